This design comes from an exercise in tuning for small area and a short achievable clock period on the open sky130 flow, not from production work.
The RTL was checked by simulation tests, not by an equivalence proof against the original design.
Runs are listed by start time; runs that overlapped did not see each other's results, and the first one shown may already differ from the original design.
Not every run is shown, and edits may drop behaviour that the tests do not exercise.
No activity file was given, so power comes from the tool's default toggle rates.

==> flow/design.v <==
module tscalar_exec (
    input  wire        clk,
    input  wire        rst,          
    input  wire        in_valid,
    input  wire [39:0] instr,        
    input  wire [31:0] rs_val,
    input  wire [31:0] rt_val,
    output reg         out_valid,
    output reg         out_we,       
    output reg  [4:0]  out_rd,
    output reg  [31:0] out_wdata,
    output reg         out_we2,      
    output reg  [31:0] out_wdata2,
    output reg         out_sat,      
    output reg         out_ill       
);
    reg        r_valid;
    reg [39:0] r_ins;
    reg [31:0] r_rs, r_rt;
    always @(posedge clk) begin
        if (rst)
            r_valid <= 1'b0;
        else
            r_valid <= in_valid;
        r_ins <= instr;
        r_rs  <= rs_val;
        r_rt  <= rt_val;
    end
    wire [7:0]  opc   = r_ins[39:32];
    wire [4:0]  rd    = r_ins[31:27];
    wire [4:0]  rs_f  = r_ins[26:22];
    wire [4:0]  rt_f  = r_ins[21:17];
    wire [16:0] imm   = r_ins[16:0];
    wire [4:0]  shamt = r_ins[4:0];
    wire [1:0]  rnd   = r_ins[6:5];
    wire [4:0]  wm1   = r_ins[11:7];
    wire fmt_rr   = (opc >= 8'h01 && opc <= 8'h0E) || opc == 8'h20 || opc == 8'h21;
    wire fmt_ri   = (opc == 8'h11) || (opc >= 8'h13 && opc <= 8'h18);
    wire fmt_lui  = (opc == 8'h19);
    wire fmt_sats = (opc == 8'h22);
    wire mine     = fmt_rr | fmt_ri | fmt_lui | fmt_sats;
    reg ill;
    always @(*) begin
        ill = 1'b0;
        if (fmt_rr)
            ill = (imm != 17'd0) || (opc == 8'h20 && rd[0]);
        else if (fmt_ri)
            ill = (rt_f != 5'd0);
        else if (fmt_lui)
            ill = (rs_f != 5'd0) || (rt_f != 5'd0);
        else if (fmt_sats)
            ill = (r_ins[21:12] != 10'd0) || (rnd == 2'd3);
    end
    wire [31:0] a = r_rs;
    wire [31:0] b = r_rt;
    wire [31:0] imm_s = {{15{imm[16]}}, imm};
    wire [31:0] imm_z = {15'd0, imm};
    wire [31:0] mul_lo = a * b;
    wire signed [63:0] mul_full = $signed(a) * $signed(b);
    wire [31:0] a_abs = a[31] ? ~a : a;
    reg  [5:0]  cls;
    integer k;
    always @(*) begin
        cls = 6'd31;
        for (k = 0; k < 31; k = k + 1)
            if (a_abs[k])
                cls = 6'd30 - k[5:0];
    end
    wire signed [31:0] sa   = a;
    wire signed [32:0] q    = $signed({sa[31], sa}) >>> shamt;
    wire [31:0]        mask = (32'd1 << shamt) - 32'd1;
    wire [31:0]        rem  = a & mask;
    wire [31:0]        half = (shamt == 5'd0) ? 32'd0 : (32'd1 << (shamt - 5'd1));
    reg                inc;
    always @(*) begin
        inc = 1'b0;
        if (shamt != 5'd0) begin
            case (rnd)
                2'd1:    inc = (rem >= half);
                2'd2:    inc = (rem > half) || ((rem == half) && q[0]);
                default: inc = 1'b0;
            endcase
        end
    end
    wire signed [32:0] qr   = q + {32'd0, inc};
    wire signed [32:0] smax = (33'sd1 <<< wm1) - 33'sd1;
    wire signed [32:0] smin = -(33'sd1 <<< wm1);
    wire               s_hi = (qr > smax);
    wire               s_lo = (qr < smin);
    wire signed [32:0] sres = s_hi ? smax : (s_lo ? smin : qr);
    reg [31:0] res;
    always @(*) begin
        case (opc)
            8'h01: res = a + b;
            8'h02: res = a - b;
            8'h03: res = a & b;
            8'h04: res = a | b;
            8'h05: res = a ^ b;
            8'h06: res = a << b[4:0];
            8'h07: res = a >> b[4:0];
            8'h08: res = $signed(a) >>> b[4:0];
            8'h09: res = {31'd0, $signed(a) < $signed(b)};
            8'h0A: res = {31'd0, a < b};
            8'h0B: res = mul_lo;
            8'h0C: res = mul_full[63:32];
            8'h0D: res = ($signed(a) < $signed(b)) ? a : b;
            8'h0E: res = ($signed(a) > $signed(b)) ? a : b;
            8'h11: res = a + imm_s;
            8'h13: res = a & imm_z;
            8'h14: res = a | imm_z;
            8'h15: res = a ^ imm_z;
            8'h16: res = a << imm[4:0];
            8'h17: res = a >> imm[4:0];
            8'h18: res = $signed(a) >>> imm[4:0];
            8'h19: res = {imm[14:0], 17'd0};
            8'h20: res = a << cls;
            8'h21: res = {24'd0, a[30:23]} - 32'd127;
            8'h22: res = sres[31:0];
            default: res = 32'd0;
        endcase
    end
    always @(posedge clk) begin
        if (rst)
            out_valid <= 1'b0;
        else
            out_valid <= r_valid;
        out_we     <= mine & ~ill;
        out_rd     <= rd;
        out_wdata  <= res;
        out_we2    <= (opc == 8'h20) & ~ill;
        out_wdata2 <= {26'd0, cls};
        out_sat    <= fmt_sats & ~ill & (s_hi | s_lo);
        out_ill    <= mine & ill;
    end
endmodule
==> flow/run.sh <==
#!/bin/bash
# synth_recipe.tcl (not shown) runs the flow's synth.tcl, then flattens the netlist and writes it again
# the make line also repeats each setting of config.mk as NAME=value (left out here)
make -C /OpenROAD-flow-scripts/flow DESIGN_CONFIG=/design/flow/config.mk WORK_HOME=/design/flow/orfs CLKGATE_MAP_FILE= SYNTH_SCRIPT=/design/flow/synth_recipe.tcl finish
==> flow/config.mk <==
export PLATFORM = sky130hd
export DESIGN_NAME = tscalar_exec
export DESIGN_NICKNAME = tscalar_exec
export VERILOG_FILES = /design/flow/design.v
export SDC_FILE = /design/flow/constraint.sdc
export NUM_CORES = 4
export LEC_CHECK = 0
export CAP_MARGIN = 20
export CORE_MARGIN = 2
export CORE_UTILIZATION = 50
export CTS_CLUSTER_DIAMETER = 30
export CTS_CLUSTER_SIZE = 8
export PLACE_DENSITY = 0.65
export SLEW_MARGIN = 20
==> flow/constraint.sdc <==
create_clock -name core_clock -period 10.5 [get_ports {clk}]
set_input_delay 2.1000 -clock core_clock [delete_from_list [all_inputs] [get_ports {clk}]]
set_output_delay 2.1000 -clock core_clock [all_outputs]
set_load 0.01 [all_outputs]
==> results of run 1 <==
cells in the mapped netlist (all sizes together) (32+ instances only):
library cell	count
mux2i	216
nor3	92
o21a	35
dfxtp	152
nor2	557
mux4	73
o211ai	47
buf	159
nand3	127
inv	1561
nand4	44
nand2b	47
nor2b	47
a221oi	65
o21ai	217
fa	1234
nand2	1090
a21o	91
a31oi	41
ha	495
xor2	48
a21oi	288
xnor2	121
a211oi	74
clkbuf	346
o22ai	49
and3	37
mux2	32
registers in the layout (all words and copies together) (netlist names):
signal      count
out_we          1
out_wdata2      5
out_we2         1
out_rd          5
r_ins          40
out_wdata      32
out_sat         1
r_rs           32
out_valid       1
r_valid         1
r_rt           32
out_ill         1
layer usage:
metal | global-route usage, % | part of all wire [%] | vias to the layer above
met1 | 61.8 | 37 | 31400
met5 | 0.327 | 0.089 | -
met3 | 17.9 | 14 | 1211
li1 | - | - | 25300
met2 | 69.4 | 41 | 4614
met4 | 33.7 | 8.5 | 38
repair_timing:
action,in CTS,in global routing
setup endpoints to repair,0,13
resized for setup,0,5
hold buffers,0,0
metrics by stage:
stage          instances  util, %  area [um^2]
2_1_floorplan       7859        -        65300
3_3_place_gp        9699     54.5        70600
3_5_place_dp        9699     54.5        70600
4_1_cts             9731     55.0        71200
5_1_grt             9778     55.2        71400
6_report            9790     55.2        71400
logic make-up after synthesis:
kind of cell / count (synthesis) / synth area share, %
xor+xnor: 172 / 2.38
simple gates: 2171 / 14.3
mux: 321 / 6.39
flops: 152 / 4.67
buf+inv: 2074 / 12.3
other cells: 2 / 0.0115
fa+ha+maj: 1730 / 47.4
compound gates: 1207 / 12.5
cell type report:
type,count,share of cell area [%]
well taps,1742,3.05
repair buffers,604,7.09
inverters,1569,8.25
clock buffers,17,0.595
flip-flops and latches,152,4.35
diodes,58,0.203
multi-input cells,5633,76.2
clock inverters,15,0.278
critical path: cells and delay by family (launching register included):
family | cells | cell delay [ns]
xor+xnor | 1 | 0.65
fa+ha+maj | 9 | 3.84
compound gates | 11 | 3.13
buf+inv | 7 | 0.94
simple gates | 2 | 0.72
flops | 1 | 0.80
how the worst min path moves through the flow:
stage | end | slack, ns | cells past startpoint
5_1_grt | out_rd[1] | 0.35 | 0
3_3_place_gp | out_rd[2] | 0.31 | 0
6_report | out_rd[1] | 0.34 | 0
3_5_place_dp | out_rd[2] | 0.32 | 0
2_1_floorplan | out_rd[1] | 0.31 | 0
4_1_cts | out_rd[2] | 0.34 | 0
==> metrics.md, run 1 <==
| Metric | Value |
|---|---|
| CTS root buf | clkbuf_16 |
| Hold Vio Cnt, Final | 0 |
| DIE WIDTH | 365 um |
| Die Y | between 300 and 400 um |
| First-pass iteration count of the detailed router | 10 |
| Worst hold start | r_ins[28] |
| Fillers | 12,200 |
| GRT Overall Usage | 48.9% |
| Hold WC Path Type | reg2reg |
| Area leader, netlist | fa_1 |
| WL final | 324 mm |
| Final setup vio count | 0 |
| Area taken by multi-input logic gates | 0.0544 mm^2 |
| Share of layout cells above drive strength 1 | under 10% |
| DR vias/cell | 6.39 |
| Reg2reg setup slack | between 0.3 and 0.4 ns |
| I/O pins | 181 |
| Synthesized flop and latch total | 152 |
| Clock tree buffer depth | 2 |
| Largest net degree at the start of global routing | ~70 |
| Gpl congestion | approximately 1.1 |
| Critical path origin | r_rs[20] |
| Max-slew headroom | 19.1% |
| CTS Buf Count | 17 |
| DP HPWL | around 260 mm |
| RR Endpoint | out_wdata[17] |
| Data arrival, critical path | between 10 and 15 ns |
| Yosys Warn Count | 1 |
| RSZ-0062 raised after global routing | no |
| Synth area leaders | fa_1 38%, ha_1 9.5%, inv_1 9.0%, nand2_1 6.3%, dfxtp_1 4.7% |
| Post-synth EDFFs | 0 |
| Skew final | 0.0372 ns |
| Synth cell types | around 110 |
| R2R Path Start | r_rs[20] |
| Final Slew Violations | 0 |
| Core ar. | approximately 0.13 mm^2 |
| Cell mode on critical path | fa_1 |
| Setup crit start kind | flip-flop |
| Worst path required time | 10.97 ns |
| TritonCTS clock tree | done |
| Tcrit/Tclk final | about 97% |
| Register Area | 0.00311 mm^2 |
| Ys flop type | dfxtp_1 |
| Outcome | finished clean |
| Commonest non-fill, non-tap cells in the layout | 1,558 x inv_1, 1,234 x fa_1, 1,088 x nand2_1 |
| Drt first-iter violations | roughly 8,400 |
| Pre-CTS setup slack | 0.231 ns |
| Crit Path Category | reg2reg |
| Synthesized area per cell | approximately 8.3 um^2 |
| Post-synthesis cell area | between 0.06 and 0.07 mm^2 |
| Initial Utilization | 50.4% |
| Max_cap viols | 0 |
| Wirelength per Cell | 33.1 um |
| Hold_ws | 0.338 ns |
| Row Count | 132 |
| Clock sink total | ~150 |
| First-pass GRT wire length | 458 mm |
| Vias in the first global route | 63,500 |
| Worst Reg-to-Reg Cells | 30 |
| Crit-path max FO | 15 |
| Grt ovf | 0 |
| Seq/Total Area, Yosys | 4.67% |
| Fmax | 98.0 MHz |
| Final worst setup slack | ~0.3 ns |
| DRC | 0 |
| Crit end category | flip-flop |
| Worst-margin pin slew | roughly 1.2 ns |
| H-Tree Depth | 4 |
| Most common cell after layout, fill and taps aside | inv_1 |
| Cell count after synthesis | just under 8,000 |
| Initial antenna violation count | 46 |
| Post-layout min period | between 10 and 15 ns |
| Synth-to-Final Area Change | 9.53% |
| Crit-path max cell delay | roughly 0.80 ns |
| Vias post-DR | about 63,000 |
| Share of the synthesized area in the top cell type | 37.9% |
| CP max stage cell | dfxtp_2 |
| Setup bufs post-CTS | 0 |
| Die ar. | 0.133 mm^2 |
| Final net count | 9,813 |
| TNS Setup | 0 ns |
| Post-synth ARST share | 0% |
| Crit path to | out_wdata[17] |
| Clock transition at path regs | around 0.1 ns |
| # port buffers | ~150 |
| Post-route ant nets | 0 |
| Clock Latency Late Sink | 0.58 ns |
Power of run 1 is not shown: default switching activity piles up to over one toggle a cycle in this logic, so the estimate is an artifact.
==> run 2: too many edits to list; what changed since run 1 <==
flow/design.v: 135 -> 1799 lines; modules unchanged: 0
  tscalar_exec: edited, 135 -> 1799 lines, shown in part
==> module tscalar_exec, changes in run 2, first 47 of 1893 lines <==
@@ -10,5 +10,5 @@
     output reg  [4:0]  out_rd,
-    output reg  [31:0] out_wdata,
+    output wire [31:0] out_wdata,
     output reg         out_we2,      
-    output reg  [31:0] out_wdata2,
+    output wire [31:0] out_wdata2,
     output reg         out_sat,      
@@ -16,5 +16,140 @@
 );
+    wire [7:0]  opc  = instr[39:32];
+    wire [4:0]  i_rd = instr[31:27];
+    wire [16:0] imm  = instr[16:0];
+    wire d_add  = opc == 8'h01;
+    wire d_sub  = opc == 8'h02;
+    wire d_and  = opc == 8'h03;
+    wire d_or   = opc == 8'h04;
+    wire d_xor  = opc == 8'h05;
+    wire d_sll  = opc == 8'h06;
+    wire d_srl  = opc == 8'h07;
+    wire d_sra  = opc == 8'h08;
+    wire d_slt  = opc == 8'h09;
+    wire d_sltu = opc == 8'h0A;
+    wire d_mul  = opc == 8'h0B;
+    wire d_mulh = opc == 8'h0C;
+    wire d_min  = opc == 8'h0D;
+    wire d_max  = opc == 8'h0E;
+    wire d_addi = opc == 8'h11;
+    wire d_andi = opc == 8'h13;
+    wire d_ori  = opc == 8'h14;
+    wire d_xori = opc == 8'h15;
+    wire d_slli = opc == 8'h16;
+    wire d_srli = opc == 8'h17;
+    wire d_srai = opc == 8'h18;
+    wire d_lui  = opc == 8'h19;
+    wire d_norm = opc == 8'h20;
+    wire d_exp  = opc == 8'h21;
+    wire d_sats = opc == 8'h22;
+    wire fmt_rr   = d_add | d_sub | d_and | d_or | d_xor | d_sll | d_srl | d_sra |
+                    d_slt | d_sltu | d_mul | d_mulh | d_min | d_max | d_norm | d_exp;
+    wire fmt_ri   = d_addi | d_andi | d_ori | d_xori | d_slli | d_srli | d_srai;
+    wire fmt_lui  = d_lui;
+    wire fmt_sats = d_sats;
+    wire mine     = fmt_rr | fmt_ri | fmt_lui | fmt_sats;
+    wire ill = (fmt_rr   & ((imm != 17'd0) | (d_norm & i_rd[0]))) |
+               (fmt_ri   & (instr[21:17] != 5'd0)) |
+               (fmt_lui  & (instr[26:17] != 10'd0)) |
--- a/flow/config.mk
+++ b/flow/config.mk
@@ -7,2 +7,3 @@
 export LEC_CHECK = 0
+export ABC_AREA = 1
 export CAP_MARGIN = 20
==> run 2 against run 1 <==
  * Synthesized area shrank 44%
  * Core utilization shrank 1.1 points
  * Setup slack better by 3.1 ns
  * Synthesized cell count is 36% lower
  * Highest routed layer unchanged
  * Design area decreased by 45%
  * First-iteration DRC count down 32%
  * Critical path depth down 13
  * Critical endpoint is now out_wdata[30]
  * Largest cell class unchanged
  * Via count shrank 39%
  * Clock skew decreased by 0.020 ns
  * Worst hold slack got worse by 0.010 ns
  * Routed wire length shrank 47%
  * Count of clock-buffer cells in the layout unchanged
  * Still clean on timing, DRC and antenna
==> metrics.md, run 2 <==
| Metric | Value |
|---|---|
| P_leak | about 19 nW |
| Worst path cell trace | a21o_1 -> a21oi_1 -> o21bai_1 -> fa_1 -> fa_1 -> a31oi_1 -> o21ai_0 -> a21boi_0 -> o21ai_0 -> a21boi_0 -> o21ai_0 -> a21boi_0 -> o21ai_0 -> nand2_1 -> o21ai_0 -> xor2_1 -> clkdlybuf4s50_1 |
| DRC | 0 |
| Cts hold-fix bufs | 0 |
| Final total power | 5.93 mW |
| Post-route ant nets | 0 |
| Largest net degree at the start of global routing | 70 |
| Pre-CTS setup slack | roughly 3.8 ns |
| Core ar. | 0.0726 mm^2 |
| WL final | 172 mm |
| TritonCTS clock tree | done |
| Yosys Warn Count | 1 |
| Share of layout cells above drive strength 1 | 4.58% |
| Most frequent cell after synthesis | inv_1 |
| Die Y | 274 um |
| Crit Path Category | reg2out |
| Tcrit/Tclk final | about two thirds |
| Final net count | approximately 5,600 |
| CP max stage cell | clkdlybuf4s50_1 |
| Area leader, netlist | fa_1 |
| Synthesized flop and latch total | 172 |
| Max-slew headroom | 23.2% |
| Crit-path max cell delay | around 0.54 ns |
| CTS Buf Count | 17 |
| Max_cap viols | 0 |
| Final non-filler cell total | between 5,000 and 6,000 |
| Fin area | 0.0393 mm^2 |
| First-pass GRT wire length | 246 mm |
| Cell mode on critical path | o21ai_0 |
| Commonest non-fill, non-tap cells in the layout | 764 x inv_1, 734 x nand2_1, 531 x o22ai_1 |
| RSZ-0062 raised after global routing | no |
| Final design utilization | 54.1% |
| DR vias/cell | approximately 6.5 |
| Final worst setup slack | 3.44 ns |
| DIE WIDTH | roughly 270 um |
| Share of the synthesized area in the top cell type | 23.4% |
| Clock sink total | 172 |
| Register Area | 0.00345 mm^2 |
| Post-synth ARST share | 0% |
| Initial Utilization | 50.3% |
| CTS root buf | clkbuf_16 |
| Grt ovf | 0 |
| Die ar. | 0.0752 mm^2 |
| Final setup vio count | 0 |
| Worst-margin pin slew | 1.14 ns |
| I/O pins | approximately 180 |
| Wirelength per Cell | 29.3 um |
| Worst VDD drop | slightly above 0.2 mV |
| Hold_ws | 0.327 ns |
| Vias in the first global route | between 30,000 and 40,000 |
| Crit end category | primary output |
| Clock transition at path regs | 0.08 ns |
| Vias post-DR | 38,300 |
| H-Tree Depth | 4 |
| Post-synth EDFFs | 0 |
| Most common cell after layout, fill and taps aside | inv_1 |
| Synth area leaders | fa_1 23%, xor2_1 13%, dfxtp_1 9.4%, o22ai_1 9.1%, inv_1 7.9% |
| Crit-path max FO | 3 |
| Data arrival, critical path | 4.96 ns |
| Area after DPL | 0.0386 mm^2 |
| Cell count after synthesis | 4,983 |
| Setup bufs post-CTS | 0 |
| Initial antenna violation count | 8 |
| Area taken by multi-input logic gates | about 0.029 mm^2 |
| Dpl cells | 5,843 |
| Hold WC Path Type | reg2reg |
| Hold Vio Cnt, Final | 0 |
| Post-synthesis cell area | between 0.03 and 0.04 mm^2 |
| Fmax | 142 MHz |
| Post-cts repair resize count | 0 |
| Setup crit start kind | flip-flop |
| Drt first-iter violations | 5,704 |
| First-pass iteration count of the detailed router | 8 |
| Pwr/cell area | between 150 and 200 mW/mm^2 |
| GRT Overall Usage | 45.0% |
| Clock Latency Late Sink | 0.48 ns |
| Synth cell types | 56 |
| Seq/Total Area, Yosys | under 10% |
| Worst path required time | between 8 and 9 ns |
| Clock tree buffer depth | 2 |
| Row Count | 99 |
| Gpl congestion | between 1 and 1.5 |
| Fillers | just over 7,000 |
| TNS Setup | 0 ns |
| Synth-to-Final Area Change | 7.61% |
| Synthesized area per cell | 7.33 um^2 |
| Ys flop type | dfxtp_1 |
| Skew final | 0.0170 ns |
| Post-layout min period | about 7.1 ns |
| # port buffers | 153 |
| Final Slew Violations | 0 |
| DP HPWL | 125 mm |
| Synth cell count leaders | 767 x inv_1, 734 x nand2_1, 531 x o22ai_1 |
| Outcome | finished clean |
-- run 2: cell count changes after synthesis, moves of 237 or more --
cell     delta
fa_1      -807
ha_1      -315
inv_1     -792
nand2_1   -355
nand3_1   +237
nor2_1    -378
o22ai_1   +482
xor2_1    +474
-- run 2: path summary, 6_finish.rpt --
path | from | end | slack (ns) | cells after the start
max | o_p[1] | out_wdata[30] | 3.44 | 17
min | r_rd[2] | out_rd[2] | 0.33 | 0
max reg2reg | r_b[3] | o_s[5] | 3.61 | 19
min reg2reg | r_rd[2] | out_rd[2] | 0.33 | 0
-- run 2: kinds of logic after synthesis --
| kind of cell | after synthesis | synth area share (%) |
|---|---|---|
| buf+inv | 1196 | 12.9 |
| simple gates | 1374 | 16.2 |
| fa+ha+maj | 607 | 29.6 |
| other cells | 1 | 0.0103 |
| compound gates | 1073 | 18.5 |
| flops | 172 | 9.43 |
| xor+xnor | 560 | 13.4 |
-- run 2: worst max-delay path, delay by kind of cell (launching register included) --
family	cells	cell delay, ns
DFF	1	0.30
AOI/OAI and AO/OA	12	2.55
adders and majority gates	2	0.82
buffers and inverters	1	0.54
xor gates and xnor gates	1	0.13
and+or+nand+nor	1	0.12
-- run 2: cell type report --
class | instances | share of cell area (%)
sequential | 172 | 8.78
multi-input combinational | 3641 | 72.6
timing repair buffer | 273 | 6.23
tap | 959 | 3.05
antenna | 1 | 0.00637
clock inverter | 14 | 0.592
inverter | 800 | 7.65
clock buffer | 17 | 1.08
-- run 2: layer usage --
| layer | GRT usage, % | routed length [um] | vias up |
|---|---|---|---|
| li1 | - | - | 16200 |
| met5 | 0 | 49 | - |
| met3 | 16.7 | 26000 | 752 |
| met2 | 63.1 | 68700 | 3125 |
| met1 | 57.4 | 62800 | 18200 |
| met4 | 30.1 | 14400 | 8 |
-- run 2: power breakdown --
part           leakage (nW)  internal [mW]  total (mW)  switching [mW]
registers              1.41          0.683       0.736          0.0524
clock network         0.319          0.427       0.733           0.306
logic                  16.8           1.51        4.47            2.96
total                  18.5           2.62        5.93            3.32
==> run 3: changes to the inputs <==
--- a/flow/config.mk
+++ b/flow/config.mk
@@ -14,2 +14,3 @@
 export PLACE_DENSITY = 0.65
+export SETUP_SLACK_MARGIN = 5
 export SLEW_MARGIN = 20
==> run 3 against run 2 <==
  * Still clean on timing, DRC and antenna
  * Global-route usage is 2.6 points higher
  * Register-to-register slack improved by 1.4 ns
  * Core utilization increased by 4.0 points
  * Critical endpoint is now out_wdata[12]
  * Largest cell class unchanged
  * Largest power group unchanged
==> metrics.md, run 3 <==
| Metric | Value |
|---|---|
| Yosys Warn Count | 1 |
| Crit end category | primary output |
| Wirelength per Cell | around 31 um |
| Final net count | between 5,000 and 6,000 |
| Crit Path Category | reg2out |
| Largest net degree at the start of global routing | between 40 and 50 |
| Fillers | ~7,000 |
| Seq/Total Area, Yosys | about a tenth |
| Core ar. | 0.0726 mm^2 |
| # port buffers | 153 |
| Synth-to-Final Area Change | 15.6% |
| Grt ovf | 0 |
| Post-layout min period | 5.93 ns |
| Sw Ratio | 56.8% |
| Final non-filler cell total | 6,032 |
| Hold WC Path Type | reg2reg |
| Area leader, netlist | fa_1 |
| CTS root buf | clkbuf_16 |
| GRT Overall Usage | a little under half |
| Crit-path max cell delay | 0.38 ns |
| Pwr/cell area | 149 mW/mm^2 |
| Cell mode on critical path | buf_6 |
| Synth cell types | 56 |
| Synthesized flop and latch total | 172 |
| I/O pins | 181 |
| DRC | 0 |
| First-pass iteration count of the detailed router | 6 |
| Reg power frac | a little under an eighth |
| Post-synth ARST share | 0% |
| P_leak | 19.9 nW |
| Outcome | finished clean |
| Share of layout cells above drive strength 1 | a little over a tenth |
| DP HPWL | about 130 mm |
| Crit-path max FO | 2 |
| Vias post-DR | around 40,000 |
| Skew final | about 0.014 ns |
| Clock transition at path regs | 0.07 ns |
| DR vias/cell | 6.59 |
| Internal power | 2.71 mW |
| Worst path required time | 8.40 ns |
| Post-route ant nets | 0 |
| Initial Utilization | 50.3% |
| Max_cap viols | 0 |
| Reg2reg setup slack | 5.04 ns |
| Data arrival, critical path | 3.83 ns |
| Cell count after synthesis | 4,983 |
| Worst VDD drop | 0.467 mV |
| Tcrit/Tclk final | 56.5% |
| CP max stage cell | fa_2 |
| Initial antenna violation count | 8 |
| Fmax | 169 MHz |
| Gpl congestion | 1.06 |
| Most common cell after layout, fill and taps aside | inv_1 |
| Post-synth EDFFs | 0 |
| TNS Setup | 0 ns |
| Worst path cell trace | a21o_1 -> a21oi_2 -> o21bai_2 -> fa_2 -> fa_2 -> a31oi_4 -> o21ai_2 -> a21boi_2 -> o21ai_2 -> a21boi_2 -> buf_4 -> buf_6 -> buf_6 -> buf_6 -> buf_6 -> buf_6 -> buf_6 -> buf_6 -> buf_6 -> buf_6 -> buf_6 -> xnor2_2 -> buf_2 |
| Share of the synthesized area in the top cell type | 23.4% |
| Synth cell count leaders | 767 x inv_1, 734 x nand2_1, 531 x o22ai_1 |
| Logic pwr share | 77.9% |
| Synthesized area per cell | 7.33 um^2 |
| Hold_ws | between 0.3 and 0.4 ns |
| Row Count | 99 |
| Clock network power share | about a tenth |
| Commonest non-fill, non-tap cells in the layout | 748 x inv_1, 711 x nand2_1, 522 x o22ai_1 |
| Final Slew Violations | 0 |
| TritonCTS clock tree | done |
| Clock sink total | 172 |
| DIE WIDTH | 274 um |
| Clock Latency Late Sink | 0.47 ns |
| RSZ-0062 raised after global routing | yes |
| Clock tree buffer depth | 2 |
| Worst-margin pin slew | 1.24 ns |
| Most frequent cell after synthesis | inv_1 |
| Post-synthesis cell area | 0.0365 mm^2 |
| Hold Vio Cnt, Final | 0 |
| Ys flop type | dfxtp_1 |
| First-pass GRT wire length | about 260 mm |
| Vias in the first global route | 36,600 |
| Drt first-iter violations | 5,696 |
| Final setup vio count | 0 |
| Die ar. | 0.0752 mm^2 |
| Dpl cells | about 5,800 |
| WL final | approximately 190 mm |
| Die Y | between 200 and 300 um |
| CTS Buf Count | 17 |
| Setup crit start kind | flip-flop |
| Synth area leaders | fa_1 23%, xor2_1 13%, dfxtp_1 9.4%, o22ai_1 9.1%, inv_1 7.9% |
| Psw | 3.57 mW |
| H-Tree Depth | 4 |
| Max-slew headroom | 16.1% |
[run 3: cell counts after synthesis]
No cell type changed its count.
[run 3: final cells by class]
type                    instances  area [um^2]  share of cell area [%]
multi-input cells            3642        29200                    69.1
repair buffers                424         4580                    10.9
flip-flops and latches        172         3520                    8.33
inverters                     800         3120                    7.41
well taps                     959         1200                    2.84
clock buffers                  18          439                    1.04
clock inverters                14          146                   0.347
repair inverters                1         8.76                  0.0208
diodes                          2         5.00                  0.0119
[run 3: repair_timing]
action,CTS,global route
setup endpoints to repair,93,69
setup buffers,44,88
pin swaps,31,70
cloned,9,14
resized for setup,290,162
hold buffers,0,0
[run 3: worst paths after layout]
kind,from,to,cells past startpoint
worst max-delay path,o_g[0],out_wdata[12],23
worst max register to register,r_b[7],o_g[3],22
worst min-delay path,r_rd[0],out_rd[0],0
worst min register to register,r_rd[0],out_rd[0],0
[run 3: per-stage QoR]
step / utilization (%) / setup slack [ns] / total power [mW] / cell area, um^2
floorplan: - / 4.90 / 3.25 / 36600
global placement: 53.2 / 3.93 / 5.12 / 38600
detailed placement: 53.2 / 3.85 / 5.15 / 38600
CTS: 55.9 / 4.49 / 5.89 / 40600
global route: 58.1 / 4.42 / 6.55 / 42200
finish: 58.1 / 4.57 / 6.28 / 42200
[run 3: cell families (layout without fill, tap and decap cells)]
logic type | Yosys count | count (layout) | synth area share, %
compound gates | 1073 | 1073 | 18.5
xor+xnor | 560 | 560 | 13.4
fa+ha+maj | 607 | 607 | 29.6
buf+inv | 1196 | 1257 | 12.9
flops | 172 | 172 | 9.43
other cells | 1 | 29 | 0.0103
simple gates | 1374 | 1375 | 16.2
[run 3: metal layers]
| layer | wire, um | track usage [%] |
|---|---|---|
| met5 | 128 | 0.385 |
| met4 | 14500 | 28.3 |
| met3 | 28700 | 18.8 |
| met2 | 75100 | 67.5 |
| met1 | 67800 | 60.7 |
[run 3: worst max-delay path: cells and delay by family, from the launching register on]
kind,cells,cell delay (ns)
adders and majority gates,2,0.74
buffers and inverters,12,1.08
AOI/OAI and AO/OA,8,1.13
DFF,1,0.30
xor gates and xnor gates,1,0.09
[run 3: power groups by stage]
stage | Clock (mW) | Sequential, mW | Combinational [mW]
after global placement | 0 | 0.742 | 4.38
after global routing | 0.680 | 0.733 | 5.13
final | 0.653 | 0.736 | 4.89
after floorplan | 0 | 0.715 | 2.53
after detailed placement | 0 | 0.742 | 4.41
after CTS | 0.654 | 0.730 | 4.51
==> run 4: changes to the inputs <==
--- a/flow/design.v
+++ b/flow/design.v
@@ -54,3 +54,64 @@
                (fmt_sats & ((instr[21:12] != 10'd0) | (instr[6:5] == 2'd3)));
-    wire lt_u = rs_val < rt_val;
+    wire cl_0_1 = (~rs_val[1] & rt_val[1]) | (~(rs_val[1] ^ rt_val[1]) & (~rs_val[0] & rt_val[0]));
+    wire ce_0_1 = ~(rs_val[1] ^ rt_val[1]) & ~(rs_val[0] ^ rt_val[0]);
+    wire cl_2_3 = (~rs_val[3] & rt_val[3]) | (~(rs_val[3] ^ rt_val[3]) & (~rs_val[2] & rt_val[2]));
+    wire ce_2_3 = ~(rs_val[3] ^ rt_val[3]) & ~(rs_val[2] ^ rt_val[2]);
+    wire cl_0_3 = cl_2_3 | (ce_2_3 & cl_0_1);
+    wire ce_0_3 = ce_2_3 & ce_0_1;
+    wire cl_4_5 = (~rs_val[5] & rt_val[5]) | (~(rs_val[5] ^ rt_val[5]) & (~rs_val[4] & rt_val[4]));
+    wire ce_4_5 = ~(rs_val[5] ^ rt_val[5]) & ~(rs_val[4] ^ rt_val[4]);
+    wire cl_6_7 = (~rs_val[7] & rt_val[7]) | (~(rs_val[7] ^ rt_val[7]) & (~rs_val[6] & rt_val[6]));
+    wire ce_6_7 = ~(rs_val[7] ^ rt_val[7]) & ~(rs_val[6] ^ rt_val[6]);
+    wire cl_4_7 = cl_6_7 | (ce_6_7 & cl_4_5);
+    wire ce_4_7 = ce_6_7 & ce_4_5;
+    wire cl_0_7 = cl_4_7 | (ce_4_7 & cl_0_3);
+    wire ce_0_7 = ce_4_7 & ce_0_3;
+    wire cl_8_9 = (~rs_val[9] & rt_val[9]) | (~(rs_val[9] ^ rt_val[9]) & (~rs_val[8] & rt_val[8]));
+    wire ce_8_9 = ~(rs_val[9] ^ rt_val[9]) & ~(rs_val[8] ^ rt_val[8]);
+    wire cl_10_11 = (~rs_val[11] & rt_val[11]) | (~(rs_val[11] ^ rt_val[11]) & (~rs_val[10] & rt_val[10]));
+    wire ce_10_11 = ~(rs_val[11] ^ rt_val[11]) & ~(rs_val[10] ^ rt_val[10]);
+    wire cl_8_11 = cl_10_11 | (ce_10_11 & cl_8_9);
+    wire ce_8_11 = ce_10_11 & ce_8_9;
+    wire cl_12_13 = (~rs_val[13] & rt_val[13]) | (~(rs_val[13] ^ rt_val[13]) & (~rs_val[12] & rt_val[12]));
+    wire ce_12_13 = ~(rs_val[13] ^ rt_val[13]) & ~(rs_val[12] ^ rt_val[12]);
+    wire cl_14_15 = (~rs_val[15] & rt_val[15]) | (~(rs_val[15] ^ rt_val[15]) & (~rs_val[14] & rt_val[14]));
+    wire ce_14_15 = ~(rs_val[15] ^ rt_val[15]) & ~(rs_val[14] ^ rt_val[14]);
+    wire cl_12_15 = cl_14_15 | (ce_14_15 & cl_12_13);
+    wire ce_12_15 = ce_14_15 & ce_12_13;
+    wire cl_8_15 = cl_12_15 | (ce_12_15 & cl_8_11);
+    wire ce_8_15 = ce_12_15 & ce_8_11;
+    wire cl_0_15 = cl_8_15 | (ce_8_15 & cl_0_7);
+    wire ce_0_15 = ce_8_15 & ce_0_7;
+    wire cl_16_17 = (~rs_val[17] & rt_val[17]) | (~(rs_val[17] ^ rt_val[17]) & (~rs_val[16] & rt_val[16]));
+    wire ce_16_17 = ~(rs_val[17] ^ rt_val[17]) & ~(rs_val[16] ^ rt_val[16]);
+    wire cl_18_19 = (~rs_val[19] & rt_val[19]) | (~(rs_val[19] ^ rt_val[19]) & (~rs_val[18] & rt_val[18]));
+    wire ce_18_19 = ~(rs_val[19] ^ rt_val[19]) & ~(rs_val[18] ^ rt_val[18]);
+    wire cl_16_19 = cl_18_19 | (ce_18_19 & cl_16_17);
+    wire ce_16_19 = ce_18_19 & ce_16_17;
+    wire cl_20_21 = (~rs_val[21] & rt_val[21]) | (~(rs_val[21] ^ rt_val[21]) & (~rs_val[20] & rt_val[20]));
+    wire ce_20_21 = ~(rs_val[21] ^ rt_val[21]) & ~(rs_val[20] ^ rt_val[20]);
+    wire cl_22_23 = (~rs_val[23] & rt_val[23]) | (~(rs_val[23] ^ rt_val[23]) & (~rs_val[22] & rt_val[22]));
+    wire ce_22_23 = ~(rs_val[23] ^ rt_val[23]) & ~(rs_val[22] ^ rt_val[22]);
+    wire cl_20_23 = cl_22_23 | (ce_22_23 & cl_20_21);
+    wire ce_20_23 = ce_22_23 & ce_20_21;
+    wire cl_16_23 = cl_20_23 | (ce_20_23 & cl_16_19);
+    wire ce_16_23 = ce_20_23 & ce_16_19;
+    wire cl_24_25 = (~rs_val[25] & rt_val[25]) | (~(rs_val[25] ^ rt_val[25]) & (~rs_val[24] & rt_val[24]));
+    wire ce_24_25 = ~(rs_val[25] ^ rt_val[25]) & ~(rs_val[24] ^ rt_val[24]);
+    wire cl_26_27 = (~rs_val[27] & rt_val[27]) | (~(rs_val[27] ^ rt_val[27]) & (~rs_val[26] & rt_val[26]));
+    wire ce_26_27 = ~(rs_val[27] ^ rt_val[27]) & ~(rs_val[26] ^ rt_val[26]);
+    wire cl_24_27 = cl_26_27 | (ce_26_27 & cl_24_25);
+    wire ce_24_27 = ce_26_27 & ce_24_25;
+    wire cl_28_29 = (~rs_val[29] & rt_val[29]) | (~(rs_val[29] ^ rt_val[29]) & (~rs_val[28] & rt_val[28]));
+    wire ce_28_29 = ~(rs_val[29] ^ rt_val[29]) & ~(rs_val[28] ^ rt_val[28]);
+    wire cl_30_31 = (~rs_val[31] & rt_val[31]) | (~(rs_val[31] ^ rt_val[31]) & (~rs_val[30] & rt_val[30]));
+    wire ce_30_31 = ~(rs_val[31] ^ rt_val[31]) & ~(rs_val[30] ^ rt_val[30]);
+    wire cl_28_31 = cl_30_31 | (ce_30_31 & cl_28_29);
+    wire ce_28_31 = ce_30_31 & ce_28_29;
+    wire cl_24_31 = cl_28_31 | (ce_28_31 & cl_24_27);
+    wire ce_24_31 = ce_28_31 & ce_24_27;
+    wire cl_16_31 = cl_24_31 | (ce_24_31 & cl_16_23);
+    wire ce_16_31 = ce_24_31 & ce_16_23;
+    wire cl_0_31 = cl_16_31 | (ce_16_31 & cl_0_15);
+    wire lt_u = cl_0_31;
     wire lt_s = lt_u ^ rs_val[31] ^ rt_val[31];
@@ -140,4 +201,17 @@
         ({32{~(d_slt | d_sltu | d_min | d_max | d_exp | d_lui | d_shl)}} & rs_val);
+    wire [32:0] bo_b = {rt_val, 1'b0};
+    wire [31:0] bo_code;
+    wire [15:0] op_neg;
+    genvar gi;
+    generate
+        for (gi = 0; gi < 16; gi = gi + 1) begin : g_booth
+            assign bo_code[2 * gi]     = bo_b[2 * gi + 1] ^ bo_b[2 * gi];
+            assign bo_code[2 * gi + 1] = (bo_b[2 * gi + 2] & ~bo_b[2 * gi + 1] & ~bo_b[2 * gi]) |
+                                         (~bo_b[2 * gi + 2] & bo_b[2 * gi + 1] & bo_b[2 * gi]);
+            assign op_neg[gi]          = bo_b[2 * gi + 2];
+        end
+    endgenerate
     wire [31:0] op_b =
-        ({32{fmt_rr & ~(d_sub | d_slt | d_sltu | d_min | d_max | d_exp | d_norm)}} & rt_val) |
+        ({32{d_mul | d_mulh}} & bo_code) |
+        ({32{fmt_rr & ~(d_mul | d_mulh | d_sub | d_slt | d_sltu | d_min | d_max | d_exp | d_norm)}} & rt_val) |
         ({32{d_sub}} & ~rt_val) |
@@ -150,2 +224,3 @@
     reg [31:0] r_a, r_b;
+    reg [15:0] r_neg;
     reg [4:0]  r_rd;
@@ -161,2 +236,3 @@
         r_b     <= op_b;
+        r_neg   <= op_neg;
         r_rd    <= i_rd;
@@ -185,3 +261,3 @@
     assign ip[31:0] = y;
-    genvar gl, gi;
+    genvar gl;
     generate
@@ -206,12 +282,10 @@
     wire [31:0] m_a = r_a;
-    wire [32:0] bo_b = {r_b, 1'b0};
     wire [15:0] bo_one, bo_two, bo_neg;
     generate
-        for (gi = 0; gi < 16; gi = gi + 1) begin : g_booth
-            assign bo_one[gi] = bo_b[2 * gi + 1] ^ bo_b[2 * gi];
-            assign bo_two[gi] = (bo_b[2 * gi + 2] & ~bo_b[2 * gi + 1] & ~bo_b[2 * gi]) |
-                                (~bo_b[2 * gi + 2] & bo_b[2 * gi + 1] & bo_b[2 * gi]);
-            assign bo_neg[gi] = bo_b[2 * gi + 2];
+        for (gi = 0; gi < 16; gi = gi + 1) begin : g_bdig
+            assign bo_one[gi] = r_b[2 * gi];
+            assign bo_two[gi] = r_b[2 * gi + 1];
         end
     endgenerate
+    assign bo_neg = r_neg;
     wire pp0_0 = ((m_a[0] & bo_one[0]) | (1'b0 & bo_two[0])) ^ bo_neg[0];
@@ -1762,3 +1836,3 @@
     wire [3:0] m_lo_p = {cp_28_31, cp_24_27, cp_16_23, 1'b0};
-    wire [31:0] res_s =
+    wire [31:0] res_s_e =
         ({32{r_kadd}}  & r_a) |
@@ -1767,3 +1841,5 @@
         ({32{r_kshl}}  & rev32(y)) |
-        ({32{r_ksats}} & sres) |
+        ({32{r_ksats}} & sres);
+    wire [31:0] res_s =
+        res_s_e |
         ({32{r_kmul}}  & m_s[31:0]) |
@@ -1796,3 +1872,227 @@
     wire o_ci = o_g[3] | (o_p[3] & (o_g[2] | (o_p[2] & (o_g[1] | (o_p[1] & o_g[0])))));
-    assign out_wdata  = o_s + o_c + {31'd0, o_ci};
+    wire ag0_0 = o_s[0] & o_c[0];
+    wire ap0_0 = o_s[0] ^ o_c[0];
+    wire ag0_1 = o_s[1] & o_c[1];
+    wire ap0_1 = o_s[1] ^ o_c[1];
+    wire ag0_2 = o_s[2] & o_c[2];
+    wire ap0_2 = o_s[2] ^ o_c[2];
+    wire ag0_3 = o_s[3] & o_c[3];
+    wire ap0_3 = o_s[3] ^ o_c[3];
+    wire ag0_4 = o_s[4] & o_c[4];
+    wire ap0_4 = o_s[4] ^ o_c[4];
+    wire ag0_5 = o_s[5] & o_c[5];
+    wire ap0_5 = o_s[5] ^ o_c[5];
+    wire ag0_6 = o_s[6] & o_c[6];
+    wire ap0_6 = o_s[6] ^ o_c[6];
+    wire ag0_7 = o_s[7] & o_c[7];
+    wire ap0_7 = o_s[7] ^ o_c[7];
+    wire ag0_8 = o_s[8] & o_c[8];
+    wire ap0_8 = o_s[8] ^ o_c[8];
+    wire ag0_9 = o_s[9] & o_c[9];
+    wire ap0_9 = o_s[9] ^ o_c[9];
+    wire ag0_10 = o_s[10] & o_c[10];
+    wire ap0_10 = o_s[10] ^ o_c[10];
+    wire ag0_11 = o_s[11] & o_c[11];
+    wire ap0_11 = o_s[11] ^ o_c[11];
+    wire ag0_12 = o_s[12] & o_c[12];
+    wire ap0_12 = o_s[12] ^ o_c[12];
+    wire ag0_13 = o_s[13] & o_c[13];
+    wire ap0_13 = o_s[13] ^ o_c[13];
+    wire ag0_14 = o_s[14] & o_c[14];
+    wire ap0_14 = o_s[14] ^ o_c[14];
+    wire ag0_15 = o_s[15] & o_c[15];
+    wire ap0_15 = o_s[15] ^ o_c[15];
+    wire ag0_16 = o_s[16] & o_c[16];
+    wire ap0_16 = o_s[16] ^ o_c[16];
+    wire ag0_17 = o_s[17] & o_c[17];
+    wire ap0_17 = o_s[17] ^ o_c[17];
+    wire ag0_18 = o_s[18] & o_c[18];
+    wire ap0_18 = o_s[18] ^ o_c[18];
+    wire ag0_19 = o_s[19] & o_c[19];
+    wire ap0_19 = o_s[19] ^ o_c[19];
+    wire ag0_20 = o_s[20] & o_c[20];
+    wire ap0_20 = o_s[20] ^ o_c[20];
+    wire ag0_21 = o_s[21] & o_c[21];
+    wire ap0_21 = o_s[21] ^ o_c[21];
+    wire ag0_22 = o_s[22] & o_c[22];
+    wire ap0_22 = o_s[22] ^ o_c[22];
+    wire ag0_23 = o_s[23] & o_c[23];
+    wire ap0_23 = o_s[23] ^ o_c[23];
+    wire ag0_24 = o_s[24] & o_c[24];
+    wire ap0_24 = o_s[24] ^ o_c[24];
+    wire ag0_25 = o_s[25] & o_c[25];
+    wire ap0_25 = o_s[25] ^ o_c[25];
+    wire ag0_26 = o_s[26] & o_c[26];
+    wire ap0_26 = o_s[26] ^ o_c[26];
+    wire ag0_27 = o_s[27] & o_c[27];
+    wire ap0_27 = o_s[27] ^ o_c[27];
+    wire ag0_28 = o_s[28] & o_c[28];
+    wire ap0_28 = o_s[28] ^ o_c[28];
+    wire ag0_29 = o_s[29] & o_c[29];
+    wire ap0_29 = o_s[29] ^ o_c[29];
+    wire ag0_30 = o_s[30] & o_c[30];
+    wire ap0_30 = o_s[30] ^ o_c[30];
+    wire ag0_31 = o_s[31] & o_c[31];
+    wire ap0_31 = o_s[31] ^ o_c[31];
+    wire ag1_1 = ag0_1 | (ap0_1 & ag0_0);
+    wire ap1_1 = ap0_1 & ap0_0;
+    wire ag1_3 = ag0_3 | (ap0_3 & ag0_2);
+    wire ap1_3 = ap0_3 & ap0_2;
+    wire ag1_5 = ag0_5 | (ap0_5 & ag0_4);
+    wire ap1_5 = ap0_5 & ap0_4;
+    wire ag1_7 = ag0_7 | (ap0_7 & ag0_6);
+    wire ap1_7 = ap0_7 & ap0_6;
+    wire ag1_9 = ag0_9 | (ap0_9 & ag0_8);
+    wire ap1_9 = ap0_9 & ap0_8;
+    wire ag1_11 = ag0_11 | (ap0_11 & ag0_10);
+    wire ap1_11 = ap0_11 & ap0_10;
+    wire ag1_13 = ag0_13 | (ap0_13 & ag0_12);
+    wire ap1_13 = ap0_13 & ap0_12;
+    wire ag1_15 = ag0_15 | (ap0_15 & ag0_14);
+    wire ap1_15 = ap0_15 & ap0_14;
+    wire ag1_17 = ag0_17 | (ap0_17 & ag0_16);
+    wire ap1_17 = ap0_17 & ap0_16;
+    wire ag1_19 = ag0_19 | (ap0_19 & ag0_18);
+    wire ap1_19 = ap0_19 & ap0_18;
+    wire ag1_21 = ag0_21 | (ap0_21 & ag0_20);
+    wire ap1_21 = ap0_21 & ap0_20;
+    wire ag1_23 = ag0_23 | (ap0_23 & ag0_22);
+    wire ap1_23 = ap0_23 & ap0_22;
+    wire ag1_25 = ag0_25 | (ap0_25 & ag0_24);
+    wire ap1_25 = ap0_25 & ap0_24;
+    wire ag1_27 = ag0_27 | (ap0_27 & ag0_26);
+    wire ap1_27 = ap0_27 & ap0_26;
+    wire ag1_29 = ag0_29 | (ap0_29 & ag0_28);
+    wire ap1_29 = ap0_29 & ap0_28;
+    wire ag1_31 = ag0_31 | (ap0_31 & ag0_30);
+    wire ap1_31 = ap0_31 & ap0_30;
+    wire ag2_2 = ag0_2 | (ap0_2 & ag1_1);
+    wire ap2_2 = ap0_2 & ap1_1;
+    wire ag2_3 = ag1_3 | (ap1_3 & ag1_1);
+    wire ap2_3 = ap1_3 & ap1_1;
+    wire ag2_6 = ag0_6 | (ap0_6 & ag1_5);
+    wire ap2_6 = ap0_6 & ap1_5;
+    wire ag2_7 = ag1_7 | (ap1_7 & ag1_5);
+    wire ap2_7 = ap1_7 & ap1_5;
+    wire ag2_10 = ag0_10 | (ap0_10 & ag1_9);
+    wire ap2_10 = ap0_10 & ap1_9;
+    wire ag2_11 = ag1_11 | (ap1_11 & ag1_9);
+    wire ap2_11 = ap1_11 & ap1_9;
+    wire ag2_14 = ag0_14 | (ap0_14 & ag1_13);
+    wire ap2_14 = ap0_14 & ap1_13;
+    wire ag2_15 = ag1_15 | (ap1_15 & ag1_13);
+    wire ap2_15 = ap1_15 & ap1_13;
+    wire ag2_18 = ag0_18 | (ap0_18 & ag1_17);
+    wire ap2_18 = ap0_18 & ap1_17;
+    wire ag2_19 = ag1_19 | (ap1_19 & ag1_17);
+    wire ap2_19 = ap1_19 & ap1_17;
+    wire ag2_22 = ag0_22 | (ap0_22 & ag1_21);
+    wire ap2_22 = ap0_22 & ap1_21;
+    wire ag2_23 = ag1_23 | (ap1_23 & ag1_21);
+    wire ap2_23 = ap1_23 & ap1_21;
+    wire ag2_26 = ag0_26 | (ap0_26 & ag1_25);
+    wire ap2_26 = ap0_26 & ap1_25;
+    wire ag2_27 = ag1_27 | (ap1_27 & ag1_25);
+    wire ap2_27 = ap1_27 & ap1_25;
+    wire ag2_30 = ag0_30 | (ap0_30 & ag1_29);
+    wire ap2_30 = ap0_30 & ap1_29;
+    wire ag2_31 = ag1_31 | (ap1_31 & ag1_29);
+    wire ap2_31 = ap1_31 & ap1_29;
+    wire ag3_4 = ag0_4 | (ap0_4 & ag2_3);
+    wire ap3_4 = ap0_4 & ap2_3;
+    wire ag3_5 = ag1_5 | (ap1_5 & ag2_3);
+    wire ap3_5 = ap1_5 & ap2_3;
+    wire ag3_6 = ag2_6 | (ap2_6 & ag2_3);
+    wire ap3_6 = ap2_6 & ap2_3;
+    wire ag3_7 = ag2_7 | (ap2_7 & ag2_3);
+    wire ap3_7 = ap2_7 & ap2_3;
+    wire ag3_12 = ag0_12 | (ap0_12 & ag2_11);
+    wire ap3_12 = ap0_12 & ap2_11;
+    wire ag3_13 = ag1_13 | (ap1_13 & ag2_11);
+    wire ap3_13 = ap1_13 & ap2_11;
+    wire ag3_14 = ag2_14 | (ap2_14 & ag2_11);
+    wire ap3_14 = ap2_14 & ap2_11;
+    wire ag3_15 = ag2_15 | (ap2_15 & ag2_11);
+    wire ap3_15 = ap2_15 & ap2_11;
+    wire ag3_20 = ag0_20 | (ap0_20 & ag2_19);
+    wire ap3_20 = ap0_20 & ap2_19;
+    wire ag3_21 = ag1_21 | (ap1_21 & ag2_19);
+    wire ap3_21 = ap1_21 & ap2_19;
+    wire ag3_22 = ag2_22 | (ap2_22 & ag2_19);
+    wire ap3_22 = ap2_22 & ap2_19;
+    wire ag3_23 = ag2_23 | (ap2_23 & ag2_19);
+    wire ap3_23 = ap2_23 & ap2_19;
+    wire ag3_28 = ag0_28 | (ap0_28 & ag2_27);
+    wire ap3_28 = ap0_28 & ap2_27;
+    wire ag3_29 = ag1_29 | (ap1_29 & ag2_27);
+    wire ap3_29 = ap1_29 & ap2_27;
+    wire ag3_30 = ag2_30 | (ap2_30 & ag2_27);
+    wire ap3_30 = ap2_30 & ap2_27;
+    wire ag3_31 = ag2_31 | (ap2_31 & ag2_27);
+    wire ap3_31 = ap2_31 & ap2_27;
+    wire ag4_8 = ag0_8 | (ap0_8 & ag3_7);
+    wire ap4_8 = ap0_8 & ap3_7;
+    wire ag4_9 = ag1_9 | (ap1_9 & ag3_7);
+    wire ap4_9 = ap1_9 & ap3_7;
+    wire ag4_10 = ag2_10 | (ap2_10 & ag3_7);
+    wire ap4_10 = ap2_10 & ap3_7;
+    wire ag4_11 = ag2_11 | (ap2_11 & ag3_7);
+    wire ap4_11 = ap2_11 & ap3_7;
+    wire ag4_12 = ag3_12 | (ap3_12 & ag3_7);
+    wire ap4_12 = ap3_12 & ap3_7;
+    wire ag4_13 = ag3_13 | (ap3_13 & ag3_7);
+    wire ap4_13 = ap3_13 & ap3_7;
+    wire ag4_14 = ag3_14 | (ap3_14 & ag3_7);
+    wire ap4_14 = ap3_14 & ap3_7;
+    wire ag4_15 = ag3_15 | (ap3_15 & ag3_7);
+    wire ap4_15 = ap3_15 & ap3_7;
+    wire ag4_24 = ag0_24 | (ap0_24 & ag3_23);
+    wire ap4_24 = ap0_24 & ap3_23;
+    wire ag4_25 = ag1_25 | (ap1_25 & ag3_23);
+    wire ap4_25 = ap1_25 & ap3_23;
+    wire ag4_26 = ag2_26 | (ap2_26 & ag3_23);
+    wire ap4_26 = ap2_26 & ap3_23;
+    wire ag4_27 = ag2_27 | (ap2_27 & ag3_23);
+    wire ap4_27 = ap2_27 & ap3_23;
+    wire ag4_28 = ag3_28 | (ap3_28 & ag3_23);
+    wire ap4_28 = ap3_28 & ap3_23;
+    wire ag4_29 = ag3_29 | (ap3_29 & ag3_23);
+    wire ap4_29 = ap3_29 & ap3_23;
+    wire ag4_30 = ag3_30 | (ap3_30 & ag3_23);
+    wire ap4_30 = ap3_30 & ap3_23;
+    wire ag4_31 = ag3_31 | (ap3_31 & ag3_23);
+    wire ap4_31 = ap3_31 & ap3_23;
+    wire ag5_16 = ag0_16 | (ap0_16 & ag4_15);
+    wire ap5_16 = ap0_16 & ap4_15;
+    wire ag5_17 = ag1_17 | (ap1_17 & ag4_15);
+    wire ap5_17 = ap1_17 & ap4_15;
+    wire ag5_18 = ag2_18 | (ap2_18 & ag4_15);
+    wire ap5_18 = ap2_18 & ap4_15;
+    wire ag5_19 = ag2_19 | (ap2_19 & ag4_15);
+    wire ap5_19 = ap2_19 & ap4_15;
+    wire ag5_20 = ag3_20 | (ap3_20 & ag4_15);
+    wire ap5_20 = ap3_20 & ap4_15;
+    wire ag5_21 = ag3_21 | (ap3_21 & ag4_15);
+    wire ap5_21 = ap3_21 & ap4_15;
+    wire ag5_22 = ag3_22 | (ap3_22 & ag4_15);
+    wire ap5_22 = ap3_22 & ap4_15;
+    wire ag5_23 = ag3_23 | (ap3_23 & ag4_15);
+    wire ap5_23 = ap3_23 & ap4_15;
+    wire ag5_24 = ag4_24 | (ap4_24 & ag4_15);
+    wire ap5_24 = ap4_24 & ap4_15;
+    wire ag5_25 = ag4_25 | (ap4_25 & ag4_15);
+    wire ap5_25 = ap4_25 & ap4_15;
+    wire ag5_26 = ag4_26 | (ap4_26 & ag4_15);
+    wire ap5_26 = ap4_26 & ap4_15;
+    wire ag5_27 = ag4_27 | (ap4_27 & ag4_15);
+    wire ap5_27 = ap4_27 & ap4_15;
+    wire ag5_28 = ag4_28 | (ap4_28 & ag4_15);
+    wire ap5_28 = ap4_28 & ap4_15;
+    wire ag5_29 = ag4_29 | (ap4_29 & ag4_15);
+    wire ap5_29 = ap4_29 & ap4_15;
+    wire ag5_30 = ag4_30 | (ap4_30 & ag4_15);
+    wire ap5_30 = ap4_30 & ap4_15;
+    wire ag5_31 = ag4_31 | (ap4_31 & ag4_15);
+    wire ap5_31 = ap4_31 & ap4_15;
+    assign out_wdata = {(ap0_31 ^ (ag5_30 | (ap5_30 & o_ci))), (ap0_30 ^ (ag5_29 | (ap5_29 & o_ci))), (ap0_29 ^ (ag5_28 | (ap5_28 & o_ci))), (ap0_28 ^ (ag5_27 | (ap5_27 & o_ci))), (ap0_27 ^ (ag5_26 | (ap5_26 & o_ci))), (ap0_26 ^ (ag5_25 | (ap5_25 & o_ci))), (ap0_25 ^ (ag5_24 | (ap5_24 & o_ci))), (ap0_24 ^ (ag5_23 | (ap5_23 & o_ci))), (ap0_23 ^ (ag5_22 | (ap5_22 & o_ci))), (ap0_22 ^ (ag5_21 | (ap5_21 & o_ci))), (ap0_21 ^ (ag5_20 | (ap5_20 & o_ci))), (ap0_20 ^ (ag5_19 | (ap5_19 & o_ci))), (ap0_19 ^ (ag5_18 | (ap5_18 & o_ci))), (ap0_18 ^ (ag5_17 | (ap5_17 & o_ci))), (ap0_17 ^ (ag5_16 | (ap5_16 & o_ci))), (ap0_16 ^ (ag4_15 | (ap4_15 & o_ci))), (ap0_15 ^ (ag4_14 | (ap4_14 & o_ci))), (ap0_14 ^ (ag4_13 | (ap4_13 & o_ci))), (ap0_13 ^ (ag4_12 | (ap4_12 & o_ci))), (ap0_12 ^ (ag4_11 | (ap4_11 & o_ci))), (ap0_11 ^ (ag4_10 | (ap4_10 & o_ci))), (ap0_10 ^ (ag4_9 | (ap4_9 & o_ci))), (ap0_9 ^ (ag4_8 | (ap4_8 & o_ci))), (ap0_8 ^ (ag3_7 | (ap3_7 & o_ci))), (ap0_7 ^ (ag3_6 | (ap3_6 & o_ci))), (ap0_6 ^ (ag3_5 | (ap3_5 & o_ci))), (ap0_5 ^ (ag3_4 | (ap3_4 & o_ci))), (ap0_4 ^ (ag2_3 | (ap2_3 & o_ci))), (ap0_3 ^ (ag2_2 | (ap2_2 & o_ci))), (ap0_2 ^ (ag1_1 | (ap1_1 & o_ci))), (ap0_1 ^ (ag0_0 | (ap0_0 & o_ci))), (ap0_0 ^ o_ci)};
     assign out_wdata2 = {27'd0, o_w2};
==> run 4 against run 3 <==
  * Final cell count decreased by 1.9%
  * Critical path depth decreased by 10
  * Global-route usage increased by 2.2 points
  * Core utilization decreased by 2.5 points
  * First-iteration DRC count increased by 12%
  * Synthesized cell count decreased by 0.34%
  * Die area increased by 0.43%
  * Worst hold slack got worse by 0.0021 ns
  * Design area decreased by 4.0%
  * Critical path type is now reg2reg
  * Largest cell class unchanged
==> metrics.md, run 4 <==
| Metric | Value |
|---|---|
| Outcome | finished clean |
| Crit end category | flip-flop |
| Seq/Total Area, Yosys | around 10% |
| Worst path required time | 10.85 ns |
| TNS Setup | 0 ns |
| Die Y | 275 um |
| Final setup vio count | 0 |
| DR vias/cell | 6.65 |
| P_leak | approximately 19 nW |
| Wirelength per Cell | 32.3 um |
| Crit-path max cell delay | between 0.6 and 0.7 ns |
| Register Area | 0.00379 mm^2 |
| Pre-CTS setup slack | 4.20 ns |
| Area after DPL | about 0.039 mm^2 |
| Worst hold start | r_ill |
| Tcrit/Tclk final | 52.8% |
| Clock transition at path regs | 0.09 ns |
| Vias in the first global route | 37,900 |
| Internal power | roughly 3.6 mW |
| I/O pins | 181 |
| Met3 WL | 28.9 mm |
| Clock Latency Late Sink | 0.49 ns |
| Initial Utilization | roughly 50% |
| Max_cap viols | 0 |
| Drt first-iter violations | about 6,400 |
| Psw | 5.07 mW |
| Setup crit start kind | flip-flop |
| Hold WC Path Type | reg2reg |
| H-Tree Depth | 4 |
| Area taken by multi-input logic gates | 0.0289 mm^2 |
| Metal-1 WL | around 69 mm |
| Core ar. | approximately 0.073 mm^2 |
| Hold_ws | 0.329 ns |
| Max-slew headroom | about a fifth |
| Reg2reg setup slack | between 4 and 5 ns |
| Synth area leaders | fa_1 23%, xor2_1 14%, dfxtp_1 10%, o22ai_1 8.2%, nand2_1 7.6% |
| # port buffers | 153 |
| Most frequent cell after synthesis | nand2_1 |
| Post-layout min period | 5.54 ns |
| Synthesized flop and latch total | between 150 and 200 |
| Reg power frac | 9.6% |
| Cell mode on critical path | fa_1 |
| Hold Vio Cnt, Final | 0 |
| Gpl congestion | 1.07 |
| Grt ovf | 0 |
| Area leader, netlist | fa_1 |
| Crit Path Category | reg2reg |
| Dpl cells | between 5,000 and 6,000 |
| Worst-margin pin slew | 1.22 ns |
| Pwr/cell area | between 200 and 250 mW/mm^2 |
| Crit-path max FO | 30 |
| TritonCTS clock tree | done |
| Clock network power share | under 10% |
| Worst VDD drop | roughly 0.39 mV |
| Final non-filler cell total | 5,918 |
| Yosys Warn Count | 1 |
| Skew final | 0.0198 ns |
| Final worst setup slack | 4.96 ns |
| DRC | 0 |
| WL final | 191 mm |
| Share of the synthesized area in the top cell type | 23.3% |
| Data arrival, critical path | 5.89 ns |
| Largest net degree at the start of global routing | 51 |
| Row Count | 99 |
| First-pass GRT wire length | 269 mm |
| CP max stage cell | o21ai_0 |
| Final net count | 5,651 |
| Post-route ant nets | 0 |
| Share of layout cells above drive strength 1 | 6.84% |
| GRT Overall Usage | 49.8% |
| Final Slew Violations | 0 |
| First-pass iteration count of the detailed router | 7 |
| Ys flop type | dfxtp_1 |
| Cell count after synthesis | 4,966 |
| Critical path origin | r_a[16] |
| CTS root buf | clkbuf_16 |
| Synth cell types | 58 |
| RSZ-0062 raised after global routing | yes |
| Fmax | approximately 180 MHz |
| Worst path cell trace | inv_1 -> buf_4 -> o21ai_0 -> xor2_1 -> ha_1 -> fa_1 -> fa_1 -> fa_1 -> fa_1 -> nand2_1 -> nand2_1 -> nor4_2 -> nand2_1 |
| Synthesized area per cell | 7.38 um^2 |
| Most common cell after layout, fill and taps aside | nand2_1 |
| R2R Path Start | r_a[16] |
| Logic pwr share | between 80% and 90% |
| Die ar. | 0.0755 mm^2 |
| Clock sink total | 188 |
| Post-synth ARST share | 0% |
| Max Used Layer | met5 |
| Final design utilization | a little under three fifths |
| Synth cell count leaders | 739 x nand2_1, 727 x inv_1, 587 x xor2_1 |
| Fin area | 0.0405 mm^2 |
| Clock tree buffer depth | 2 |
| Vias post-DR | around 39,000 |
| Synth-to-Final Area Change | 10.4% |
| Post-synth EDFFs | 0 |
| Sw Ratio | 58.2% |
| Fillers | 7,082 |
| DIE WIDTH | around 270 um |
| Commonest non-fill, non-tap cells in the layout | 733 x nand2_1, 713 x inv_1, 581 x xor2_1 |
| Initial antenna violation count | 18 |
| CTS Buf Count | 17 |
| DP HPWL | 138 mm |
| Met2 wire length | 76.4 mm |
| Post-synthesis cell area | 0.0367 mm^2 |
| Final total power | 8.71 mW |
## run 4: timing repair
| item | CTS | global route |
|---|---|---|
| cloned | 0 | 2 |
| hold buffers | 0 | 0 |
| setup buffers | 20 | 10 |
| resized for setup | 98 | 131 |
| endpoints found under the setup margin | 85 | 94 |
| pin swaps | 14 | 17 |
## run 4: final cells by class
type,count,area share (%)
repair buffers,325,7.67
multi-input cells,3656,71.3
clock inverters,13,0.355
diodes,5,0.0309
clock buffers,19,1.12
flip-flops and latches,188,9.36
well taps,959,2.96
inverters,753,7.17
## run 4: power by group through the flow
stage	Combinational [mW]	Clock (mW)	Sequential [mW]
4_1_cts	6.75	0.684	0.824
2_1_floorplan	3.95	0	0.806
5_1_grt	7.60	0.710	0.831
6_report	7.18	0.688	0.834
3_5_place_dp	6.69	0	0.838
3_3_place_gp	6.64	0	0.838
## run 4: kinds of logic after synthesis
group / after synthesis / synth area share, %
flops: 188 / 10.3
simple gates: 1338 / 15.3
compound gates: 1090 / 18.5
xor+xnor: 597 / 14.3
other cells: 1 / 0.0102
buf+inv: 1149 / 12.3
fa+ha+maj: 603 / 29.3
## run 4: worst max-delay path: cells and delay by family, from the launching register on
family          cells  cell delay (ns)
flops               1             0.58
simple gates        4             1.11
fa+ha+maj           5             2.35
xor+xnor            1             0.28
buf+inv             2             0.37
compound gates      1             0.65
## run 4: final timing paths
kind,end,depth (start not counted)
max,o_s[19],13
min,out_ill,0
max reg2reg,o_s[19],13
min reg2reg,out_ill,0
## run 4: per-layer routing
metal	GRT usage, %	vias to the layer above
met4	32.4	22
met1	63.0	18700
met2	70.4	3451
met5	0.251	-
met3	19.2	923
li1	-	16300
## Run 5: large edit since run 4, in outline
flow/design.v: 2099 -> 2107 lines; modules unchanged: 0
  tscalar_exec: edited, 2099 -> 2099 lines, shown in part
  tsx_fa: new, 4 lines
  tsx_ha: new, 4 lines
==> module tscalar_exec as of run 5, first 50 of 2099 lines <==
module tscalar_exec (
    input  wire        clk,
    input  wire        rst,          
    input  wire        in_valid,
    input  wire [39:0] instr,        
    input  wire [31:0] rs_val,
    input  wire [31:0] rt_val,
    output reg         out_valid,
    output reg         out_we,       
    output reg  [4:0]  out_rd,
    output wire [31:0] out_wdata,
    output reg         out_we2,      
    output wire [31:0] out_wdata2,
    output reg         out_sat,      
    output reg         out_ill       
);
    wire [7:0]  opc  = instr[39:32];
    wire [4:0]  i_rd = instr[31:27];
    wire [16:0] imm  = instr[16:0];
    wire d_add  = opc == 8'h01;
    wire d_sub  = opc == 8'h02;
    wire d_and  = opc == 8'h03;
    wire d_or   = opc == 8'h04;
    wire d_xor  = opc == 8'h05;
    wire d_sll  = opc == 8'h06;
    wire d_srl  = opc == 8'h07;
    wire d_sra  = opc == 8'h08;
    wire d_slt  = opc == 8'h09;
    wire d_sltu = opc == 8'h0A;
    wire d_mul  = opc == 8'h0B;
    wire d_mulh = opc == 8'h0C;
    wire d_min  = opc == 8'h0D;
    wire d_max  = opc == 8'h0E;
    wire d_addi = opc == 8'h11;
    wire d_andi = opc == 8'h13;
    wire d_ori  = opc == 8'h14;
    wire d_xori = opc == 8'h15;
    wire d_slli = opc == 8'h16;
    wire d_srli = opc == 8'h17;
    wire d_srai = opc == 8'h18;
    wire d_lui  = opc == 8'h19;
    wire d_norm = opc == 8'h20;
    wire d_exp  = opc == 8'h21;
    wire d_sats = opc == 8'h22;
    wire fmt_rr   = d_add | d_sub | d_and | d_or | d_xor | d_sll | d_srl | d_sra |
                    d_slt | d_sltu | d_mul | d_mulh | d_min | d_max | d_norm | d_exp;
    wire fmt_ri   = d_addi | d_andi | d_ori | d_xori | d_slli | d_srli | d_srai;
    wire fmt_lui  = d_lui;
    wire fmt_sats = d_sats;
    wire mine     = fmt_rr | fmt_ri | fmt_lui | fmt_sats;
==> module tsx_fa as of run 5 <==
module tsx_fa (input wire a, input wire b, input wire ci, output wire s, output wire co);
    assign s  = a ^ b ^ ci;
    assign co = (a & b) | (a & ci) | (b & ci);
endmodule
==> module tsx_ha as of run 5 <==
module tsx_ha (input wire a, input wire b, output wire s, output wire co);
    assign s  = a ^ b;
    assign co = a & b;
endmodule
--- a/flow/config.mk
+++ b/flow/config.mk
@@ -16 +16,2 @@
 export SLEW_MARGIN = 20
+export SYNTH_HIERARCHICAL = 1
==> run 5 against run 4 <==
  * Highest routed layer unchanged
  * Sequential share of layout area increased by 0.48 points
  * Largest power group unchanged
  * Design area decreased by 4.0%
  * Still clean on timing, DRC and antenna
  * Sequential power decreased by 2%
  * Sequential cell count unchanged
==> metrics.md, run 5 <==
| Metric | Value |
|---|---|
| P_leak | 17.3 nW |
| Ys flop type | dfxtp_1 |
| Crit-path max FO | 19 |
| Final net count | 5,304 |
| Post-layout min period | 5.53 ns |
| Dpl cells | 5,476 |
| Crit Path Category | reg2reg |
| Final setup vio count | 0 |
| Outcome | finished clean |
| Max_cap viols | 0 |
| Die ar. | 0.0734 mm^2 |
| Max-slew headroom | 32.0% |
| Seq/Total Area, Yosys | 10.6% |
| Die Y | 271 um |
| Crit end category | flip-flop |
| Initial Utilization | roughly half |
| CTS root buf | clkbuf_16 |
| Largest net degree at the start of global routing | 65 |
| Core ar. | 0.0703 mm^2 |
| WL final | 177 mm |
| Skew final | roughly 0.027 ns |
| Synth area leaders | fa_1 24%, xor2_1 13%, dfxtp_1 11%, nand2_1 8.6%, o22ai_1 8.5% |
| CTS Buf Count | 17 |
| Pwr/cell area | 196 mW/mm^2 |
| I/O pins | 181 |
| Clock tree buffer depth | 2 |
| Worst VDD drop | ~0.32 mV |
| TNS Setup | 0 ns |
| Post-route ant nets | 0 |
| Share of the synthesized area in the top cell type | 24.5% |
| Hold_ws | 0.331 ns |
| Wirelength per Cell | 31.9 um |
| Area leader, netlist | fa_1 |
| GRT Overall Usage | a little under half |
| First-pass GRT wire length | 255 mm |
| Fillers | between 6,000 and 7,000 |
| Clock transition at path regs | 0.08 ns |
| Synthesized flop and latch total | roughly 190 |
| Worst path required time | 10.83 ns |
| Hold WC Path Type | reg2reg |
| Synth-to-Final Area Change | 9.06% |
| Gpl congestion | 1.07 |
| Post-synth EDFFs | 0 |
| Initial antenna violation count | 13 |
| Final Slew Violations | 0 |
| DR vias/cell | 6.89 |
| Post-synthesis cell area | roughly 0.036 mm^2 |
| Fmax | around 180 MHz |
| Synthesized area per cell | around 7.7 um^2 |
| DIE WIDTH | 271 um |
| DRC | 0 |
| Setup crit start kind | flip-flop |
| DP HPWL | 126 mm |
| Vias post-DR | 38,200 |
| Hold Vio Cnt, Final | 0 |
| Data arrival, critical path | 5.86 ns |
| Synth cell types | 58 |
| Clock Latency Late Sink | around 0.48 ns |
| Grt ovf | 0 |
| TritonCTS clock tree | done |
| Drt first-iter violations | between 6,000 and 7,000 |
| Commonest non-fill, non-tap cells in the layout | 811 x nand2_1, 529 x xor2_1, 485 x o22ai_1 |
| Share of layout cells above drive strength 1 | 6.87% |
| Cts hold-fix bufs | 0 |
| Worst-margin pin slew | 0.994 ns |
| Post-synth ARST share | 0% |
| Final non-filler cell total | 5,547 |
| Vias in the first global route | 36,800 |
| Cell count after synthesis | 4,642 |
| Synth cell count leaders | 812 x nand2_1, 532 x xor2_1, 485 x o22ai_1 |
| # port buffers | 153 |
| Row Count | 97 |
| Yosys Warn Count | 7 |
| Clock sink total | 188 |
| Final design utilization | 55.3% |
| Most frequent cell after synthesis | nand2_1 |
| H-Tree Depth | 4 |
| RSZ-0062 raised after global routing | yes |
| Tcrit/Tclk final | a little over half |
| Reg2reg setup slack | 4.97 ns |
| First-pass iteration count of the detailed router | 7 |
| Most common cell after layout, fill and taps aside | nand2_1 |
==> run 5: worst max-delay path, cell delays in order (launching register included) <==
cell and delay (ns):
dfxtp_1 0.34, buf_6 0.24, clkinv_1 0.09, buf_4 0.27
nor2_2 0.20, xor2_2 0.41, fa_2 0.58, fa_1 0.56
fa_1 0.45, fa_1 0.39, fa_1 0.47, fa_2 0.46
nand2_1 0.13, nand2_1 0.12, a2111oi_2 0.46, nand2_1 0.18
==> run 5: layout make-up <==
cell class                      count  area [um^2]  share of cell area, %
Sequential cell                   188         3830                   9.84
Clock inverter                     14          170                  0.438
Antenna cell                        7         17.5                 0.0451
Inverter                          301         1170                   3.01
Clock buffer                       17          425                   1.09
Tap cell                          940         1180                   3.03
Multi-Input combinational cell   3788        29400                   75.7
Timing Repair Buffer              292         2670                   6.88
==> run 5: path summary, 6_finish.rpt <==
kind,startpoint,to,cells after the start
worst max-delay path,r_a[31],o_s[4],15
worst min register to register,r_rd[4],out_rd[4],0
worst min-delay path,r_rd[4],out_rd[4],0
worst max register to register,r_a[31],o_s[4],15
==> run 5: logic make-up after synthesis <==
family	count (synthesis)	synth area share, %
buffers and inverters	707	8.06
other	2	0.0211
XOR/XNOR	595	14.6
AND/OR/NAND/NOR	1491	17.8
flip-flops	188	10.6
adder cells (fa/ha/maj)	609	30.6
AO/OA/AOI/OAI	1050	18.3
==> run 5: per-module statistics from Yosys, one instance, submodules excluded <==
module | times used | flops+latches | cell area, um^2
tscalar_exec | 1 | 188 | 26400
tsx_fa | 435 | 0 | 20.0
tsx_ha | 45 | 0 | 12.5
==> run 5: per-layer routing <==
layer  GRT usage, %  part of all wire, %  wire length, um  up-vias
met3           18.8                   16            27800      828
li1               -                    -                -    15700
met5          0.658                0.034               60        -
met1           59.9                   36            64000    18200
met2           66.5                   40            71400     3425
met4           28.8                  7.7            13600       10
==> run 5: repair_timing <==
action	CTS	global route
setup buffers	9	24
pin swaps	6	12
setup endpoints to repair	50	77
resized for setup	43	105
==> run 5: power breakdown <==
| part | total (mW) | internal, mW | leakage, nW | switching, mW |
|---|---|---|---|---|
| logic | 6.10 | 2.25 | 15.5 | 3.84 |
| clock network | 0.688 | 0.322 | 0.290 | 0.366 |
| registers | 0.818 | 0.756 | 1.55 | 0.0611 |
==> run 5: metrics by stage <==
step           instance area, um^2  power [mW]  setup slack [ns]
2_1_floorplan                35800        4.09              5.37
3_3_place_gp                 37600        6.50              4.38
3_5_place_dp                 37600        6.51              4.37
4_1_cts                      38400        7.21              4.89
5_1_grt                      38900        7.93              4.87
6_report                     38900        7.61              4.97
==> run 6: changes to the inputs <==
--- a/flow/design.v
+++ b/flow/design.v
@@ -194,2 +194,4 @@
     wire d_shl  = d_sll | d_slli | d_norm;
+    wire        lg_op = d_and | d_or | d_xor | d_andi | d_ori | d_xori;
+    wire [31:0] lg_b  = fmt_ri ? {15'd0, imm} : rt_val;
     wire [31:0] op_a =
@@ -200,3 +202,6 @@
         ({32{d_shl}} & rev32(rs_val)) |
-        ({32{~(d_slt | d_sltu | d_min | d_max | d_exp | d_lui | d_shl)}} & rs_val);
+        ({32{d_and | d_andi}} & (rs_val & lg_b)) |
+        ({32{d_or | d_ori}} & (rs_val | lg_b)) |
+        ({32{d_xor | d_xori}} & (rs_val ^ lg_b)) |
+        ({32{~(d_slt | d_sltu | d_min | d_max | d_exp | d_lui | d_shl | lg_op)}} & rs_val);
     wire [32:0] bo_b = {rt_val, 1'b0};
@@ -215,6 +220,7 @@
         ({32{d_mul | d_mulh}} & bo_code) |
-        ({32{fmt_rr & ~(d_mul | d_mulh | d_sub | d_slt | d_sltu | d_min | d_max | d_exp | d_norm)}} & rt_val) |
+        ({32{fmt_rr & ~(d_mul | d_mulh | d_sub | d_slt | d_sltu | d_min | d_max | d_exp | d_norm |
+                        d_and | d_or | d_xor)}} & rt_val) |
         ({32{d_sub}} & ~rt_val) |
         ({32{d_addi}} & {{15{imm[16]}}, imm}) |
-        ({32{(fmt_ri & ~d_addi) | d_sats}} & {15'd0, imm}) |
+        ({32{d_slli | d_srli | d_srai | d_sats}} & {15'd0, imm}) |
         ({32{d_exp}} & 32'hFFFFFF81) |
@@ -227,3 +233,3 @@
     reg        r_we, r_we2, r_ill, r_sat;
-    reg        r_kadd, r_cin, r_kand, r_kor, r_kxor, r_kshr, r_kshl, r_ksats,
+    reg        r_kadd, r_cin, r_kshr, r_kshl, r_ksats,
                r_fill, r_inc, r_kmul, r_kmulh;
@@ -242,7 +248,4 @@
         r_sat   <= d_sats & ~ill;
-        r_kadd  <= d_add | d_sub | d_addi | d_slt | d_sltu | d_min | d_max | d_exp | d_lui;
+        r_kadd  <= d_add | d_sub | d_addi | d_slt | d_sltu | d_min | d_max | d_exp | d_lui | lg_op;
         r_cin   <= d_sub;
-        r_kand  <= d_and | d_andi;
-        r_kor   <= d_or | d_ori;
-        r_kxor  <= d_xor | d_xori;
         r_kshr  <= d_srl | d_sra | d_srli | d_srai;
@@ -278,5 +281,2 @@
     wire [31:0] sres = satv ? (qr[31] ? wmsk : ~wmsk) : qr;
-    wire [31:0] lg = ({32{r_kand}} & (r_a & r_b)) |
-                     ({32{r_kor}}  & (r_a | r_b)) |
-                     ({32{r_kxor}} & (r_a ^ r_b));
     wire [31:0] m_a = r_a;
@@ -1838,3 +1838,2 @@
         ({32{r_kadd}}  & r_a) |
-        lg |
         ({32{r_kshr}}  & y) |
==> run 6 against run 5 <==
  * Clock skew rose by 0.0011 ns
  * Worst hold slack got worse by 0.00058 ns
  * Via count decreased by 0.74%
  * Sequential power is 1% lower
  * Non-clock buffer count fell by 12
  * Setup slack gained 0.0026 ns
==> metrics.md, run 6 <==
| Metric | Value |
|---|---|
| Ys flop type | dfxtp_1 |
| Final worst setup slack | 4.97 ns |
| Tcrit/Tclk final | 52.6% |
| Hold WC Path Type | reg2reg |
| I/O pins | 181 |
| CP max stage cell | fa_1 |
| Crit-path max FO | 32 |
| CTS Buf Count | 17 |
| Pre-CTS setup slack | 3.92 ns |
| Worst hold start | r_rd[2] |
| DP HPWL | 122 mm |
| Most frequent cell after synthesis | nand2_1 |
| Post-synthesis adder-cell area fraction | between 30% and 40% |
| Pwr/cell area | 229 mW/mm^2 |
| Drt first-iter violations | 5,797 |
| Initial antenna violation count | 3 |
| DR vias/cell | 6.77 |
| Grt ovf | 0 |
| Max-slew headroom | 21.1% |
| Core ar. | 0.0712 mm^2 |
| Clock Latency Late Sink | 0.52 ns |
| Cell count after synthesis | around 4,700 |
| RR Endpoint | o_s[4] |
| Most common cell after layout, fill and taps aside | nand2_1 |
| Worst Reg-to-Reg Cells | 16 |
| Worst path required time | 10.88 ns |
| DIE WIDTH | between 200 and 300 um |
| Cts hold-fix bufs | 0 |
| WL final | 173 mm |
| Worst path cell trace | inv_1 -> buf_4 -> o22ai_1 -> xor2_1 -> fa_1 -> fa_1 -> fa_1 -> fa_1 -> fa_1 -> fa_1 -> nand2_1 -> o21ai_0 -> a21oi_1 -> o21ai_0 -> a21oi_1 -> nand2_1 |
| Clock transition at path regs | about 0.08 ns |
| R2R Path Start | r_a[19] |
| Worst VDD drop | 0.383 mV |
| Synth cell types | 55 |
| Row Count | 98 |
| H-Tree Depth | 4 |
| TNS Setup | 0 ns |
| Largest net degree at the start of global routing | 66 |
| Hold EP | out_rd[2] |
| First-pass GRT wire length | between 200 and 250 mm |
| Clock tree buffer depth | 2 |
| Post-synth EDFFs | 0 |
| P_leak | 17.5 nW |
| Crit-path max cell delay | 0.61 ns |
| CTS root buf | clkbuf_16 |
| Synth cell count leaders | 736 x nand2_1, 575 x xor2_1, 501 x o22ai_1 |
| Final setup vio count | 0 |
| Cell mode on critical path | fa_1 |
| Die ar. | 0.0739 mm^2 |
| Max_cap viols | 0 |
| WHS Path Cells | 0 |
| Crit end category | flip-flop |
| Data arrival, critical path | between 5 and 6 ns |
| Synthesized area per cell | 7.64 um^2 |
| Share of layout cells above drive strength 1 | 5.65% |
| Gpl congestion | 1.01 |
| TritonCTS clock tree | done |
| Commonest non-fill, non-tap cells in the layout | 729 x nand2_1, 569 x xor2_1, 501 x o22ai_1 |
| Share of the synthesized area in the top cell type | 24.3% |
| Post-synth ARST share | 0% |
| DRC | 0 |
| Skew final | around 0.028 ns |
| Initial Utilization | roughly half |
| Final design utilization | 54.7% |
| XOR/XNOR Fraction of Synth Area | 14.5% |
| Synthesized flop and latch total | 185 |
| Synth-to-Final Area Change | 8.57% |
| Outcome | finished clean |
| Fmax | 181 MHz |
| Final net count | 5,344 |
| Compound-Gate Fraction of Synth Area | 19.3% |
| First-pass iteration count of the detailed router | 9 |
| Vias in the first global route | 36,500 |
| GRT Overall Usage | 45.8% |
| Setup crit start kind | flip-flop |
| Final Slew Violations | 0 |
| Clock sink total | 185 |
| Reg2reg setup slack | 4.97 ns |
| Area leader, netlist | fa_1 |
| Post-layout min period | 5.53 ns |
| Wirelength per Cell | approximately 31 um |
| # port buffers | 153 |
| Die Y | 272 um |
| RSZ-0062 raised after global routing | yes |
| Post-route ant nets | 0 |
| Yosys Warn Count | 7 |
| Worst-margin pin slew | 1.17 ns |
| Vias post-DR | 37,900 |
| Hold Vio Cnt, Final | 0 |
| Seq/Total Area, Yosys | 10.3% |
| Synth area leaders | fa_1 24%, xor2_1 14%, dfxtp_1 10%, o22ai_1 8.7%, nand2_1 7.7% |
| Post-synthesis simple-gate area fraction | 16.9% |
| Largest family of logic cells by synthesized area | adder cells |
| Crit Path Category | reg2reg |
| Post-synthesis cell area | 0.0359 mm^2 |
| Mux cell area share after synthesis | 0% |
run 6: cell types whose count changed after synthesis, moves of 8 or more:
cell,before,now
xor2_1,532,575
clkbuf_1,308,284
nand2_1,812,736
nand4_1,16,33
o221ai_1,38,56
o2111ai_1,24,3
xnor2_1,63,21
o211ai_1,37,52
nand3_1,376,384
inv_1,282,334
buf_1,39,69
o21ai_0,177,218
a22oi_1,18,1
o22ai_1,485,501
run 6: per-module statistics from Yosys, one instance, submodules excluded:
module        cells  cell area (um^2)  copies in the design
tscalar_exec   4219             26600                     1
tsx_fa            1              20.0                   435
tsx_ha            1              12.5                    45
run 6: worst max-delay path by stage:
| stage | startpoint | to | slack, ns | depth (start not counted) |
|---|---|---|---|---|
| after global routing | o_s[1] | out_wdata[19] | 4.88 | 18 |
| after floorplan | r_b[4] | o_g[3] | 5.30 | 16 |
| final | r_a[19] | o_s[4] | 4.97 | 16 |
| after global placement | rs_val[1] | r_a[2] | 4.00 | 22 |
| after detailed placement | rs_val[1] | r_a[2] | 3.92 | 22 |
| after CTS | o_s[1] | out_wdata[19] | 4.87 | 18 |
run 6: report_power, final:
| part | total [mW] | switching [mW] | internal (mW) | leakage, nW |
|---|---|---|---|---|
| clock network | 0.691 | 0.362 | 0.329 | 0.289 |
| logic | 7.42 | 4.76 | 2.66 | 15.7 |
| registers | 0.809 | 0.0527 | 0.756 | 1.52 |
run 6: critical path: cells and delay by family (launching register included):
family                     cells  cell delay, ns
AOI/OAI and AO/OA              5            1.00
xor gates and xnor gates       1            0.21
adders and majority gates      6            2.93
buffers and inverters          2            0.57
DFF                            1            0.39
and+or+nand+nor                2            0.24
run 6: logic make-up after synthesis:
| logic type | count (synthesis) |
|---|---|
| XOR/XNOR | 596 |
| buffers and inverters | 767 |
| other | 2 |
| flip-flops | 185 |
| AND/OR/NAND/NOR | 1421 |
| adder cells (fa/ha/maj) | 609 |
| AO/OA/AOI/OAI | 1119 |
run 6: layout make-up:
class                   instances  area [um^2]
clock buffers                  18          439
flip-flops and latches        185         3740
diodes                          5         12.5
well taps                     950         1190
inverters                     356         1360
multi-input cells            3788        29500
fillers                      6932        32300
clock inverters                14          176
repair buffers                280         2560
run 6: metrics by stage:
stage	hold WS [ns]	cell area, um^2	power [mW]	std cells
final	0.330	39000	8.92	5596
after global routing	0.335	39000	9.29	5591
after floorplan	0.310	36000	4.88	4740
after CTS	0.334	38700	8.45	5582
after detailed placement	0.312	37900	7.75	5545
after global placement	0.310	37900	7.70	5545
run 6: per-layer routing:
metal	up-vias	part of all wire [%]	global-route usage [%]
met5	-	0.0064	0
met4	2	7.2	27.6
met3	685	15	15.8
met2	3269	41	66.1
met1	18100	37	59.1
li1	15900	-	-
run 6: timing repair:
item,4_1_cts,5_1_grt
resized for setup,47,70
gates cloned,0,0
pin swaps,2,7
setup endpoints to repair,59,68
setup buffers,5,9
==> run 7: changes to the inputs <==
--- a/flow/design.v
+++ b/flow/design.v
@@ -221,6 +221,8 @@
         ({32{fmt_rr & ~(d_mul | d_mulh | d_sub | d_slt | d_sltu | d_min | d_max | d_exp | d_norm |
-                        d_and | d_or | d_xor)}} & rt_val) |
+                        d_and | d_or | d_xor | d_srl | d_sra)}} & rt_val) |
+        ({32{d_srl | d_sra}} & {20'd0, 5'd31, 2'd0, rt_val[4:0]}) |
+        ({32{d_srli | d_srai}} & {20'd0, 5'd31, 2'd0, imm[4:0]}) |
         ({32{d_sub}} & ~rt_val) |
         ({32{d_addi}} & {{15{imm[16]}}, imm}) |
-        ({32{d_slli | d_srli | d_srai | d_sats}} & {15'd0, imm}) |
+        ({32{d_slli | d_sats}} & {15'd0, imm}) |
         ({32{d_exp}} & 32'hFFFFFF81) |
@@ -233,3 +235,3 @@
     reg        r_we, r_we2, r_ill, r_sat;
-    reg        r_kadd, r_cin, r_kshr, r_kshl, r_ksats,
+    reg        r_kadd, r_cin, r_kshl, r_ksats,
                r_fill, r_inc, r_kmul, r_kmulh;
@@ -250,7 +252,6 @@
         r_cin   <= d_sub;
-        r_kshr  <= d_srl | d_sra | d_srli | d_srai;
         r_kshl  <= d_shl;
-        r_ksats <= d_sats;
+        r_ksats <= d_srl | d_sra | d_srli | d_srai | d_sats;
         r_fill  <= d_sra | d_srai | d_sats;
-        r_inc   <= inc;
+        r_inc   <= inc & d_sats;
         r_kmul  <= d_mul;
@@ -858,4 +859,4 @@
     tsx_ha u_fs19 (.a(pp9_13), .b(pp10_11), .s(fs19), .co(fc19));
-    wire fs20, fc20;
-    tsx_fa u_fs20 (.a(1'b1), .b(pp0_32), .ci(pp1_30), .s(fs20), .co(fc20));
+    wire fs20 = ~(pp0_32 ^ pp1_30);
+    wire fc20 = pp0_32 | pp1_30;
     wire fs21, fc21;
@@ -866,4 +867,4 @@
     tsx_fa u_fs23 (.a(pp8_16), .b(pp9_14), .ci(pp10_12), .s(fs23), .co(fc23));
-    wire fs24, fc24;
-    tsx_fa u_fs24 (.a(1'b1), .b(pp1_31), .ci(pp2_29), .s(fs24), .co(fc24));
+    wire fs24 = ~(pp1_31 ^ pp2_29);
+    wire fc24 = pp1_31 | pp2_29;
     wire fs25, fc25;
@@ -880,4 +881,4 @@
     tsx_fa u_fs30 (.a(pp7_20), .b(pp8_18), .ci(pp9_16), .s(fs30), .co(fc30));
-    wire fs31, fc31;
-    tsx_fa u_fs31 (.a(1'b1), .b(pp2_31), .ci(pp3_29), .s(fs31), .co(fc31));
+    wire fs31 = ~(pp2_31 ^ pp3_29);
+    wire fc31 = pp2_31 | pp3_29;
     wire fs32, fc32;
@@ -890,4 +891,4 @@
     tsx_fa u_fs35 (.a(pp5_26), .b(pp6_24), .ci(pp7_22), .s(fs35), .co(fc35));
-    wire fs36, fc36;
-    tsx_fa u_fs36 (.a(1'b1), .b(pp3_31), .ci(pp4_29), .s(fs36), .co(fc36));
+    wire fs36 = ~(pp3_31 ^ pp4_29);
+    wire fc36 = pp3_31 | pp4_29;
     wire fs37, fc37;
@@ -896,4 +897,4 @@
     tsx_fa u_fs38 (.a(pp3_32), .b(pp4_30), .ci(pp5_28), .s(fs38), .co(fc38));
-    wire fs39, fc39;
-    tsx_ha u_fs39 (.a(1'b1), .b(pp4_31), .s(fs39), .co(fc39));
+    wire fs39 = ~pp4_31;
+    wire fc39 = pp4_31;
     wire fs40, fc40;
@@ -1074,4 +1075,4 @@
     tsx_fa u_fs127 (.a(pp13_14), .b(pp14_12), .ci(pp15_10), .s(fs127), .co(fc127));
-    wire fs128, fc128;
-    tsx_fa u_fs128 (.a(1'b1), .b(pp5_31), .ci(pp6_29), .s(fs128), .co(fc128));
+    wire fs128 = ~(pp5_31 ^ pp6_29);
+    wire fc128 = pp5_31 | pp6_29;
     wire fs129, fc129;
@@ -1088,4 +1089,4 @@
     tsx_fa u_fs134 (.a(pp11_20), .b(pp12_18), .ci(pp13_16), .s(fs134), .co(fc134));
-    wire fs135, fc135;
-    tsx_fa u_fs135 (.a(1'b1), .b(pp6_31), .ci(pp7_29), .s(fs135), .co(fc135));
+    wire fs135 = ~(pp6_31 ^ pp7_29);
+    wire fc135 = pp6_31 | pp7_29;
     wire fs136, fc136;
@@ -1098,4 +1099,4 @@
     tsx_fa u_fs139 (.a(pp9_26), .b(pp10_24), .ci(pp11_22), .s(fs139), .co(fc139));
-    wire fs140, fc140;
-    tsx_fa u_fs140 (.a(1'b1), .b(pp7_31), .ci(pp8_29), .s(fs140), .co(fc140));
+    wire fs140 = ~(pp7_31 ^ pp8_29);
+    wire fc140 = pp7_31 | pp8_29;
     wire fs141, fc141;
@@ -1104,4 +1105,4 @@
     tsx_fa u_fs142 (.a(pp7_32), .b(pp8_30), .ci(pp9_28), .s(fs142), .co(fc142));
-    wire fs143, fc143;
-    tsx_ha u_fs143 (.a(1'b1), .b(pp8_31), .s(fs143), .co(fc143));
+    wire fs143 = ~pp8_31;
+    wire fc143 = pp8_31;
     wire fs144, fc144;
@@ -1328,4 +1329,4 @@
     tsx_fa u_fs254 (.a(pp14_20), .b(pp15_18), .ci(fc143), .s(fs254), .co(fc254));
-    wire fs255, fc255;
-    tsx_fa u_fs255 (.a(1'b1), .b(pp9_31), .ci(pp10_29), .s(fs255), .co(fc255));
+    wire fs255 = ~(pp9_31 ^ pp10_29);
+    wire fc255 = pp9_31 | pp10_29;
     wire fs256, fc256;
@@ -1338,4 +1339,4 @@
     tsx_fa u_fs259 (.a(pp12_26), .b(pp13_24), .ci(pp14_22), .s(fs259), .co(fc259));
-    wire fs260, fc260;
-    tsx_fa u_fs260 (.a(1'b1), .b(pp10_31), .ci(pp11_29), .s(fs260), .co(fc260));
+    wire fs260 = ~(pp10_31 ^ pp11_29);
+    wire fc260 = pp10_31 | pp11_29;
     wire fs261, fc261;
@@ -1344,4 +1345,4 @@
     tsx_fa u_fs262 (.a(pp10_32), .b(pp11_30), .ci(pp12_28), .s(fs262), .co(fc262));
-    wire fs263, fc263;
-    tsx_ha u_fs263 (.a(1'b1), .b(pp11_31), .s(fs263), .co(fc263));
+    wire fs263 = ~pp11_31;
+    wire fc263 = pp11_31;
     wire fs264, fc264;
@@ -1538,4 +1539,4 @@
     tsx_fa u_fs359 (.a(pp14_26), .b(pp15_24), .ci(fc263), .s(fs359), .co(fc359));
-    wire fs360, fc360;
-    tsx_fa u_fs360 (.a(1'b1), .b(pp12_31), .ci(pp13_29), .s(fs360), .co(fc360));
+    wire fs360 = ~(pp12_31 ^ pp13_29);
+    wire fc360 = pp12_31 | pp13_29;
     wire fs361, fc361;
@@ -1544,4 +1545,4 @@
     tsx_fa u_fs362 (.a(pp12_32), .b(pp13_30), .ci(pp14_28), .s(fs362), .co(fc362));
-    wire fs363, fc363;
-    tsx_ha u_fs363 (.a(1'b1), .b(pp13_31), .s(fs363), .co(fc363));
+    wire fs363 = ~pp13_31;
+    wire fc363 = pp13_31;
     wire fs364, fc364;
@@ -1656,4 +1657,4 @@
     tsx_fa u_fs418 (.a(pp13_32), .b(pp14_30), .ci(pp15_28), .s(fs418), .co(fc418));
-    wire fs419, fc419;
-    tsx_ha u_fs419 (.a(1'b1), .b(pp14_31), .s(fs419), .co(fc419));
+    wire fs419 = ~pp14_31;
+    wire fc419 = pp14_31;
     wire fs420, fc420;
@@ -1776,4 +1777,4 @@
     tsx_fa u_fs478 (.a(pp14_32), .b(pp15_30), .ci(fc419), .s(fs478), .co(fc478));
-    wire fs479, fc479;
-    tsx_ha u_fs479 (.a(1'b1), .b(pp15_31), .s(fs479), .co(fc479));
+    wire fs479 = ~pp15_31;
+    wire fc479 = pp15_31;
     wire [63:0] m_s = {1'b1, fc479, fc478, fc477, fc476, fc475, fc474, fc473, fc472, fc471, fc470, fc469, fc468, fc467, fc466, fc465, fc464, fc463, fc462, fc461, fc460, fc459, fc458, fc457, fc456, fc455, fc454, fc453, fc452, fc451, fc450, fc449, fc448, fc447, fc446, fc445, fc444, fc443, fc442, fc441, fc440, fc439, fc438, fc437, fc436, fc435, fc434, fc433, fc432, fc431, fc430, fc429, fc428, fc427, fc426, fc425, fc424, fc423, fc422, fc421, fc420, fs420, pp0_1, bo_neg[0]};
@@ -1838,3 +1839,2 @@
         ({32{r_kadd}}  & r_a) |
-        ({32{r_kshr}}  & y) |
         ({32{r_kshl}}  & rev32(y)) |
--- a/flow/config.mk
+++ b/flow/config.mk
@@ -8,3 +8,3 @@
 export ABC_AREA = 1
-export CAP_MARGIN = 20
+export CAP_MARGIN = 5
 export CORE_MARGIN = 2
@@ -15,3 +15,3 @@
 export SETUP_SLACK_MARGIN = 5
-export SLEW_MARGIN = 20
+export SLEW_MARGIN = 5
 export SYNTH_HIERARCHICAL = 1
==> run 7 against run 6 <==
  * Maximum frequency is 0.73% lower
  * Via count is 1.2% lower
  * Largest cell class unchanged
  * Critical endpoint is now o_s[3]
  * Register-to-register slack worse by 0.04 ns
  * Still clean on timing, DRC and antenna
  * Count of clock-buffer cells in the layout is 1 lower
==> metrics.md, run 7 <==
| Metric | Value |
|---|---|
| Outcome | finished clean |
| Post-layout min period | 5.57 ns |
| Row Count | 97 |
| Tcrit/Tclk final | 53.0% |
| # port buffers | 153 |
| Fillers | between 6,000 and 7,000 |
| Max-slew headroom | 23.4% |
| Clock sink total | around 180 |
| Crit-path max cell delay | 0.66 ns |
| Post-route ant nets | 0 |
| Post-synth EDFFs | 0 |
| Die ar. | 0.0735 mm^2 |
| Setup crit start kind | flip-flop |
| Area taken by multi-input logic gates | 0.0289 mm^2 |
| Largest net degree at the start of global routing | 65 |
| GRT Overall Usage | 45.5% |
| Share of the synthesized area in the top cell type | between 20% and 30% |
| Internal power | around 3.6 mW |
| Dpl cells | 5,496 |
| Wirelength per Cell | 30.7 um |
| Hold Vio Cnt, Final | 0 |
| Largest family of logic cells by synthesized area | adder cells |
| Compound-Gate Fraction of Synth Area | between 10% and 20% |
| Psw | 4.94 mW |
| Clock Latency Late Sink | 0.52 ns |
| Synthesized flop and latch total | 184 |
| Area leader, netlist | fa_1 |
| Die Y | 271 um |
| Sw Ratio | approximately three fifths |
| Crit end category | flip-flop |
| Fmax | roughly 180 MHz |
| Post-synthesis simple-gate area fraction | 16.0% |
| CTS root buf | clkbuf_16 |
| Worst-margin pin slew | about 1.1 ns |
| Clock transition at path regs | 0.09 ns |
| RSZ-0062 raised after global routing | yes |
| Crit-path max FO | 31 |
| Gpl congestion | about 1.0 |
| Final setup vio count | 0 |
| Core ar. | around 0.070 mm^2 |
| Register Area | 0.00371 mm^2 |
| P_leak | 17.4 nW |
| Most common cell after layout, fill and taps aside | nand2_1 |
| Cell count after synthesis | 4,682 |
| DP HPWL | 118 mm |
| Post-synthesis adder-cell area fraction | 30.1% |
| WP buf/inv | 3 |
| DRC | 0 |
| Crit Path Category | reg2reg |
| Most frequent cell after synthesis | nand2_1 |
| Worst path required time | 10.85 ns |
| Post-synthesis cell area | 0.0357 mm^2 |
| Vias post-DR | 37,500 |
| Largest delay share family, worst path | adder cells |
| WL final | 170 mm |
| H-Tree Depth | 4 |
| Seq/Total Area, Yosys | slightly above 10% |
| Worst VDD drop | 0.374 mV |
| Critical path origin | r_a[30] |
| Reg power frac | under 10% |
| Skew final | 0.0312 ns |
| Cell mode on critical path | fa_1 |
| First-pass iteration count of the detailed router | 9 |
| I/O pins | around 180 |
| Clock network power share | 8.3% |
| Commonest non-fill, non-tap cells in the layout | 717 x nand2_1, 573 x xor2_1, 493 x o22ai_1 |
| R2R Path Start | r_a[30] |
| Initial antenna violation count | 8 |
| Worst path cell trace | inv_1 -> buf_4 -> o21ai_0 -> xor2_1 -> fa_1 -> fa_1 -> fa_1 -> fa_1 -> fa_1 -> fa_1 -> a21oi_1 -> o21ai_0 -> inv_1 -> nand2_1 |
| Final Slew Violations | 0 |
| Final design utilization | 54.7% |
| XOR/XNOR Fraction of Synth Area | 14.8% |
| Clock tree buffer depth | 2 |
| Vias in the first global route | 36,300 |
| Final non-filler cell total | 5,537 |
| Data arrival, critical path | 5.92 ns |
| Fin area | 0.0385 mm^2 |
| Post-synth ARST share | 0% |
| Synthesized area per cell | around 7.6 um^2 |
| Hold WC Path Type | reg2reg |
| Ys flop type | dfxtp_1 |
| Synth area leaders | fa_1 24%, xor2_1 14%, dfxtp_1 10%, o22ai_1 8.6%, nand2_1 7.6% |
| Pwr/cell area | 221 mW/mm^2 |
| TritonCTS clock tree | done |
| DR vias/cell | between 6 and 7 |
| CTS Buf Count | 17 |
| Final net count | ~5,300 |
| Initial Utilization | 50.7% |
| First-pass GRT wire length | 247 mm |
| Grt ovf | 0 |
| Max_cap viols | 0 |
| Yosys Warn Count | 7 |
| TNS Setup | 0 ns |
| Area after DPL | around 0.038 mm^2 |
| CP max stage cell | fa_1 |
| Worst hold start | r_rd[1] |
| Synth cell count leaders | 722 x nand2_1, 575 x xor2_1, 493 x o22ai_1 |
| Synth cell types | 58 |
| Cts hold-fix bufs | 0 |
| Synth-to-Final Area Change | 7.84% |
| DIE WIDTH | ~270 um |
| Logic pwr share | 82.3% |
| Mux cell area share after synthesis | 0% |
| Share of layout cells above drive strength 1 | 5.09% |
| Drt first-iter violations | 5,722 |
## run 7: cell types whose count changed after synthesis, sizes merged, moves of 13 or more
cell,change
a211oi,-13
a21oi,-19
buf,-23
clkbuf,+19
inv,+79
nand2,-16
nand3,-42
nand4,-15
nor2,+17
o2111ai,+14
o21ai,-19
o221ai,+13
## run 7: what timing repair did
item | in CTS | in global routing
cloned | 0 | 1
resized for setup | 24 | 49
setup endpoints to repair | 57 | 89
setup buffers | 2 | 3
pin swaps | 1 | 8
## run 7: power by group through the flow
stage / logic, mW / registers [mW] / clock network, mW
2_1_floorplan: 3.67 / 0.786 / 0
3_3_place_gp: 6.41 / 0.815 / 0
3_5_place_dp: 6.43 / 0.815 / 0
4_1_cts: 6.47 / 0.799 / 0.706
5_1_grt: 7.33 / 0.806 / 0.730
6_report: 6.99 / 0.805 / 0.703
## run 7: layout make-up
cell class	instances	area share (%)
multi-input cells	3687	75.2
flip-flops and latches	184	9.63
repair buffers	261	6.19
inverters	430	4.26
well taps	940	3.06
clock buffers	17	1.11
clock inverters	15	0.507
diodes	3	0.0195
## run 7: cells by family after synthesis
kind of cell | Yosys count
compound gates | 1100
xor+xnor | 601
fa+ha+maj | 603
buf+inv | 837
flops | 184
other cells | 1
simple gates | 1356
## run 7: metrics by stage
| stage | worst slack, ns | hold slack [ns] | power [mW] |
|---|---|---|---|
| final | 4.93 | 0.331 | 8.49 |
| after global routing | 4.78 | 0.338 | 8.87 |
| after CTS | 4.72 | 0.332 | 7.98 |
| after detailed placement | 3.96 | 0.312 | 7.25 |
| after global placement | 4.07 | 0.310 | 7.22 |
| after floorplan | 5.48 | 0.310 | 4.46 |
## run 7: final timing paths
kind | to | slack (ns) | cells past startpoint
setup / recovery | o_s[3] | 4.93 | 14
hold / removal | out_rd[1] | 0.33 | 0
setup reg to reg | o_s[3] | 4.93 | 14
hold reg to reg | out_rd[1] | 0.33 | 0
## run 7: per-module statistics from Yosys (local to each module, per instance)
module,cells inside,times used
tsx_ha,1,39
tscalar_exec,4218,1
tsx_fa,1,425
## run 7: layer usage
metal	wire length (um)	share of wire (%)	global-route usage (%)
met2	69400	41	65.3
met1	61000	36	57.3
met5	30	0.018	0
met3	24100	14	15.1
met4	15200	9.0	32.3
==> run 8: changes to the inputs <==
==> flow/flow/run.sh (new file) <==
#!/bin/bash
# The standard layout, except that the port buffers that placement adds are
# plain buf_1 cells (the resizer upsizes them where timing needs it) rather
# than the delay cells buffer_ports picks on its own.
set -euo pipefail
bash standard.sh "BUFFER_PORTS_ARGS=-buffer_cell sky130_fd_sc_hd__buf_1" finish > standard_flow.log 2>&1
==> flow/standard.sh (new file) <==
#!/bin/bash
# synth_recipe.tcl (not shown) runs the flow's synth.tcl, then flattens the netlist and writes it again
# the make line also repeats each setting of config.mk as NAME=value (left out here)
make -C /OpenROAD-flow-scripts/flow DESIGN_CONFIG=/design/flow/config.mk WORK_HOME=/design/flow/orfs CLKGATE_MAP_FILE= SYNTH_SCRIPT=/design/flow/synth_recipe.tcl "${@:-finish}"
--- a/flow/config.mk
+++ b/flow/config.mk
@@ -8,3 +8,3 @@
 export ABC_AREA = 1
-export CAP_MARGIN = 5
+export CAP_MARGIN = 20
 export CORE_MARGIN = 2
@@ -15,3 +15,3 @@
 export SETUP_SLACK_MARGIN = 5
-export SLEW_MARGIN = 5
+export SLEW_MARGIN = 20
 export SYNTH_HIERARCHICAL = 1
removed: flow/run.sh
==> run 8 against run 7 <==
  * Clock power about the same
  * Setup slack better by 0.045 ns
  * Clock skew about the same
  * Final cell count up 0.13%
  * Via count up 0.43%
  * Die area unchanged
  * Synthesized area unchanged
  * Critical path type unchanged
  * Largest power group unchanged
==> metrics.md, run 8 <==
| Metric | Value |
|---|---|
| Data arrival, critical path | 5.91 ns |
| Logic pwr share | around 80% |
| Worst path required time | 10.89 ns |
| Ys flop type | dfxtp_1 |
| Area after DPL | 0.0367 mm^2 |
| TNS Setup | 0 ns |
| Max_cap viols | 0 |
| Post-synthesis cell area | 0.0357 mm^2 |
| Setup crit start kind | flip-flop |
| Cell count after synthesis | 4,682 |
| Clock sink total | 184 |
| Synthesized area per cell | 7.62 um^2 |
| Fmax | 181 MHz |
| WHS Path Cells | 0 |
| Drt first-iter violations | 5,889 |
| Outcome | finished clean |
| Die Y | 271 um |
| Synth cell count leaders | 722 x nand2_1, 575 x xor2_1, 493 x o22ai_1 |
| Met3 WL | 25.0 mm |
| Gpl congestion | roughly 1.1 |
| Post-synth EDFFs | 0 |
| Synth-to-Final Area Change | 5.27% |
| Internal power | about 3.5 mW |
| Grt ovf | 0 |
| Reg power frac | 9.8% |
| Commonest non-fill, non-tap cells in the layout | 717 x nand2_1, 570 x xor2_1, 493 x o22ai_1 |
| RSZ-0062 raised after global routing | yes |
| Hold_ws | 0.330 ns |
| DP HPWL | 121 mm |
| Post-layout min period | 5.52 ns |
| DRC | 0 |
| GRT Overall Usage | between 40 and 50% |
| Tcrit/Tclk final | 52.6% |
| Psw | about 4.7 mW |
| Core ar. | ~0.070 mm^2 |
| WL final | 172 mm |
| Fin area | 0.0376 mm^2 |
| Fillers | 6,991 |
| Crit end category | flip-flop |
| Most common cell after layout, fill and taps aside | nand2_1 |
| Clock tree buffer depth | 2 |
| DR vias/cell | around 6.8 |
| Max Used Layer | met5 |
| CTS root buf | clkbuf_16 |
| Initial Utilization | roughly half |
| Crit-path max FO | 64 |
| Share of the synthesized area in the top cell type | a little under a quarter |
| Metal-1 WL | between 60 and 70 mm |
| Yosys Warn Count | 7 |
| Clock network power share | 8.5% |
| Initial antenna violation count | 8 |
| Skew final | 0.0314 ns |
| Max-slew headroom | 20.7% |
| Row Count | between 90 and 100 |
| Synthesized flop and latch total | 184 |
| Final setup vio count | 0 |
| Synth area leaders | fa_1 24%, xor2_1 14%, dfxtp_1 10%, o22ai_1 8.6%, nand2_1 7.6% |
| Final net count | 5,299 |
| Clock Latency Late Sink | 0.53 ns |
| Area leader, netlist | fa_1 |
| First-pass GRT wire length | 248 mm |
| Clock transition at path regs | 0.08 ns |
| TritonCTS clock tree | done |
| Final Slew Violations | 0 |
| Die ar. | roughly 0.074 mm^2 |
| Worst Reg-to-Reg Cells | 17 |
| Sw Ratio | ~58% |
| Hold Vio Cnt, Final | 0 |
| H-Tree Depth | 4 |
| Wirelength per Cell | roughly 31 um |
| Most frequent cell after synthesis | nand2_1 |
| # port buffers | 153 |
| Crit Path Category | reg2reg |
| Met2 wire length | 70.3 mm |
| First-pass iteration count of the detailed router | 9 |
| Largest net degree at the start of global routing | 65 |
| Hold WC Path Type | reg2reg |
| Share of layout cells above drive strength 1 | under 10% |
| Vias in the first global route | ~36,000 |
| I/O pins | 181 |
| CTS Buf Count | 17 |
| Seq/Total Area, Yosys | between 10% and 20% |
| Reg2reg setup slack | roughly 5 ns |
| DIE WIDTH | 271 um |
| Worst VDD drop | 0.442 mV |
| Vias post-DR | between 30,000 and 40,000 |
| Post-route ant nets | 0 |
| P_leak | 16.9 nW |
| Synth cell types | 58 |
| Worst-margin pin slew | 1.19 ns |
| Post-synth ARST share | 0% |
| Pwr/cell area | around 220 mW/mm^2 |
## run 8: metal layers
layer	GRT usage (%)	vias up
met2	65.6	3301
met1	56.9	17900
li1	-	15600
met5	0	-
met4	32.3	12
met3	16.5	806
## run 8: area by class of cell
| class | instances | area [um^2] | area share (%) |
|---|---|---|---|
| Clock inverter | 14 | 165 | 0.440 |
| Timing Repair inverter | 1 | 7.51 | 0.0200 |
| Tap cell | 940 | 1180 | 3.13 |
| Inverter | 430 | 1630 | 4.34 |
| Timing Repair Buffer | 268 | 1460 | 3.89 |
| Antenna cell | 2 | 5.00 | 0.0133 |
| Multi-Input combinational cell | 3687 | 29000 | 77.1 |
| Sequential cell | 184 | 3720 | 9.89 |
| Clock buffer | 18 | 429 | 1.14 |
## run 8: path summary, 6_finish.rpt
| check | from | to |
|---|---|---|
| worst max-delay path | r_b[1] | o_s[29] |
| worst min-delay path | r_rd[1] | out_rd[1] |
| worst max register to register | r_b[1] | o_s[29] |
| worst min register to register | r_rd[1] | out_rd[1] |
## run 8: timing repair
item,in CTS,in global routing
gates resized for setup,10,43
pin swaps,0,11
cloned,0,1
setup buffers,0,9
hold buffers,0,0
setup endpoints to repair,51,86
## run 8: modules after synthesis, one instance, submodules excluded
module / cells inside / times used
tscalar_exec: 4218 / 1
tsx_fa: 1 / 425
tsx_ha: 1 / 39
## run 8: kinds of logic after synthesis
| group | share of synthesized area, % |
|---|---|
| DFF | 10.3 |
| and+or+nand+nor | 16.0 |
| xor gates and xnor gates | 14.8 |
| buffers and inverters | 9.32 |
| AOI/OAI and AO/OA | 19.5 |
| adders and majority gates | 30.1 |
| other | 0.0105 |
## run 8: worst max-delay path: stages, from the launching register on
cell and delay [ns]:
dfxtp_1 0.33, buf_6 0.27, inv_2 0.06, buf_6 0.23
o21ai_0 0.27, xor2_1 0.61, ha_1 0.30, fa_1 0.47
fa_1 0.48, fa_1 0.39, fa_1 0.44, fa_1 0.52
nand2_1 0.09, o21ai_0 0.11, a21oi_2 0.34, o21ai_0 0.19
inv_1 0.14, nand2_1 0.11
## run 8: power by group through the flow
stage,Combinational [mW],Clock (mW),Sequential (mW)
finish,6.71,0.700,0.802
global route,6.98,0.729,0.802
CTS,6.28,0.708,0.797
detailed placement,6.24,0,0.814
global placement,6.18,0,0.814
floorplan,3.67,0,0.786
## run 8: stage by stage
step	util [%]	setup slack (ns)	cells	power [mW]
6_report	53.4	4.98	5544	8.21
5_1_grt	53.4	4.90	5542	8.51
4_1_cts	53.0	4.93	5532	7.79
3_5_place_dp	52.1	3.99	5500	7.05
3_3_place_gp	52.1	3.98	5500	7.00
2_1_floorplan	-	5.48	4708	4.46
==> run 9: changes to the inputs <==
--- a/flow/design.v
+++ b/flow/design.v
@@ -206,17 +206,4 @@
         ({32{~(d_slt | d_sltu | d_min | d_max | d_exp | d_lui | d_shl | lg_op)}} & rs_val);
-    wire [32:0] bo_b = {rt_val, 1'b0};
-    wire [31:0] bo_code;
-    wire [15:0] op_neg;
-    genvar gi;
-    generate
-        for (gi = 0; gi < 16; gi = gi + 1) begin : g_booth
-            assign bo_code[2 * gi]     = bo_b[2 * gi + 1] ^ bo_b[2 * gi];
-            assign bo_code[2 * gi + 1] = (bo_b[2 * gi + 2] & ~bo_b[2 * gi + 1] & ~bo_b[2 * gi]) |
-                                         (~bo_b[2 * gi + 2] & bo_b[2 * gi + 1] & bo_b[2 * gi]);
-            assign op_neg[gi]          = bo_b[2 * gi + 2];
-        end
-    endgenerate
     wire [31:0] op_b =
-        ({32{d_mul | d_mulh}} & bo_code) |
-        ({32{fmt_rr & ~(d_mul | d_mulh | d_sub | d_slt | d_sltu | d_min | d_max | d_exp | d_norm |
+        ({32{fmt_rr & ~(d_sub | d_slt | d_sltu | d_min | d_max | d_exp | d_norm |
                         d_and | d_or | d_xor | d_srl | d_sra)}} & rt_val) |
@@ -232,3 +219,2 @@
     reg [31:0] r_a, r_b;
-    reg [15:0] r_neg;
     reg [4:0]  r_rd;
@@ -244,3 +230,2 @@
         r_b     <= op_b;
-        r_neg   <= op_neg;
         r_rd    <= i_rd;
@@ -265,3 +250,3 @@
     assign ip[31:0] = y;
-    genvar gl;
+    genvar gl, gi;
     generate
@@ -283,10 +268,12 @@
     wire [31:0] m_a = r_a;
+    wire [32:0] bo_b = {r_b, 1'b0};
     wire [15:0] bo_one, bo_two, bo_neg;
     generate
-        for (gi = 0; gi < 16; gi = gi + 1) begin : g_bdig
-            assign bo_one[gi] = r_b[2 * gi];
-            assign bo_two[gi] = r_b[2 * gi + 1];
+        for (gi = 0; gi < 16; gi = gi + 1) begin : g_booth
+            assign bo_one[gi] = bo_b[2 * gi + 1] ^ bo_b[2 * gi];
+            assign bo_two[gi] = (bo_b[2 * gi + 2] & ~bo_b[2 * gi + 1] & ~bo_b[2 * gi]) |
+                                (~bo_b[2 * gi + 2] & bo_b[2 * gi + 1] & bo_b[2 * gi]);
+            assign bo_neg[gi] = bo_b[2 * gi + 2];
         end
     endgenerate
-    assign bo_neg = r_neg;
     wire pp0_0 = ((m_a[0] & bo_one[0]) | (1'b0 & bo_two[0])) ^ bo_neg[0];
--- a/flow/config.mk
+++ b/flow/config.mk
@@ -8,3 +8,3 @@
 export ABC_AREA = 1
-export CAP_MARGIN = 20
+export CAP_MARGIN = 5
 export CORE_MARGIN = 2
@@ -15,3 +15,3 @@
 export SETUP_SLACK_MARGIN = 5
-export SLEW_MARGIN = 20
+export SLEW_MARGIN = 5
 export SYNTH_HIERARCHICAL = 1
==> run 9 against run 8 <==
  * Critical endpoint unchanged
  * Clock skew decreased by 0.013 ns
  * Largest power group unchanged
  * Still clean on timing, DRC and antenna
  * Final cell count decreased by 0.67%
  * Sequential power decreased by 8.5%
  * Setup slack got worse by 0.0084 ns
  * Critical path depth unchanged
  * Sequential cell count decreased by 16
  * Via count decreased by 2.8%
  * Synthesized area decreased by 1.8%
  * Sequential share of layout area decreased by 0.79 points
==> metrics.md, run 9 <==
| Metric | Value |
|---|---|
| Synth cell types | 58 |
| First-pass GRT wire length | around 230 mm |
| Setup crit start kind | flip-flop |
| Commonest non-fill, non-tap cells in the layout | 726 x nand2_1, 533 x xor2_1, 485 x o22ai_1 |
| DP HPWL | between 100 and 150 mm |
| Row Count | 97 |
| Clock Latency Late Sink | 0.49 ns |
| Reg2reg setup slack | 4.97 ns |
| Post-synthesis cell area | between 0.03 and 0.04 mm^2 |
| Max-slew headroom | approximately a fifth |
| Synthesized area per cell | 7.57 um^2 |
| Share of the synthesized area in the top cell type | 24.3% |
| Final setup vio count | 0 |
| Crit end category | flip-flop |
| Vias post-DR | 36,600 |
| Final total power | about 6.6 mW |
| Grt ovf | 0 |
| H-Tree Depth | 4 |
| TritonCTS clock tree | done |
| Data arrival, critical path | 5.87 ns |
| Post-layout min period | 5.53 ns |
| Die ar. | 0.0722 mm^2 |
| Share of layout cells above drive strength 1 | 6.13% |
| Pre-CTS setup slack | 4.02 ns |
| Drt first-iter violations | around 5,300 |
| Initial antenna violation count | 4 |
| Initial Utilization | between 50% and 60% |
| Hold Vio Cnt, Final | 0 |
| I/O pins | 181 |
| Fillers | 6,820 |
| Worst VDD drop | 0.234 mV |
| Post-synth ARST share | 0% |
| Core ar. | 0.0697 mm^2 |
| Worst-margin pin slew | 1.20 ns |
| Synthesized flop and latch total | roughly 170 |
| Seq/Total Area, Yosys | 9.60% |
| DR vias/cell | 6.64 |
| Clock sink total | about 170 |
| Area leader, netlist | fa_1 |
| First-pass iteration count of the detailed router | 10 |
| Synth cell count leaders | 731 x nand2_1, 533 x xor2_1, 485 x o22ai_1 |
| Max_cap viols | 0 |
| Cts hold-fix bufs | 0 |
| Wirelength per Cell | 28.5 um |
| GRT Overall Usage | 42.7% |
| Gpl congestion | 1.09 |
| Final net count | 5,267 |
| Skew final | 0.0188 ns |
| Final worst setup slack | just under 5 ns |
| Clock tree buffer depth | 2 |
| Post-synth EDFFs | 0 |
| TNS Setup | 0 ns |
| DRC | 0 |
| Die Y | 269 um |
| # port buffers | 153 |
| Pwr/cell area | 176 mW/mm^2 |
| Clock transition at path regs | around 0.07 ns |
| CTS root buf | clkbuf_16 |
| Ys flop type | dfxtp_1 |
| Cell count after synthesis | about 4,600 |
| Fmax | 181 MHz |
| Crit-path max FO | 34 |
| Register Area | 0.00340 mm^2 |
| Most frequent cell after synthesis | nand2_1 |
| WL final | about 160 mm |
| DIE WIDTH | 269 um |
| Hold WC Path Type | reg2reg |
| Hold_ws | about 0.33 ns |
| CTS Buf Count | 17 |
| Yosys Warn Count | 7 |
| Outcome | finished clean |
| Final Slew Violations | 0 |
| Largest net degree at the start of global routing | 72 |
| Post-route ant nets | 0 |
| Vias in the first global route | roughly 34,000 |
| Crit Path Category | reg2reg |
| P_leak | 19.3 nW |
| Worst path required time | approximately 11 ns |
| Tcrit/Tclk final | around 53% |
| Most common cell after layout, fill and taps aside | nand2_1 |
| Area taken by multi-input logic gates | ~0.029 mm^2 |
| Synth area leaders | fa_1 24%, xor2_1 13%, dfxtp_1 9.6%, o22ai_1 8.7%, nand2_1 7.8% |
| Synth-to-Final Area Change | 6.69% |
| RSZ-0062 raised after global routing | yes |
run 9: power by group:
group | internal [mW] | leakage (nW) | switching (mW) | total, mW
combinational | 1.82 | 17.6 | 3.34 | 5.15
clock | 0.346 | 0.301 | 0.339 | 0.685
sequential | 0.677 | 1.39 | 0.0570 | 0.734
run 9: final cells by class:
type / instances / share of cell area (%)
timing repair inverter: 2 / 0.0268
timing repair buffer: 287 / 5.00
multi-input combinational: 3652 / 76.7
antenna: 1 / 0.00670
inverter: 425 / 4.36
tap: 940 / 3.15
clock buffer: 17 / 1.14
sequential: 168 / 9.10
clock inverter: 15 / 0.532
run 9: cell families (layout without fill, tap and decap cells):
logic type,after synthesis,in the layout,share of synthesized area [%]
flip-flops,168,168,9.60
AND/OR/NAND/NOR,1398,1398,16.9
AO/OA/AOI/OAI,1057,1057,19.1
XOR/XNOR,563,563,14.1
adder cells (fa/ha/maj),607,607,30.8
other,1,28,0.0107
buffers and inverters,833,746,9.53
run 9: timing repair:
item                                    4_1_cts  5_1_grt
gates resized for setup                      61       61
setup buffers                                 9       13
endpoints found under the setup margin       92       84
pin swaps                                     2        5
gates cloned                                  2        3
run 9: final timing paths:
| check | cells past startpoint | endpoint | start |
|---|---|---|---|
| worst max-delay path | 17 | o_s[29] | r_b[0] |
| worst min-delay path | 0 | out_rd[1] | r_rd[1] |
| worst max register to register | 17 | o_s[29] | r_b[0] |
| worst min register to register | 0 | out_rd[1] | r_rd[1] |
run 9: worst max-delay path, stage by stage, from the launching register on:
cell and delay [ns]:
dfxtp_1 0.32, buf_4 0.26, inv_6 0.27, nand2_1 0.11
nand3_1 0.13, o21ai_0 0.41, fa_1 0.59, fa_1 0.53
fa_1 0.45, fa_1 0.40, fa_1 0.47, fa_2 0.42
nand2_1 0.09, o21ai_0 0.11, a21oi_2 0.38, o21ai_1 0.22
inv_1 0.11, nand2_1 0.12
run 9: modules after synthesis, one instance, submodules excluded:
| module | copies in the design | flops+latches | cells inside |
|---|---|---|---|
| tscalar_exec | 1 | 168 | 4163 |
| tsx_fa | 425 | 0 | 1 |
| tsx_ha | 39 | 0 | 1 |
run 9: metal layers:
layer | up-vias | track usage [%] | routed length (um)
li1 | 15500 | - | -
met1 | 17300 | 56.2 | 57300
met2 | 3145 | 61.2 | 64700
met3 | 630 | 12.2 | 22300
met4 | 4 | 28.0 | 12600
met5 | - | 0.270 | 23
run 9: per-stage QoR:
stage               area, um^2  cells  util, %
floorplan                35100   4653        -
global placement         36000   5447     51.7
detailed placement       36000   5447     51.7
CTS                      37000   5490     53.1
global route             37400   5506     53.6
finish                   37400   5507     53.6
==> run 10: changes to the inputs <==
--- a/flow/design.v
+++ b/flow/design.v
@@ -248,21 +248,11 @@
     wire [4:0]  wm1 = r_b[11:7];
-    wire [32*6-1:0] ip;
-    assign ip[31:0] = y;
-    genvar gl, gi;
-    generate
-        for (gl = 0; gl < 5; gl = gl + 1) begin : g_inc
-            for (gi = 0; gi < 32; gi = gi + 1) begin : g_bit
-                if ((gi >> gl) & 1)
-                    assign ip[32 * (gl + 1) + gi] = ip[32 * gl + gi] & ip[32 * gl + ((gi >> gl) << gl) - 1];
-                else
-                    assign ip[32 * (gl + 1) + gi] = ip[32 * gl + gi];
-            end
-        end
-    endgenerate
-    wire [31:0] qr   = y ^ ({ip[32 * 5 + 30:32 * 5], 1'b1} & {32{r_inc}});
     wire [31:0] wmsk = 32'hFFFFFFFF << wm1;                
-    wire        all1 = &(qr | ~wmsk);
-    wire        all0 = ~|(qr & wmsk);
-    wire        satv = ~(all1 | all0);
-    wire [31:0] sres = satv ? (qr[31] ? wmsk : ~wmsk) : qr;
+    wire [31:0] wms2 = {wmsk[30:0], 1'b0};                 
+    wire        hi0  = ~|(y & wmsk);
+    wire        hi1  = &(y | ~wmsk);
+    wire        hi1a = &(y | ~wms2);
+    wire        lo1  = &(y | wmsk);
+    wire        cw   = r_inc & lo1;
+    wire        satv = y[31] ? (cw ? ~hi1a : ~hi1) : (~hi0 | cw);
+    wire [31:0] sres = satv ? (y[31] ? wmsk : ~wmsk) : y;
     wire [31:0] m_a = r_a;
@@ -270,2 +260,3 @@
     wire [15:0] bo_one, bo_two, bo_neg;
+    genvar gi;
     generate
@@ -1836,3 +1827,3 @@
         ({32{r_kmulh}} & m_c[63:32]);
-    wire [3:0]  res_g  = ({4{r_kmulh}} & m_lo_g) | {r_cin, 3'd0};
+    wire [3:0]  res_g  = ({4{r_kmulh}} & m_lo_g) | {r_cin | (r_ksats & r_inc & ~satv), 3'd0};
     wire [3:0]  res_p  = m_lo_p;
--- a/flow/config.mk
+++ b/flow/config.mk
@@ -8,3 +8,3 @@
 export ABC_AREA = 1
-export CAP_MARGIN = 5
+export CAP_MARGIN = 20
 export CORE_MARGIN = 2
@@ -15,3 +15,3 @@
 export SETUP_SLACK_MARGIN = 5
-export SLEW_MARGIN = 5
+export SLEW_MARGIN = 20
 export SYNTH_HIERARCHICAL = 1
==> run 10 against run 9 <==
  * Still clean
  * Clock power is about 10% lower
  * Clock skew is 0.0025 ns higher
  * Count of clock-buffer cells in the layout is 1 higher
  * Final cell count is 1.4% higher
  * Design area is 0.57% lower
  * Setup slack better by 0.075 ns
  * Non-clock buffer count is 2 lower
  * Synthesized area is 0.14% lower
==> metrics.md, run 10 <==
| Metric | Value |
|---|---|
| Final Slew Violations | 0 |
| Post-synth ARST share | 0% |
| Grt ovf | 0 |
| Core ar. | 0.0689 mm^2 |
| Hold WC Path Type | reg2reg |
| Synthesized flop and latch total | around 170 |
| Vias post-DR | 36,400 |
| Final net count | 5,348 |
| Die Y | between 200 and 300 um |
| DIE WIDTH | 269 um |
| Crit Path Category | reg2reg |
| Initial Utilization | 50.7% |
| Worst path required time | 10.89 ns |
| Worst-margin pin slew | 1.07 ns |
| Clock network power share | around 12% |
| WL final | 165 mm |
| Commonest non-fill, non-tap cells in the layout | 876 x nand2_1, 539 x xor2_1, 500 x o22ai_1 |
| TNS Setup | 0 ns |
| Clock sink total | around 170 |
| Tcrit/Tclk final | between 50% and 60% |
| Initial antenna violation count | 3 |
| DP HPWL | 122 mm |
| Pwr/cell area | 135 mW/mm^2 |
| Wirelength per Cell | 29.6 um |
| Synth cell types | 59 |
| Post-synthesis cell area | 0.0350 mm^2 |
| Share of layout cells above drive strength 1 | under 10% |
| Logic pwr share | between 70 and 80% |
| Most common cell after layout, fill and taps aside | nand2_1 |
| TritonCTS clock tree | done |
| Vias in the first global route | ~34,000 |
| RSZ-0062 raised after global routing | yes |
| Synth area leaders | fa_1 24%, xor2_1 13%, dfxtp_1 9.6%, nand2_1 9.4%, o22ai_1 8.9% |
| Gpl congestion | between 1 and 1.5 |
| Fmax | 183 MHz |
| Yosys Warn Count | 7 |
| Largest net degree at the start of global routing | 70 |
| Final total power | ~5.0 mW |
| Worst VDD drop | 0.126 mV |
| Synthesized area per cell | 7.45 um^2 |
| Ys flop type | dfxtp_1 |
| CTS Buf Count | 17 |
| Row Count | 96 |
| I/O pins | 181 |
| Clock Latency Late Sink | 0.50 ns |
| Final worst setup slack | just over 5 ns |
| Seq/Total Area, Yosys | 9.61% |
| Crit end category | flip-flop |
| GRT Overall Usage | 45.2% |
| P_leak | 19.8 nW |
| Hold Vio Cnt, Final | 0 |
| Clock transition at path regs | roughly 0.070 ns |
| Internal power | 2.25 mW |
| Drt first-iter violations | 4,891 |
| Cts hold-fix bufs | 0 |
| Synth cell count leaders | 877 x nand2_1, 539 x xor2_1, 500 x o22ai_1 |
| Max-slew headroom | 27.9% |
| Cell count after synthesis | 4,697 |
| Clock tree buffer depth | 2 |
| CTS root buf | clkbuf_16 |
| First-pass GRT wire length | 237 mm |
| First-pass iteration count of the detailed router | 7 |
| Post-route ant nets | 0 |
| H-Tree Depth | 4 |
| Pre-CTS setup slack | 4.46 ns |
| DR vias/cell | 6.52 |
| # port buffers | 153 |
| Data arrival, critical path | 5.84 ns |
| DRC | 0 |
| Final setup vio count | 0 |
| Max_cap viols | 0 |
| Die ar. | 0.0721 mm^2 |
| Reg power frac | 14.1% |
| Crit-path max FO | 31 |
| Most frequent cell after synthesis | nand2_1 |
| Setup crit start kind | flip-flop |
| Outcome | finished clean |
| Synth-to-Final Area Change | 6.23% |
| Area leader, netlist | fa_1 |
| Post-layout min period | around 5.5 ns |
| Psw | between 2 and 3 mW |
| Sw Ratio | 55.2% |
| Share of the synthesized area in the top cell type | 24.4% |
| Skew final | 0.0213 ns |
| Post-synth EDFFs | 0 |
-- run 10: cell types whose count changed after synthesis, moves of 15 or more --
cell,delta
a21oi_1,+27
buf_1,-15
nand2_1,+146
nand3_1,-62
o21ai_0,+17
o221ai_1,-24
o22ai_1,+15
xnor2_1,-20
-- run 10: cell families after synthesis --
family | Yosys count | synth area share (%)
AND/OR/NAND/NOR | 1482 | 17.6
adder cells (fa/ha/maj) | 607 | 30.9
AO/OA/AOI/OAI | 1060 | 18.7
flip-flops | 168 | 9.61
other | 1 | 0.0107
XOR/XNOR | 549 | 13.7
buffers and inverters | 830 | 9.52
-- run 10: power groups by stage --
stage,Combinational [mW],Clock [mW],Sequential (mW)
3_3_place_gp,3.52,0,0.718
3_5_place_dp,3.52,0,0.718
4_1_cts,3.55,0.623,0.704
6_report,3.70,0.614,0.707
2_1_floorplan,2.06,0,0.697
5_1_grt,3.90,0.645,0.708
-- run 10: worst max-delay path, cell delays in order, from the launching register on --
cell	delay [ns]
dfxtp_2	0.33
buf_6	0.29
inv_1	0.24
o21ai_2	0.22
buf_8	0.29
o22ai_1	0.13
xor2_1	0.20
fa_1	0.55
fa_1	0.61
fa_1	0.46
fa_1	0.40
fa_1	0.50
fa_1	0.57
a221o_1	0.39
inv_1	0.06
nand2_1	0.04
-- run 10: Yosys stat by module (local to each module, per instance) --
module	times used	cells inside
tsx_fa	425	1
tsx_ha	39	1
tscalar_exec	1	4233
-- run 10: cell type report --
cell class                 instances  area [um^2]
tap                              931         1160
clock buffer                      18          429
clock inverter                    14          116
antenna                            4         10.0
sequential                       168         3400
inverter                         437         1670
multi-input combinational       3725        28500
fill                            6913        31800
timing repair buffer             285         1860
-- run 10: metrics by stage --
stage	area, um^2	hold slack, ns	std cells	utilization [%]
global placement	36100	0.311	5532	52.4
finish	37200	0.326	5582	53.9
CTS	36800	0.328	5569	53.4
global route	37200	0.338	5578	53.9
floorplan	35100	0.310	4723	-
detailed placement	36100	0.312	5532	52.4
-- run 10: final timing paths --
kind	startpoint	end	slack, ns	cells past startpoint
worst min register to register	r_ill	out_ill	0.33	0
worst max-delay path	r_b[19]	o_s[3]	5.04	15
worst min-delay path	r_ill	out_ill	0.33	0
worst max register to register	r_b[19]	o_s[3]	5.04	15
-- run 10: layer usage --
layer	GRT usage [%]	vias to the layer above	share of wire [%]
met4	27.6	2	7.1
met3	13.7	543	13
met2	64.5	2763	41
li1	-	15600	-
met5	0	-	0.011
met1	60.0	17500	39
-- run 10: repair_timing --
item	4_1_cts	5_1_grt
resized for setup	28	59
setup buffers	5	5
gates cloned	0	4
pin swaps	3	2
endpoints found under the setup margin	63	64
==> run 11: changes to the inputs <==
--- a/flow/config.mk
+++ b/flow/config.mk
@@ -13,2 +13,3 @@
 export CTS_CLUSTER_SIZE = 8
+export GPL_ROUTABILITY_DRIVEN = 0
 export PLACE_DENSITY = 0.65
==> run 11 against run 10 <==
  * Core utilization up 0.12 points
  * Critical path depth down 4
  * Sequential power up 0.6%
  * Via count up 1.2%
  * Combinational power up 3%
  * Largest power group unchanged
==> metrics.md, run 11 <==
| Metric | Value |
|---|---|
| Outcome | finished clean |
| CTS root buf | clkbuf_16 |
| Hold Vio Cnt, Final | 0 |
| Crit path to | o_c[1] |
| Synth cell types | 59 |
| Setup crit start kind | flip-flop |
| Internal power | 2.35 mW |
| Sw Ratio | 54.6% |
| WL final | 155 mm |
| Die Y | 269 um |
| DIE WIDTH | 269 um |
| Register Area | ~0.0034 mm^2 |
| H-Tree Depth | 4 |
| Area leader, netlist | fa_1 |
| Commonest non-fill, non-tap cells in the layout | 874 x nand2_1, 539 x xor2_1, 500 x o22ai_1 |
| Cell mode on critical path | fa_1 |
| Crit-path max FO | 34 |
| Worst path required time | about 11 ns |
| DRC | 0 |
| Data arrival, critical path | ~5.7 ns |
| Crit end category | flip-flop |
| # port buffers | 153 |
| Clock Latency Late Sink | 0.46 ns |
| Most common cell after layout, fill and taps aside | nand2_1 |
| Pwr/cell area | around 140 mW/mm^2 |
| Yosys Warn Count | 7 |
| Post-synth EDFFs | 0 |
| Skew final | 0.0188 ns |
| Wirelength per Cell | 27.8 um |
| Vias in the first global route | between 30,000 and 40,000 |
| Fillers | ~6,700 |
| Row Count | 96 |
| Fmax | about 180 MHz |
| Vias post-DR | 36,800 |
| Final design utilization | between 50 and 60% |
| Clock network power share | approximately 13% |
| Worst path cell trace | buf_4 -> nand2_1 -> o21ai_0 -> fa_1 -> fa_1 -> fa_1 -> fa_1 -> fa_1 -> fa_1 -> nand2_1 -> o21ai_0 |
| Initial antenna violation count | 4 |
| Clock transition at path regs | 0.07 ns |
| Core ar. | 0.0689 mm^2 |
| Area taken by multi-input logic gates | 0.0285 mm^2 |
| Ys flop type | dfxtp_1 |
| Synth-to-Final Area Change | 6.46% |
| Seq/Total Area, Yosys | about a tenth |
| Die ar. | between 0.07 and 0.08 mm^2 |
| Reg2reg setup slack | 5.03 ns |
| Most frequent cell after synthesis | nand2_1 |
| Synth area leaders | fa_1 24%, xor2_1 13%, dfxtp_1 9.6%, nand2_1 9.4%, o22ai_1 8.9% |
| Share of layout cells above drive strength 1 | 5.87% |
| RSZ-0062 raised after global routing | yes |
| Synth cell count leaders | 877 x nand2_1, 539 x xor2_1, 500 x o22ai_1 |
| GRT Overall Usage | 41.9% |
| CP max stage cell | o21ai_0 |
| Largest net degree at the start of global routing | 68 |
| Psw | around 2.8 mW |
| First-pass GRT wire length | 225 mm |
| First-pass iteration count of the detailed router | 9 |
| Crit Path Category | reg2reg |
| Worst-margin pin slew | 1.35 ns |
| Logic pwr share | 73.4% |
| Final net count | 5,353 |
| Cell count after synthesis | roughly 4,700 |
| R2R Path Start | r_b[0] |
| Worst Reg-to-Reg Cells | 11 |
| Post-route ant nets | 0 |
| Synthesized flop and latch total | 168 |
| Reg power frac | 13.8% |
| CTS Buf Count | 17 |
| Crit-path max cell delay | roughly 0.86 ns |
| Clock sink total | 168 |
| Max_cap viols | 0 |
| Clock tree buffer depth | 2 |
| DR vias/cell | ~6.6 |
| Synthesized area per cell | between 7 and 8 um^2 |
| TritonCTS clock tree | done |
| Post-layout min period | 5.47 ns |
| Post-synthesis cell area | 0.0350 mm^2 |
| Grt ovf | 0 |
| DP HPWL | 112 mm |
| Tcrit/Tclk final | 52.1% |
| Final setup vio count | 0 |
| Final Slew Violations | 0 |
| P_leak | 19.8 nW |
| Hold WC Path Type | reg2reg |
| Post-synth ARST share | 0% |
| I/O pins | between 150 and 200 |
| RR Endpoint | o_c[1] |
| Share of the synthesized area in the top cell type | 24.4% |
| TNS Setup | 0 ns |
| Max-slew headroom | 8.79% |
| Initial Utilization | approximately 50% |
| Critical path origin | r_b[0] |
| Worst VDD drop | 0.200 mV |
| Drt first-iter violations | ~6,000 |
run 11: cell types whose count changed in the layout (fill, tap and decap cells not counted), sizes merged:
| cell | change |
|---|---|
| inv | -5 |
| bufinv | +2 |
| buf | +3 |
| clkbuf | +3 |
| clkinv | +1 |
| diode | -3 |
run 11: area by class of cell:
type	count	share of cell area, %
diodes	1	0.00672
clock buffers	19	1.22
clock inverters	12	0.380
inverters	437	4.49
multi-input cells	3725	76.6
flip-flops and latches	168	9.15
well taps	931	3.13
repair buffers	290	5.07
run 11: worst max-delay path, delay by kind of cell (launching register included):
family                     cells  cell delay [ns]
adders and majority gates      6             3.00
AOI/OAI and AO/OA              2             1.09
and+or+nand+nor                2             0.51
buffers and inverters          1             0.37
DFF                            1             0.31
run 11: stage by stage:
| stage | cell area (um^2) | hold WS [ns] | std cells | power [mW] | worst slack (ns) |
|---|---|---|---|---|---|
| finish | 37200 | 0.328 | 5583 | 5.17 | 5.03 |
| global route | 37200 | 0.330 | 5582 | 5.36 | 4.96 |
| CTS | 36700 | 0.328 | 5553 | 4.88 | 5.00 |
| detailed placement | 36000 | 0.312 | 5515 | 4.21 | 4.33 |
| global placement | 36000 | 0.310 | 5515 | 4.19 | 4.19 |
| floorplan | 35100 | 0.310 | 4723 | 2.76 | 5.35 |
run 11: cell families (layout without fill, tap and decap cells):
| group | after synthesis | count (layout) | share of synthesized area [%] |
|---|---|---|---|
| simple gates | 1482 | 1482 | 17.6 |
| compound gates | 1060 | 1060 | 18.7 |
| buf+inv | 830 | 758 | 9.52 |
| fa+ha+maj | 607 | 607 | 30.9 |
| xor+xnor | 549 | 549 | 13.7 |
| flops | 168 | 168 | 9.61 |
| other cells | 1 | 28 | 0.0107 |
run 11: worst min path at each step:
stage	slack (ns)	endpoint	cells after the start	from
final	0.33	out_we	0	r_we
after global routing	0.33	out_we2	0	r_we2
after CTS	0.33	out_we2	0	r_we2
after detailed placement	0.31	out_we2	0	r_we2
after global placement	0.31	out_we2	0	r_we2
after floorplan	0.31	out_ill	0	r_ill
run 11: what timing repair did:
action | CTS | global route
setup endpoints to repair | 75 | 64
pin swaps | 2 | 2
cloned | 0 | 5
hold buffers | 0 | 0
setup buffers | 7 | 24
resized for setup | 31 | 61
run 11: modules after synthesis, one instance, submodules excluded:
module	copies in the design	flops+latches
tsx_ha	39	0
tsx_fa	425	0
tscalar_exec	1	168
run 11: power by group through the flow:
| stage | clock network [mW] | logic (mW) | registers, mW |
|---|---|---|---|
| 4_1_cts | 0.664 | 3.51 | 0.707 |
| 6_report | 0.662 | 3.80 | 0.711 |
| 2_1_floorplan | 0 | 2.06 | 0.697 |
| 5_1_grt | 0.688 | 3.96 | 0.710 |
| 3_3_place_gp | 0 | 3.47 | 0.721 |
| 3_5_place_dp | 0 | 3.49 | 0.721 |
run 11: layer usage:
metal / global-route usage [%] / routed length [um] / vias up / part of all wire (%)
met5: 0 / 50 / - / 0.032
met4: 28.5 / 13500 / 6 / 8.7
met3: 13.4 / 23600 / 726 / 15
met2: 59.5 / 62800 / 3237 / 40
met1: 54.2 / 55500 / 17200 / 36
li1: - / - / 15600 / -
==> run 12: changes to the inputs <==
--- a/flow/config.mk
+++ b/flow/config.mk
@@ -10,7 +10,6 @@
 export CORE_MARGIN = 2
-export CORE_UTILIZATION = 50
+export CORE_UTILIZATION = 55
 export CTS_CLUSTER_DIAMETER = 30
 export CTS_CLUSTER_SIZE = 8
-export GPL_ROUTABILITY_DRIVEN = 0
-export PLACE_DENSITY = 0.65
+export PLACE_DENSITY = 0.72
 export SETUP_SLACK_MARGIN = 5
==> run 12 against run 11 <==
  * Still clean on timing, DRC and antenna
  * Largest cell class unchanged
  * Critical path type unchanged
  * Count of clock-buffer cells in the layout decreased by 2
  * Combinational power decreased by 4%
  * Synthesized area unchanged
  * Sequential cell count unchanged
  * Maximum frequency increased by 1.3%
  * Via count increased by 0.32%
  * Critical path depth increased by 9
==> metrics.md, run 12 <==
| Metric | Value |
|---|---|
| Data arrival, critical path | 5.80 ns |
| Worst VDD drop | roughly 0.16 mV |
| First-pass GRT wire length | 229 mm |
| Die Y | 256 um |
| Fmax | 185 MHz |
| Vias post-DR | ~37,000 |
| Most frequent cell after synthesis | nand2_1 |
| GRT Overall Usage | 46.8% |
| Seq/Total Area, Yosys | 9.61% |
| Cell count after synthesis | 4,697 |
| Area leader, netlist | fa_1 |
| First-pass iteration count of the detailed router | 9 |
| Initial antenna violation count | 5 |
| Crit Path Category | reg2reg |
| Gpl congestion | 1.08 |
| Most common cell after layout, fill and taps aside | nand2_1 |
| Synthesized flop and latch total | 168 |
| Final non-filler cell total | 5,503 |
| Skew final | 0.0255 ns |
| Clock sink total | ~170 |
| DP HPWL | 115 mm |
| Pwr/cell area | around 140 mW/mm^2 |
| Synth cell count leaders | 877 x nand2_1, 539 x xor2_1, 500 x o22ai_1 |
| Clock tree buffer depth | 2 |
| RSZ-0062 raised after global routing | yes |
| Post-synthesis cell area | 0.0350 mm^2 |
| DRC | 0 |
| Share of the synthesized area in the top cell type | 24.4% |
| Final net count | around 5,400 |
| CTS Buf Count | 17 |
| Grt ovf | 0 |
| Final Slew Violations | 0 |
| Vias in the first global route | 34,500 |
| Clock Latency Late Sink | 0.49 ns |
| Final design utilization | 59.0% |
| Drt first-iter violations | 5,617 |
| H-Tree Depth | 4 |
| I/O pins | 181 |
| Worst hold start | r_ill |
| Critical path origin | r_b[11] |
| DR vias/cell | between 6 and 7 |
| Worst-margin pin slew | 1.10 ns |
| Clock transition at path regs | approximately 0.090 ns |
| Cts hold-fix bufs | 0 |
| Ys flop type | dfxtp_1 |
| Hold Vio Cnt, Final | 0 |
| Initial Utilization | 55.6% |
| DIE WIDTH | 256 um |
| Hold WC Path Type | reg2reg |
| # port buffers | 153 |
| Final setup vio count | 0 |
| Synth area leaders | fa_1 24%, xor2_1 13%, dfxtp_1 9.6%, nand2_1 9.4%, o22ai_1 8.9% |
| Post-layout min period | 5.40 ns |
| Commonest non-fill, non-tap cells in the layout | 876 x nand2_1, 539 x xor2_1, 500 x o22ai_1 |
| Yosys Warn Count | 7 |
| CTS root buf | clkbuf_16 |
| Share of layout cells above drive strength 1 | 5.97% |
| Outcome | finished clean |
| Wirelength per Cell | between 20 and 30 um |
| Tcrit/Tclk final | 51.4% |
| Post-synth ARST share | 0% |
| Largest net degree at the start of global routing | 64 |
| R2R Path Start | r_b[11] |
| Die ar. | 0.0656 mm^2 |
| Synth-to-Final Area Change | 6.26% |
| Final total power | 5.03 mW |
| Max_cap viols | 0 |
| Worst path required time | 10.91 ns |
| Crit end category | flip-flop |
| Core ar. | 0.0630 mm^2 |
| Post-synth EDFFs | 0 |
| TritonCTS clock tree | done |
| Crit-path max FO | 17 |
| Max-slew headroom | 26.2% |
| Setup crit start kind | flip-flop |
| Synthesized area per cell | 7.45 um^2 |
| Row Count | about 90 |
| TNS Setup | 0 ns |
| Post-route ant nets | 0 |
| P_leak | 19.8 nW |
| Hold_ws | roughly 0.32 ns |
| Synth cell types | 59 |
| WL final | 159 mm |
| Dpl cells | 5,435 |
[run 12: kinds of logic (layout without fill, tap and decap cells)]
family / after synthesis / count (layout) / share of synthesized area [%]
and+or+nand+nor: 1482 / 1482 / 17.6
AOI/OAI and AO/OA: 1060 / 1060 / 18.7
buffers and inverters: 830 / 760 / 9.52
adders and majority gates: 607 / 607 / 30.9
xor gates and xnor gates: 549 / 549 / 13.7
DFF: 168 / 168 / 9.61
other: 1 / 31 / 0.0107
[run 12: final cells by class]
| class | count | area (um^2) |
|---|---|---|
| clock buffers | 17 | 425 |
| flip-flops and latches | 168 | 3400 |
| diodes | 4 | 10.0 |
| inverters | 437 | 1680 |
| well taps | 846 | 1060 |
| fillers | 6051 | 25800 |
| repair buffers | 290 | 1880 |
| multi-input cells | 3725 | 28500 |
| repair inverters | 1 | 5.00 |
| clock inverters | 15 | 211 |
[run 12: path summary, 6_finish.rpt]
check	to	slack (ns)	cells past startpoint
setup / recovery	o_g[1]	5.10	20
hold reg to reg	out_ill	0.32	0
hold / removal	out_ill	0.32	0
setup reg to reg	o_g[1]	5.10	20
[run 12: stage by stage]
| stage | instance area (um^2) | worst slack [ns] |
|---|---|---|
| 6_report | 37200 | 5.10 |
| 5_1_grt | 37200 | 4.93 |
| 4_1_cts | 36700 | 4.88 |
| 3_5_place_dp | 35900 | 4.34 |
| 3_3_place_gp | 35900 | 4.39 |
| 2_1_floorplan | 35100 | 5.35 |
[run 12: report_power, final]
group	switching (mW)	internal, mW
sequential	0.0356	0.668
clock	0.362	0.331
combinational	2.34	1.29
total	2.74	2.29
[run 12: what timing repair did]
item / 4_1_cts / 5_1_grt
setup buffers: 4 / 23
hold endpoints to repair: 0 / 0
endpoints found under the setup margin: 61 / 41
pin swaps: 1 / 9
cloned: 1 / 4
gates resized for setup: 25 / 69
[run 12: worst max-delay path, stage by stage, from the launching register on]
cell and delay [ns]:
dfxtp_4 0.40, buf_16 0.18, nand2_1 0.11, inv_1 0.06, nor2_2 0.19, clkinvlp_4 0.11
buf_4 0.20, buf_4 0.20, o22ai_1 0.22, xor2_1 0.25, fa_1 0.48, fa_1 0.46
fa_1 0.40, fa_1 0.49, fa_2 0.70, nor2_1 0.08, inv_1 0.10, o21ai_0 0.16
nor3_1 0.27, nand2_1 0.08, a41oi_1 0.15
[run 12: layer usage]
layer	share of wire [%]	routed length, um	up-vias	GRT usage (%)
li1	-	-	15600	-
met1	37	58800	17500	61.8
met2	41	64400	3181	66.1
met3	15	23700	635	15.6
met4	7.4	11700	2	28.1
met5	0.0076	12	-	0
[run 12: per-module statistics from Yosys, one instance, submodules excluded]
| module | times used | cells | flops+latches |
|---|---|---|---|
| tscalar_exec | 1 | 4233 | 168 |
| tsx_fa | 425 | 1 | 0 |
| tsx_ha | 39 | 1 | 0 |

==> separate check: timing with driven ports <==
Ports are ideal in the flow. The routed layouts listed here were re-timed in OpenROAD. Step 1 assumes that a clkbuf_16 drives the clock port and a buf_2 every other input. Step 2, shift: input delay + t, output delay - t, t = (earliest + latest rising clock arrival at the registers) / 2. This alone moves slack from input paths to output paths. Slacks: no drivers / after step 1 / after step 2; pairs: no drivers / after step 1.
run	shift t [ns]	setup slack, ns	clock arrival spread, ns	worst data-port slew with drivers (ns)	pins driven straight from the clock port
run 1	0.647	0.301 / 0.301 / 0.301	0.038 / 0.037	0.20	1
run 2	0.535	3.436 / 3.373 / 3.610	0.018 / 0.018	0.05	1
run 3	0.523	4.565 / 4.501 / 4.607	0.015 / 0.016	0.05	1
run 4	0.542	4.956 / 4.956 / 4.730	0.021 / 0.021	0.09	1
run 5	0.534	4.970 / 4.970 / 4.558	0.027 / 0.026	0.06	1
run 6	0.568	4.973 / 4.973 / 4.626	0.028 / 0.028	0.05	1
run 7	0.567	4.932 / 4.932 / 4.692	0.031 / 0.031	0.05	1
run 8	0.577	4.977 / 4.977 / 4.684	0.032 / 0.031	0.09	1
run 9	0.542	4.969 / 4.969 / 4.691	0.020 / 0.020	0.04	1
run 10	0.548	5.044 / 5.044 / 4.727	0.022 / 0.021	0.05	1
run 11	0.514	5.033 / 5.033 / 4.626	0.022 / 0.022	0.04	1
run 12	0.538	5.104 / 5.104 / 4.717	0.025 / 0.026	0.06	1
After both steps setup and hold are still met in every run listed. The setup slack of run 5, which loses most, moves by 0.000 ns with the drivers and by -0.412 ns with both steps.
